Source: an optimization exercise on an open RTL-to-GDS flow (aim: small area, a short achievable clock period and few clock cycles). Production flows keep margins and buffers that such runs may drop.
At most, simulation tests tie the RTL to the original design; equivalence was not proved.
Runs are listed by start time; runs that overlapped did not see each other's results, and the first one shown may already differ from the original design.
Not every run is shown, and edits may drop behaviour that the tests do not exercise.
Function not checked in runs 5 to 11 and 26: the RTL went through the layout flow alone.
Power and IR drop assume default switching activity.

==> design/flow/design.v <==
module mx_quant (
    input  wire [31:0]       v,       
    input  wire signed [8:0] xs,      
    input  wire [1:0]        fmt,     
    input  wire [2:0]        rnd,     
    output reg  [7:0]        elem,
    output reg               uf,
    output reg               nx
);
    localparam [2:0] RNE = 3'd0, RTZ = 3'd1, RU = 3'd2, RD = 3'd3, RNA = 3'd4;
    function round_up;
        input [2:0] mode;
        input       neg, lsb, g, s;
        begin
            case (mode)
                RNE:     round_up = g & (s | lsb);
                RU:      round_up = ~neg & (g | s);
                RD:      round_up = neg & (g | s);
                RNA:     round_up = g;
                default: round_up = 1'b0;
            endcase
        end
    endfunction
    reg [1:0]         fb;        
    reg signed [11:0] bias, emin;
    reg [6:0]         maxc;      
    always @* begin
        case (fmt)
            2'd0: begin fb = 2'd3; bias = 12'sd7;  emin = -12'sd6;  maxc = 7'h7E; end
            2'd1: begin fb = 2'd2; bias = 12'sd15; emin = -12'sd14; maxc = 7'h7B; end
            2'd2: begin fb = 2'd2; bias = 12'sd3;  emin = -12'sd2;  maxc = 7'h1F; end
            default: begin fb = 2'd3; bias = 12'sd1; emin = 12'sd0; maxc = 7'h1F; end
        endcase
    end
    wire        sgn  = v[31];
    wire [7:0]  ex   = v[30:23];
    wire [23:0] sig  = {(ex != 8'd0), v[22:0]};
    wire [7:0]  eeff = (ex == 8'd0) ? 8'd1 : ex;
    wire        zero = (v[30:0] == 31'd0);
    reg [4:0] ps;
    integer i;
    always @* begin
        ps = 5'd0;
        for (i = 0; i < 24; i = i + 1)
            if (sig[i]) ps = i[4:0];
    end
    wire signed [11:0] lsbw = $signed({4'd0, eeff}) - 12'sd150 - {{3{xs[8]}}, xs};
    wire signed [11:0] ev   = lsbw + $signed({7'd0, ps});
    wire               normal = (ev >= emin);
    wire signed [11:0] kk   = (normal ? ev : emin) - $signed({10'd0, fb}) - lsbw;
    wire signed [11:0] sa_w = kk + 12'sd3;
    wire [4:0]         sa   = (sa_w > 12'sd30) ? 5'd30 : sa_w[4:0];
    wire [28:0] wide  = {sig, 5'd0};
    wire [28:0] sh    = wide >> sa;
    wire [5:0]  m     = sh[7:2];
    wire        g     = sh[1];
    wire        r2    = sh[0];
    wire [28:0] lmask = ~({29{1'b1}} << sa);
    wire        stl   = |(wide & lmask);
    wire        s     = r2 | stl;
    wire        inexact = g | s;
    wire [3:0]  fmask = (fb == 2'd3) ? 4'h7 : 4'h3;
    wire [11:0] ebase = normal ? (ev + bias) : 12'sd0;
    wire [7:0]  base  = (fb == 2'd3) ? {ebase[4:0], m[2:0]} : {ebase[5:0], m[1:0]};
    wire        up    = round_up(rnd, sgn, m[0], g, s);
    wire [7:0]  rsum  = base + {7'd0, up};
    wire        ovf   = (rsum > {1'b0, maxc});
    wire        up_full = round_up(rnd, sgn, 1'b1, r2, stl);
    wire        reach   = (ev == emin - 12'sd1) & ((m[3:0] & fmask) == fmask) & g & up_full;
    wire        tiny    = ~normal & ~reach;
    wire [6:0]  mag_c = ovf ? maxc : rsum[6:0];
    always @* begin
        uf = 1'b0;
        nx = 1'b0;
        if (zero) begin
            elem = fmt[1] ? {2'b00, sgn, 5'd0} : {sgn, 7'd0};
        end else begin
            elem = fmt[1] ? {2'b00, sgn, mag_c[4:0]} : {sgn, mag_c};
            nx   = inexact | ovf;
            uf   = inexact & tiny;
        end
    end
endmodule
module kn4_mx_pack (
    input  wire         clk,
    input  wire         rst,           
    input  wire         in_valid,
    output wire         in_ready,
    input  wire [31:0]  in_data,       
    input  wire [1:0]   in_fmt,        
    input  wire [2:0]   in_rnd,        
    output reg          out_valid,
    input  wire         out_ready,
    output reg  [7:0]   out_scale,     
    output reg  [255:0] out_elem,      
    output reg  [3:0]   out_flags      
);
    localparam [1:0] S_COLLECT = 2'd0, S_WAIT = 2'd1, S_QUANT = 2'd2;
    reg [1:0]  state;
    reg [4:0]  cnt;                    
    reg [31:0] buffer [0:31];
    reg [1:0]  fmt_r;
    reg [2:0]  rnd_r;
    reg        spec_r;                 
    reg        nv_r;
    reg        nz_r;                   
    reg [8:0]  lg_r;                   
    reg signed [8:0] xs_r;
    reg        uf_r, nx_r;
    wire out_free = ~out_valid | out_ready;
    assign in_ready = (state == S_COLLECT);
    wire take = in_valid & in_ready;
    wire [7:0] v_ex   = in_data[30:23];
    wire       v_nan  = (&v_ex) & (in_data[22:0] != 23'd0);
    wire       v_inf  = (&v_ex) & (in_data[22:0] == 23'd0);
    wire       v_zero = (in_data[30:0] == 31'd0);
    reg  [4:0] v_ps;
    integer i;
    always @* begin
        v_ps = 5'd0;
        for (i = 0; i < 23; i = i + 1)
            if (in_data[i]) v_ps = i[4:0];
    end
    wire [8:0] v_lg = (v_ex == 8'd0) ? {4'd0, v_ps} : ({1'b0, v_ex} + 9'd22);
    wire       first = (cnt == 5'd0);
    wire [1:0] fmt_c = first ? in_fmt : fmt_r;
    wire       spec_n = (~first & spec_r) | v_nan | v_inf;
    wire       nv_n   = (~first & nv_r) | v_inf | (v_nan & ~in_data[22]);
    wire       nz_c   = ~first & nz_r;
    wire       fin_nz = ~(v_nan | v_inf | v_zero);
    wire       nz_n   = nz_c | fin_nz;
    wire [8:0] lg_n   = (fin_nz && (!nz_c || v_lg > lg_r)) ? v_lg : lg_r;
    reg  [4:0] emax;
    always @* begin
        case (fmt_c)
            2'd0:    emax = 5'd8;
            2'd1:    emax = 5'd15;
            2'd2:    emax = 5'd4;
            default: emax = 5'd2;
        endcase
    end
    wire signed [10:0] x_raw = $signed({2'd0, lg_n}) - 11'sd149 - $signed({6'd0, emax});
    wire signed [8:0]  x_n   = ~nz_n ? -9'sd127 :
                               (x_raw < -11'sd127) ? -9'sd127 :
                               (x_raw > 11'sd127) ? 9'sd127 : x_raw[8:0];
    wire [7:0] q_elem;
    wire       q_uf, q_nx;
    mx_quant u_q (
        .v(buffer[cnt]), .xs(xs_r), .fmt(fmt_r), .rnd(rnd_r),
        .elem(q_elem), .uf(q_uf), .nx(q_nx)
    );
    always @(posedge clk) begin
        if (take)
            buffer[cnt] <= in_data;
    end
    always @(posedge clk) begin
        if (rst) begin
            state     <= S_COLLECT;
            cnt       <= 5'd0;
            out_valid <= 1'b0;
        end else begin
            if (out_valid && out_ready)
                out_valid <= 1'b0;
            case (state)
                S_COLLECT: if (take) begin
                    if (first) begin
                        fmt_r <= in_fmt;
                        rnd_r <= in_rnd;
                    end
                    spec_r <= spec_n;
                    nv_r   <= nv_n;
                    nz_r   <= nz_n;
                    lg_r   <= lg_n;
                    cnt    <= cnt + 5'd1;
                    if (cnt == 5'd31) begin
                        xs_r  <= x_n;
                        state <= S_WAIT;
                    end
                end
                S_WAIT: if (out_free) begin
                    out_valid <= 1'b0;
                    uf_r      <= 1'b0;
                    nx_r      <= 1'b0;
                    state     <= S_QUANT;
                end
                default: begin    
                    out_elem[8*cnt +: 8] <= spec_r ? 8'd0 : q_elem;
                    uf_r <= uf_r | (~spec_r & q_uf);
                    nx_r <= nx_r | (~spec_r & q_nx);
                    cnt  <= cnt + 5'd1;
                    if (cnt == 5'd31) begin
                        out_valid <= 1'b1;
                        out_scale <= spec_r ? 8'hFF : (xs_r[7:0] + 8'd127);
                        out_flags <= {nv_r, 1'b0, uf_r | (~spec_r & q_uf),
                                      nx_r | (~spec_r & q_nx)};
                        state     <= S_COLLECT;
                    end
                end
            endcase
        end
    end
endmodule
==> design/flow/run.sh <==
#!/bin/bash
# synth_recipe.tcl (not shown) runs the flow's synth.tcl, then flattens the netlist and writes it again
# the make line also repeats each setting of config.mk as NAME=value (left out here)
make -C /OpenROAD-flow-scripts/flow DESIGN_CONFIG=/design/flow/config.mk WORK_HOME=/design/flow/orfs CLKGATE_MAP_FILE= SYNTH_SCRIPT=/design/flow/synth_recipe.tcl finish
==> design/flow/config.mk <==
export PLATFORM = sky130hd
export DESIGN_NAME = kn4_mx_pack
export DESIGN_NICKNAME = kn4_mx_pack
export VERILOG_FILES = /design/flow/design.v
export SDC_FILE = /design/flow/constraint.sdc
export NUM_CORES = 4
export LEC_CHECK = 0
export CAP_MARGIN = 20
export CORE_MARGIN = 2
export CORE_UTILIZATION = 40
export PLACE_DENSITY = 0.6
export SLEW_MARGIN = 20
==> design/flow/constraint.sdc <==
create_clock -name core_clock -period 15.0 [get_ports {clk}]
set_input_delay 3.0000 -clock core_clock [delete_from_list [all_inputs] [get_ports {clk}]]
set_output_delay 3.0000 -clock core_clock [all_outputs]
set_load 0.01 [all_outputs]
==> reports/metrics.cfg, run 1 <==
[outcome]
status=timing/DRC/antenna clean

[critical_path]
r2r_slack_ns=0.87
worstSetupStartpointType=register
cp.required_ns=15.52
r2r_cells=59
crit_type=reg -> reg
worstSetupEndpointType=register
critical_path.reg2reg.endpoint=out_elem[198]
crit_path_max_fanout=43
worst_ep_arrival_time_ns=14.64
worst_path_max_delay_cell=fa_1
worst_path_most_repeated_cell=ha_1
slowest_delay_ns=0.48

[sta]
rsz0062_at_grt=false
timing.final.crit_period_ns=14.13
tns_ns=0
skew_ns=0.0434
tightest_slew_ns=1.14
final-setup-viol-count=0
fmax_mhz=70.8
final-hold-violation-count=0
relSlewSlack=0.243
report.final.slew_viol_count=0
min_period_over_period=0.942

[floorplan]
fp.dieArea_um2=148000
initial_core_util=0.404
fp.dieW_um=385
ios=311
die_h_um=385
rows=139
core_um2=144000

[routing]
ant_nets=0
wire_per_inst_um=27.9
via_count=34200
finalWirelength_um=166000
drc=0
viasPerCell=5.74
drtIter0Drc=4158
first_pass_iters=6

[global_route]
grt_usage=0.220
antenna_found_initial=5
grt_max_degree=196
grt_pass1_wl_um=236000
overflow=0
grt_pass1_vias=32700

[final_layout]
num_antenna_cells=0
area_growth_pct=18.9
finish.utilization=0.480
final.fill_count=12200
nets=4087
layout_commonest_cell=edfxtp_1
drive_gt1_frac=0.206
layout_common_cells=edfxtp_1 (1319), nand2_1 (355), clkdlybuf4s50_1 (307)

[clock_tree]
root_buffer=clkbuf_16
cts_inserted_buffers=142
h-tree-depth=4
cts_tree=done
clk_pin_slew_ns=0.06
postCtsHoldBufs=0
clk_path_buf_depth=3
clk_latency_ns=0.80
cts.sinks=1332

[worst_hold_path]
hp-start=uf_r
min_path_type=reg -> reg
whs_path_depth=1
holdPathEnd=out_flags[1]

[logic_synthesis]
ys_seq_area_frac=0.686
syn_inst=3494
synth_edf_count=1319
ys_ff_latch=1332
syn_avg_cell_area_um2=16.6
syn-num-nets=3633
yosysUniqueCellTypes=93
async_reset_ff_frac=0
synthFlopType=edfxtp_1
yosysWarnings=2
netlist_area_um2=58200

[placement]
dpl.hpwl_um=99100
io_buffers=309
place.gp.congestion=0.911

[power]
vdd_drop_max_mv=0.393
leakagePower_uw=0.0229
power_density_nw_per_um2=187

[flow_run]
drv_cap=0

report_power, final:
| part | leakage, uW | internal, uW | total [uW] | switching, uW |
|---|---|---|---|---|
| registers | 0.0120 | 4110 | 4120 | 9.19 |
| clock network | 0.00219 | 1910 | 3390 | 1480 |
| logic | 0.00868 | 1990 | 5410 | 3420 |
Yosys cell counts, drive strengths merged, types with 9 or more instances:
cell type,count,area share
dfxtp,13,0.0045
nor2b,21,0.0023
ha,92,0.020
a21oi,96,0.0085
nand3,38,0.0033
mux4,280,0.11
o31ai,81,0.013
nor2,131,0.0085
nand2b,17,0.0018
nand4,11,0.0012
edfxtp,1319,0.68
and2,17,0.0018
and3,9,0.00097
a21o,15,0.0019
o21ai,189,0.016
o211ai,9,0.0012
xor2,19,0.0029
nor4,13,0.0014
buf,79,0.0096
mux2,80,0.015
inv,106,0.0068
o21bai,10,0.0013
a22oi,37,0.0048
nor3,38,0.0034
xnor2,44,0.0068
mux2i,85,0.016
a211oi,21,0.0027
clkbuf,102,0.0066
o21a,16,0.0021
nand2,356,0.023
a31oi,10,0.0011
or2,18,0.0019
metal layers:
| metal | track usage | part of all wire |
|---|---|---|
| met5 | 0 | 0 |
| met2 | 0.357 | 0.48 |
| met1 | 0.310 | 0.42 |
| met3 | 0.0351 | 0.073 |
| met4 | 0.0593 | 0.024 |
layout make-up:
cell class / count / area [um^2] / share of cell area
clock inverter: 82 / 749 / 0.0108
multi-input combinational: 1873 / 17300 / 0.250
inverter: 109 / 412 / 0.00595
tap: 1903 / 2380 / 0.0344
clock buffer: 180 / 3740 / 0.0540
sequential: 1332 / 39900 / 0.576
timing repair buffer: 490 / 4720 / 0.0683
how the worst max path moves through the flow:
stage / start / to / slack [ns] / cells after the start
CTS: register / out_elem[5] / 0.36 / 55
global placement: register / out_elem[5] / 0.52 / 55
detailed placement: register / out_elem[13] / 0.37 / 55
floorplan: register / out_elem[38] / 1.54 / 66
global route: register / out_elem[198] / 0.002 / 61
finish: register / out_elem[198] / 0.87 / 59
registers in the layout (all words and copies together), names as in the netlist, named ones only:
signal     flops
buffer      1024
lg_r           9
out_scale      8
spec_r         1
out_elem     256
nv_r           1
rnd_r          3
state          2
nx_r           1
fmt_r          2
uf_r           1
nz_r           1
out_valid      1
xs_r           9
cnt            5
out_flags      3
cells by family after synthesis:
kind of cell | synth area share
xor+xnor | 0.00962
buf+inv | 0.0233
simple gates | 0.0553
mux | 0.140
fa+ha+maj | 0.0219
other cells | 0.0000645
compound gates | 0.0645
flops | 0.686
stage by stage:
stage          area, um^2  worst slack, ns  hold slack [ns]  instances  power, uW
3_3_place_gp        64400            0.520            0.507       5691       9370
3_5_place_dp        64500            0.371            0.514       5693       9400
2_1_floorplan       58200             1.54            0.426       3494       7630
4_1_cts             69000            0.358            0.512       5955      12800
6_report            69200            0.872            0.512       5969      12900
5_1_grt             69200          0.00153            0.537       5969      13500
worst max-delay path, delay by kind of cell (launching register included):
family | cells | cell delay (ns)
mux | 3 | 1.16
compound gates | 23 | 4.79
flops | 1 | 0.47
xor+xnor | 1 | 0.16
simple gates | 13 | 2.54
fa+ha+maj | 10 | 2.94
buf+inv | 9 | 1.76
what timing repair did:
item,in CTS,in global routing
endpoints found under the hold margin,0,0
setup buffers,0,13
endpoints found under the setup margin,0,218
resized for setup,0,15
Testbench counts, summed over its fixed seeds: cycles 24,968.
==> run 2: changes to the inputs <==
==> design/flow/design.v (replaced) <==
module mx_quant (
    input  wire [14:0] it,
    input  wire [1:0]  fmt,     
    input  wire [2:0]  rnd,     
    input  wire        spec,    
    output wire [7:0]  elem,
    output wire        uf,
    output wire        nx
);
    localparam [2:0] RNE = 3'd0, RTZ = 3'd1, RU = 3'd2, RD = 3'd3, RNA = 3'd4;
    function round_up;
        input [2:0] mode;
        input       neg, lsb, g, s;
        begin
            case (mode)
                RNE:     round_up = g & (s | lsb);
                RU:      round_up = ~neg & (g | s);
                RD:      round_up = neg & (g | s);
                RNA:     round_up = g;
                default: round_up = 1'b0;
            endcase
        end
    endfunction
    wire       sgn  = it[14];
    wire       zero = it[13];
    wire [4:0] eb   = it[12:8];
    wire [2:0] sh   = it[7:5];
    wire [3:0] f    = it[4:1];
    wire       st   = it[0];
    wire fb3 = (fmt == 2'd0) | (fmt == 2'd3);    
    wire [9:0] p = {1'b1, f, 5'b0} >> sh;
    wire [3:0] kept = fb3 ? p[9:6] : {1'b0, p[9:7]};
    wire       g    = fb3 ? p[5] : p[6];
    wire       s    = (fb3 ? (|p[4:0]) : (|p[5:0])) | st;
    wire [7:0] code = fb3 ? ({eb, 3'b000} + {4'd0, kept}) : ({1'b0, eb, 2'b00} + {4'd0, kept});
    wire       up   = round_up(rnd, sgn, kept[0], g, s);
    wire [7:0] rsum = code + {7'd0, up};
    reg [6:0] maxc;
    always @* begin
        case (fmt)
            2'd0:    maxc = 7'h7E;
            2'd1:    maxc = 7'h7B;
            default: maxc = 7'h1F;
        endcase
    end
    wire       ovf  = (rsum > {1'b0, maxc});
    wire [6:0] mag  = ovf ? maxc : rsum[6:0];
    wire       inexact = g | s;
    wire allones = fb3 ? (&f[3:1]) : (&f[3:2]);
    wire g_full  = fb3 ? f[0] : f[1];
    wire s_full  = fb3 ? st : (f[0] | st);
    wire reach   = (sh == 3'd1) & allones & round_up(rnd, sgn, 1'b1, g_full, s_full);
    wire tiny    = (sh != 3'd0) & ~reach;
    wire [6:0] magz = zero ? 7'd0 : mag;
    assign elem = spec ? 8'd0 : (fmt[1] ? {2'b00, sgn, magz[4:0]} : {sgn, magz});
    assign nx   = ~spec & ~zero & (inexact | ovf);
    assign uf   = ~spec & ~zero & inexact & tiny;
endmodule
module kn4_mx_pack (
    input  wire         clk,
    input  wire         rst,           
    input  wire         in_valid,
    output wire         in_ready,
    input  wire [31:0]  in_data,       
    input  wire [1:0]   in_fmt,        
    input  wire [2:0]   in_rnd,        
    output reg          out_valid,
    input  wire         out_ready,
    output reg  [7:0]   out_scale,     
    output reg  [255:0] out_elem,      
    output reg  [3:0]   out_flags      
);
    reg        ir_v;                   
    reg [5:0]  occ;                    
    reg [4:0]  n;                      
    reg [5:0]  r;                      
    reg        f_v, b_v;               
    reg [4:0]  wc;                     
    wire pop  = (r != 6'd0) & ~b_v;
    wire load = ir_v & (~occ[5] | pop);
    assign in_ready = ~ir_v | ~occ[5] | pop;
    reg [31:0] ir_d;
    reg [1:0]  ir_fmt;
    reg [2:0]  ir_rnd;
    always @(posedge clk) begin
        if (in_ready) begin
            ir_d   <= in_data;
            ir_fmt <= in_fmt;
            ir_rnd <= in_rnd;
        end
    end
    wire        sgn   = ir_d[31];
    wire [7:0]  ex    = ir_d[30:23];
    wire [22:0] fr    = ir_d[22:0];
    wire        ex_z  = (ex == 8'd0);
    wire        ex_f  = (&ex);
    wire        fr_nz = (fr != 23'd0);
    wire        is_nan  = ex_f & fr_nz;
    wire        is_inf  = ex_f & ~fr_nz;
    wire        is_zero = ex_z & ~fr_nz;
    wire        z16 = ~(|fr[22:7]);
    wire [22:0] nb  = z16 ? {fr[6:0], 16'd0} : fr;
    wire        k1  = ~z16 & (|fr[2:0]);
    wire        z8  = ~(|nb[22:15]);
    wire [22:3] nc  = z8 ? {nb[14:3], 8'd0} : nb[22:3];
    wire        k2  = |nc[10:3];
    wire        z4  = ~(|nc[22:19]);
    wire [22:11] nd = z4 ? {nc[18:11], 4'd0} : nc[22:11];
    wire        k3  = |nd[14:11];
    wire        z2  = ~(|nd[22:21]);
    wire [22:15] ne = z2 ? {nd[20:15], 2'd0} : nd[22:15];
    wire        k4  = |ne[16:15];
    wire        z1  = ~ne[22];
    wire [22:17] ng = z1 ? {ne[21:17], 1'b0} : ne[22:17];
    wire        k5  = ng[17];
    wire [4:0]  lz  = {z16, z8, z4, z2, z1};
    wire [8:0]  c_ex = is_zero ? 9'd0 :
                       ex_z    ? {4'd0, 5'd23 - lz} :
                                 ({1'b0, ex} + 9'd23);
    wire [3:0]  c_f  = ex_z ? ng[21:18] : fr[22:19];
    wire        c_st = ex_z ? (k1 | k2 | k3 | k4 | k5) : (|fr[18:0]);
    wire [14:0] cin  = {sgn, c_ex, c_f, c_st};
    reg [1:0] fb_fmt;
    reg [2:0] fb_rnd;
    reg [7:0] fb_mx;                   
    reg       fb_spec, fb_nv;
    function [3:0] emax_of;
        input [1:0] fm;
        case (fm)
            2'd0:    emax_of = 4'd8;
            2'd1:    emax_of = 4'd15;
            2'd2:    emax_of = 4'd4;
            default: emax_of = 4'd2;
        endcase
    endfunction
    function [4:0] cf_of;
        input [1:0] fm;
        case (fm)
            2'd0:    cf_of = 5'd15;
            2'd1:    cf_of = 5'd30;
            2'd2:    cf_of = 5'd7;
            default: cf_of = 5'd3;
        endcase
    endfunction
    function [3:0] bias_of;
        input [1:0] fm;
        case (fm)
            2'd0:    bias_of = 4'd7;
            2'd1:    bias_of = 4'd15;
            2'd2:    bias_of = 4'd3;
            default: bias_of = 4'd1;
        endcase
    endfunction
    wire       first   = (n == 5'd0);
    wire [1:0] fmt_c   = first ? ir_fmt : fb_fmt;
    wire [2:0] rnd_c   = first ? ir_rnd : fb_rnd;
    wire [7:0] mx_prev = first ? {4'd0, emax_of(ir_fmt)} : fb_mx;
    wire [7:0] mx_c    = (ex > mx_prev) ? ex : mx_prev;
    wire       spec_c  = (~first & fb_spec) | ex_f;
    wire       nv_c    = (~first & fb_nv) | is_inf | (is_nan & ~fr[22]);
    wire       trans   = load & (n == 5'd31);
    always @(posedge clk) begin
        if (load) begin
            fb_fmt  <= fmt_c;
            fb_rnd  <= rnd_c;
            fb_mx   <= mx_c;
            fb_spec <= spec_c;
            fb_nv   <= nv_c;
        end
    end
    reg signed [9:0] hd_kn;            
    reg [1:0]  hd_fmt;
    reg [2:0]  hd_rnd;
    reg        hd_spec, hd_nv;
    always @(posedge clk) begin
        if (trans) begin
            hd_kn   <= $signed({5'd0, cf_of(fmt_c)}) - 10'sd24 - $signed({2'd0, mx_c});
            hd_fmt  <= fmt_c;
            hd_rnd  <= rnd_c;
            hd_spec <= spec_c;
            hd_nv   <= nv_c;
        end
    end
    wire [14:0] stg [0:31];
    genvar gi;
    generate
        for (gi = 0; gi < 32; gi = gi + 1) begin : g_fifo
            reg  [14:0] q;
            wire en = (load & (gi <= n)) | (pop & (gi + r >= 32));
            always @(posedge clk) begin
                if (en) q <= (gi == 0) ? cin : stg[(gi == 0) ? 0 : gi - 1];
            end
            assign stg[gi] = q;
        end
    endgenerate
    wire [14:0] hv   = stg[31];
    wire        h_z  = (hv[13:5] == 9'd0);
    wire signed [9:0] t = $signed({1'b0, hv[13:5]}) + hd_kn;    
    wire        h_nm = ~t[9];
    wire [9:0]  nt   = -t;
    wire [2:0]  h_sh = h_nm ? 3'd0 : ((nt > 10'd5) ? 3'd5 : nt[2:0]);
    wire [4:0]  h_eb = h_nm ? t[4:0] : 5'd0;
    wire [14:0] item = {hv[14], h_z, h_eb, h_sh, hv[4:0]};
    reg [1:0] op_fmt;
    reg [2:0] op_rnd;
    reg       op_spec, op_nv;
    reg [7:0] op_scale;
    wire [9:0] sc_w = {6'd0, bias_of(hd_fmt)} - 10'd24 - hd_kn;
    always @(posedge clk) begin
        if (pop && r == 6'd32) begin
            op_fmt   <= hd_fmt;
            op_rnd   <= hd_rnd;
            op_spec  <= hd_spec;
            op_nv    <= hd_nv;
            op_scale <= hd_spec ? 8'hFF : sc_w[7:0];
        end
    end
    reg [14:0] fq, bq;
    wire wr = f_v & (~out_valid | out_ready);
    always @(posedge clk) begin
        if (~f_v | wr)
            fq <= b_v ? bq : item;
        else if (pop)
            bq <= item;
    end
    wire [7:0] q_elem;
    wire       q_uf, q_nx;
    mx_quant u_q (
        .it(fq), .fmt(op_fmt), .rnd(op_rnd), .spec(op_spec),
        .elem(q_elem), .uf(q_uf), .nx(q_nx)
    );
    always @(posedge clk) begin
        if (wr) begin
            out_elem <= {q_elem, out_elem[255:8]};
            if (wc == 5'd0) begin
                out_scale <= op_scale;
                out_flags <= {op_nv, 1'b0, q_uf, q_nx};
            end else begin
                out_flags[1:0] <= out_flags[1:0] | {q_uf, q_nx};
            end
        end
    end
    always @(posedge clk) begin
        if (rst) begin
            ir_v      <= 1'b0;
            occ       <= 6'd0;
            n         <= 5'd0;
            r         <= 6'd0;
            f_v       <= 1'b0;
            b_v       <= 1'b0;
            wc        <= 5'd0;
            out_valid <= 1'b0;
        end else begin
            if (in_ready)
                ir_v <= in_valid;
            occ <= occ + {5'd0, load} - {5'd0, pop};
            n   <= n + {4'd0, load};
            r   <= trans ? 6'd32 : (r - {5'd0, pop});
            if (~f_v | wr) begin
                f_v <= b_v | pop;
                b_v <= 1'b0;
            end else if (pop) begin
                b_v <= 1'b1;
            end
            if (wr)
                wc <= wc + 5'd1;
            if (wr && wc == 5'd31)
                out_valid <= 1'b1;
            else if (out_ready)
                out_valid <= 1'b0;
        end
    end
endmodule
==> run 2 against run 1 <==
Against the previous run:
- still clean
- synthesized cell count decreased by 52%
- cell area decreased by 44%
- utilization increased by 2.0 points
- maximum frequency increased by 130%
- worst setup slack improved by 8.0 ns
- critical path type is now reg -> out
- critical endpoint is now in_ready
- largest cell class unchanged
==> reports/metrics.cfg, run 2 <==
[flow_run]
drv_cap=0

[logic_synthesis]
ys_seq_area_frac=0.838
netlist_top_cells_area=edfxtp_1 (82%), ha_1 (2.5%), dfxtp_1 (1.7%)
syn_inst=1684
synthFlopType=edfxtp_1
netlist_area_um2=31500
yosysUniqueCellTypes=73
yosysWarnings=2
ys_ff_latch=887
synth_edf_count=861
netlist.area_leader.share=0.822
async_reset_ff_frac=0
synth.most_common_cell=edfxtp_1
syn_avg_cell_area_um2=18.7
ys_top_cells_by_count=edfxtp_1 (861), nand2_1 (78), nor2_1 (78), inv_1 (70), a21oi_1 (64)
yosysTopAreaCell=edfxtp_1
syn-num-nets=1792

[clock_tree]
post_cts_buffers=0
clk_latency_ns=0.64
clk_path_buf_depth=3
root_buffer=clkbuf_16
post_cts_resized=0
cts_inserted_buffers=89
clk_pin_slew_ns=0.06
cts.sinks=887
h-tree-depth=3
cts_tree=done
postCtsHoldBufs=0

[routing]
wire_per_inst_um=19.5
drc=0
viasPerCell=4.95
via_count=15800
ant_nets=0
drtIter0Drc=1219
finalWirelength_um=62100
first_pass_iters=5

[sta]
timing.final.crit_period_ns=6.17
min_period_over_period=0.411
rsz0062_at_grt=false
tns_ns=0
final-setup-viol-count=0
tightest_slew_ns=1.07
skew_ns=0.0475
final-hold-violation-count=0
relSlewSlack=0.285
fmax_mhz=162
report.final.slew_viol_count=0

[critical_path]
crit_chain=nor3_1 -> nand2_1 -> nand2_1 -> nand3_2 -> buf_4 -> clkdlybuf4s50_1
cp.buffers_inverters=2
worst_path_max_delay_cell=dfxtp_1
cp.required_ns=12.00
worstSetupStartpointType=register
crit_path_max_fanout=39
worstSetupEndpointType=output pin
worst_ep_arrival_time_ns=3.17
slowest_delay_ns=0.71
path_delay_family=buffers and inverters
worst_path_most_repeated_cell=nand2_1
crit_type=reg -> out

[final_layout]
top_regs=g_fifo.q (480), out_elem (256), ir_d (32)
layout_commonest_cell=edfxtp_1
num_antenna_cells=0
nets=2183
largest_reg_flops=480
top_register=g_fifo.q
area_growth_pct=23.6
layout_common_cells=edfxtp_1 (861), clkdlybuf4s50_1 (309), clkbuf_16 (91)
finish.utilization=0.501
drive_gt1_frac=0.0959

[power]
vdd_drop_max_mv=0.102
power_density_nw_per_um2=216
leakagePower_uw=0.0133

[global_route]
grt_pass1_vias=15800
grt_usage=0.152
overflow=0
antenna_found_initial=0
grt_pass1_wl_um=94200
grt_max_degree=114

[floorplan]
fp.dieW_um=284
ios=311
fp.dieArea_um2=80900
rows=102
die_h_um=284
core_um2=77700
initial_core_util=0.405

[placement]
dpl.hpwl_um=44100
place.gp.congestion=0.873
io_buffers=309

[worst_hold_path]
min_path_type=reg -> reg

[outcome]
status=timing/DRC/antenna clean

==> run 2: changes by cell type after synthesis, moves of 29 or more <==
cell | previous run | this run
nand2_1 | 356 | 78
clkbuf_1 | 100 | 34
mux4_2 | 280 | 0
o31ai_2 | 31 | 0
inv_1 | 104 | 70
a22oi_1 | 37 | 0
nor2_1 | 130 | 78
a21oi_1 | 93 | 64
mux2i_1 | 78 | 19
edfxtp_1 | 1319 | 861
ha_1 | 92 | 63
o21ai_0 | 183 | 45
mux2_2 | 54 | 14
o31ai_1 | 50 | 8
==> run 2: layer usage <==
| metal | share of wire | track usage |
|---|---|---|
| met1 | 0.43 | 0.199 |
| met2 | 0.50 | 0.254 |
| met3 | 0.051 | 0.0294 |
| met4 | 0.027 | 0.0505 |
| met5 | 0 | 0 |
==> run 2: cell families after synthesis <==
kind of cell	after synthesis	synth area share
flip-flops	887	0.838
multiplexers	33	0.0111
adder cells (fa/ha/maj)	67	0.0276
AO/OA/AOI/OAI	234	0.0483
other	1	0.000119
AND/OR/NAND/NOR	300	0.0472
XOR/XNOR	48	0.0134
buffers and inverters	114	0.0143
==> run 2: cell type report <==
type,count,area [um^2]
repair buffers,344,3360
well taps,1040,1300
inverters,70,270
flip-flops and latches,887,26400
multi-input cells,683,4680
clock buffers,103,2320
fillers,6339,38800
clock inverters,61,599
==> run 2: path summary, 6_finish.rpt <==
kind,start,endpoint,slack [ns],cells after the start
worst max-delay path,r[2],in_ready,8.83,6
worst min-delay path,g_fifo[2].q[11],g_fifo[3].q[11],0.40,0
worst max register to register,n[1],hd_kn[8],9.71,21
worst min register to register,g_fifo[2].q[11],g_fifo[3].q[11],0.40,0
==> run 2: stage by stage <==
stage               hold WS (ns)  setup WS, ns  instances  cell area (um^2)  total power, uW
floorplan                  0.400          5.81       1684             31500             5270
global placement           0.400          8.46       3024             36000             6230
detailed placement         0.405          8.38       3024             36000             6290
CTS                        0.400          8.79       3188             38900             8510
global route               0.417          8.60       3188             38900             8820
finish                     0.402          8.83       3188             38900             8400
==> run 2: worst reg2reg max path, cell delays in order, from the launching register on <==
cell and delay [ns]:
dfxtp_1 0.42, or2_2 0.43, nor4_2 0.16, buf_4 0.28, mux2i_1 0.32, inv_1 0.08, ha_1 0.29, nor2b_1 0.14
o21a_1 0.16, o21ai_0 0.14, a211oi_1 0.13, nor2_1 0.62, o21ai_0 0.30, ha_1 0.41, nor2b_1 0.15, o21ai_0 0.14
nand2b_1 0.11, a21o_1 0.19, a21oi_1 0.21, o21bai_1 0.10, a21oi_1 0.17, xnor2_1 0.08
==> run 2: where the power goes <==
part / internal, uW / switching (uW) / total (uW)
registers: 3960 / 357 / 4310
clock network: 1260 / 920 / 2180
logic: 753 / 1160 / 1910
Testbench counts for the RTL of run 2, summed over its fixed seeds: cycles 12,568.
==> run 3: changes to the inputs <==
--- a/design/flow/config.mk
+++ b/design/flow/config.mk
@@ -6,4 +6,5 @@
 export NUM_CORES = 4
 export LEC_CHECK = 0
+export ABC_CLOCK_PERIOD_IN_PS = 3500
 export CAP_MARGIN = 20
 export CORE_MARGIN = 2
==> run 3 against run 2 <==
Against the previous run:
- cell area unchanged
- sequential power is essentially flat
- first-iteration DRC count stayed put
- clock power hardly changed
- largest cell class unchanged
- largest power group unchanged
- highest routed layer unchanged
==> reports/metrics.cfg, run 3 <==
[outcome]
status=timing/DRC/antenna clean

[global_route]
grt_usage=0.152
overflow=0
grt_pass1_vias=15800
antenna_found_initial=0
grt_max_degree=114
grt_pass1_wl_um=94200

[final_layout]
final.fill_count=6339
num_antenna_cells=0
final_cells=3188
nets=2183
drive_gt1_frac=0.0959
layout_common_cells=edfxtp_1 (861), clkdlybuf4s50_1 (309), clkbuf_16 (91)
multi_input_area_um2=4680
finish.utilization=0.501
top_register=g_fifo.q
top_regs=g_fifo.q (480), out_elem (256), ir_d (32)
fin_area_um2=38900
area_growth_pct=23.6
layout_commonest_cell=edfxtp_1
seq_area_um2=26400
largest_reg_flops=480

[logic_synthesis]
synthFlopType=edfxtp_1
yosysWarnings=2
syn-num-nets=1792
synth.most_common_cell=edfxtp_1
synth_edf_count=861
netlist_area_um2=31500
ys_seq_area_frac=0.838
netlist_top_cells_area=edfxtp_1 (82%), ha_1 (2.5%), dfxtp_1 (1.7%)
ys_ff_latch=887
netlist.area_leader.share=0.822
async_reset_ff_frac=0
yosysUniqueCellTypes=73
yosysTopAreaCell=edfxtp_1
syn_avg_cell_area_um2=18.7
syn_inst=1684
ys_top_cells_by_count=edfxtp_1 (861), nand2_1 (78), nor2_1 (78), inv_1 (70), a21oi_1 (64)

[routing]
drc=0
wire_per_inst_um=19.5
finalWirelength_um=62100
first_pass_iters=5
drtIter0Drc=1219
ant_nets=0
viasPerCell=4.95
via_count=15800

[clock_tree]
post_cts_buffers=0
h-tree-depth=3
clk_path_buf_depth=3
root_buffer=clkbuf_16
post_cts_resized=0
clk_pin_slew_ns=0.06
clk_latency_ns=0.64
postCtsHoldBufs=0
cts_tree=done
cts.sinks=887
cts_inserted_buffers=89

[critical_path]
timing.rr.start=n[1]
worstSetupEndpoint=in_ready
r2r_cells=21
r2r_slack_ns=9.71
worst_ep_arrival_time_ns=3.17
crit_type=reg -> out
critical_path.reg2reg.endpoint=hd_kn[8]
crit_path_max_fanout=39
worstSetupStartpointType=register
worstSetupEndpointType=output pin
cp.required_ns=12.00
cp-startpoint=r[2]

[power]
p_total_uw=8400
vdd_drop_max_mv=0.102
power_density_nw_per_um2=216
leakagePower_uw=0.0133

[sta]
skew_ns=0.0475
final-setup-viol-count=0
fmax_mhz=162
tightest_slew_ns=1.07
timing.final.crit_period_ns=6.17
tns_ns=0
report.final.slew_viol_count=0
rsz0062_at_grt=false
relSlewSlack=0.285
min_period_over_period=0.411
final-hold-violation-count=0

[floorplan]
ios=311
initial_core_util=0.405
fp.dieArea_um2=80900
fp.dieW_um=284
core_um2=77700
die_h_um=284
rows=102

[placement]
dpl.hpwl_um=44100
place_area_um2=36000
place.gp.congestion=0.873
dp.cells=3024
io_buffers=309

[worst_hold_path]
min_path_type=reg -> reg

[flow_run]
drv_cap=0

## run 3: cell counts after synthesis
Identical to the previous run, type by type.
## run 3: where the power goes
group,switching (uW),internal (uW)
Combinational,1160,753
Sequential,357,3960
Clock,920,1260
## run 3: per-stage QoR
stage	setup slack [ns]	hold WS (ns)
CTS	8.79	0.400
global route	8.60	0.417
floorplan	5.81	0.400
global placement	8.46	0.400
detailed placement	8.38	0.405
finish	8.83	0.402
## run 3: area by class of cell
| class | count | share of cell area |
|---|---|---|
| Sequential cell | 887 | 0.678 |
| Multi-Input combinational cell | 683 | 0.120 |
| Timing Repair Buffer | 344 | 0.0863 |
| Clock buffer | 103 | 0.0597 |
| Tap cell | 1040 | 0.0334 |
| Clock inverter | 61 | 0.0154 |
| Inverter | 70 | 0.00695 |
## run 3: logic make-up (layout without fill, tap and decap cells)
group / count (synthesis) / in the layout / share of synthesized area
flip-flops: 887 / 887 / 0.838
other: 1 / 1 / 0.000119
buffers and inverters: 114 / 578 / 0.0143
multiplexers: 33 / 33 / 0.0111
XOR/XNOR: 48 / 48 / 0.0134
adder cells (fa/ha/maj): 67 / 67 / 0.0276
AO/OA/AOI/OAI: 234 / 234 / 0.0483
AND/OR/NAND/NOR: 300 / 300 / 0.0472
## run 3: metal layers
metal,vias to the layer above,global-route usage,part of all wire
li1,7276,-,-
met1,7935,0.199,0.43
met2,463,0.254,0.50
met3,101,0.0294,0.051
met4,0,0.0505,0.027
met5,-,0,0
## run 3: critical path: stages, from the launching register on
cell	delay [ns]
dfxtp_1	0.71
nor3_1	0.13
nand2_1	0.12
nand2_1	0.31
nand3_2	0.18
buf_4	0.44
clkdlybuf4s50_1	0.64
## run 3: worst min path at each step
stage / cells past startpoint / from / to
after global routing: 0 / g_fifo[28].q[12] / g_fifo[29].q[12]
final: 0 / g_fifo[2].q[11] / g_fifo[3].q[11]
after global placement: 0 / g_fifo[16].q[4] / g_fifo[17].q[4]
after detailed placement: 0 / g_fifo[14].q[9] / g_fifo[15].q[9]
after floorplan: 0 / ir_d[31] / g_fifo[0].q[14]
after CTS: 0 / g_fifo[2].q[11] / g_fifo[3].q[11]
==> run 4: changes to the inputs <==
==> design/flow/flow/run.sh (new file) <==
#!/bin/bash
# Own layout flow: the standard synthesis unchanged, then the standard ORFS
# layout with plain buffers on the ports and timing repair aimed below the
# clock period (SETUP_SLACK_MARGIN) so that the achieved period shrinks.
set -euo pipefail
MARGIN=${MARGIN:-10.5}
bash standard.sh synth > synth.log 2>&1
bash standard.sh "BUFFER_PORTS_ARGS=-buffer_cell sky130_fd_sc_hd__buf_1" \
    "SETUP_SLACK_MARGIN=$MARGIN" finish > layout.log 2>&1
==> design/flow/standard.sh (new file) <==
#!/bin/bash
# synth_recipe.tcl (not shown) runs the flow's synth.tcl, then flattens the netlist and writes it again
# the make line also repeats each setting of config.mk as NAME=value (left out here)
make -C /OpenROAD-flow-scripts/flow DESIGN_CONFIG=/design/flow/config.mk WORK_HOME=/design/flow/orfs CLKGATE_MAP_FILE= SYNTH_SCRIPT=/design/flow/synth_recipe.tcl "${@:-finish}"
--- a/design/flow/config.mk
+++ b/design/flow/config.mk
@@ -6,5 +6,4 @@
 export NUM_CORES = 4
 export LEC_CHECK = 0
-export ABC_CLOCK_PERIOD_IN_PS = 3500
 export CAP_MARGIN = 20
 export CORE_MARGIN = 2
removed: design/flow/run.sh
==> run 4 against run 3 <==
Against the previous run:
- worst setup slack gained 1.5 ns
- via count rose by 1.8%
- non-clock buffer count rose by 35
- die area is the same
- final cell count up 1.0%
- worst hold slack got worse by 0.0069 ns
- sequential power about the same
- clock-buffer cell count up 3
==> reports/metrics.cfg, run 4 <==
[outcome]
status=timing/DRC/antenna clean

[logic_synthesis]
yosysTopAreaCell=edfxtp_1
async_reset_ff_frac=0
ys_seq_area_frac=0.838
yosysWarnings=2
synth.most_common_cell=edfxtp_1
syn_avg_cell_area_um2=18.7
syn_inst=1684
synthFlopType=edfxtp_1
netlist_area_um2=31500
netlist_top_cells_area=edfxtp_1 (82%), ha_1 (2.5%), dfxtp_1 (1.7%)
yosysUniqueCellTypes=73
ys_ff_latch=887
syn-num-nets=1792
netlist.area_leader.share=0.822
synth_edf_count=861
ys_top_cells_by_count=edfxtp_1 (861), nand2_1 (78), nor2_1 (78), inv_1 (70), a21oi_1 (64)

[critical_path]
worstSetupEndpointType=output pin
worstSetupStartpointType=register
slowest_delay_ns=0.38
crit_path_max_fanout=12
worst_ep_arrival_time_ns=1.65
crit_chain=nor3_2 -> nand2_2 -> nand2_4 -> nand3_4 -> buf_6
worst_path_max_delay_cell=dfxtp_2
cp.buffers_inverters=1
cp.required_ns=12.00
path_delay_family=simple AND/OR/NAND/NOR gates
crit_type=reg -> out

[floorplan]
fp.dieArea_um2=80900
rows=102
ios=311
fp.dieW_um=284
initial_core_util=0.405
die_h_um=284
core_um2=77700

[final_layout]
layout_commonest_cell=edfxtp_1
top_register=g_fifo.q
layout_common_cells=edfxtp_1 (861), buf_1 (308), clkbuf_16 (89)
area_growth_pct=18.9
num_antenna_cells=0
top_regs=g_fifo.q (480), out_elem (256), ir_d (32)
largest_reg_flops=480
finish.utilization=0.482
multi_input_area_um2=4860
seq_area_um2=26400
drive_gt1_frac=0.123
final.fill_count=6446
nets=2219
fin_area_um2=37400

[sta]
rsz0062_at_grt=true
relSlewSlack=0.307
report.final.slew_viol_count=0
tns_ns=0
final-hold-violation-count=0
min_period_over_period=0.310
skew_ns=0.0393
timing.final.crit_period_ns=4.65
final-setup-viol-count=0
fmax_mhz=215
tightest_slew_ns=1.04

[routing]
wire_per_inst_um=19.0
first_pass_iters=5
via_count=16100
finalWirelength_um=61100
drc=0
ant_nets=0
viasPerCell=4.99
drtIter0Drc=1254

[clock_tree]
postCtsHoldBufs=0
cts_tree=done
clk_path_buf_depth=3
clk_latency_ns=0.64
cts_inserted_buffers=87
cts.sinks=887
h-tree-depth=3
clk_pin_slew_ns=0.06
root_buffer=clkbuf_16

[power]
swShare=0.300
leakagePower_uw=0.0127
p_sw_uw=2440
power_frac_seq=0.530
vdd_drop_max_mv=0.118
internal_power_uw=5690
combPwrFrac=0.209
power_density_nw_per_um2=217
pwr-share-clk=0.261

[global_route]
grt_usage=0.146
overflow=0
grt_pass1_vias=15600
antenna_found_initial=1
grt_pass1_wl_um=91400
grt_max_degree=217

[flow_run]
drv_cap=0

[worst_hold_path]
min_path_type=reg -> reg

[placement]
io_buffers=309
place_area_um2=34100
dpl.hpwl_um=41900
place.gp.congestion=0.899

==> run 4: cell counts after synthesis <==
Identical to the previous run, type by type.
==> run 4: power groups by stage <==
stage                     Combinational, uW  Clock (uW)  Sequential, uW
after floorplan                         893           0            4370
after global placement                 1570           0            4340
after detailed placement               1600           0            4380
after CTS                              1640        2190            4340
after global routing                   1860        2290            4390
final                                  1700        2120            4320
==> run 4: area by class of cell <==
cell class / count / share of cell area
clock buffer: 106 / 0.0601
timing repair inverter: 1 / 0.000134
clock inverter: 52 / 0.0150
timing repair buffer: 379 / 0.0474
multi-input combinational: 685 / 0.130
sequential: 887 / 0.705
tap: 1040 / 0.0348
inverter: 70 / 0.00722
==> run 4: per-layer routing <==
| metal | GRT usage | share of wire | vias to the layer above |
|---|---|---|---|
| met3 | 0.0308 | 0.059 | 122 |
| li1 | - | - | 7350 |
| met2 | 0.242 | 0.49 | 557 |
| met1 | 0.191 | 0.42 | 8029 |
| met5 | 0 | 0 | - |
| met4 | 0.0509 | 0.028 | 0 |
==> run 4: logic make-up after synthesis <==
group	Yosys count	share of synthesized area
adder cells (fa/ha/maj)	67	0.0276
other	1	0.000119
flip-flops	887	0.838
buffers and inverters	114	0.0143
AND/OR/NAND/NOR	300	0.0472
multiplexers	33	0.0111
AO/OA/AOI/OAI	234	0.0483
XOR/XNOR	48	0.0134
==> run 4: what timing repair did <==
item	4_1_cts	5_1_grt
setup buffers	7	25
hold endpoints to repair	0	0
gates resized for setup	21	38
pin swaps	5	10
endpoints found under the setup margin	243	28
gates cloned	3	2
==> run 4: worst paths after layout <==
kind / start / to / slack [ns] / cells after the start
setup / recovery: r[1] / in_ready / 10.35 / 5
hold / removal: g_fifo[30].q[6] / g_fifo[31].q[6] / 0.40 / 0
setup reg to reg: op_fmt[1] / out_elem[253] / 10.65 / 17
hold reg to reg: g_fifo[30].q[6] / g_fifo[31].q[6] / 0.40 / 0
==> run 4: through the flow <==
step	power [uW]	setup WS (ns)	instances	hold slack, ns
finish	8140	10.35	3220	0.395
global route	8540	10.26	3220	0.397
CTS	8170	10.19	3192	0.389
detailed placement	5980	9.48	3024	0.405
global placement	5910	9.60	3024	0.401
floorplan	5260	7.48	1684	0.400
==> run 5: changes to the inputs <==
--- a/design/flow/design.v
+++ b/design/flow/design.v
@@ -77,7 +77,8 @@
     reg        f_v, b_v;               
     reg [4:0]  wc;                     
+    reg        rdy;                    
     wire pop  = (r != 6'd0) & ~b_v;
     wire load = ir_v & (~occ[5] | pop);
-    assign in_ready = ~ir_v | ~occ[5] | pop;
+    assign in_ready = rdy;
     reg [31:0] ir_d;
     reg [1:0]  ir_fmt;
@@ -241,4 +242,8 @@
         end
     end
+    wire       ir_v_n = in_ready ? in_valid : ir_v;
+    wire [5:0] occ_n  = occ + {5'd0, load} - {5'd0, pop};
+    wire [5:0] r_n    = trans ? 6'd32 : (r - {5'd0, pop});
+    wire       b_v_n  = (~f_v | wr) ? 1'b0 : (pop | b_v);
     always @(posedge clk) begin
         if (rst) begin
@@ -251,16 +256,14 @@
             wc        <= 5'd0;
             out_valid <= 1'b0;
+            rdy       <= 1'b1;
         end else begin
-            if (in_ready)
-                ir_v <= in_valid;
-            occ <= occ + {5'd0, load} - {5'd0, pop};
-            n   <= n + {4'd0, load};
-            r   <= trans ? 6'd32 : (r - {5'd0, pop});
-            if (~f_v | wr) begin
+            ir_v <= ir_v_n;
+            occ  <= occ_n;
+            n    <= n + {4'd0, load};
+            r    <= r_n;
+            b_v  <= b_v_n;
+            rdy  <= ~ir_v_n | ~occ_n[5] | ((r_n != 6'd0) & ~b_v_n);
+            if (~f_v | wr)
                 f_v <= b_v | pop;
-                b_v <= 1'b0;
-            end else if (pop) begin
-                b_v <= 1'b1;
-            end
             if (wr)
                 wc <= wc + 5'd1;
==> run 5 against run 4 <==
Against the previous run:
- sequential cell count increased by 1
- area after synthesis up 0.43%
- cell area is 0.71% higher
- register-to-register slack worse by 0.098 ns
- final cell count grew 0.90%
- utilization decreased by 0.21 points
- clock skew is 0.0034 ns higher
- critical endpoint is now out_elem[253]
- highest routed layer unchanged
==> reports/metrics.cfg, run 5 <==
[logic_synthesis]
syn_inst=1702
netlist.area_leader.share=0.818
ys_seq_area_frac=0.835
yosysUniqueCellTypes=73
ys_top_cells_by_count=edfxtp_1 (861), nand2_1 (95), nor2_1 (86), ha_1 (63), inv_1 (59)
netlist_top_cells_area=edfxtp_1 (82%), ha_1 (2.5%), dfxtp_1 (1.7%)
syn_avg_cell_area_um2=18.6
synth.most_common_cell=edfxtp_1
synth_edf_count=861
async_reset_ff_frac=0
syn-num-nets=1810
ys_ff_latch=888
yosysTopAreaCell=edfxtp_1
netlist_area_um2=31600
synthFlopType=edfxtp_1
yosysWarnings=2

[routing]
dr_wl_met3_um=3480
dr_wl_met2_um=29600
drt-met1-wl_um=26300
wire_per_inst_um=18.7
ant_nets=0
drtIter0Drc=1085
via_count=16100
drc=0
top_layer=met4
first_pass_iters=5
finalWirelength_um=60800
viasPerCell=4.94

[final_layout]
multi_input_area_um2=5030
nets=2233
top_regs=g_fifo.q (480), out_elem (256), ir_d (32)
layout_common_cells=edfxtp_1 (861), buf_1 (309), nand2_1 (90), clkbuf_16 (90), nor2_1 (82)
largest_reg_flops=480
fin_area_um2=37700
layout_commonest_cell=edfxtp_1
num_antenna_cells=0
area_growth_pct=19.3
seq_area_um2=26400
drive_gt1_frac=0.126
final.fill_count=6630
top_register=g_fifo.q

[floorplan]
fp.dieArea_um2=81300
rows=103
fp.dieW_um=285
ios=311
initial_core_util=0.402
core_um2=78600
die_h_um=285

[critical_path]
worstSetupEndpointType=register
crit_type=reg -> reg
worst_ep_arrival_time_ns=4.85
crit_path_max_fanout=5
worstSetupStartpointType=register
cp.required_ns=15.40

[clock_tree]
root_buffer=clkbuf_16
cts_tree=done
clk_latency_ns=0.65
clk_path_buf_depth=3
postCtsHoldBufs=0
cts_inserted_buffers=89
cts.sinks=888
clk_pin_slew_ns=0.06
h-tree-depth=3

[sta]
tightest_slew_ns=0.809
rsz0062_at_grt=true
timing.final.crit_period_ns=4.45
final-hold-violation-count=0
relSlewSlack=0.455
whs_ns=0.383
final-setup-viol-count=0
min_period_over_period=0.297
report.final.slew_viol_count=0
tns_ns=0
fmax_mhz=225
skew_ns=0.0427

[global_route]
grt_pass1_vias=15600
grt_pass1_wl_um=92300
overflow=0
grt_usage=0.146
antenna_found_initial=0
grt_max_degree=97

[flow_run]
drv_cap=0

[placement]
io_buffers=309
place.gp.congestion=0.896
place_area_um2=34200
dpl.hpwl_um=42500

[power]
p_total_uw=8330
vdd_drop_max_mv=0.102
leakagePower_uw=0.0128
power_density_nw_per_um2=221

[outcome]
status=timing/DRC/antenna clean

[worst_hold_path]
min_path_type=reg -> reg

-- run 5: what timing repair did --
action                                 CTS  global route
endpoints found under the hold margin    0             0
setup buffers                           11            15
cloned                                   0             1
gates resized for setup                 27            31
pin swaps                                4            18
setup endpoints to repair              179           190
-- run 5: layout make-up --
cell class              count  area share
multi-input cells         714       0.134
clock buffers             114      0.0627
repair buffers            372      0.0442
clock inverters            51      0.0181
well taps                1050      0.0349
flip-flops and latches    888       0.700
inverters                  60     0.00621
-- run 5: power breakdown --
group	total (uW)	leakage, uW	internal (uW)	switching, uW
sequential	4360	0.00844	4000	365
clock	2250	0.00147	1340	914
combinational	1720	0.00290	526	1190
total	8330	0.0128	5860	2470
-- run 5: final timing paths --
kind / start / to / slack (ns) / cells past startpoint
worst max-delay path: fq[4] / out_elem[253] / 10.55 / 19
worst min-delay path: hd_rnd[0] / op_rnd[0] / 0.38 / 0
worst max register to register: fq[4] / out_elem[253] / 10.55 / 19
worst min register to register: hd_rnd[0] / op_rnd[0] / 0.38 / 0
-- run 5: stage by stage --
stage	worst slack [ns]	util	std cells
floorplan	7.48	-	1702
global placement	9.21	0.436	3057
detailed placement	9.11	0.436	3057
CTS	10.50	0.476	3233
global route	10.33	0.479	3249
finish	10.55	0.479	3249
-- run 5: cells by family (layout without fill, tap and decap cells) --
| kind of cell | Yosys count | in the layout | synth area share |
|---|---|---|---|
| muxes | 29 | 29 | 0.00986 |
| adders and majority gates | 67 | 67 | 0.0275 |
| other | 1 | 1 | 0.000119 |
| DFF | 888 | 888 | 0.835 |
| and+or+nand+nor | 351 | 351 | 0.0559 |
| xor gates and xnor gates | 49 | 49 | 0.0136 |
| AOI/OAI and AO/OA | 217 | 217 | 0.0459 |
| buffers and inverters | 100 | 597 | 0.0120 |
-- run 5: layer usage --
layer,GRT usage,vias up
met5,0,-
met4,0.0454,0
met3,0.0293,100
met2,0.239,478
met1,0.197,8065
li1,-,7418
-- run 5: critical path, cell delays in order, from the launching register on --
cell and delay, ns:
edfxtp_1 0.42, or2_4 0.27, or3_1 0.32, o31ai_2 0.26, o2111ai_2 0.18, or3_1 0.41, a21oi_2 0.12, nor2_1 0.06
ha_2 0.22, ha_4 0.18, xor2_2 0.18, ha_1 0.33, a31oi_1 0.08, or4_1 0.49, o21ai_1 0.17, o21ai_2 0.08
nand2_2 0.11, buf_6 0.14, a21o_1 0.12, o31ai_2 0.05
==> run 6: changes to the inputs <==
--- a/design/flow/config.mk
+++ b/design/flow/config.mk
@@ -9,4 +9,6 @@
 export CORE_MARGIN = 2
 export CORE_UTILIZATION = 40
+export CTS_BUF_LIST = sky130_fd_sc_hd__clkbuf_4 sky130_fd_sc_hd__clkbuf_8
+export CTS_CLUSTER_SIZE = 20
 export PLACE_DENSITY = 0.6
 export SLEW_MARGIN = 20
==> run 6 against run 5 <==
Against the previous run:
- worst setup slack got worse by 0.016 ns
- die area unchanged
- via count up 1.7%
- critical endpoint unchanged
- highest routed layer unchanged
==> reports/metrics.cfg, run 6 <==
[sta]
skew_ns=0.0530
final-setup-viol-count=0
timing.final.crit_period_ns=4.46
setup_ws_ns=10.54
report.final.slew_viol_count=0
final-hold-violation-count=0
tightest_slew_ns=0.833
rsz0062_at_grt=true
whs_ns=0.389
relSlewSlack=0.439
fmax_mhz=224
min_period_over_period=0.298
tns_ns=0

[final_layout]
final.fill_count=6739
finish.utilization=0.476
largest_reg_flops=480
top_register=g_fifo.q
top_regs=g_fifo.q (480), out_elem (256), ir_d (32)
drive_gt1_frac=0.164
area_growth_pct=18.4
layout_common_cells=edfxtp_1 (861), buf_1 (305), clkbuf_8 (144)
seq_area_um2=26400
final_cells=3334
layout_commonest_cell=edfxtp_1
nets=2291
multi_input_area_um2=5030

[logic_synthesis]
syn_inst=1702
synthFlopType=edfxtp_1
synthAdderAreaFrac=0.0275
synthXorXnorAreaFrac=0.0136
netlist_area_um2=31600
synth_edf_count=861
synth_compound_area_frac=0.0459
syn-num-nets=1810
ys_ff_latch=888
syn_avg_cell_area_um2=18.6
ys_top_cells_by_count=edfxtp_1 (861), nand2_1 (95), nor2_1 (86), ha_1 (63), inv_1 (59)
netlist.area_leader.share=0.818
netlist_top_cells_area=edfxtp_1 (82%), ha_1 (2.5%), dfxtp_1 (1.7%)
yosys.area_share.simple=0.0559
yosysUniqueCellTypes=73
ys_seq_area_frac=0.835
synthMuxAreaShare=0.00986
synth.most_common_cell=edfxtp_1
yosysTopAreaCell=edfxtp_1
async_reset_ff_frac=0
synth_comb_area_leader=simple AND/OR/NAND/NOR gates
yosysWarnings=2

[global_route]
grt_usage=0.148
antenna_found_initial=1
grt.met2_usage=0.239
use_met3=0.0385
grtUsageMet1=0.195
grt_pass1_wl_um=92700
busiest_layer=met2
grt_max_degree=97
grt_pass1_vias=16000
overflow=0

[flow_run]
drv_cap=0

[routing]
ant_nets=0
drc=0
drtIter0Drc=1187
first_pass_iters=5
via_count=16300
finalWirelength_um=61400
viasPerCell=4.90
wire_per_inst_um=18.4

[clock_tree]
clk_latency_ns=0.79
cts_tree=done
clk_pin_slew_ns=0.06
clk_path_buf_depth=3
root_buffer=clkbuf_8
cts_inserted_buffers=143
cts.sinks=888
h-tree-depth=4

[power]
vdd_drop_max_mv=0.108
leakagePower_uw=0.0128
power_density_nw_per_um2=215

[placement]
pre_cts_ws_ns=9.11
io_buffers=309
dpl.hpwl_um=42500
place.gp.congestion=0.896
dp.cells=3057

[critical_path]
worstSetupEndpointType=register
slowest_delay_ns=0.49
cp.buffers_inverters=1
worst_path_max_delay_cell=or4_1
path_delay_family=simple AND/OR/NAND/NOR gates
worst_ep_arrival_time_ns=4.98
crit_type=reg -> reg
cp.required_ns=15.51
crit_path_max_fanout=5
worstSetupStartpointType=register
crit_chain=or2_4 -> or3_1 -> o31ai_2 -> o2111ai_2 -> or3_1 -> a21oi_2 -> nor2_1 -> ha_2 -> ha_4 -> xor2_2 -> ha_1 -> a31oi_1 -> or4_1 -> o21ai_1 -> o21ai_2 -> nand2_2 -> buf_6 -> a21o_1 -> o31ai_2

[floorplan]
initial_core_util=0.402
fp.dieW_um=285
rows=103
die_h_um=285
fp.dieArea_um2=81300
core_um2=78600
ios=311

[worst_hold_path]
min_path_type=reg -> reg

[outcome]
status=timing/DRC/antenna clean

run 6: cell count changes in the layout (fill, tap and decap cells not counted), moves of 5 or more:
cell       delta
clkbuf_1     -22
clkbuf_16    -90
clkinv_1     +13
inv_12        +6
bufinv_16    -10
clkbuf_8    +142
inv_8         +5
clkbuf_4     +44
run 6: worst reg2reg max path: cells and delay by family (launching register included):
kind | cells | cell delay [ns]
buffers and inverters | 1 | 0.13
adder cells (fa/ha/maj) | 3 | 0.73
flip-flops | 1 | 0.43
AND/OR/NAND/NOR | 6 | 1.65
XOR/XNOR | 1 | 0.18
AO/OA/AOI/OAI | 8 | 1.08
run 6: metrics by stage:
step / total power (uW) / area [um^2]
final: 8070 / 37400
after global routing: 8500 / 37400
after floorplan: 5330 / 31600
after global placement: 5990 / 34200
after detailed placement: 6060 / 34200
after CTS: 8120 / 37200
run 6: final timing paths:
kind,startpoint,endpoint,slack (ns),depth (start not counted)
setup / recovery,fq[4],out_elem[253],10.54,19
hold / removal,g_fifo[29].q[8],g_fifo[30].q[8],0.39,0
hold reg to reg,g_fifo[29].q[8],g_fifo[30].q[8],0.39,0
setup reg to reg,fq[4],out_elem[253],10.54,19
run 6: cell type report:
cell class,instances,area share
Inverter,60,0.00625
Sequential cell,888,0.705
Tap cell,1050,0.0351
Clock inverter,57,0.0119
Antenna cell,1,0.0000669
Clock buffer,188,0.0618
Timing Repair Buffer,376,0.0452
Multi-Input combinational cell,714,0.134
run 6: metal layers:
layer | up-vias | share of wire
met1 | 8186 | 0.43
met3 | 81 | 0.061
met5 | - | 0
met2 | 528 | 0.49
met4 | 0 | 0.019
li1 | 7539 | -
run 6: timing repair:
action | 4_1_cts | 5_1_grt
hold buffers | 0 | 0
pin swaps | 4 | 18
cloned | 0 | 1
endpoints found under the setup margin | 186 | 160
setup buffers | 15 | 15
gates resized for setup | 24 | 37
run 6: cells by family after synthesis:
logic type,Yosys count
adders and majority gates,67
AOI/OAI and AO/OA,217
muxes,29
and+or+nand+nor,351
xor gates and xnor gates,49
buffers and inverters,100
DFF,888
other,1
run 6: power by group:
group	total, uW	internal (uW)	leakage (uW)	switching, uW
Combinational	1720	529	0.00292	1190
Sequential	4350	4000	0.00844	356
Clock	1990	1060	0.00146	932
Total	8070	5580	0.0128	2480
==> run 7: changes to the inputs <==
--- a/design/flow/flow/run.sh
+++ b/design/flow/flow/run.sh
@@ -4,5 +4,5 @@
 # clock period (SETUP_SLACK_MARGIN) so that the achieved period shrinks.
 set -euo pipefail
-MARGIN=${MARGIN:-10.5}
+MARGIN=${MARGIN:-11.3}
 bash standard.sh synth > synth.log 2>&1
 bash standard.sh "BUFFER_PORTS_ARGS=-buffer_cell sky130_fd_sc_hd__buf_1" \
--- a/design/flow/config.mk
+++ b/design/flow/config.mk
@@ -9,6 +9,5 @@
 export CORE_MARGIN = 2
 export CORE_UTILIZATION = 40
-export CTS_BUF_LIST = sky130_fd_sc_hd__clkbuf_4 sky130_fd_sc_hd__clkbuf_8
-export CTS_CLUSTER_SIZE = 20
+export CTS_CLUSTER_SIZE = 30
 export PLACE_DENSITY = 0.6
 export SLEW_MARGIN = 20
==> run 7 against run 6 <==
Against the previous run:
- critical path type unchanged
- synthesized cell count unchanged
- sequential power about the same
- routed wire length up 8.6%
- sequential cell count unchanged
- total power up 8.8%
- worst hold slack better by 0.018 ns
- sequential share of layout area down 5.6 points
- final cell count up 5.5%
- clock skew up 0.0029 ns
==> reports/metrics.cfg, run 7 <==
[critical_path]
crit_type=reg -> reg
worst_ep_arrival_time_ns=4.77
r2r_cells=20
worstSetupStartpointType=register
crit_chain=or2_4 -> or3_1 -> o31ai_2 -> o2111ai_2 -> or3_1 -> a21oi_2 -> nor2_1 -> ha_2 -> ha_4 -> and3_4 -> nand2_4 -> xnor2_2 -> ha_1 -> nand2_2 -> nor3_2 -> nand4_1 -> o21ai_2 -> nand2_2 -> buf_6 -> a221o_1
r2r_slack_ns=10.62
timing.rr.start=fq[5]
critical_path.reg2reg.endpoint=out_flags[0]
worst_path_max_delay_cell=edfxtp_1
slowest_delay_ns=0.45
cp.required_ns=15.39
crit_path_max_fanout=6
worstSetupEndpointType=register

[routing]
ant_nets=0
wire_per_inst_um=18.9
finalWirelength_um=66600
viasPerCell=4.95
drc=0
drtIter0Drc=1410
first_pass_iters=6
via_count=17400

[logic_synthesis]
syn-num-nets=1810
yosysTopAreaCell=edfxtp_1
synth.most_common_cell=edfxtp_1
synthAdderAreaFrac=0.0275
async_reset_ff_frac=0
synthXorXnorAreaFrac=0.0136
ys_ff_latch=888
syn_avg_cell_area_um2=18.6
yosysUniqueCellTypes=73
yosysWarnings=2
synth_edf_count=861
netlist.area_leader.share=0.818
ys_seq_area_frac=0.835
synthFlopType=edfxtp_1
netlist_top_cells_area=edfxtp_1 (82%), ha_1 (2.5%), dfxtp_1 (1.7%)
ys_top_cells_by_count=edfxtp_1 (861), nand2_1 (95), nor2_1 (86), ha_1 (63), inv_1 (59)
yosys.area_share.simple=0.0559
syn_inst=1702
synth_compound_area_frac=0.0459
synth_comb_area_leader=simple AND/OR/NAND/NOR gates
netlist_area_um2=31600
synthMuxAreaShare=0.00986

[global_route]
grt_usage=0.154
use_met3=0.0313
overflow=0
grt_pass1_wl_um=96500
antenna_found_initial=0
grtUsageMet1=0.198
busiest_layer=met2
grt_max_degree=109
grt.met2_usage=0.261
grt_pass1_vias=16800

[worst_hold_path]
holdPathEnd=g_fifo[11].q[12]
hp-start=g_fifo[10].q[12]
min_path_type=reg -> reg
whs_path_depth=0

[floorplan]
fp.dieW_um=285
rows=103
initial_core_util=0.402
ios=311
fp.dieArea_um2=81300
die_h_um=285
core_um2=78600

[clock_tree]
cts_inserted_buffers=88
clk_latency_ns=0.65
cts.sinks=888
cts_tree=done
h-tree-depth=3
clk_path_buf_depth=3
root_buffer=clkbuf_16
clk_pin_slew_ns=0.06

[placement]
place.gp.congestion=0.863
io_buffers=309
dpl.hpwl_um=42500

[sta]
skew_ns=0.0559
rsz0062_at_grt=true
tightest_slew_ns=0.785
final-hold-violation-count=0
timing.final.crit_period_ns=4.38
tns_ns=0
min_period_over_period=0.292
relSlewSlack=0.471
final-setup-viol-count=0
fmax_mhz=228
report.final.slew_viol_count=0

[final_layout]
top_regs=g_fifo.q (480), out_elem (256), ir_d (32)
layout_commonest_cell=edfxtp_1
top_register=g_fifo.q
num_antenna_cells=0
area_growth_pct=28.7
largest_reg_flops=480
layout_common_cells=edfxtp_1 (861), buf_4 (317), clkbuf_2 (102)
finish.utilization=0.517
drive_gt1_frac=0.343
nets=2508

[flow_run]
drv_cap=0

[power]
vdd_drop_max_mv=0.112
power_density_nw_per_um2=216
leakagePower_uw=0.0150

[outcome]
status=timing/DRC/antenna clean

run 7: final cells by class:
cell class	instances	area (um^2)
tap	1050	1310
sequential	888	26400
inverter	60	234
clock inverter	47	475
timing repair buffer	645	4540
timing repair inverter	3	20.0
fill	6236	37900
multi-input combinational	714	5340
clock buffer	112	2330
run 7: power by group:
| group | leakage [uW] | internal, uW | switching, uW |
|---|---|---|---|
| combinational | 0.00517 | 965 | 1330 |
| clock | 0.00135 | 1210 | 895 |
| sequential | 0.00844 | 3990 | 378 |
| total | 0.0150 | 6170 | 2610 |
run 7: how the worst max path moves through the flow:
stage / start / end / slack (ns) / depth (start not counted)
2_1_floorplan: out_ready / out_elem[0] / 7.48 / 3
3_3_place_gp: out_ready / wc[0] / 9.76 / 7
3_5_place_dp: out_ready / out_elem[223] / 9.68 / 5
4_1_cts: out_elem[62] / out_elem[62] / 10.66 / 1
5_1_grt: fq[5] / out_flags[0] / 10.43 / 20
6_report: fq[5] / out_flags[0] / 10.62 / 20
run 7: kinds of logic (layout without fill, tap and decap cells):
kind of cell    count (synthesis)  in the layout
compound gates                217            217
xor+xnor                       49             49
fa+ha+maj                      67             67
buf+inv                       100            867
flops                         888            888
mux                            29             29
other cells                     1              1
simple gates                  351            351
run 7: what timing repair did:
| action | 4_1_cts | 5_1_grt |
|---|---|---|
| pin swaps | 18 | 22 |
| gates resized for setup | 266 | 179 |
| gates cloned | 5 | 3 |
| setup endpoints to repair | 834 | 678 |
| setup buffers | 184 | 115 |
| hold buffers | 0 | 0 |
run 7: metrics by stage:
| step | power, uW | cells | hold slack, ns | setup WS [ns] | cell area (um^2) |
|---|---|---|---|---|---|
| 2_1_floorplan | 5360 | 1702 | 0.400 | 7.48 | 31800 |
| 3_3_place_gp | 6020 | 3053 | 0.400 | 9.76 | 34400 |
| 3_5_place_dp | 6090 | 3053 | 0.405 | 9.68 | 34400 |
| 4_1_cts | 8570 | 3401 | 0.400 | 10.66 | 39300 |
| 5_1_grt | 9200 | 3519 | 0.417 | 10.43 | 40700 |
| 6_report | 8780 | 3519 | 0.407 | 10.62 | 40700 |
run 7: layer usage:
metal	wire (um)	vias to the layer above	part of all wire
met2	33600	597	0.51
met3	3940	106	0.059
met1	27200	8746	0.41
met4	1790	0	0.027
li1	-	7980	-
met5	0	-	0
run 7: critical path: cells and delay by family, from the launching register on:
family	cells	cell delay, ns
AO/OA/AOI/OAI	5	1.02
XOR/XNOR	1	0.07
adder cells (fa/ha/maj)	3	0.72
buffers and inverters	1	0.18
flip-flops	1	0.45
AND/OR/NAND/NOR	10	1.70
==> run 8: changes to the inputs <==
--- a/design/flow/design.v
+++ b/design/flow/design.v
@@ -24,5 +24,5 @@
     wire       sgn  = it[14];
     wire       zero = it[13];
-    wire [4:0] eb   = it[12:8];
+    wire [4:0] ef   = it[12:8];
     wire [2:0] sh   = it[7:5];
     wire [3:0] f    = it[4:1];
@@ -30,20 +30,21 @@
     wire fb3 = (fmt == 2'd0) | (fmt == 2'd3);    
     wire [9:0] p = {1'b1, f, 5'b0} >> sh;
-    wire [3:0] kept = fb3 ? p[9:6] : {1'b0, p[9:7]};
+    wire [6:0] code = fb3 ? {ef[3:0], p[8:6]} : {ef, p[8:7]};
+    wire       lsb  = fb3 ? p[6] : p[7];
     wire       g    = fb3 ? p[5] : p[6];
     wire       s    = (fb3 ? (|p[4:0]) : (|p[5:0])) | st;
-    wire [7:0] code = fb3 ? ({eb, 3'b000} + {4'd0, kept}) : ({1'b0, eb, 2'b00} + {4'd0, kept});
-    wire       up   = round_up(rnd, sgn, kept[0], g, s);
-    wire [7:0] rsum = code + {7'd0, up};
+    wire       up   = round_up(rnd, sgn, lsb, g, s);
+    wire [6:0] code_inc = code + 7'd1;
+    wire [6:0] rsum     = up ? code_inc : code;
     reg [6:0] maxc;
+    reg       ovf;
     always @* begin
         case (fmt)
-            2'd0:    maxc = 7'h7E;
-            2'd1:    maxc = 7'h7B;
-            default: maxc = 7'h1F;
+            2'd0:    begin maxc = 7'h7E; ovf = (code == 7'h7F) | (up & (code == 7'h7E)); end
+            2'd1:    begin maxc = 7'h7B; ovf = up & (code == 7'h7B); end
+            default: begin maxc = 7'h1F; ovf = up & (code[4:0] == 5'h1F); end
         endcase
     end
-    wire       ovf  = (rsum > {1'b0, maxc});
-    wire [6:0] mag  = ovf ? maxc : rsum[6:0];
+    wire [6:0] mag     = ovf ? maxc : rsum;
     wire       inexact = g | s;
     wire allones = fb3 ? (&f[3:1]) : (&f[3:2]);
@@ -144,13 +145,4 @@
         endcase
     endfunction
-    function [3:0] bias_of;
-        input [1:0] fm;
-        case (fm)
-            2'd0:    bias_of = 4'd7;
-            2'd1:    bias_of = 4'd15;
-            2'd2:    bias_of = 4'd3;
-            default: bias_of = 4'd1;
-        endcase
-    endfunction
     wire       first   = (n == 5'd0);
     wire [1:0] fmt_c   = first ? ir_fmt : fb_fmt;
@@ -170,16 +162,8 @@
         end
     end
-    reg signed [9:0] hd_kn;            
-    reg [1:0]  hd_fmt;
-    reg [2:0]  hd_rnd;
-    reg        hd_spec, hd_nv;
-    always @(posedge clk) begin
-        if (trans) begin
-            hd_kn   <= $signed({5'd0, cf_of(fmt_c)}) - 10'sd24 - $signed({2'd0, mx_c});
-            hd_fmt  <= fmt_c;
-            hd_rnd  <= rnd_c;
-            hd_spec <= spec_c;
-            hd_nv   <= nv_c;
-        end
+    reg signed [9:0] hd_kn1;
+    always @(posedge clk) begin
+        if (trans)
+            hd_kn1 <= $signed({5'd0, cf_of(fb_fmt)}) - 10'sd23 - $signed({2'd0, mx_c});
     end
     wire [14:0] stg [0:31];
@@ -197,26 +181,25 @@
     wire [14:0] hv   = stg[31];
     wire        h_z  = (hv[13:5] == 9'd0);
-    wire signed [9:0] t = $signed({1'b0, hv[13:5]}) + hd_kn;    
-    wire        h_nm = ~t[9];
-    wire [9:0]  nt   = -t;
-    wire [2:0]  h_sh = h_nm ? 3'd0 : ((nt > 10'd5) ? 3'd5 : nt[2:0]);
-    wire [4:0]  h_eb = h_nm ? t[4:0] : 5'd0;
-    wire [14:0] item = {hv[14], h_z, h_eb, h_sh, hv[4:0]};
+    wire signed [9:0] ef = $signed({1'b0, hv[13:5]}) + hd_kn1;    
+    wire        h_nm = ~ef[9] & (ef != 10'd0);
+    wire [9:0]  ns   = 10'd1 - ef;                                
+    wire [2:0]  h_sh = h_nm ? 3'd0 : ((ns > 10'd5) ? 3'd5 : ns[2:0]);
+    wire [4:0]  h_ef = h_nm ? ef[4:0] : 5'd0;
+    wire [14:0] item = {hv[14], h_z, h_ef, h_sh, hv[4:0]};
     reg [1:0] op_fmt;
     reg [2:0] op_rnd;
     reg       op_spec, op_nv;
     reg [7:0] op_scale;
-    wire [9:0] sc_w = {6'd0, bias_of(hd_fmt)} - 10'd24 - hd_kn;
     always @(posedge clk) begin
         if (pop && r == 6'd32) begin
-            op_fmt   <= hd_fmt;
-            op_rnd   <= hd_rnd;
-            op_spec  <= hd_spec;
-            op_nv    <= hd_nv;
-            op_scale <= hd_spec ? 8'hFF : sc_w[7:0];
+            op_fmt   <= fb_fmt;
+            op_rnd   <= fb_rnd;
+            op_spec  <= fb_spec;
+            op_nv    <= fb_nv;
+            op_scale <= fb_spec ? 8'hFF : (fb_mx - {4'd0, emax_of(fb_fmt)});
         end
     end
     reg [14:0] fq, bq;
-    wire wr = f_v & (~out_valid | out_ready);
+    wire wr = f_v & ((wc != 5'd0) | ~out_valid | out_ready);
     always @(posedge clk) begin
         if (~f_v | wr)
@@ -231,7 +214,16 @@
         .elem(q_elem), .uf(q_uf), .nx(q_nx)
     );
+    wire out_free = ~out_valid | out_ready;
+    genvar gj;
+    generate
+        for (gj = 0; gj < 32; gj = gj + 1) begin : g_out
+            wire we = f_v & (wc == gj) & ((gj != 0) | out_free);
+            always @(posedge clk) begin
+                if (we) out_elem[8*gj +: 8] <= q_elem;
+            end
+        end
+    endgenerate
     always @(posedge clk) begin
         if (wr) begin
-            out_elem <= {q_elem, out_elem[255:8]};
             if (wc == 5'd0) begin
                 out_scale <= op_scale;
--- a/design/flow/flow/run.sh
+++ b/design/flow/flow/run.sh
@@ -4,5 +4,5 @@
 # clock period (SETUP_SLACK_MARGIN) so that the achieved period shrinks.
 set -euo pipefail
-MARGIN=${MARGIN:-11.3}
+MARGIN=${MARGIN:-10.8}
 bash standard.sh synth > synth.log 2>&1
 bash standard.sh "BUFFER_PORTS_ARGS=-buffer_cell sky130_fd_sc_hd__buf_1" \
==> run 8 against run 7 <==
Against the previous run:
- routed wire length shrank 5.2%
- worst setup slack gained 0.040 ns
- via count shrank 6.7%
- sequential cell count shrank 7
- first-iteration DRC count shrank 9.6%
- worst hold slack lost 0.033 ns
==> reports/metrics.cfg, run 8 <==
[outcome]
status=timing/DRC/antenna clean

[sta]
skew_ns=0.0695
timing.final.crit_period_ns=4.34
rsz0062_at_grt=true
tns_ns=0
setup_ws_ns=10.66
relSlewSlack=0.291
final-setup-viol-count=0
report.final.slew_viol_count=0
tightest_slew_ns=1.06
final-hold-violation-count=0
min_period_over_period=0.289
fmax_mhz=230

[logic_synthesis]
syn-num-nets=1818
netlist.area_leader.share=0.812
async_reset_ff_frac=0
synth_comb_area_leader=simple AND/OR/NAND/NOR gates
syn_inst=1713
netlist_area_um2=31600
yosysTopAreaCell=edfxtp_1
synthXorXnorAreaFrac=0.0111
netlist_top_cells_area=edfxtp_1 (81%), ha_1 (2.4%), dfxtp_1 (1.7%)
synth_compound_area_frac=0.0514
yosysWarnings=2
ys_seq_area_frac=0.829
synthMuxAreaShare=0.0164
ys_ff_latch=881
syn_avg_cell_area_um2=18.4
synthFlopType=edfxtp_1
ys_top_cells_by_count=edfxtp_1 (854), nor2_1 (107), inv_1 (61), nand2_1 (61), ha_1 (60)
yosysUniqueCellTypes=78
yosys.area_share.simple=0.0521
synth_edf_count=854
synthAdderAreaFrac=0.0263
synth.most_common_cell=edfxtp_1

[power]
pwr-share-clk=0.290
power_density_nw_per_um2=198
swShare=0.281
leakagePower_uw=0.0132
power_frac_seq=0.524
combPwrFrac=0.185
internal_power_uw=5380
p_sw_uw=2100
vdd_drop_max_mv=0.0999

[routing]
first_pass_iters=5
viasPerCell=5.00
drc=0
drtIter0Drc=1274
finalWirelength_um=63100
wire_per_inst_um=19.4
via_count=16300
ant_nets=0

[global_route]
grt_usage=0.152
grt_max_degree=39
grt_pass1_vias=16100
overflow=0
antenna_found_initial=1
grt_pass1_wl_um=95200

[critical_path]
crit_path_max_fanout=1
crit_type=reg -> out
worstSetupStartpointType=register
worst_path_max_delay_cell=edfxtp_1
crit_chain=buf_1
worst_ep_arrival_time_ns=1.34
slowest_delay_ns=0.51
cp.required_ns=12.00
worstSetupEndpointType=output pin
path_delay_family=flip-flops
cp.buffers_inverters=1

[floorplan]
rows=103
fp.dieW_um=285
die_h_um=285
core_um2=78600
initial_core_util=0.402
ios=311
fp.dieArea_um2=81200

[clock_tree]
h-tree-depth=3
cts_inserted_buffers=88
cts.sinks=881
clk_path_buf_depth=3
clk_pin_slew_ns=0.06
clk_latency_ns=0.67
root_buffer=clkbuf_16
cts_tree=done

[placement]
place_area_um2=34300
dpl.hpwl_um=43200
place.gp.congestion=0.875
pre_cts_ws_ns=9.94
io_buffers=309

[final_layout]
layout_common_cells=edfxtp_1 (854), clkbuf_2 (111), nor2_1 (104)
num_antenna_cells=0
fin_area_um2=37800
layout_commonest_cell=edfxtp_1
drive_gt1_frac=0.226
area_growth_pct=19.7
top_regs=g_fifo.q (480), out_elem (256), ir_d (32)
largest_reg_flops=480
nets=2237
top_register=g_fifo.q

[flow_run]
drv_cap=0

[worst_hold_path]
min_path_type=reg -> reg

## run 8: cell types whose count changed after synthesis, sizes merged, moves of 7 or more
| cell | previous run | this run |
|---|---|---|
| a21o | 13 | 21 |
| a21oi | 51 | 59 |
| buf | 6 | 14 |
| edfxtp | 861 | 854 |
| mux2i | 12 | 26 |
| nand2 | 95 | 61 |
| nand2b | 22 | 15 |
| nor2 | 87 | 107 |
| nor2b | 14 | 24 |
| o21a | 1 | 8 |
| o21ai | 47 | 37 |
| o22ai | 14 | 24 |
## run 8: worst register-to-register path, cell delays in order, from the launching register on
cell and delay [ns]:
dfxtp_4 0.37, nor3_4 0.25, nand2_4 0.11, mux2_2 0.30, ha_1 0.19, nor2b_1 0.12
o31ai_1 0.21, a21o_1 0.15, a21oi_1 0.06, o21ai_1 0.14, o31ai_2 0.09, buf_6 0.12
buf_4 0.16, mux2_2 0.29, ha_1 0.35, nor2b_1 0.15, o21ai_1 0.14, a21boi_1 0.10
o21a_1 0.20, o21ai_0 0.15, a21oi_1 0.08, nor2_1 0.12, xnor2_1 0.07
## run 8: kinds of logic (layout without fill, tap and decap cells)
group           Yosys count  in the layout
simple gates            332            332
flops                   881            881
buf+inv                 107            596
xor+xnor                 40             40
compound gates          240            241
mux                      48             48
other cells               1              1
fa+ha+maj                64             64
## run 8: power by group through the flow
stage	sequential, uW	clock [uW]	combinational (uW)
after floorplan	3870	0	904
after global placement	3960	0	1320
after detailed placement	3970	0	1350
after CTS	3930	2230	1380
after global routing	3980	2330	1540
final	3920	2170	1380
## run 8: per-stage QoR
step | util | std cells | hold slack (ns) | total power, uW
2_1_floorplan | - | 1713 | 0.400 | 4770
3_3_place_gp | 0.436 | 3070 | 0.401 | 5270
3_5_place_dp | 0.436 | 3070 | 0.405 | 5320
4_1_cts | 0.477 | 3240 | 0.378 | 7530
5_1_grt | 0.481 | 3253 | 0.379 | 7840
6_report | 0.481 | 3253 | 0.374 | 7470
## run 8: worst paths after layout
kind	start	end	slack, ns	depth (start not counted)
setup / recovery	out_scale[0]	out_scale[0]	10.66	1
hold / removal	ir_rnd[2]	fb_rnd[2]	0.37	0
setup reg to reg	n[4]	hd_kn1[8]	10.86	22
hold reg to reg	ir_rnd[2]	fb_rnd[2]	0.37	0
## run 8: final cells by class
cell class,count,area [um^2]
Clock buffer,113,2340
Clock inverter,48,582
Fill cell,6597,40800
Inverter,61,233
Multi-Input combinational cell,726,5170
Sequential cell,881,26200
Tap cell,1050,1310
Timing Repair Buffer,374,1980
## run 8: what timing repair did
| item | 4_1_cts | 5_1_grt |
|---|---|---|
| pin swaps | 3 | 10 |
| gates resized for setup | 131 | 139 |
| cloned | 0 | 1 |
| setup buffers | 9 | 12 |
| hold buffers | 0 | 0 |
| endpoints found under the setup margin | 426 | 538 |
## run 8: routing by layer
metal / GRT usage / share of wire / wire [um]
met1: 0.196 / 0.42 / 26400
met2: 0.255 / 0.50 / 31400
met3: 0.0335 / 0.057 / 3580
met4: 0.0538 / 0.029 / 1810
met5: 0 / 0 / 0
==> run 9: changes to the inputs <==
--- a/design/flow/flow/run.sh
+++ b/design/flow/flow/run.sh
@@ -4,5 +4,5 @@
 # clock period (SETUP_SLACK_MARGIN) so that the achieved period shrinks.
 set -euo pipefail
-MARGIN=${MARGIN:-10.8}
+MARGIN=${MARGIN:-11.1}
 bash standard.sh synth > synth.log 2>&1
 bash standard.sh "BUFFER_PORTS_ARGS=-buffer_cell sky130_fd_sc_hd__buf_1" \
==> run 9 against run 8 <==
Against the previous run:
- critical path depth unchanged
- cell area increased by 1.2%
- sequential power about the same
- routed wire length increased by 3.3%
- sequential share of layout area decreased by 0.83 points
- final cell count increased by 0.31%
- highest routed layer unchanged
- critical path type unchanged
- clock skew decreased by 0.046 ns
- total power increased by 1.1%
- via count increased by 1.3%
==> reports/metrics.cfg, run 9 <==
[critical_path]
crit_chain=buf_1
crit_type=reg -> out
cp.buffers_inverters=1
slowest_delay_ns=0.51
path_delay_family=flip-flops
r2r_slack_ns=10.95
worstSetupEndpointType=output pin
cp.required_ns=12.00
worst_ep_arrival_time_ns=1.32
crit_path_max_fanout=1
worst_path_max_delay_cell=edfxtp_1
worstSetupStartpointType=register

[global_route]
grt_pass1_wl_um=96900
overflow=0
grt_pass1_vias=16100
grt_max_degree=39
antenna_found_initial=1
grt_usage=0.156

[logic_synthesis]
yosys.area_share.simple=0.0521
netlist.area_leader.share=0.812
yosysWarnings=2
yosysTopAreaCell=edfxtp_1
netlist_area_um2=31600
synth_edf_count=854
synthMuxAreaShare=0.0164
yosysUniqueCellTypes=78
async_reset_ff_frac=0
ys_top_cells_by_count=edfxtp_1 (854), nor2_1 (107), inv_1 (61), nand2_1 (61), ha_1 (60)
ys_ff_latch=881
netlist_top_cells_area=edfxtp_1 (81%), ha_1 (2.4%), dfxtp_1 (1.7%)
syn-num-nets=1818
ys_seq_area_frac=0.829
synthAdderAreaFrac=0.0263
synth_comb_area_leader=simple AND/OR/NAND/NOR gates
syn_avg_cell_area_um2=18.4
synth.most_common_cell=edfxtp_1
synthFlopType=edfxtp_1
synthXorXnorAreaFrac=0.0111
syn_inst=1713
synth_compound_area_frac=0.0514

[power]
vdd_drop_max_mv=0.113
leakagePower_uw=0.0134
p_total_uw=7550
power_density_nw_per_um2=197

[clock_tree]
cts_inserted_buffers=88
clk_pin_slew_ns=0.06
cts.sinks=881
cts_tree=done
clk_path_buf_depth=3
root_buffer=clkbuf_16
postCtsHoldBufs=0
clk_latency_ns=0.64
h-tree-depth=3

[sta]
setup_ws_ns=10.68
report.final.slew_viol_count=0
final-setup-viol-count=0
rsz0062_at_grt=true
timing.final.crit_period_ns=4.32
tns_ns=0
min_period_over_period=0.288
relSlewSlack=0.262
fmax_mhz=231
skew_ns=0.0237
tightest_slew_ns=1.10
final-hold-violation-count=0

[final_layout]
num_antenna_cells=0
top_register=g_fifo.q
area_growth_pct=21.2
largest_reg_flops=480
nets=2246
final.fill_count=6596
layout_common_cells=edfxtp_1 (854), clkbuf_2 (129), buf_2 (106)
finish.utilization=0.487
layout_commonest_cell=edfxtp_1
drive_gt1_frac=0.258
top_regs=g_fifo.q (480), out_elem (256), ir_d (32)

[routing]
drtIter0Drc=1243
first_pass_iters=5
wire_per_inst_um=20.0
viasPerCell=5.05
finalWirelength_um=65200
ant_nets=0
via_count=16500
drc=0

[placement]
pre_cts_ws_ns=10.13
io_buffers=309
place.gp.congestion=0.881
dpl.hpwl_um=44100

[floorplan]
core_um2=78600
rows=103
ios=311
fp.dieW_um=285
fp.dieArea_um2=81200
die_h_um=285
initial_core_util=0.402

[worst_hold_path]
min_path_type=reg -> reg

[outcome]
status=timing/DRC/antenna clean

[flow_run]
drv_cap=0

[run 9: cell counts after synthesis]
No cell type changed its count.
[run 9: power by group]
part           internal [uW]  leakage [uW]  switching, uW
clock                   1260       0.00141            916
sequential              3680       0.00824            244
combinational            484       0.00376            969
[run 9: stage by stage]
stage | area [um^2] | hold WS [ns] | std cells
3_5_place_dp | 34300 | 0.405 | 3067
6_report | 38300 | 0.411 | 3263
3_3_place_gp | 34300 | 0.400 | 3067
5_1_grt | 38300 | 0.418 | 3263
2_1_floorplan | 31800 | 0.400 | 1713
4_1_cts | 37900 | 0.415 | 3258
[run 9: routing by layer]
layer | track usage | vias to the layer above | share of wire
met2 | 0.260 | 518 | 0.50
met5 | 0 | - | 0
met4 | 0.0552 | 0 | 0.026
li1 | - | 7482 | -
met3 | 0.0272 | 98 | 0.049
met1 | 0.209 | 8365 | 0.43
[run 9: area by class of cell]
cell class | count | area [um^2] | share of cell area
clock buffers | 110 | 2340 | 0.0613
clock inverters | 52 | 592 | 0.0155
inverters | 61 | 233 | 0.00608
multi-input cells | 726 | 5350 | 0.140
flip-flops and latches | 881 | 26200 | 0.685
well taps | 1050 | 1310 | 0.0343
repair buffers | 383 | 2230 | 0.0584
[run 9: repair_timing]
item,4_1_cts,5_1_grt
cloned,1,0
gates resized for setup,187,181
setup buffers,28,5
endpoints found under the setup margin,649,503
pin swaps,18,21
hold endpoints to repair,0,0
[run 9: cells by family after synthesis]
logic type,after synthesis
simple gates,332
other cells,1
buf+inv,107
fa+ha+maj,64
flops,881
mux,48
compound gates,240
xor+xnor,40
[run 9: final timing paths]
| check | cells past startpoint | to | startpoint |
|---|---|---|---|
| max | 1 | out_scale[0] | out_scale[0] |
| min | 0 | out_scale[5] | op_scale[5] |
| max reg2reg | 21 | hd_kn1[8] | n[2] |
| min reg2reg | 0 | out_scale[5] | op_scale[5] |
==> run 10: changes to the inputs <==
--- a/design/flow/flow/run.sh
+++ b/design/flow/flow/run.sh
@@ -4,5 +4,5 @@
 # clock period (SETUP_SLACK_MARGIN) so that the achieved period shrinks.
 set -euo pipefail
-MARGIN=${MARGIN:-11.1}
+MARGIN=${MARGIN:-10.9}
 bash standard.sh synth > synth.log 2>&1
 bash standard.sh "BUFFER_PORTS_ARGS=-buffer_cell sky130_fd_sc_hd__buf_1" \
--- a/design/flow/config.mk
+++ b/design/flow/config.mk
@@ -8,6 +8,7 @@
 export CAP_MARGIN = 20
 export CORE_MARGIN = 2
-export CORE_UTILIZATION = 40
+export CORE_UTILIZATION = 60
+export CTS_CLUSTER_DIAMETER = 60
 export CTS_CLUSTER_SIZE = 30
-export PLACE_DENSITY = 0.6
+export PLACE_DENSITY = 0.7
 export SLEW_MARGIN = 20
==> run 10 against run 9 <==
Against the previous run:
- still clean on timing, DRC and antenna
- area after synthesis is the same
- first-iteration DRC count up 8.4%
- sequential power is essentially flat
==> reports/metrics.cfg, run 10 <==
[power]
pwr-share-clk=0.219
leakagePower_uw=0.0129
vdd_drop_max_mv=0.116
p_sw_uw=2000
swShare=0.294
power_frac_seq=0.576
internal_power_uw=4810
power_density_nw_per_um2=187
combPwrFrac=0.205

[routing]
first_pass_iters=8
drtIter0Drc=1348
ant_nets=0
viasPerCell=5.69
via_count=16100
drc=0
finalWirelength_um=59700
wire_per_inst_um=21.1

[floorplan]
ios=311
core_um2=52300
fp.dieArea_um2=54500
rows=84
fp.dieW_um=233
die_h_um=233
initial_core_util=0.604

[sta]
timing.final.crit_period_ns=4.26
final-setup-viol-count=0
min_period_over_period=0.284
fmax_mhz=235
skew_ns=0.0217
relSlewSlack=0.205
tightest_slew_ns=1.19
tns_ns=0
rsz0062_at_grt=true
report.final.slew_viol_count=0
final-hold-violation-count=0

[critical_path]
crit_chain=clkbuf_2
cp.required_ns=12.00
timing.rr.start=n[3]
worst_ep_arrival_time_ns=1.26
cp.buffers_inverters=1
slowest_delay_ns=0.49
crit_type=reg -> out
worst_path_max_delay_cell=edfxtp_1
r2r_cells=22
path_delay_family=flip-flops
r2r_slack_ns=10.90
crit_path_max_fanout=1
critical_path.reg2reg.endpoint=hd_kn1[8]
worstSetupStartpointType=register
worstSetupEndpointType=output pin

[logic_synthesis]
synth.most_common_cell=edfxtp_1
ys_seq_area_frac=0.829
netlist_area_um2=31600
syn-num-nets=1818
netlist_top_cells_area=edfxtp_1 (81%), ha_1 (2.4%), dfxtp_1 (1.7%)
yosysWarnings=2
syn_avg_cell_area_um2=18.4
netlist.area_leader.share=0.812
async_reset_ff_frac=0
ys_ff_latch=881
ys_top_cells_by_count=edfxtp_1 (854), nor2_1 (107), inv_1 (61), nand2_1 (61), ha_1 (60)
synthFlopType=edfxtp_1
yosysTopAreaCell=edfxtp_1
syn_inst=1713
yosysUniqueCellTypes=78
synth_edf_count=854

[final_layout]
layout_commonest_cell=edfxtp_1
top_register=g_fifo.q
layout_common_cells=edfxtp_1 (854), clkbuf_2 (191), nor2_1 (104)
largest_reg_flops=480
area_growth_pct=15.5
multi_input_area_um2=5280
top_regs=g_fifo.q (480), out_elem (256), ir_d (32)
nets=2205
fin_area_um2=36500
drive_gt1_frac=0.240
seq_area_um2=26200
final.fill_count=3360

[clock_tree]
cts_tree=done
cts_inserted_buffers=46
clk_path_buf_depth=3
clk_latency_ns=0.61
clk_pin_slew_ns=0.10
cts.sinks=881
root_buffer=clkbuf_16
h-tree-depth=2

[worst_hold_path]
min_path_type=reg -> reg
hp-start=g_fifo[18].q[0]
whs_path_depth=0
holdPathEnd=g_fifo[19].q[0]

[placement]
io_buffers=309
place_area_um2=33900
place.gp.congestion=0.866
dpl.hpwl_um=40200

[flow_run]
drv_cap=0

[global_route]
overflow=0
grt_pass1_vias=15700
grt_pass1_wl_um=88900
grt_usage=0.216
antenna_found_initial=1
grt_max_degree=38

[outcome]
status=timing/DRC/antenna clean

run 10: changes by cell type in the layout (fill, tap and decap cells not counted), sizes merged, moves of 2 or more:
cell,delta
buf,-60
bufbuf,+2
bufinv,-7
clkbuf,+2
clkinv,-19
clkinvlp,-4
inv,+9
run 10: logic make-up after synthesis:
kind of cell | synth area share
compound gates | 0.0514
xor+xnor | 0.0111
fa+ha+maj | 0.0263
buf+inv | 0.0137
flops | 0.829
mux | 0.0164
other cells | 0.000119
simple gates | 0.0521
run 10: through the flow:
| step | hold slack, ns | setup slack [ns] | power (uW) | instances | util |
|---|---|---|---|---|---|
| 6_report | 0.413 | 10.74 | 6810 | 2825 | 0.697 |
| 5_1_grt | 0.421 | 10.68 | 7150 | 2824 | 0.697 |
| 4_1_cts | 0.419 | 10.70 | 6840 | 2818 | 0.689 |
| 3_5_place_dp | 0.405 | 10.19 | 5300 | 2705 | 0.647 |
| 3_3_place_gp | 0.402 | 10.23 | 5250 | 2705 | 0.647 |
| 2_1_floorplan | 0.400 | 10.80 | 4780 | 1713 | - |
run 10: power groups by stage:
stage / logic, uW / clock network (uW) / registers (uW)
4_1_cts: 1370 / 1530 / 3930
5_1_grt: 1550 / 1620 / 3980
3_3_place_gp: 1290 / 0 / 3960
2_1_floorplan: 909 / 0 / 3870
3_5_place_dp: 1330 / 0 / 3970
6_report: 1400 / 1490 / 3920
run 10: routing by layer:
metal  GRT usage  part of all wire
met1       0.279              0.40
met2       0.368              0.50
met3      0.0403             0.068
met4      0.0809             0.035
met5           0                 0
run 10: worst max path at each step:
stage,from,cells past startpoint,to
6_report,out_elem[150],1,out_elem[150]
4_1_cts,out_elem[150],1,out_elem[150]
5_1_grt,n[3],22,hd_kn1[8]
2_1_floorplan,op_fmt[1],18,out_elem[100]
3_5_place_dp,n[3],22,hd_kn1[8]
3_3_place_gp,n[3],22,hd_kn1[8]
run 10: worst reg2reg max path: cells and delay by family (launching register included):
kind,cells,cell delay [ns]
AO/OA/AOI/OAI,10,1.20
adder cells (fa/ha/maj),3,0.71
AND/OR/NAND/NOR,5,0.67
multiplexers,2,0.65
flip-flops,1,0.37
buffers and inverters,1,0.13
XOR/XNOR,1,0.12
run 10: timing repair:
item                       in CTS  in global routing
setup endpoints to repair     432                474
hold buffers                    0                  0
gates cloned                    2                  1
setup buffers                  27                  5
hold endpoints to repair        0                  0
pin swaps                      11                 17
resized for setup             110                231
run 10: cell type report:
cell class              instances  area share
diodes                          1   0.0000686
clock buffers                  53      0.0343
repair buffers                384      0.0607
inverters                      61     0.00638
well taps                     688      0.0236
multi-input cells             726       0.145
flip-flops and latches        881       0.718
clock inverters                31      0.0123
==> run 11: changes to the inputs <==
--- a/design/flow/config.mk
+++ b/design/flow/config.mk
@@ -8,7 +8,7 @@
 export CAP_MARGIN = 20
 export CORE_MARGIN = 2
-export CORE_UTILIZATION = 60
-export CTS_CLUSTER_DIAMETER = 60
-export CTS_CLUSTER_SIZE = 30
-export PLACE_DENSITY = 0.7
+export CORE_UTILIZATION = 40
+export CTS_CLUSTER_DIAMETER = 80
+export CTS_CLUSTER_SIZE = 35
+export PLACE_DENSITY = 0.6
 export SLEW_MARGIN = 20
==> run 11 against run 10 <==
Against the previous run:
- sequential power about the same
- cell area down 0.24%
- global-route usage down 6.9 points
- critical path depth unchanged
- clock skew up 0.022 ns
- area after synthesis unchanged
- final cell count up 12%
- clock power down 13%
- non-clock buffer count down 9
==> reports/metrics.cfg, run 11 <==
[outcome]
status=timing/DRC/antenna clean

[final_layout]
drive_gt1_frac=0.225
multi_input_area_um2=5290
num_antenna_cells=0
nets=2189
top_regs=g_fifo.q (480), out_elem (256), ir_d (32)
layout_common_cells=edfxtp_1 (854), clkbuf_2 (132), buf_2 (111)
layout_commonest_cell=edfxtp_1
final.fill_count=6766
area_growth_pct=15.3
largest_reg_flops=480
seq_area_um2=26200
top_register=g_fifo.q

[logic_synthesis]
netlist_top_cells_area=edfxtp_1 (81%), ha_1 (2.4%), dfxtp_1 (1.7%)
yosysUniqueCellTypes=78
netlist_area_um2=31600
syn-num-nets=1818
synth_edf_count=854
ys_seq_area_frac=0.829
synthFlopType=edfxtp_1
syn_avg_cell_area_um2=18.4
netlist.area_leader.share=0.812
ys_ff_latch=881
yosysWarnings=2
async_reset_ff_frac=0
synth.most_common_cell=edfxtp_1
syn_inst=1713
yosysTopAreaCell=edfxtp_1
ys_top_cells_by_count=edfxtp_1 (854), nor2_1 (107), inv_1 (61), nand2_1 (61), ha_1 (60)

[global_route]
grt_usage=0.147
grt_pass1_wl_um=92600
antenna_found_initial=0
overflow=0
grt_max_degree=39
grt_pass1_vias=15400

[clock_tree]
clk_path_buf_depth=3
cts_tree=done
clk_latency_ns=0.62
root_buffer=clkbuf_16
postCtsHoldBufs=0
clk_pin_slew_ns=0.12
cts.sinks=881
cts_inserted_buffers=38
h-tree-depth=2

[sta]
final-setup-viol-count=0
report.final.slew_viol_count=0
rsz0062_at_grt=true
relSlewSlack=0.236
skew_ns=0.0438
setup_ws_ns=10.67
final-hold-violation-count=0
fmax_mhz=231
timing.final.crit_period_ns=4.33
min_period_over_period=0.289
tns_ns=0
tightest_slew_ns=1.14

[routing]
viasPerCell=5.04
via_count=15900
ant_nets=0
finalWirelength_um=62300
drc=0
wire_per_inst_um=19.7
drtIter0Drc=1298
first_pass_iters=7

[critical_path]
timing.rr.start=n[2]
worst_path_max_delay_cell=edfxtp_1
cp.required_ns=12.00
worstSetupStartpointType=register
crit_path_max_fanout=1
crit_chain=clkbuf_2
worst_ep_arrival_time_ns=1.33
cp-startpoint=out_scale[0]
crit_type=reg -> out
cp.buffers_inverters=1
slowest_delay_ns=0.54
worstSetupEndpointType=output pin
path_delay_family=flip-flops

[worst_hold_path]
hp-start=g_fifo[4].q[13]
min_path_type=reg -> reg

[floorplan]
fp.dieW_um=285
die_h_um=285
ios=311
core_um2=78600
initial_core_util=0.402
rows=103
fp.dieArea_um2=81200

[power]
leakagePower_uw=0.0126
power_frac_seq=0.591
vdd_drop_max_mv=0.115
pwr-share-clk=0.196
p_sw_uw=1950
internal_power_uw=4660
swShare=0.295
combPwrFrac=0.214
power_density_nw_per_um2=182

[flow_run]
drv_cap=0

[placement]
io_buffers=309
place.gp.congestion=0.880
dpl.hpwl_um=43600
pre_cts_ws_ns=10.14

## run 11: changes by cell type in the layout (fill, tap and decap cells not counted), moves of 3 or more
cell       change
buf_1          +3
buf_4          -5
buf_2         +57
clkbuf_2      -59
clkbuf_16     -10
inv_6          -3
inv_12         -3
o21ai_2        -4
clkinv_8       -3
## run 11: per-stage QoR
step                power [uW]  instances  utilization  hold slack, ns  instance area (um^2)
floorplan                 4780       1713            -           0.400                 31700
global placement          5280       3068        0.437           0.401                 34300
detailed placement        5320       3068        0.437           0.405                 34300
CTS                       6650       3150        0.458           0.390                 36000
global route              6950       3157        0.463           0.398                 36400
finish                    6610       3157        0.463           0.399                 36400
## run 11: logic make-up (layout without fill, tap and decap cells)
kind of cell    after synthesis  after routing  share of synthesized area
flops                       881            881                      0.829
fa+ha+maj                    64             64                     0.0263
compound gates              240            242                     0.0514
mux                          48             48                     0.0164
xor+xnor                     40             40                     0.0111
simple gates                332            332                     0.0521
other cells                   1              1                   0.000119
buf+inv                     107            499                     0.0137
## run 11: final cells by class
class | count | area share
timing repair buffer | 375 | 0.0569
tap | 1050 | 0.0361
clock inverter | 21 | 0.00869
multi-input combinational | 727 | 0.145
inverter | 61 | 0.00639
sequential | 881 | 0.720
clock buffer | 42 | 0.0271
## run 11: per-layer routing
metal | track usage | vias to the layer above | wire length, um | share of wire
met2 | 0.255 | 406 | 31600 | 0.51
met4 | 0.0344 | 0 | 1200 | 0.019
met5 | 0 | - | 0 | 0
met1 | 0.197 | 8129 | 26800 | 0.43
met3 | 0.0200 | 76 | 2790 | 0.045
li1 | - | 7315 | - | -
## run 11: timing repair
| action | CTS | global route |
|---|---|---|
| pin swaps | 5 | 18 |
| gates resized for setup | 157 | 169 |
| setup buffers | 19 | 5 |
| setup endpoints to repair | 506 | 499 |
| gates cloned | 0 | 2 |
## run 11: path summary, 6_finish.rpt
path	slack, ns	to	depth (start not counted)
worst max-delay path	10.67	out_scale[0]	1
worst min-delay path	0.40	g_fifo[5].q[13]	0
worst max register to register	10.79	hd_kn1[8]	22
worst min register to register	0.40	g_fifo[5].q[13]	0
## run 11: power groups by stage
stage	clock network (uW)	registers, uW	logic (uW)
detailed placement	0	3970	1360
CTS	1340	3910	1390
global route	1420	3960	1560
floorplan	0	3870	909
global placement	0	3950	1320
finish	1290	3910	1410
==> run 12: changes to the inputs <==
--- a/design/flow/design.v
+++ b/design/flow/design.v
@@ -85,6 +85,7 @@
     reg [1:0]  ir_fmt;
     reg [2:0]  ir_rnd;
-    always @(posedge clk) begin
-        if (in_ready) begin
+    wire ir_free = ~ir_v | ~occ[5] | pop;      
+    always @(posedge clk) begin
+        if (ir_free) begin
             ir_d   <= in_data;
             ir_fmt <= in_fmt;
@@ -117,7 +118,7 @@
     wire        k5  = ng[17];
     wire [4:0]  lz  = {z16, z8, z4, z2, z1};
-    wire [8:0]  c_ex = is_zero ? 9'd0 :
-                       ex_z    ? {4'd0, 5'd23 - lz} :
-                                 ({1'b0, ex} + 9'd23);
+    wire [8:0]  c_ex = is_zero ? 9'h100 :
+                       ex_z    ? (9'd0 - {4'd0, lz}) :
+                                 {1'b0, ex};
     wire [3:0]  c_f  = ex_z ? ng[21:18] : fr[22:19];
     wire        c_st = ex_z ? (k1 | k2 | k3 | k4 | k5) : (|fr[18:0]);
@@ -165,5 +166,5 @@
     always @(posedge clk) begin
         if (trans)
-            hd_kn1 <= $signed({5'd0, cf_of(fb_fmt)}) - 10'sd23 - $signed({2'd0, mx_c});
+            hd_kn1 <= $signed({5'd0, cf_of(fb_fmt)}) - $signed({2'd0, mx_c});
     end
     wire [14:0] stg [0:31];
@@ -180,6 +181,6 @@
     endgenerate
     wire [14:0] hv   = stg[31];
-    wire        h_z  = (hv[13:5] == 9'd0);
-    wire signed [9:0] ef = $signed({1'b0, hv[13:5]}) + hd_kn1;    
+    wire        h_z  = (hv[13:5] == 9'h100);
+    wire signed [9:0] ef = $signed({hv[13], hv[13:5]}) + hd_kn1;    
     wire        h_nm = ~ef[9] & (ef != 10'd0);
     wire [9:0]  ns   = 10'd1 - ef;                                
@@ -234,5 +235,5 @@
         end
     end
-    wire       ir_v_n = in_ready ? in_valid : ir_v;
+    wire       ir_v_n = ir_free ? in_valid : ir_v;
     wire [5:0] occ_n  = occ + {5'd0, load} - {5'd0, pop};
     wire [5:0] r_n    = trans ? 6'd32 : (r - {5'd0, pop});
--- a/design/flow/config.mk
+++ b/design/flow/config.mk
@@ -8,7 +8,7 @@
 export CAP_MARGIN = 20
 export CORE_MARGIN = 2
-export CORE_UTILIZATION = 40
-export CTS_CLUSTER_DIAMETER = 80
-export CTS_CLUSTER_SIZE = 35
-export PLACE_DENSITY = 0.6
+export CORE_UTILIZATION = 70
+export CTS_CLUSTER_DIAMETER = 50
+export CTS_CLUSTER_SIZE = 25
+export PLACE_DENSITY = 0.8
 export SLEW_MARGIN = 20
==> run 12 against run 11 <==
Against the previous run:
- combinational power about the same
- non-clock buffer count is 16 lower
- largest cell class unchanged
- maximum frequency increased by 0.47%
- cell area decreased by 2.2%
- register-to-register slack better by 0.09 ns
- utilization is 34 points higher
- clock skew down 0.020 ns
- clock power increased by 13%
- critical path depth stayed put
- sequential power rose by 2%
- critical endpoint is now out_elem[24]
- total power rose by 4.0%
- still clean
==> reports/metrics.cfg, run 12 <==
[floorplan]
fp.dieW_um=216
initial_core_util=0.708
ios=311
core_um2=44200
fp.dieArea_um2=46500
die_h_um=216
rows=77

[critical_path]
cp.required_ns=12.00
worst_ep_arrival_time_ns=1.31
r2r_slack_ns=10.88
worstSetupEndpoint=out_elem[24]
timing.rr.start=n[3]
slowest_delay_ns=0.51
critical_path_depth=1
crit_path_max_fanout=1
crit_chain=clkbuf_2
worst_path_max_delay_cell=edfxtp_1
worstSetupEndpointType=output pin
r2r_cells=19
critical_path.reg2reg.endpoint=hd_kn1[8]
crit_type=reg -> out
path_delay_family=flip-flops
worstSetupStartpointType=register
cp.buffers_inverters=1
cp-startpoint=out_elem[24]

[logic_synthesis]
syn_inst=1705
synthAdderAreaFrac=0.0235
synth_compound_area_frac=0.0498
syn-num-nets=1803
yosysTopAreaCell=edfxtp_1
netlist.area_leader.share=0.818
synthXorXnorAreaFrac=0.00923
netlist_top_cells_area=edfxtp_1 (82%), ha_1 (2.2%), dfxtp_1 (1.7%)
yosys.area_share.simple=0.0591
synthFlopType=edfxtp_1
ys_top_cells_by_count=edfxtp_1 (853), nor2_1 (125), nand2_1 (69), a21oi_1 (57), inv_1 (57)
ys_seq_area_frac=0.835
yosysWarnings=2
netlist_area_um2=31300
synth_comb_area_leader=simple AND/OR/NAND/NOR gates
ys_ff_latch=880
async_reset_ff_frac=0
syn_avg_cell_area_um2=18.4
synthMuxAreaShare=0.00982
synth.most_common_cell=edfxtp_1
yosysUniqueCellTypes=77
synth_edf_count=853

[clock_tree]
cts_inserted_buffers=49
h-tree-depth=2
cts.sinks=880
root_buffer=clkbuf_16
cts_tree=done
clk_latency_ns=0.62
clk_pin_slew_ns=0.10
clk_path_buf_depth=3

[worst_hold_path]
min_path_type=reg -> reg

[global_route]
antenna_found_initial=0
grt_pass1_wl_um=98900
grt_usage=0.285
grt_max_degree=39
overflow=0
grt_pass1_vias=16500

[routing]
finalWirelength_um=66500
drtIter0Drc=1961
first_pass_iters=7
via_count=16700
ant_nets=0
viasPerCell=6.21
wire_per_inst_um=24.7
drc=0

[final_layout]
num_antenna_cells=0
top_register=g_fifo.q
layout_common_cells=edfxtp_1 (853), clkbuf_2 (160), nor2_1 (123)
area_growth_pct=13.7
top_regs=g_fifo.q (480), out_elem (256), ir_d (32)
final.fill_count=2180
drive_gt1_frac=0.210
nets=2164
layout_commonest_cell=edfxtp_1
multi_input_area_um2=4970
seq_area_um2=26200
largest_reg_flops=480

[power]
power_density_nw_per_um2=193
vdd_drop_max_mv=0.161
leakagePower_uw=0.0125

[sta]
fmax_mhz=232
final-setup-viol-count=0
rsz0062_at_grt=true
relSlewSlack=0.237
tightest_slew_ns=1.14
skew_ns=0.0240
report.final.slew_viol_count=0
tns_ns=0
timing.final.crit_period_ns=4.31
whs_ns=0.417
min_period_over_period=0.288
final-hold-violation-count=0

[placement]
io_buffers=309
place.gp.congestion=0.898
dpl.hpwl_um=39800

[outcome]
status=timing/DRC/antenna clean

[flow_run]
drv_cap=0

[run 12: worst min path at each step]
| stage | start | end | slack, ns | cells past startpoint |
|---|---|---|---|---|
| after CTS | g_fifo[16].q[8] | g_fifo[17].q[8] | 0.42 | 0 |
| after detailed placement | g_fifo[9].q[11] | g_fifo[10].q[11] | 0.40 | 0 |
| final | g_fifo[24].q[0] | g_fifo[25].q[0] | 0.42 | 0 |
| after global routing | g_fifo[16].q[8] | g_fifo[17].q[8] | 0.41 | 0 |
| after global placement | g_fifo[11].q[4] | g_fifo[12].q[4] | 0.40 | 0 |
| after floorplan | ir_rnd[0] | fb_rnd[0] | 0.40 | 0 |
[run 12: report_power, final]
group          internal, uW  switching [uW]
Combinational           433             989
Clock                   664             798
Sequential             3690             298
[run 12: timing repair]
item,CTS,global route
hold buffers,0,0
cloned,1,0
setup endpoints to repair,341,495
setup buffers,1,8
pin swaps,1,5
resized for setup,104,180
[run 12: logic make-up (layout without fill, tap and decap cells)]
kind of cell / after synthesis / after routing
AND/OR/NAND/NOR: 372 / 373
buffers and inverters: 107 / 501
XOR/XNOR: 33 / 33
multiplexers: 28 / 28
AO/OA/AOI/OAI: 227 / 227
other: 1 / 1
adder cells (fa/ha/maj): 57 / 57
flip-flops: 880 / 880
[run 12: cell type report]
class / count / area share
clock buffers: 59 / 0.0372
clock inverters: 26 / 0.00791
inverters: 57 / 0.00601
multi-input cells: 719 / 0.139
flip-flops and latches: 880 / 0.735
well taps: 592 / 0.0208
repair buffers: 359 / 0.0536
[run 12: metal layers]
| layer | part of all wire | track usage | up-vias |
|---|---|---|---|
| li1 | - | - | 7243 |
| met1 | 0.36 | 0.352 | 8186 |
| met2 | 0.52 | 0.515 | 1070 |
| met3 | 0.073 | 0.0372 | 209 |
| met4 | 0.046 | 0.116 | 0 |
| met5 | 0 | 0 | - |
[run 12: through the flow]
stage / cells / worst slack [ns] / total power [uW] / area [um^2] / util
6_report: 2692 / 10.69 / 6870 / 35600 / 0.805
5_1_grt: 2692 / 10.68 / 7140 / 35600 / 0.805
4_1_cts: 2683 / 10.71 / 6850 / 35300 / 0.797
3_5_place_dp: 2596 / 10.17 / 5340 / 33500 / 0.757
3_3_place_gp: 2596 / 10.28 / 5230 / 33500 / 0.757
2_1_floorplan: 1705 / 10.73 / 4790 / 31500 / -
Testbench counts for the RTL of run 12, summed over its fixed seeds: cycles 12,568.
==> run 13: changes to the inputs <==
--- a/design/flow/config.mk
+++ b/design/flow/config.mk
@@ -8,7 +8,7 @@
 export CAP_MARGIN = 20
 export CORE_MARGIN = 2
-export CORE_UTILIZATION = 70
-export CTS_CLUSTER_DIAMETER = 50
-export CTS_CLUSTER_SIZE = 25
-export PLACE_DENSITY = 0.8
+export CORE_UTILIZATION = 60
+export CTS_CLUSTER_DIAMETER = 60
+export CTS_CLUSTER_SIZE = 30
+export PLACE_DENSITY = 0.7
 export SLEW_MARGIN = 20
==> run 13 against run 12 <==
Against the previous run:
- clock skew rose by 0.0021 ns
- clock-buffer cell count decreased by 11
- synthesized cell count did not move
- largest power group unchanged
- highest routed layer unchanged
==> reports/metrics.cfg, run 13 <==
[outcome]
status=timing/DRC/antenna clean

[logic_synthesis]
synth.most_common_cell=edfxtp_1
yosysWarnings=2
synthFlopType=edfxtp_1
ys_seq_area_frac=0.835
yosysUniqueCellTypes=77
netlist_top_cells_area=edfxtp_1 (82%), ha_1 (2.2%), dfxtp_1 (1.7%)
synth_edf_count=853
syn-num-nets=1803
ys_top_cells_by_count=edfxtp_1 (853), nor2_1 (125), nand2_1 (69), a21oi_1 (57), inv_1 (57)
netlist_area_um2=31300
syn_avg_cell_area_um2=18.4
ys_ff_latch=880
yosysTopAreaCell=edfxtp_1
netlist.area_leader.share=0.818
async_reset_ff_frac=0
syn_inst=1705

[final_layout]
layout_commonest_cell=edfxtp_1
area_growth_pct=14.1
top_register=g_fifo.q
drive_gt1_frac=0.217
top_regs=g_fifo.q (480), out_elem (256), ir_d (32)
nets=2169
layout_common_cells=edfxtp_1 (853), clkbuf_2 (198), nor2_1 (123)
largest_reg_flops=480
num_antenna_cells=0

[critical_path]
worstSetupStartpointType=register
path_delay_family=flip-flops
cp.buffers_inverters=1
worst_path_max_delay_cell=edfxtp_1
crit_type=reg -> out
worst_ep_arrival_time_ns=1.20
crit_chain=buf_2
crit_path_max_fanout=1
slowest_delay_ns=0.42
worstSetupEndpointType=output pin
cp.required_ns=12.00

[clock_tree]
clk_path_buf_depth=3
cts.sinks=880
cts_inserted_buffers=46
postCtsHoldBufs=0
h-tree-depth=2
clk_pin_slew_ns=0.10
root_buffer=clkbuf_16
cts_tree=done
clk_latency_ns=0.61

[routing]
finalWirelength_um=57400
via_count=15800
ant_nets=0
wire_per_inst_um=20.6
drtIter0Drc=1239
viasPerCell=5.66
drc=0
first_pass_iters=5

[floorplan]
core_um2=51500
fp.dieArea_um2=54100
ios=311
rows=83
fp.dieW_um=233
die_h_um=233
initial_core_util=0.608

[global_route]
grt_max_degree=39
overflow=0
grt_pass1_wl_um=86700
grt_pass1_vias=15200
antenna_found_initial=0
grt_usage=0.210

[worst_hold_path]
min_path_type=reg -> reg

[placement]
io_buffers=309
pre_cts_ws_ns=10.17
dpl.hpwl_um=38700
place.gp.congestion=0.900

[power]
leakagePower_uw=0.0126
vdd_drop_max_mv=0.107
power_density_nw_per_um2=188

[sta]
setup_ws_ns=10.80
relSlewSlack=0.299
skew_ns=0.0261
fmax_mhz=238
tightest_slew_ns=1.05
timing.final.crit_period_ns=4.20
tns_ns=0
rsz0062_at_grt=true
final-setup-viol-count=0
final-hold-violation-count=0
min_period_over_period=0.280
report.final.slew_viol_count=0

[flow_run]
drv_cap=0

-- run 13: cell types whose count changed in the layout (fill, tap and decap cells not counted), sizes merged --
cell	previous run	this run
bufinv	0	2
buf	199	169
clkbuf	219	246
clkinv	16	17
inv	66	67
-- run 13: timing repair --
| action | in CTS | in global routing |
|---|---|---|
| cloned | 1 | 0 |
| endpoints found under the hold margin | 0 | 0 |
| setup buffers | 3 | 14 |
| gates resized for setup | 64 | 217 |
| endpoints found under the setup margin | 309 | 338 |
| pin swaps | 1 | 4 |
-- run 13: worst paths after layout --
path	start	to	slack (ns)	cells after the start
hold / removal	g_fifo[29].q[8]	g_fifo[30].q[8]	0.40	0
setup reg to reg	n[3]	hd_kn1[8]	10.91	19
setup / recovery	out_elem[215]	out_elem[215]	10.80	1
hold reg to reg	g_fifo[29].q[8]	g_fifo[30].q[8]	0.40	0
-- run 13: layout make-up --
cell class,instances,area [um^2]
Sequential cell,880,26200
Timing Repair Buffer,367,1950
Inverter,57,214
Tap cell,680,851
Clock inverter,30,438
Fill cell,3328,15800
Clock buffer,48,1180
Multi-Input combinational cell,719,4940
-- run 13: stage by stage --
step	hold WS, ns	cell area [um^2]	util	total power (uW)	std cells
detailed placement	0.405	33600	0.652	5300	2684
CTS	0.401	35300	0.686	6770	2766
floorplan	0.400	31500	-	4790	1705
global placement	0.401	33600	0.652	5250	2684
global route	0.397	35700	0.694	7070	2781
finish	0.402	35700	0.694	6730	2781
-- run 13: per-layer routing --
metal  track usage  wire length, um  vias to the layer above
met5             0                0                        -
met4        0.0430              938                        0
met3        0.0344             3570                       78
met2         0.372            29300                      584
met1         0.278            23500                     7831
li1              -                -                     7258
-- run 13: where the power goes --
part	internal [uW]	total, uW	leakage, uW	switching (uW)
Sequential	3680	3930	0.00824	248
Clock	653	1450	0.000776	795
Combinational	432	1350	0.00355	917
-- run 13: logic make-up (layout without fill, tap and decap cells) --
logic type	count (synthesis)	count (layout)	synth area share
muxes	28	28	0.00982
adders and majority gates	57	57	0.0235
xor gates and xnor gates	33	33	0.00923
and+or+nand+nor	372	373	0.0591
AOI/OAI and AO/OA	227	227	0.0498
DFF	880	880	0.835
buffers and inverters	107	502	0.0136
other	1	1	0.000120
-- run 13: worst register-to-register path, stage by stage (launching register included) --
cell and delay [ns]:
dfxtp_4 0.37, or2_4 0.27, or3_4 0.45, nor2_4 0.13, a21oi_4 0.04, ha_1 0.31
nor2b_2 0.15, o21a_1 0.11, o21ai_1 0.05, a211o_1 0.33, and2_4 0.17, mux2_4 0.32
ha_4 0.18, ha_4 0.15, nor2b_1 0.10, o21ai_1 0.07, nand2b_1 0.10, and2_1 0.14
o21ai_2 0.06, or3_1 0.32
==> run 14: changes to the inputs <==
--- a/design/flow/flow/run.sh
+++ b/design/flow/flow/run.sh
@@ -4,5 +4,5 @@
 # clock period (SETUP_SLACK_MARGIN) so that the achieved period shrinks.
 set -euo pipefail
-MARGIN=${MARGIN:-10.9}
+MARGIN=${MARGIN:-10.6}
 bash standard.sh synth > synth.log 2>&1
 bash standard.sh "BUFFER_PORTS_ARGS=-buffer_cell sky130_fd_sc_hd__buf_1" \
==> run 14 against run 13 <==
Against the previous run:
- still clean on timing, DRC and antenna
- sequential power hardly changed
- cell area down 1.3%
- register-to-register slack got worse by 0.10 ns
- clock-buffer cell count shrank 1
- clock power hardly changed
- utilization down 0.87 points
- worst setup slack got worse by 0.028 ns
- area after synthesis unchanged
- critical endpoint is now out_elem[11]
- largest power group unchanged
==> reports/metrics.cfg, run 14 <==
[floorplan]
core_um2=51500
rows=83
initial_core_util=0.608
fp.dieW_um=233
die_h_um=233
fp.dieArea_um2=54100
ios=311

[power]
vdd_drop_max_mv=0.110
power_density_nw_per_um2=190
p_total_uw=6710
leakagePower_uw=0.0118

[sta]
relSlewSlack=0.343
report.final.slew_viol_count=0
tightest_slew_ns=0.978
skew_ns=0.0444
timing.final.crit_period_ns=4.23
fmax_mhz=237
min_period_over_period=0.282
tns_ns=0
rsz0062_at_grt=false
final-hold-violation-count=0
setup_ws_ns=10.77
final-setup-viol-count=0

[logic_synthesis]
synth_edf_count=853
netlist.area_leader.share=0.818
yosysTopAreaCell=edfxtp_1
netlist_area_um2=31300
ys_top_cells_by_count=edfxtp_1 (853), nor2_1 (125), nand2_1 (69), a21oi_1 (57), inv_1 (57)
ys_ff_latch=880
synthFlopType=edfxtp_1
syn_inst=1705
yosysWarnings=2
yosysUniqueCellTypes=77
syn_avg_cell_area_um2=18.4
synth.most_common_cell=edfxtp_1
netlist_top_cells_area=edfxtp_1 (82%), ha_1 (2.2%), dfxtp_1 (1.7%)
syn-num-nets=1803
async_reset_ff_frac=0
ys_seq_area_frac=0.835

[clock_tree]
postCtsHoldBufs=0
clk_pin_slew_ns=0.10
cts_inserted_buffers=45
h-tree-depth=2
clk_path_buf_depth=3
cts_tree=done
cts.sinks=880
clk_latency_ns=0.62
root_buffer=clkbuf_16

[final_layout]
seq_area_um2=26200
layout_commonest_cell=edfxtp_1
top_register=g_fifo.q
final_cells=2774
num_antenna_cells=0
nets=2166
final.fill_count=3326
top_regs=g_fifo.q (480), out_elem (256), ir_d (32)
drive_gt1_frac=0.0936
finish.utilization=0.685
area_growth_pct=12.7
layout_common_cells=edfxtp_1 (853), buf_1 (308), nor2_1 (123)
largest_reg_flops=480
multi_input_area_um2=4880

[critical_path]
crit_path_max_fanout=1
worst_path_max_delay_cell=edfxtp_1
r2r_slack_ns=10.81
critical_path.reg2reg.endpoint=hd_kn1[8]
crit_type=reg -> out
cp.buffers_inverters=1
path_delay_family=flip-flops
crit_chain=buf_1
r2r_cells=18
timing.rr.start=n[3]
slowest_delay_ns=0.34
worst_ep_arrival_time_ns=1.23
worstSetupStartpointType=register
cp.required_ns=12.00
worstSetupEndpointType=output pin

[global_route]
grt_max_degree=39
antenna_found_initial=0
overflow=0
grt_pass1_vias=15100
grt_usage=0.207
grt_pass1_wl_um=85600

[outcome]
status=timing/DRC/antenna clean

[routing]
viasPerCell=5.65
via_count=15700
ant_nets=0
wire_per_inst_um=20.4
finalWirelength_um=56500
drtIter0Drc=1201
first_pass_iters=5
drc=0

[placement]
pre_cts_ws_ns=10.09
dp.cells=2686
io_buffers=309
place.gp.congestion=0.883
dpl.hpwl_um=38400

[worst_hold_path]
min_path_type=reg -> reg
holdPathEnd=g_fifo[10].q[1]
hp-start=g_fifo[9].q[1]
whs_path_depth=0

[flow_run]
drv_cap=0

run 14: cell counts after synthesis:
No cell type changed its count.
run 14: final cells by class:
cell class / instances / share of cell area
multi-input combinational: 719 / 0.138
clock buffer: 47 / 0.0327
timing repair buffer: 365 / 0.0452
tap: 680 / 0.0241
sequential: 880 / 0.741
inverter: 57 / 0.00606
clock inverter: 26 / 0.0125
run 14: metal layers:
metal	wire [um]	vias up	GRT usage	share of wire
li1	-	7245	-	-
met1	23300	7742	0.279	0.41
met2	28100	618	0.356	0.50
met3	3780	81	0.0320	0.067
met4	1370	0	0.0593	0.024
met5	0	-	0	0
run 14: power breakdown:
| group | internal (uW) | switching, uW |
|---|---|---|
| clock | 657 | 786 |
| combinational | 424 | 917 |
| sequential | 3680 | 242 |
| total | 4770 | 1940 |
run 14: worst max path at each step:
stage          cells past startpoint    startpoint            to  slack, ns
2_1_floorplan                     23          n[4]     hd_kn1[8]      10.63
3_3_place_gp                      18          n[3]     hd_kn1[8]      10.09
6_report                           1  out_elem[11]  out_elem[11]      10.77
4_1_cts                           19          n[3]     hd_kn1[8]      10.62
5_1_grt                           18          n[3]     hd_kn1[8]      10.59
3_5_place_dp                      19          n[3]     hd_kn1[8]      10.09
run 14: cell families after synthesis:
group           Yosys count  synth area share
flops                   880             0.835
simple gates            372            0.0591
compound gates          227            0.0498
other cells               1          0.000120
buf+inv                 107            0.0136
mux                      28           0.00982
xor+xnor                 33           0.00923
fa+ha+maj                57            0.0235
run 14: metrics by stage:
stage | cell area, um^2 | hold WS, ns
2_1_floorplan | 31400 | 0.400
3_3_place_gp | 33500 | 0.400
3_5_place_dp | 33500 | 0.405
4_1_cts | 35200 | 0.398
5_1_grt | 35300 | 0.401
6_report | 35300 | 0.400
run 14: what timing repair did:
action / CTS / global route
pin swaps: 1 / 7
endpoints found under the setup margin: 6 / 4
gates resized for setup: 9 / 14
gates cloned: 1 / 0
setup buffers: 3 / 10
==> run 15: changes to the inputs <==
--- a/design/flow/design.v
+++ b/design/flow/design.v
@@ -73,5 +73,5 @@
 );
     reg        ir_v;                   
-    reg [5:0]  occ;                    
+    reg        full;                   
     reg [4:0]  n;                      
     reg [5:0]  r;                      
@@ -80,10 +80,10 @@
     reg        rdy;                    
     wire pop  = (r != 6'd0) & ~b_v;
-    wire load = ir_v & (~occ[5] | pop);
+    wire load = ir_v & (~full | pop);
     assign in_ready = rdy;
     reg [31:0] ir_d;
     reg [1:0]  ir_fmt;
     reg [2:0]  ir_rnd;
-    wire ir_free = ~ir_v | ~occ[5] | pop;      
+    wire ir_free = ~ir_v | ~full | pop;        
     always @(posedge clk) begin
         if (ir_free) begin
@@ -146,4 +146,13 @@
         endcase
     endfunction
+    function [7:0] bias_of;
+        input [1:0] fm;
+        case (fm)
+            2'd0:    bias_of = 8'd7;
+            2'd1:    bias_of = 8'd15;
+            2'd2:    bias_of = 8'd3;
+            default: bias_of = 8'd1;
+        endcase
+    endfunction
     wire       first   = (n == 5'd0);
     wire [1:0] fmt_c   = first ? ir_fmt : fb_fmt;
@@ -183,7 +192,10 @@
     wire        h_z  = (hv[13:5] == 9'h100);
     wire signed [9:0] ef = $signed({hv[13], hv[13:5]}) + hd_kn1;    
-    wire        h_nm = ~ef[9] & (ef != 10'd0);
-    wire [9:0]  ns   = 10'd1 - ef;                                
-    wire [2:0]  h_sh = h_nm ? 3'd0 : ((ns > 10'd5) ? 3'd5 : ns[2:0]);
+    wire        ef_z = (ef == 10'd0);
+    wire        h_nm = ~ef[9] & ~ef_z;
+    wire        ef_n4 = &ef[9:2];                                 
+    wire [2:0]  h_sh = h_nm ? 3'd0 :
+                       ef_z ? 3'd1 :
+                       ef_n4 ? (3'd1 - ef[2:0]) : 3'd5;
     wire [4:0]  h_ef = h_nm ? ef[4:0] : 5'd0;
     wire [14:0] item = {hv[14], h_z, h_ef, h_sh, hv[4:0]};
@@ -191,5 +203,4 @@
     reg [2:0] op_rnd;
     reg       op_spec, op_nv;
-    reg [7:0] op_scale;
     always @(posedge clk) begin
         if (pop && r == 6'd32) begin
@@ -198,5 +209,4 @@
             op_spec  <= fb_spec;
             op_nv    <= fb_nv;
-            op_scale <= fb_spec ? 8'hFF : (fb_mx - {4'd0, emax_of(fb_fmt)});
         end
     end
@@ -228,5 +238,5 @@
         if (wr) begin
             if (wc == 5'd0) begin
-                out_scale <= op_scale;
+                out_scale <= op_spec ? 8'hFF : (bias_of(op_fmt) - hd_kn1[7:0]);
                 out_flags <= {op_nv, 1'b0, q_uf, q_nx};
             end else begin
@@ -236,11 +246,12 @@
     end
     wire       ir_v_n = ir_free ? in_valid : ir_v;
-    wire [5:0] occ_n  = occ + {5'd0, load} - {5'd0, pop};
+    wire [4:0] n_n    = n + {4'd0, load};
     wire [5:0] r_n    = trans ? 6'd32 : (r - {5'd0, pop});
+    wire [5:0] occ_n  = {1'b0, n_n} + r_n;
     wire       b_v_n  = (~f_v | wr) ? 1'b0 : (pop | b_v);
     always @(posedge clk) begin
         if (rst) begin
             ir_v      <= 1'b0;
-            occ       <= 6'd0;
+            full      <= 1'b0;
             n         <= 5'd0;
             r         <= 6'd0;
@@ -252,6 +263,6 @@
         end else begin
             ir_v <= ir_v_n;
-            occ  <= occ_n;
-            n    <= n + {4'd0, load};
+            full <= occ_n[5];
+            n    <= n_n;
             r    <= r_n;
             b_v  <= b_v_n;
--- a/design/flow/flow/run.sh
+++ b/design/flow/flow/run.sh
@@ -4,5 +4,5 @@
 # clock period (SETUP_SLACK_MARGIN) so that the achieved period shrinks.
 set -euo pipefail
-MARGIN=${MARGIN:-10.6}
+MARGIN=${MARGIN:-10.8}
 bash standard.sh synth > synth.log 2>&1
 bash standard.sh "BUFFER_PORTS_ARGS=-buffer_cell sky130_fd_sc_hd__buf_1" \
--- a/design/flow/config.mk
+++ b/design/flow/config.mk
@@ -9,6 +9,6 @@
 export CORE_MARGIN = 2
 export CORE_UTILIZATION = 60
-export CTS_CLUSTER_DIAMETER = 60
-export CTS_CLUSTER_SIZE = 30
+export CTS_CLUSTER_DIAMETER = 50
+export CTS_CLUSTER_SIZE = 20
 export PLACE_DENSITY = 0.7
 export SLEW_MARGIN = 20
==> run 15 against run 14 <==
Against the previous run:
- largest power group unchanged
- sequential cell count is 13 lower
- clock-buffer cell count grew 19
- worst setup slack improved by 0.021 ns
- global-route usage increased by 0.35 points
- utilization up 1.0 points
- first-iteration DRC count up 7.1%
- critical path type unchanged
- register-to-register slack better by 0.18 ns
- die area decreased by 2.3%
- worst hold slack better by 0.0043 ns
- maximum frequency increased by 0.51%
- sequential power down 2%
- largest cell class unchanged
==> reports/metrics.cfg, run 15 <==
[sta]
tightest_slew_ns=1.06
rsz0062_at_grt=true
final-setup-viol-count=0
skew_ns=0.0224
relSlewSlack=0.289
whs_ns=0.404
min_period_over_period=0.280
timing.final.crit_period_ns=4.21
fmax_mhz=238
report.final.slew_viol_count=0
final-hold-violation-count=0
tns_ns=0

[clock_tree]
cts.sinks=867
clk_path_buf_depth=3
h-tree-depth=2
clk_latency_ns=0.63
clk_pin_slew_ns=0.08
cts_tree=done
cts_inserted_buffers=57
root_buffer=clkbuf_16

[logic_synthesis]
syn_inst=1644
async_reset_ff_frac=0
synth_edf_count=845
synthFlopType=edfxtp_1
ys_top_cells_by_count=edfxtp_1 (845), nor2_1 (123), nand2_1 (69), a21oi_1 (52), inv_1 (49)
ys_ff_latch=867
yosysWarnings=2
yosysTopAreaCell=edfxtp_1
netlist_area_um2=30600
syn-num-nets=1735
synth.most_common_cell=edfxtp_1
netlist_top_cells_area=edfxtp_1 (83%), ha_1 (2.0%), nor2_1 (1.5%)
yosysUniqueCellTypes=73
syn_avg_cell_area_um2=18.6
ys_seq_area_frac=0.843
netlist.area_leader.share=0.829

[outcome]
status=timing/DRC/antenna clean

[critical_path]
path_delay_family=flip-flops
worst_ep_arrival_time_ns=1.21
crit_chain=buf_6
worst_path_max_delay_cell=edfxtp_1
crit_path_max_fanout=1
worstSetupStartpointType=register
slowest_delay_ns=0.43
worstSetupEndpointType=output pin
cp.required_ns=12.00
cp.buffers_inverters=1
crit_type=reg -> out

[power]
internal_power_uw=4760
swShare=0.280
p_sw_uw=1860
p_total_uw=6620
power_density_nw_per_um2=189
power_frac_seq=0.583
vdd_drop_max_mv=0.127
leakagePower_uw=0.0118
pwr-share-clk=0.233
combPwrFrac=0.184

[final_layout]
area_growth_pct=14.3
largest_reg_flops=480
layout_common_cells=edfxtp_1 (845), buf_1 (249), nor2_1 (120)
fin_area_um2=35000
layout_commonest_cell=edfxtp_1
final_cells=2724
nets=2108
top_regs=g_fifo.q (480), out_elem (256), ir_d (32)
drive_gt1_frac=0.129
num_antenna_cells=0
top_register=g_fifo.q

[global_route]
grt_usage=0.211
grt_max_degree=39
antenna_found_initial=0
overflow=0
grt_pass1_vias=14800
grt_pass1_wl_um=85500

[floorplan]
die_h_um=230
core_um2=50300
fp.dieW_um=230
initial_core_util=0.609
fp.dieArea_um2=52800
rows=82
ios=311

[routing]
drtIter0Drc=1286
wire_per_inst_um=20.5
drc=0
first_pass_iters=6
via_count=15500
ant_nets=0
viasPerCell=5.67
finalWirelength_um=55900

[worst_hold_path]
min_path_type=reg -> reg

[placement]
place_area_um2=32800
dp.cells=2620
place.gp.congestion=0.905
dpl.hpwl_um=37700
io_buffers=309

[flow_run]
drv_cap=0

run 15: cell type report:
| type | instances | area [um^2] |
|---|---|---|
| Multi-Input combinational cell | 683 | 4640 |
| Sequential cell | 867 | 25800 |
| Clock buffer | 66 | 1470 |
| Clock inverter | 28 | 339 |
| Tap cell | 672 | 841 |
| Timing Repair Buffer | 358 | 1680 |
| Inverter | 50 | 191 |
| Fill cell | 3228 | 15300 |
run 15: path summary, 6_finish.rpt:
| check | cells past startpoint | start | slack [ns] | endpoint |
|---|---|---|---|---|
| max | 1 | out_elem[57] | 10.79 | out_elem[57] |
| min reg2reg | 0 | g_fifo[20].q[8] | 0.40 | g_fifo[21].q[8] |
| max reg2reg | 17 | n[1] | 10.99 | hd_kn1[7] |
| min | 0 | g_fifo[20].q[8] | 0.40 | g_fifo[21].q[8] |
run 15: logic make-up (layout without fill, tap and decap cells):
kind of cell | after synthesis | count (layout) | synth area share
multiplexers | 32 | 32 | 0.0115
other | 1 | 1 | 0.000123
adder cells (fa/ha/maj) | 50 | 50 | 0.0209
XOR/XNOR | 29 | 29 | 0.00830
flip-flops | 867 | 867 | 0.843
AO/OA/AOI/OAI | 217 | 218 | 0.0474
buffers and inverters | 95 | 502 | 0.0119
AND/OR/NAND/NOR | 353 | 353 | 0.0564
run 15: metrics by stage:
stage	setup WS (ns)	utilization
final	10.79	0.696
after global routing	10.70	0.696
after CTS	10.75	0.693
after detailed placement	9.96	0.653
after global placement	10.34	0.653
after floorplan	10.81	-
run 15: power by group through the flow:
stage | Clock, uW | Sequential (uW) | Combinational [uW]
6_report | 1540 | 3860 | 1220
5_1_grt | 1670 | 3910 | 1350
4_1_cts | 1590 | 3860 | 1220
3_5_place_dp | 0 | 3910 | 1190
3_3_place_gp | 0 | 3890 | 1150
2_1_floorplan | 0 | 3810 | 781
run 15: layer usage:
metal / global-route usage / wire length, um / vias to the layer above
li1: - / - / 7094
met1: 0.280 / 22500 / 7696
met2: 0.370 / 28600 / 594
met3: 0.0304 / 3600 / 71
met4: 0.0560 / 1100 / 0
met5: 0 / 0 / -
run 15: repair_timing:
action / 4_1_cts / 5_1_grt
hold endpoints to repair: 0 / 0
setup endpoints to repair: 144 / 255
setup buffers: 8 / 0
cloned: 1 / 0
hold buffers: 0 / 0
pin swaps: 1 / 1
resized for setup: 34 / 61
run 15: worst reg2reg max path, cell delays in order, from the launching register on:
cell       delay (ns)
dfxtp_1          0.41
nor3_4           0.33
nand2_4          0.17
o21ai_1          0.23
inv_1            0.08
ha_1             0.29
and3_1           0.20
a221oi_1         0.29
a211o_2          0.22
mux2_2           0.36
ha_1             0.22
inv_1            0.09
a2111oi_2        0.05
mux2i_1          0.25
a31oi_1          0.14
o21bai_2         0.17
nand2_1          0.10
xor2_1           0.14
Testbench counts for the RTL of run 15, summed over its fixed seeds: cycles 12,568.
==> run 16: changes to the inputs <==
--- a/design/flow/config.mk
+++ b/design/flow/config.mk
@@ -9,6 +9,6 @@
 export CORE_MARGIN = 2
 export CORE_UTILIZATION = 60
-export CTS_CLUSTER_DIAMETER = 50
-export CTS_CLUSTER_SIZE = 20
+export CTS_CLUSTER_DIAMETER = 60
+export CTS_CLUSTER_SIZE = 30
 export PLACE_DENSITY = 0.7
 export SLEW_MARGIN = 20
==> run 16 against run 15 <==
Against the previous run:
- still clean
- sequential cell count did not move
- combinational power barely moved
- clock skew rose by 0.0044 ns
- worst hold slack barely moved
- largest cell class unchanged
==> reports/metrics.cfg, run 16 <==
[critical_path]
crit_chain=buf_6
slowest_delay_ns=0.44
path_delay_family=flip-flops
cp.buffers_inverters=1
cp.required_ns=12.00
worst_path_max_delay_cell=edfxtp_1
timing.rr.start=n[0]
cp-startpoint=out_elem[245]
crit_type=reg -> out
worstSetupStartpointType=register
crit_path_max_fanout=1
worst_ep_arrival_time_ns=1.19
worstSetupEndpointType=output pin

[clock_tree]
postCtsHoldBufs=0
h-tree-depth=2
cts_tree=done
cts.sinks=867
root_buffer=clkbuf_16
clk_latency_ns=0.62
clk_pin_slew_ns=0.10
clk_path_buf_depth=3
cts_inserted_buffers=43

[final_layout]
final_cells=2705
seq_area_um2=25800
nets=2094
drive_gt1_frac=0.127
layout_common_cells=edfxtp_1 (845), buf_1 (249), nor2_1 (120)
layout_commonest_cell=edfxtp_1
largest_reg_flops=480
top_register=g_fifo.q
top_regs=g_fifo.q (480), out_elem (256), ir_d (32)
area_growth_pct=13.0
final.fill_count=3289
multi_input_area_um2=4650
num_antenna_cells=0

[global_route]
use_met3=0.0389
grtUsageMet1=0.269
grt_max_degree=39
grt_usage=0.208
grt_pass1_wl_um=84000
overflow=0
busiest_layer=met2
antenna_found_initial=0
grt.met2_usage=0.360
grt_pass1_vias=14700

[floorplan]
fp.dieArea_um2=52800
ios=311
fp.dieW_um=230
rows=82
initial_core_util=0.609
core_um2=50300
die_h_um=230

[logic_synthesis]
netlist.area_leader.share=0.829
syn_avg_cell_area_um2=18.6
yosysTopAreaCell=edfxtp_1
yosysUniqueCellTypes=73
synthFlopType=edfxtp_1
yosysWarnings=2
async_reset_ff_frac=0
syn-num-nets=1735
ys_seq_area_frac=0.843
ys_top_cells_by_count=edfxtp_1 (845), nor2_1 (123), nand2_1 (69), a21oi_1 (52), inv_1 (49)
netlist_area_um2=30600
ys_ff_latch=867
syn_inst=1644
netlist_top_cells_area=edfxtp_1 (83%), ha_1 (2.0%), nor2_1 (1.5%)
synth_edf_count=845
synth.most_common_cell=edfxtp_1

[routing]
drtIter0Drc=1269
finalWirelength_um=55300
drc=0
first_pass_iters=5
via_count=15200
ant_nets=0
viasPerCell=5.64
wire_per_inst_um=20.5

[worst_hold_path]
min_path_type=reg -> reg
hp-start=g_fifo[19].q[13]

[flow_run]
drv_cap=0

[sta]
final-hold-violation-count=0
tns_ns=0
rsz0062_at_grt=true
timing.final.crit_period_ns=4.19
report.final.slew_viol_count=0
relSlewSlack=0.268
setup_ws_ns=10.81
skew_ns=0.0268
min_period_over_period=0.280
fmax_mhz=238
tightest_slew_ns=1.09
final-setup-viol-count=0

[power]
leakagePower_uw=0.0116
power_density_nw_per_um2=185
vdd_drop_max_mv=0.135

[outcome]
status=timing/DRC/antenna clean

[placement]
place.gp.congestion=0.905
dpl.hpwl_um=37700
pre_cts_ws_ns=9.96
io_buffers=309
dp.cells=2620

[run 16: repair_timing]
action	4_1_cts	5_1_grt
gates resized for setup	22	74
pin swaps	2	1
gates cloned	1	0
endpoints found under the setup margin	92	265
setup buffers	5	3
[run 16: kinds of logic (layout without fill, tap and decap cells)]
logic type	count (synthesis)	in the layout	synth area share
flip-flops	867	867	0.843
AND/OR/NAND/NOR	353	353	0.0564
AO/OA/AOI/OAI	217	218	0.0474
buffers and inverters	95	483	0.0119
adder cells (fa/ha/maj)	50	50	0.0209
multiplexers	32	32	0.0115
XOR/XNOR	29	29	0.00830
other	1	1	0.000123
[run 16: worst paths after layout]
check                     end  slack, ns  depth (start not counted)
min          g_fifo[20].q[13]       0.40                          0
max reg2reg         hd_kn1[7]      11.03                         17
min reg2reg  g_fifo[20].q[13]       0.40                          0
max             out_elem[245]      10.81                          1
[run 16: area by class of cell]
type | count | area share
sequential | 867 | 0.746
multi-input combinational | 683 | 0.134
clock buffer | 43 | 0.0311
tap | 672 | 0.0243
timing repair buffer | 358 | 0.0473
inverter | 50 | 0.00553
clock inverter | 32 | 0.0110
[run 16: report_power, final]
group / total (uW) / switching, uW / internal [uW]
Combinational: 1210 / 846 / 361
Clock: 1350 / 750 / 598
Sequential: 3850 / 234 / 3620
Total: 6410 / 1830 / 4580
[run 16: routing by layer]
layer  part of all wire  vias up
li1                   -     7052
met1               0.40     7548
met2               0.51      566
met3              0.062       83
met4              0.023        0
met5                  0        -
[run 16: metrics by stage]
stage	instance area, um^2	total power, uW	hold WS [ns]	utilization
floorplan	30600	4590	0.400	-
global placement	32800	5040	0.403	0.653
detailed placement	32800	5090	0.405	0.653
CTS	34400	6460	0.410	0.684
global route	34600	6710	0.416	0.688
finish	34600	6410	0.404	0.688
==> run 17: changes to the inputs <==
--- a/design/flow/flow/run.sh
+++ b/design/flow/flow/run.sh
@@ -7,3 +7,3 @@
 bash standard.sh synth > synth.log 2>&1
 bash standard.sh "BUFFER_PORTS_ARGS=-buffer_cell sky130_fd_sc_hd__buf_1" \
-    "SETUP_SLACK_MARGIN=$MARGIN" finish > layout.log 2>&1
+    "SETUP_SLACK_MARGIN=$MARGIN" "CTS_ARGS=-sink_clustering_enable -repair_clock_nets -sink_clustering_size 30 -sink_clustering_max_diameter 60 -sink_clustering_levels 2" finish > layout.log 2>&1
--- a/design/flow/config.mk
+++ b/design/flow/config.mk
@@ -6,5 +6,5 @@
 export NUM_CORES = 4
 export LEC_CHECK = 0
-export CAP_MARGIN = 20
+export CAP_MARGIN = 5
 export CORE_MARGIN = 2
 export CORE_UTILIZATION = 60
@@ -12,3 +12,3 @@
 export CTS_CLUSTER_SIZE = 30
 export PLACE_DENSITY = 0.7
-export SLEW_MARGIN = 20
+export SLEW_MARGIN = 5
==> run 17 against run 16 <==
Against the previous run:
- maximum frequency grew 0.19%
- final cell count grew 0.11%
- critical path depth is the same
- global-route usage shrank 0.14 points
- routed wire length shrank 0.56%
- sequential power is essentially flat
- critical endpoint is now out_elem[157]
- sequential share of layout area grew 0.13 points
- total power is essentially flat
- area after synthesis is the same
- die area is the same
- via count grew 0.64%
- largest cell class unchanged
==> reports/metrics.cfg, run 17 <==
[clock_tree]
postCtsHoldBufs=0
root_buffer=clkbuf_16
clk_path_buf_depth=3
cts_tree=done
clk_pin_slew_ns=0.10
h-tree-depth=2
clk_latency_ns=0.60
cts.sinks=867
cts_inserted_buffers=43

[logic_synthesis]
syn_inst=1644
syn-num-nets=1735
yosysTopAreaCell=edfxtp_1
netlist_area_um2=30600
ys_seq_area_frac=0.843
synth.most_common_cell=edfxtp_1
yosysUniqueCellTypes=73
async_reset_ff_frac=0
ys_top_cells_by_count=edfxtp_1 (845), nor2_1 (123), nand2_1 (69), a21oi_1 (52), inv_1 (49)
yosysWarnings=2
synthFlopType=edfxtp_1
syn_avg_cell_area_um2=18.6
netlist_top_cells_area=edfxtp_1 (83%), ha_1 (2.0%), nor2_1 (1.5%)
synth_edf_count=845
ys_ff_latch=867
netlist.area_leader.share=0.829

[power]
pwr-share-clk=0.210
combPwrFrac=0.189
internal_power_uw=4590
swShare=0.285
leakagePower_uw=0.0115
power_frac_seq=0.601
vdd_drop_max_mv=0.122
p_sw_uw=1820
power_density_nw_per_um2=186

[flow_run]
drv_cap=0

[routing]
drtIter0Drc=1289
first_pass_iters=5
finalWirelength_um=55000
drc=0
ant_nets=0
viasPerCell=5.67
wire_per_inst_um=20.3
via_count=15300

[floorplan]
die_h_um=230
fp.dieW_um=230
rows=82
initial_core_util=0.609
core_um2=50300
fp.dieArea_um2=52800
ios=311

[global_route]
overflow=0
grt_usage=0.207
grt_pass1_wl_um=83900
antenna_found_initial=0
grt_max_degree=39
grt_pass1_vias=14800

[sta]
relSlewSlack=0.265
whs_ns=0.416
report.final.slew_viol_count=0
fmax_mhz=239
tns_ns=0
final-hold-violation-count=0
min_period_over_period=0.279
rsz0062_at_grt=true
tightest_slew_ns=1.10
final-setup-viol-count=0
skew_ns=0.0115
timing.final.crit_period_ns=4.19

[critical_path]
slowest_delay_ns=0.44
crit_type=reg -> out
worstSetupEndpoint=out_elem[157]
r2r_slack_ns=11.01
cp.buffers_inverters=1
path_delay_family=flip-flops
cp.required_ns=12.00
worst_ep_arrival_time_ns=1.19
critical_path_depth=1
r2r_cells=15
worstSetupEndpointType=output pin
cp-startpoint=out_elem[157]
worstSetupStartpointType=register
crit_path_max_fanout=1
critical_path.reg2reg.endpoint=out_elem[141]
worst_path_max_delay_cell=edfxtp_1
timing.rr.start=op_fmt[0]
crit_chain=clkbuf_2

[final_layout]
area_growth_pct=12.8
layout_commonest_cell=edfxtp_1
top_register=g_fifo.q
top_regs=g_fifo.q (480), out_elem (256), ir_d (32)
fin_area_um2=34500
nets=2098
layout_common_cells=edfxtp_1 (845), buf_1 (284), nor2_1 (120)
num_antenna_cells=0
final_cells=2708
drive_gt1_frac=0.111
largest_reg_flops=480

[worst_hold_path]
min_path_type=reg -> reg
hp-start=g_fifo[19].q[13]

[outcome]
status=timing/DRC/antenna clean

[placement]
io_buffers=309
place.gp.congestion=0.905
dpl.hpwl_um=37600
dp.cells=2620
place_area_um2=32800

[run 17: layout make-up]
class,instances,area (um^2)
Sequential cell,867,25800
Fill cell,3287,15700
Multi-Input combinational cell,683,4600
Timing Repair Buffer,362,1640
Clock buffer,43,1080
Tap cell,672,841
Clock inverter,31,363
Inverter,50,191
[run 17: worst min path at each step]
stage                             endpoint  slack, ns  cells past startpoint
after floorplan                  fb_rnd[0]       0.40                      0
after global placement     g_fifo[24].q[9]       0.40                      0
after detailed placement  g_fifo[11].q[13]       0.40                      0
after CTS                  g_fifo[18].q[9]       0.42                      0
after global routing       g_fifo[20].q[1]       0.42                      0
final                     g_fifo[20].q[13]       0.42                      0
[run 17: timing repair]
| item | CTS | global route |
|---|---|---|
| pin swaps | 1 | 1 |
| gates resized for setup | 16 | 40 |
| setup buffers | 8 | 4 |
| endpoints found under the hold margin | 0 | 0 |
| endpoints found under the setup margin | 82 | 227 |
| cloned | 1 | 0 |
[run 17: cells by family (layout without fill, tap and decap cells)]
logic type      count (synthesis)  after routing  share of synthesized area
mux                            32             32                     0.0115
other cells                     1              1                   0.000123
buf+inv                        95            486                     0.0119
flops                         867            867                      0.843
simple gates                  353            353                     0.0564
fa+ha+maj                      50             50                     0.0209
xor+xnor                       29             29                    0.00830
compound gates                217            218                     0.0474
[run 17: routing by layer]
layer | global-route usage | wire, um | up-vias
met4 | 0.0609 | 1340 | 0
met5 | 0 | 0 | -
met2 | 0.365 | 28000 | 603
met3 | 0.0316 | 3590 | 80
li1 | - | - | 7067
met1 | 0.267 | 22100 | 7596
[run 17: per-stage QoR]
stage	utilization	setup WS [ns]	total power, uW
floorplan	-	10.81	4590
global placement	0.653	10.34	5040
detailed placement	0.653	10.00	5090
CTS	0.684	10.77	6460
global route	0.687	10.68	6720
finish	0.687	10.81	6410
[run 17: power by group through the flow]
| stage | logic (uW) | registers, uW | clock network [uW] |
|---|---|---|---|
| floorplan | 781 | 3810 | 0 |
| global placement | 1150 | 3890 | 0 |
| detailed placement | 1180 | 3900 | 0 |
| CTS | 1210 | 3860 | 1390 |
| global route | 1350 | 3900 | 1470 |
| finish | 1210 | 3850 | 1350 |
==> run 18: changes to the inputs <==
--- a/design/flow/flow/run.sh
+++ b/design/flow/flow/run.sh
@@ -7,3 +7,3 @@
 bash standard.sh synth > synth.log 2>&1
 bash standard.sh "BUFFER_PORTS_ARGS=-buffer_cell sky130_fd_sc_hd__buf_1" \
-    "SETUP_SLACK_MARGIN=$MARGIN" "CTS_ARGS=-sink_clustering_enable -repair_clock_nets -sink_clustering_size 30 -sink_clustering_max_diameter 60 -sink_clustering_levels 2" finish > layout.log 2>&1
+    "SETUP_SLACK_MARGIN=$MARGIN" "CTS_ARGS=-sink_clustering_enable -repair_clock_nets -sink_clustering_size 30 -sink_clustering_max_diameter 60 -balance_levels" finish > layout.log 2>&1
==> run 18 against run 17 <==
Against the previous run:
- combinational power hardly changed
- cell area stayed put
- still clean
- first-iteration DRC count stayed put
- synthesized cell count stayed put
- clock skew stayed put
- sequential cell count stayed put
- routed wire length stayed put
- non-clock buffer count stayed put
- final cell count stayed put
- global-route usage stayed put
- die area stayed put
==> reports/metrics.cfg, run 18 <==
[logic_synthesis]
ys_top_cells_by_count=edfxtp_1 (845), nor2_1 (123), nand2_1 (69), a21oi_1 (52), inv_1 (49)
yosysWarnings=2
synthFlopType=edfxtp_1
synthXorXnorAreaFrac=0.00830
synth_comb_area_leader=simple AND/OR/NAND/NOR gates
yosysTopAreaCell=edfxtp_1
ys_seq_area_frac=0.843
syn_avg_cell_area_um2=18.6
synth_compound_area_frac=0.0474
synthMuxAreaShare=0.0115
syn-num-nets=1735
netlist.area_leader.share=0.829
async_reset_ff_frac=0
synth_edf_count=845
netlist_top_cells_area=edfxtp_1 (83%), ha_1 (2.0%), nor2_1 (1.5%)
synth.most_common_cell=edfxtp_1
netlist_area_um2=30600
syn_inst=1644
yosys.area_share.simple=0.0564
ys_ff_latch=867
yosysUniqueCellTypes=73
synthAdderAreaFrac=0.0209

[final_layout]
layout_common_cells=edfxtp_1 (845), buf_1 (284), nor2_1 (120)
num_antenna_cells=0
top_register=g_fifo.q
area_growth_pct=12.8
top_regs=g_fifo.q (480), out_elem (256), ir_d (32)
drive_gt1_frac=0.111
layout_commonest_cell=edfxtp_1
largest_reg_flops=480
final.fill_count=3287
nets=2098

[floorplan]
fp.dieW_um=230
ios=311
fp.dieArea_um2=52800
initial_core_util=0.609
rows=82
core_um2=50300
die_h_um=230

[clock_tree]
h-tree-depth=2
clk_pin_slew_ns=0.10
root_buffer=clkbuf_16
cts_tree=done
clk_path_buf_depth=3
clk_latency_ns=0.60
cts.sinks=867
cts_inserted_buffers=43

[critical_path]
cp-startpoint=out_elem[157]
cp.required_ns=12.00
crit_chain=clkbuf_2
worstSetupEndpointType=output pin
worst_ep_arrival_time_ns=1.19
worstSetupStartpointType=register
critical_path.reg2reg.endpoint=out_elem[141]
crit_path_max_fanout=1
crit_type=reg -> out
cp.buffers_inverters=1
r2r_slack_ns=11.01
r2r_cells=15
timing.rr.start=op_fmt[0]
path_delay_family=flip-flops
worst_path_max_delay_cell=edfxtp_1
worstSetupEndpoint=out_elem[157]
critical_path_depth=1
slowest_delay_ns=0.44

[sta]
fmax_mhz=239
final-setup-viol-count=0
setup_ws_ns=10.81
skew_ns=0.0115
timing.final.crit_period_ns=4.19
tns_ns=0
final-hold-violation-count=0
report.final.slew_viol_count=0
tightest_slew_ns=1.10
relSlewSlack=0.265
min_period_over_period=0.279
rsz0062_at_grt=true

[global_route]
overflow=0
grt_max_degree=39
antenna_found_initial=0
grt_pass1_wl_um=83900
grt_usage=0.207
grt_pass1_vias=14800

[power]
leakagePower_uw=0.0115
power_density_nw_per_um2=186
vdd_drop_max_mv=0.122

[routing]
drtIter0Drc=1289
wire_per_inst_um=20.3
drc=0
finalWirelength_um=55000
first_pass_iters=5
viasPerCell=5.67
ant_nets=0
via_count=15300

[outcome]
status=timing/DRC/antenna clean

[flow_run]
drv_cap=0

[placement]
pre_cts_ws_ns=10.00
dpl.hpwl_um=37600
io_buffers=309
place.gp.congestion=0.905

[worst_hold_path]
min_path_type=reg -> reg
hp-start=g_fifo[19].q[13]

## run 18: cell counts after synthesis
Identical to the previous run, type by type.
## run 18: how the worst min path moves through the flow
stage	end	slack [ns]	cells after the start
4_1_cts	g_fifo[18].q[9]	0.42	0
3_5_place_dp	g_fifo[11].q[13]	0.40	0
2_1_floorplan	fb_rnd[0]	0.40	0
5_1_grt	g_fifo[20].q[1]	0.42	0
6_report	g_fifo[20].q[13]	0.42	0
3_3_place_gp	g_fifo[24].q[9]	0.40	0
## run 18: area by class of cell
type,instances,area [um^2],area share
multi-input combinational,683,4600,0.133
tap,672,841,0.0243
timing repair buffer,362,1640,0.0476
inverter,50,191,0.00554
sequential,867,25800,0.748
clock inverter,31,363,0.0105
clock buffer,43,1080,0.0312
## run 18: through the flow
| stage | util | hold WS, ns | cell area [um^2] | cells | total power, uW |
|---|---|---|---|---|---|
| CTS | 0.684 | 0.419 | 34400 | 2703 | 6460 |
| global route | 0.687 | 0.425 | 34500 | 2708 | 6720 |
| floorplan | - | 0.400 | 30600 | 1644 | 4590 |
| global placement | 0.653 | 0.403 | 32800 | 2620 | 5040 |
| detailed placement | 0.653 | 0.405 | 32800 | 2620 | 5090 |
| finish | 0.687 | 0.416 | 34500 | 2708 | 6410 |
## run 18: cell families (layout without fill, tap and decap cells)
logic type,count (synthesis),after routing
adders and majority gates,50,50
other,1,1
muxes,32,32
and+or+nand+nor,353,353
xor gates and xnor gates,29,29
AOI/OAI and AO/OA,217,218
buffers and inverters,95,486
DFF,867,867
## run 18: power by group
part           total, uW  leakage [uW]  switching, uW  internal (uW)
Clock               1350      0.000698            748            599
Sequential          3850       0.00812            232           3620
Combinational       1210       0.00269            845            369
## run 18: repair_timing
action / CTS / global route
setup buffers: 8 / 4
resized for setup: 16 / 40
endpoints found under the setup margin: 82 / 227
hold buffers: 0 / 0
pin swaps: 1 / 1
gates cloned: 1 / 0
## run 18: metal layers
metal  GRT usage  wire length [um]  share of wire
met5           0                 0              0
met4      0.0609              1340          0.024
met3      0.0316              3590          0.065
met2       0.365             28000           0.51
met1       0.267             22100           0.40
==> run 19: changes to the inputs <==
--- a/design/flow/flow/run.sh
+++ b/design/flow/flow/run.sh
@@ -7,3 +7,3 @@
 bash standard.sh synth > synth.log 2>&1
 bash standard.sh "BUFFER_PORTS_ARGS=-buffer_cell sky130_fd_sc_hd__buf_1" \
-    "SETUP_SLACK_MARGIN=$MARGIN" "CTS_ARGS=-sink_clustering_enable -repair_clock_nets -sink_clustering_size 30 -sink_clustering_max_diameter 60 -balance_levels" finish > layout.log 2>&1
+    "SETUP_SLACK_MARGIN=$MARGIN" finish > layout.log 2>&1
--- a/design/flow/config.mk
+++ b/design/flow/config.mk
@@ -8,7 +8,7 @@
 export CAP_MARGIN = 5
 export CORE_MARGIN = 2
-export CORE_UTILIZATION = 60
+export CORE_UTILIZATION = 55
 export CTS_CLUSTER_DIAMETER = 60
 export CTS_CLUSTER_SIZE = 30
-export PLACE_DENSITY = 0.7
+export PLACE_DENSITY = 0.65
 export SLEW_MARGIN = 5
==> run 19 against run 18 <==
Against the previous run:
- register-to-register slack improved by 0.06 ns
- first-iteration DRC count fell by 18%
- area after synthesis unchanged
- global-route usage down 1.6 points
- combinational power barely moved
- sequential share of layout area down 0.72 points
- clock skew is 0.022 ns higher
- worst hold slack got worse by 0.023 ns
- cell area rose by 0.98%
- sequential cell count unchanged
- clock power rose by 8%
- critical path depth did not move
==> reports/metrics.cfg, run 19 <==
[power]
leakagePower_uw=0.0117
swShare=0.287
internal_power_uw=4650
combPwrFrac=0.187
power_density_nw_per_um2=187
pwr-share-clk=0.224
vdd_drop_max_mv=0.130
p_sw_uw=1870
power_frac_seq=0.589

[clock_tree]
clk_latency_ns=0.63
cts_tree=done
h-tree-depth=2
cts.sinks=867
cts_inserted_buffers=46
clk_path_buf_depth=3
root_buffer=clkbuf_16
clk_pin_slew_ns=0.10

[final_layout]
area_growth_pct=14.0
nets=2095
top_regs=g_fifo.q (480), out_elem (256), ir_d (32)
layout_commonest_cell=edfxtp_1
fin_area_um2=34900
top_register=g_fifo.q
largest_reg_flops=480
drive_gt1_frac=0.136
layout_common_cells=edfxtp_1 (845), buf_1 (232), nor2_1 (120)
num_antenna_cells=0
finish.utilization=0.633

[global_route]
use_met3=0.0309
grt_usage=0.190
grt_max_degree=39
grt.met2_usage=0.337
busiest_layer=met2
antenna_found_initial=1
grt_pass1_wl_um=84000
grtUsageMet1=0.239
grt_pass1_vias=14800
overflow=0

[critical_path]
worst_path_max_delay_cell=edfxtp_1
slowest_delay_ns=0.42
worstSetupStartpointType=register
cp-startpoint=out_elem[151]
worstSetupEndpointType=output pin
timing.rr.start=n[3]
cp.required_ns=12.00
path_delay_family=flip-flops
crit_chain=clkbuf_2
cp.buffers_inverters=1
worst_ep_arrival_time_ns=1.19
crit_path_max_fanout=1
crit_type=reg -> out

[sta]
whs_ns=0.392
relSlewSlack=0.248
rsz0062_at_grt=true
final-hold-violation-count=0
tns_ns=0
final-setup-viol-count=0
skew_ns=0.0336
report.final.slew_viol_count=0
setup_ws_ns=10.81
min_period_over_period=0.280
tightest_slew_ns=1.12
fmax_mhz=238
timing.final.crit_period_ns=4.19

[placement]
place.gp.congestion=0.894
pre_cts_ws_ns=9.92
place_area_um2=32900
io_buffers=309
dpl.hpwl_um=37300

[logic_synthesis]
netlist_top_cells_area=edfxtp_1 (83%), ha_1 (2.0%), nor2_1 (1.5%)
netlist.area_leader.share=0.829
ys_seq_area_frac=0.843
async_reset_ff_frac=0
yosysWarnings=2
ys_top_cells_by_count=edfxtp_1 (845), nor2_1 (123), nand2_1 (69), a21oi_1 (52), inv_1 (49)
yosysTopAreaCell=edfxtp_1
syn_avg_cell_area_um2=18.6
yosysUniqueCellTypes=73
ys_ff_latch=867
synthFlopType=edfxtp_1
synth.most_common_cell=edfxtp_1
syn_inst=1644
synth_edf_count=845
syn-num-nets=1735
netlist_area_um2=30600

[floorplan]
initial_core_util=0.556
ios=311
die_h_um=240
fp.dieW_um=240
fp.dieArea_um2=57500
rows=86
core_um2=55100

[routing]
ant_nets=0
wire_per_inst_um=19.8
first_pass_iters=5
viasPerCell=5.47
via_count=15200
drc=0
finalWirelength_um=55200
drtIter0Drc=1061

[worst_hold_path]
hp-start=g_fifo[19].q[8]
min_path_type=reg -> reg

[flow_run]
drv_cap=0

[outcome]
status=timing/DRC/antenna clean

-- run 19: cell counts after synthesis --
Identical to the previous run, type by type.
-- run 19: cells by family after synthesis --
| logic type | share of synthesized area |
|---|---|
| simple gates | 0.0564 |
| flops | 0.843 |
| mux | 0.0115 |
| compound gates | 0.0474 |
| xor+xnor | 0.00830 |
| fa+ha+maj | 0.0209 |
| buf+inv | 0.0119 |
| other cells | 0.000123 |
-- run 19: worst paths after layout --
kind                     endpoint  slack (ns)  cells past startpoint
setup reg to reg        hd_kn1[7]       11.07                     17
hold / removal    g_fifo[20].q[8]        0.39                      0
hold reg to reg   g_fifo[20].q[8]        0.39                      0
setup / recovery    out_elem[151]       10.81                      1
-- run 19: per-layer routing --
layer  routed length [um]  vias up
li1                     -     7065
met1                22100     7599
met2                28400      485
met3                 3200       84
met4                 1560        2
met5                    9        -
-- run 19: per-stage QoR --
stage,total power (uW),instances
after floorplan,4590,1644
after global placement,5050,2696
after detailed placement,5100,2696
after CTS,6580,2784
after global routing,6840,2786
final,6520,2786
-- run 19: area by class of cell --
cell class	count	area, um^2
well taps	748	936
multi-input cells	683	4650
clock inverters	33	469
clock buffers	49	1160
fillers	3897	20200
inverters	50	191
repair buffers	356	1640
flip-flops and latches	867	25800
-- run 19: power groups by stage --
stage                     clock network [uW]  registers, uW  logic [uW]
final                                   1460           3840        1220
after global routing                    1590           3900        1360
after CTS                               1510           3850        1220
after detailed placement                   0           3900        1200
after global placement                     0           3890        1160
after floorplan                            0           3810         781
-- run 19: repair_timing --
item | in CTS | in global routing
resized for setup | 31 | 85
setup buffers | 5 | 2
pin swaps | 2 | 1
gates cloned | 1 | 0
setup endpoints to repair | 138 | 307
hold buffers | 0 | 0
==> run 20: changes to the inputs <==
--- a/design/flow/config.mk
+++ b/design/flow/config.mk
@@ -8,7 +8,7 @@
 export CAP_MARGIN = 5
 export CORE_MARGIN = 2
-export CORE_UTILIZATION = 55
+export CORE_UTILIZATION = 65
 export CTS_CLUSTER_DIAMETER = 60
 export CTS_CLUSTER_SIZE = 30
-export PLACE_DENSITY = 0.65
+export PLACE_DENSITY = 0.75
 export SLEW_MARGIN = 5
==> run 20 against run 19 <==
Against the previous run:
- still clean
- maximum frequency shrank 1.2%
- synthesized cell count is the same
- first-iteration DRC count rose by 29%
- largest power group unchanged
==> reports/metrics.cfg, run 20 <==
[sta]
final-hold-violation-count=0
tightest_slew_ns=1.13
whs_ns=0.413
min_period_over_period=0.283
fmax_mhz=236
relSlewSlack=0.244
final-setup-viol-count=0
timing.final.crit_period_ns=4.25
rsz0062_at_grt=true
skew_ns=0.0386
tns_ns=0
report.final.slew_viol_count=0

[critical_path]
crit_chain=clkbuf_2
path_delay_family=flip-flops
r2r_slack_ns=11.01
worst_path_max_delay_cell=edfxtp_1
slowest_delay_ns=0.46
worst_ep_arrival_time_ns=1.25
cp.buffers_inverters=1
crit_type=reg -> out
cp.required_ns=12.00
worstSetupStartpointType=register
worstSetupEndpointType=output pin
crit_path_max_fanout=1

[floorplan]
die_h_um=221
ios=311
fp.dieArea_um2=48800
initial_core_util=0.657
fp.dieW_um=221
rows=79
core_um2=46600

[final_layout]
layout_commonest_cell=edfxtp_1
top_register=g_fifo.q
nets=2096
num_antenna_cells=0
area_growth_pct=13.2
top_regs=g_fifo.q (480), out_elem (256), ir_d (32)
largest_reg_flops=480
layout_common_cells=edfxtp_1 (845), buf_1 (213), nor2_1 (119)
final.fill_count=2704
drive_gt1_frac=0.143

[power]
leakagePower_uw=0.0118
power_density_nw_per_um2=188
vdd_drop_max_mv=0.139

[worst_hold_path]
min_path_type=reg -> reg

[logic_synthesis]
async_reset_ff_frac=0
netlist_area_um2=30600
yosysUniqueCellTypes=73
syn-num-nets=1735
syn_avg_cell_area_um2=18.6
netlist.area_leader.share=0.829
ys_seq_area_frac=0.843
synth_edf_count=845
synthFlopType=edfxtp_1
ys_top_cells_by_count=edfxtp_1 (845), nor2_1 (123), nand2_1 (69), a21oi_1 (52), inv_1 (49)
yosysTopAreaCell=edfxtp_1
netlist_top_cells_area=edfxtp_1 (83%), ha_1 (2.0%), nor2_1 (1.5%)
syn_inst=1644
synth.most_common_cell=edfxtp_1
yosysWarnings=2
ys_ff_latch=867

[clock_tree]
cts.sinks=867
root_buffer=clkbuf_16
clk_latency_ns=0.63
h-tree-depth=2
cts_inserted_buffers=43
clk_pin_slew_ns=0.11
cts_tree=done
postCtsHoldBufs=0
clk_path_buf_depth=3

[placement]
io_buffers=309
place.gp.congestion=0.890
dpl.hpwl_um=38900

[global_route]
antenna_found_initial=0
grt_pass1_wl_um=89600
overflow=0
grt_usage=0.240
grt_max_degree=39
grt_pass1_vias=15100

[routing]
drc=0
ant_nets=0
finalWirelength_um=59300
via_count=15600
wire_per_inst_um=22.5
first_pass_iters=8
drtIter0Drc=1365
viasPerCell=5.92

[flow_run]
drv_cap=0

[outcome]
status=timing/DRC/antenna clean

[run 20: cell counts after synthesis]
Identical to the previous run, type by type.
[run 20: per-stage QoR]
step / utilization / power (uW) / instance area, um^2 / setup WS [ns] / cells
5_1_grt: 0.744 / 6810 / 34600 / 10.72 / 2640
3_5_place_dp: 0.703 / 5100 / 32700 / 10.17 / 2555
2_1_floorplan: - / 4590 / 30600 / 10.81 / 1644
3_3_place_gp: 0.703 / 5030 / 32700 / 10.30 / 2555
6_report: 0.744 / 6510 / 34600 / 10.75 / 2640
4_1_cts: 0.739 / 6540 / 34400 / 10.71 / 2637
[run 20: layout make-up]
cell class                      count  area [um^2]  share of cell area
Sequential cell                   867        25800               0.746
Clock buffer                       46         1110              0.0320
Tap cell                          607          759              0.0219
Clock inverter                     27          390              0.0113
Inverter                           50          191             0.00553
Multi-Input combinational cell    683         4640               0.134
Timing Repair Buffer              360         1720              0.0497
[run 20: cell families (layout without fill, tap and decap cells)]
family,after synthesis,in the layout,synth area share
AOI/OAI and AO/OA,217,218,0.0474
xor gates and xnor gates,29,29,0.00830
muxes,32,32,0.0115
buffers and inverters,95,483,0.0119
adders and majority gates,50,50,0.0209
other,1,1,0.000123
and+or+nand+nor,353,353,0.0564
DFF,867,867,0.843
[run 20: where the power goes]
part	leakage [uW]	internal, uW	switching (uW)
combinational	0.00290	368	877
clock	0.000734	619	778
sequential	0.00812	3620	248
[run 20: per-layer routing]
layer,GRT usage,routed length [um],vias up
met5,0,0,-
met2,0.425,31000,680
met4,0.0632,1350,0
met3,0.0398,3520,99
li1,-,-,7049
met1,0.312,23400,7790
[run 20: final timing paths]
check	startpoint	end	depth (start not counted)
worst max-delay path	out_elem[9]	out_elem[9]	1
worst min-delay path	g_fifo[27].q[3]	g_fifo[28].q[3]	0
worst max register to register	n[0]	hd_kn1[7]	18
worst min register to register	g_fifo[27].q[3]	g_fifo[28].q[3]	0
[run 20: what timing repair did]
action / 4_1_cts / 5_1_grt
pin swaps: 2 / 1
cloned: 1 / 0
setup endpoints to repair: 144 / 309
setup buffers: 8 / 3
resized for setup: 34 / 102
==> run 21: changes to the inputs <==
--- a/design/flow/config.mk
+++ b/design/flow/config.mk
@@ -8,7 +8,8 @@
 export CAP_MARGIN = 5
 export CORE_MARGIN = 2
-export CORE_UTILIZATION = 65
-export CTS_CLUSTER_DIAMETER = 60
-export CTS_CLUSTER_SIZE = 30
-export PLACE_DENSITY = 0.75
+export CORE_UTILIZATION = 60
+export CTS_BUF_LIST = sky130_fd_sc_hd__clkbuf_8
+export CTS_CLUSTER_DIAMETER = 45
+export CTS_CLUSTER_SIZE = 20
+export PLACE_DENSITY = 0.7
 export SLEW_MARGIN = 5
==> run 21 against run 20 <==
Against the previous run:
- still clean
- worst setup slack got worse by 0.043 ns
- area after synthesis unchanged
- synthesized cell count unchanged
- routed wire length decreased by 4.8%
- cell area increased by 0.85%
- worst hold slack got worse by 0.0072 ns
- clock skew decreased by 0.011 ns
- non-clock buffer count increased by 2
- first-iteration DRC count decreased by 8.6%
- critical path depth unchanged
- die area increased by 8.2%
==> reports/metrics.cfg, run 21 <==
[floorplan]
rows=82
fp.dieW_um=230
initial_core_util=0.609
core_um2=50300
ios=311
fp.dieArea_um2=52800
die_h_um=230

[clock_tree]
clk_path_buf_depth=3
cts.sinks=867
postCtsHoldBufs=0
clk_latency_ns=0.67
root_buffer=clkbuf_8
cts_tree=done
clk_pin_slew_ns=0.11
h-tree-depth=3
cts_inserted_buffers=72

[logic_synthesis]
syn_inst=1644
ys_top_cells_by_count=edfxtp_1 (845), nor2_1 (123), nand2_1 (69), a21oi_1 (52), inv_1 (49)
ys_seq_area_frac=0.843
yosysUniqueCellTypes=73
yosysWarnings=2
syn-num-nets=1735
synthFlopType=edfxtp_1
synth_edf_count=845
netlist.area_leader.share=0.829
syn_avg_cell_area_um2=18.6
netlist_top_cells_area=edfxtp_1 (83%), ha_1 (2.0%), nor2_1 (1.5%)
synth.most_common_cell=edfxtp_1
async_reset_ff_frac=0
netlist_area_um2=30600
ys_ff_latch=867
yosysTopAreaCell=edfxtp_1

[sta]
final-setup-viol-count=0
whs_ns=0.406
report.final.slew_viol_count=0
relSlewSlack=0.217
skew_ns=0.0274
tightest_slew_ns=1.17
fmax_mhz=233
timing.final.crit_period_ns=4.29
rsz0062_at_grt=true
tns_ns=0
final-hold-violation-count=0
min_period_over_period=0.286

[global_route]
grt_max_degree=39
grt_pass1_wl_um=85400
antenna_found_initial=1
grt_pass1_vias=15100
overflow=0
grt_usage=0.213

[critical_path]
critical_path_depth=1
timing.rr.start=fq[6]
worstSetupEndpointType=output pin
cp.buffers_inverters=1
crit_type=reg -> out
cp.required_ns=12.00
crit_chain=buf_6
slowest_delay_ns=0.45
path_delay_family=flip-flops
r2r_cells=8
r2r_slack_ns=10.91
worstSetupStartpointType=register
cp-startpoint=out_elem[100]
critical_path.reg2reg.endpoint=out_elem[78]
crit_path_max_fanout=1
worst_ep_arrival_time_ns=1.29
worst_path_max_delay_cell=edfxtp_1

[final_layout]
nets=2127
final.fill_count=3255
largest_reg_flops=480
layout_common_cells=edfxtp_1 (845), clkbuf_2 (180), nor2_1 (120)
area_growth_pct=14.1
fin_area_um2=34900
top_register=g_fifo.q
top_regs=g_fifo.q (480), out_elem (256), ir_d (32)
drive_gt1_frac=0.230
layout_commonest_cell=edfxtp_1
num_antenna_cells=0

[worst_hold_path]
hp-start=g_fifo[17].q[9]
holdPathEnd=g_fifo[18].q[9]
whs_path_depth=0
min_path_type=reg -> reg

[routing]
wire_per_inst_um=20.5
drc=0
via_count=15400
ant_nets=0
drtIter0Drc=1247
viasPerCell=5.61
finalWirelength_um=56400
first_pass_iters=8

[placement]
dpl.hpwl_um=37600
place.gp.congestion=0.905
io_buffers=309
place_area_um2=32800

[power]
power_density_nw_per_um2=184
vdd_drop_max_mv=0.167
leakagePower_uw=0.0122

[flow_run]
drv_cap=0

[outcome]
status=timing/DRC/antenna clean

[run 21: cell counts after synthesis]
No cell type changed its count.
[run 21: cell families after synthesis]
group	synth area share
AOI/OAI and AO/OA	0.0474
xor gates and xnor gates	0.00830
adders and majority gates	0.0209
buffers and inverters	0.0119
DFF	0.843
muxes	0.0115
other	0.000123
and+or+nand+nor	0.0564
[run 21: power breakdown]
part	internal, uW	leakage (uW)	switching (uW)
combinational	370	0.00330	846
sequential	3620	0.00812	230
clock	564	0.000791	807
[run 21: how the worst max path moves through the flow]
stage	to	slack (ns)
floorplan	rdy	10.81
global placement	out_elem[173]	10.34
detailed placement	out_elem[173]	10.00
CTS	out_elem[157]	10.67
global route	hd_kn1[7]	10.60
finish	out_elem[100]	10.71
[run 21: layout make-up]
class / count / area [um^2] / share of cell area
flip-flops and latches: 867 / 25800 / 0.739
well taps: 672 / 841 / 0.0241
clock inverters: 48 / 541 / 0.0155
clock buffers: 74 / 1020 / 0.0292
inverters: 50 / 191 / 0.00548
multi-input cells: 683 / 4610 / 0.132
repair buffers: 362 / 1900 / 0.0545
[run 21: through the flow]
| stage | utilization | std cells | setup WS, ns | total power (uW) |
|---|---|---|---|---|
| global route | 0.695 | 2756 | 10.60 | 6760 |
| CTS | 0.688 | 2752 | 10.67 | 6480 |
| finish | 0.695 | 2756 | 10.71 | 6440 |
| detailed placement | 0.653 | 2620 | 10.00 | 5090 |
| floorplan | - | 1644 | 10.81 | 4590 |
| global placement | 0.653 | 2620 | 10.34 | 5040 |
[run 21: repair_timing]
action,in CTS,in global routing
endpoints found under the setup margin,342,468
cloned,1,0
resized for setup,72,199
setup buffers,9,3
pin swaps,2,0
[run 21: layer usage]
layer,vias to the layer above,track usage,part of all wire
li1,7137,-,-
met1,7570,0.266,0.39
met2,620,0.364,0.50
met3,119,0.0455,0.066
met4,2,0.0889,0.038
met5,-,0,0.00023
==> run 22: changes to the inputs <==
==> design/flow/run.sh (new file) <==
#!/bin/bash
# synth_recipe.tcl (not shown) runs the flow's synth.tcl, then flattens the netlist and writes it again
# the make line also repeats each setting of config.mk as NAME=value (left out here)
make -C /OpenROAD-flow-scripts/flow DESIGN_CONFIG=/design/flow/config.mk WORK_HOME=/design/flow/orfs CLKGATE_MAP_FILE= SYNTH_SCRIPT=/design/flow/synth_recipe.tcl finish
==> design/flow/config.mk (replaced) <==
export PLATFORM = sky130hd
export DESIGN_NAME = kn4_mx_pack
export DESIGN_NICKNAME = kn4_mx_pack
export VERILOG_FILES = /design/flow/design.v
export SDC_FILE = /design/flow/constraint.sdc
export NUM_CORES = 4
export LEC_CHECK = 0
export CAP_MARGIN = 20
export CORE_MARGIN = 2
export CORE_UTILIZATION = 60
export CTS_CLUSTER_DIAMETER = 60
export CTS_CLUSTER_SIZE = 30
export PLACE_DENSITY = 0.7
export SETUP_SLACK_MARGIN = 5
export SLEW_MARGIN = 20
removed: design/flow/flow/run.sh
removed: design/flow/standard.sh
==> run 22 against run 21 <==
Against the previous run:
- cell area increased by 3.9%
- synthesized cell count unchanged
- non-clock buffer count down 13
- clock skew about the same
- area after synthesis unchanged
- worst setup slack got worse by 0.64 ns
- global-route usage up 0.072 points
- largest cell class unchanged
- final cell count fell by 2.3%
- sequential share of layout area down 2.8 points
==> reports/metrics.cfg, run 22 <==
[outcome]
status=timing/DRC/antenna clean

[critical_path]
worstSetupStartpointType=input pin
worstSetupEndpointType=register
r2r_cells=17
cp.required_ns=15.23
crit_path_max_fanout=18
worst_ep_arrival_time_ns=5.16
crit_type=in -> reg

[flow_run]
drv_cap=0

[placement]
dpl.hpwl_um=39500
place.gp.congestion=0.895
io_buffers=309
dp.cells=2620

[logic_synthesis]
yosysWarnings=2
syn_avg_cell_area_um2=18.6
async_reset_ff_frac=0
ys_seq_area_frac=0.843
ys_ff_latch=867
netlist_area_um2=30600
synthFlopType=edfxtp_1
netlist.area_leader.share=0.829
syn_inst=1644
netlist_top_cells_area=edfxtp_1 (83%), ha_1 (2.0%), nor2_1 (1.5%)
yosysUniqueCellTypes=73
synth.most_common_cell=edfxtp_1
synth_edf_count=845
yosysTopAreaCell=edfxtp_1
ys_top_cells_by_count=edfxtp_1 (845), nor2_1 (123), nand2_1 (69), a21oi_1 (52), inv_1 (49)
syn-num-nets=1735

[clock_tree]
cts.sinks=867
postCtsHoldBufs=0
root_buffer=clkbuf_16
clk_pin_slew_ns=0.11
h-tree-depth=2
cts_tree=done
post_cts_resized=0
post_cts_buffers=0
cts_inserted_buffers=44
clk_latency_ns=0.61
clk_path_buf_depth=3

[routing]
finalWirelength_um=56900
wire_per_inst_um=21.1
ant_nets=0
drtIter0Drc=1115
viasPerCell=5.62
drc=0
first_pass_iters=6
via_count=15100

[final_layout]
final_cells=2693
multi_input_area_um2=4510
nets=2085
largest_reg_flops=480
num_antenna_cells=0
top_regs=g_fifo.q (480), out_elem (256), ir_d (32)
final.fill_count=3135
seq_area_um2=25800
top_register=g_fifo.q
layout_common_cells=edfxtp_1 (845), clkdlybuf4s50_1 (309), nor2_1 (121)
layout_commonest_cell=edfxtp_1
drive_gt1_frac=0.0797
area_growth_pct=18.5

[sta]
final-setup-viol-count=0
tightest_slew_ns=0.999
min_period_over_period=0.329
final-hold-violation-count=0
timing.final.crit_period_ns=4.93
relSlewSlack=0.329
report.final.slew_viol_count=0
whs_ns=0.409
skew_ns=0.0278
fmax_mhz=203
rsz0062_at_grt=false
tns_ns=0

[power]
power_density_nw_per_um2=178
vdd_drop_max_mv=0.120
leakagePower_uw=0.0122
p_total_uw=6470

[floorplan]
ios=311
core_um2=50300
die_h_um=230
initial_core_util=0.609
fp.dieW_um=230
fp.dieArea_um2=52800
rows=82

[worst_hold_path]
min_path_type=reg -> reg
whs_path_depth=0

[global_route]
antenna_found_initial=0
grt_max_degree=39
overflow=0
grt_pass1_vias=14700
grt_pass1_wl_um=86300
grt_usage=0.214

run 22: through the flow:
stage	util	area (um^2)	worst slack, ns
CTS	0.722	36300	9.73
global route	0.722	36300	9.64
detailed placement	0.691	34700	9.11
global placement	0.691	34700	9.19
floorplan	-	30600	8.92
finish	0.722	36300	10.07
run 22: worst max-delay path: stages:
cell	delay (ns)
clkdlybuf4s50_1	0.40
nor2b_1	0.28
nor2b_1	0.22
nand2_1	0.47
nor2_2	0.78
run 22: routing by layer:
| metal | track usage | wire [um] |
|---|---|---|
| met1 | 0.283 | 23700 |
| met2 | 0.369 | 28500 |
| met3 | 0.0379 | 3530 |
| met4 | 0.0573 | 1170 |
| met5 | 0 | 0 |
run 22: logic make-up after synthesis:
logic type | after synthesis | synth area share
flip-flops | 867 | 0.843
AND/OR/NAND/NOR | 353 | 0.0564
AO/OA/AOI/OAI | 217 | 0.0474
buffers and inverters | 95 | 0.0119
adder cells (fa/ha/maj) | 50 | 0.0209
multiplexers | 32 | 0.0115
XOR/XNOR | 29 | 0.00830
other | 1 | 0.000123
run 22: where the power goes:
group	internal, uW	switching, uW	leakage, uW
sequential	3620	227	0.00812
clock	631	768	0.000742
combinational	380	841	0.00337
run 22: cell type report:
type / instances / area share
Sequential cell: 867 / 0.712
Multi-Input combinational cell: 682 / 0.124
Timing Repair Buffer: 349 / 0.0935
Clock buffer: 48 / 0.0314
Tap cell: 672 / 0.0232
Clock inverter: 25 / 0.0109
Inverter: 50 / 0.00517
run 22: path summary, 6_finish.rpt:
| path | startpoint | endpoint | slack, ns |
|---|---|---|---|
| setup / recovery | out_ready | bq[11] | 10.07 |
| hold / removal | g_fifo[0].q[6] | g_fifo[1].q[6] | 0.41 |
| hold reg to reg | g_fifo[0].q[6] | g_fifo[1].q[6] | 0.41 |
| setup reg to reg | n[2] | hd_kn1[7] | 10.08 |
==> run 23: changes to the inputs <==
==> design/flow/flow/run.sh (new file) <==
#!/bin/bash
# Own layout flow: the standard synthesis unchanged, then the standard ORFS
# layout with plain buffers on the ports and timing repair aimed below the
# clock period (SETUP_SLACK_MARGIN) so that the achieved period shrinks.
set -euo pipefail
MARGIN=${MARGIN:-10.8}
bash standard.sh synth > synth.log 2>&1
bash standard.sh "BUFFER_PORTS_ARGS=-buffer_cell sky130_fd_sc_hd__buf_1" \
    "SETUP_SLACK_MARGIN=$MARGIN" finish > layout.log 2>&1
==> design/flow/standard.sh (new file) <==
#!/bin/bash
# synth_recipe.tcl (not shown) runs the flow's synth.tcl, then flattens the netlist and writes it again
# the make line also repeats each setting of config.mk as NAME=value (left out here)
make -C /OpenROAD-flow-scripts/flow DESIGN_CONFIG=/design/flow/config.mk WORK_HOME=/design/flow/orfs CLKGATE_MAP_FILE= SYNTH_SCRIPT=/design/flow/synth_recipe.tcl "${@:-finish}"
--- a/design/flow/config.mk
+++ b/design/flow/config.mk
@@ -6,5 +6,5 @@
 export NUM_CORES = 4
 export LEC_CHECK = 0
-export CAP_MARGIN = 20
+export CAP_MARGIN = 5
 export CORE_MARGIN = 2
 export CORE_UTILIZATION = 60
@@ -12,4 +12,3 @@
 export CTS_CLUSTER_SIZE = 30
 export PLACE_DENSITY = 0.7
-export SETUP_SLACK_MARGIN = 5
-export SLEW_MARGIN = 20
+export SLEW_MARGIN = 5
removed: design/flow/run.sh
==> run 23 against run 22 <==
Against the previous run:
- global-route usage decreased by 0.72 points
- critical endpoint is now out_elem[157]
- sequential power about the same
- still clean
- combinational power about the same
- maximum frequency increased by 18%
- largest power group unchanged
- critical path type is now reg -> out
- total power decreased by 0.85%
- non-clock buffer count increased by 13
==> reports/metrics.cfg, run 23 <==
[logic_synthesis]
syn_inst=1644
synth.most_common_cell=edfxtp_1
ys_top_cells_by_count=edfxtp_1 (845), nor2_1 (123), nand2_1 (69), a21oi_1 (52), inv_1 (49)
netlist_area_um2=30600
syn-num-nets=1735
ys_seq_area_frac=0.843
syn_avg_cell_area_um2=18.6
yosysUniqueCellTypes=73
yosysWarnings=2
ys_ff_latch=867
yosysTopAreaCell=edfxtp_1
async_reset_ff_frac=0
synthFlopType=edfxtp_1
netlist.area_leader.share=0.829
netlist_top_cells_area=edfxtp_1 (83%), ha_1 (2.0%), nor2_1 (1.5%)
synth_edf_count=845

[critical_path]
cp.buffers_inverters=1
path_delay_family=flip-flops
crit_path_max_fanout=1
crit_type=reg -> out
slowest_delay_ns=0.44
worst_path_max_delay_cell=edfxtp_1
r2r_slack_ns=11.01
cp.required_ns=12.00
worstSetupEndpointType=output pin
worstSetupStartpointType=register
crit_chain=clkbuf_2
worst_ep_arrival_time_ns=1.19

[routing]
first_pass_iters=5
ant_nets=0
via_count=15300
drc=0
finalWirelength_um=55000
viasPerCell=5.67
wire_per_inst_um=20.3
drtIter0Drc=1289

[floorplan]
ios=311
fp.dieW_um=230
core_um2=50300
initial_core_util=0.609
die_h_um=230
fp.dieArea_um2=52800
rows=82

[sta]
whs_ns=0.416
timing.final.crit_period_ns=4.19
skew_ns=0.0115
tightest_slew_ns=1.10
rsz0062_at_grt=true
final-hold-violation-count=0
final-setup-viol-count=0
min_period_over_period=0.279
tns_ns=0
fmax_mhz=239
relSlewSlack=0.265
report.final.slew_viol_count=0

[worst_hold_path]
min_path_type=reg -> reg

[clock_tree]
clk_latency_ns=0.60
cts.sinks=867
cts_tree=done
root_buffer=clkbuf_16
h-tree-depth=2
clk_path_buf_depth=3
clk_pin_slew_ns=0.10
postCtsHoldBufs=0
cts_inserted_buffers=43

[final_layout]
area_growth_pct=12.8
final.fill_count=3287
top_register=g_fifo.q
top_regs=g_fifo.q (480), out_elem (256), ir_d (32)
layout_common_cells=edfxtp_1 (845), buf_1 (284), nor2_1 (120)
seq_area_um2=25800
nets=2098
largest_reg_flops=480
num_antenna_cells=0
multi_input_area_um2=4600
fin_area_um2=34500
drive_gt1_frac=0.111
layout_commonest_cell=edfxtp_1

[power]
p_total_uw=6410
power_density_nw_per_um2=186
leakagePower_uw=0.0115
vdd_drop_max_mv=0.122

[global_route]
overflow=0
grt_pass1_vias=14800
grt_pass1_wl_um=83900
antenna_found_initial=0
grt_usage=0.207
grt_max_degree=39

[placement]
io_buffers=309
dpl.hpwl_um=37600
place_area_um2=32800
place.gp.congestion=0.905

[outcome]
status=timing/DRC/antenna clean

[flow_run]
drv_cap=0

## run 23: changes by cell type in the layout (fill, tap and decap cells not counted), moves of 5 or more
cell	delta
clkdlybuf4s50_1	-309
inv_8	+5
buf_4	+9
buf_1	+284
clkinvlp_4	+5
clkbuf_2	+20
## run 23: cell type report
type | count | share of cell area
clock inverter | 31 | 0.0105
multi-input combinational | 683 | 0.133
timing repair buffer | 362 | 0.0476
clock buffer | 43 | 0.0312
inverter | 50 | 0.00554
tap | 672 | 0.0243
sequential | 867 | 0.748
## run 23: final timing paths
kind                     from          endpoint  cells after the start
min          g_fifo[19].q[13]  g_fifo[20].q[13]                      0
max             out_elem[157]     out_elem[157]                      1
min reg2reg  g_fifo[19].q[13]  g_fifo[20].q[13]                      0
max reg2reg         op_fmt[0]     out_elem[141]                     15
## run 23: cell families after synthesis
logic type	count (synthesis)	synth area share
buffers and inverters	95	0.0119
muxes	32	0.0115
DFF	867	0.843
AOI/OAI and AO/OA	217	0.0474
xor gates and xnor gates	29	0.00830
other	1	0.000123
adders and majority gates	50	0.0209
and+or+nand+nor	353	0.0564
## run 23: where the power goes
part           internal, uW  switching (uW)  total (uW)  leakage (uW)
sequential             3620             232        3850       0.00812
combinational           369             845        1210       0.00269
clock                   599             748        1350      0.000698
## run 23: stage by stage
step	util	cells	setup WS (ns)
2_1_floorplan	-	1644	10.81
3_3_place_gp	0.653	2620	10.34
3_5_place_dp	0.653	2620	10.00
4_1_cts	0.684	2703	10.77
5_1_grt	0.687	2708	10.68
6_report	0.687	2708	10.81
## run 23: what timing repair did
action / 4_1_cts / 5_1_grt
cloned: 1 / 0
setup buffers: 8 / 4
endpoints found under the setup margin: 82 / 227
gates resized for setup: 16 / 40
pin swaps: 1 / 1
## run 23: metal layers
| layer | vias up | track usage | routed length, um |
|---|---|---|---|
| met5 | - | 0 | 0 |
| met4 | 0 | 0.0609 | 1340 |
| met3 | 80 | 0.0316 | 3590 |
| met2 | 603 | 0.365 | 28000 |
| met1 | 7596 | 0.267 | 22100 |
| li1 | 7067 | - | - |
==> run 24: changes to the inputs <==
--- a/design/flow/config.mk
+++ b/design/flow/config.mk
@@ -10,5 +10,5 @@
 export CORE_UTILIZATION = 60
 export CTS_CLUSTER_DIAMETER = 60
-export CTS_CLUSTER_SIZE = 30
+export CTS_CLUSTER_SIZE = 40
 export PLACE_DENSITY = 0.7
 export SLEW_MARGIN = 5
==> run 24 against run 23 <==
Against the previous run:
- largest cell class unchanged
- combinational power about the same
- still clean on timing, DRC and antenna
- critical endpoint is now out_elem[107]
- synthesized cell count unchanged
- clock-buffer cell count unchanged
- worst setup slack got worse by 0.039 ns
==> reports/metrics.cfg, run 24 <==
[critical_path]
worstSetupStartpointType=register
worstSetupEndpointType=output pin
crit_type=reg -> out
worst_ep_arrival_time_ns=1.22
critical_path_depth=1
cp-startpoint=out_elem[107]
path_delay_family=flip-flops
cp.buffers_inverters=1
crit_chain=buf_1
crit_path_max_fanout=1
slowest_delay_ns=0.45
timing.rr.start=op_fmt[0]
worst_path_max_delay_cell=edfxtp_1
cp.required_ns=12.00
r2r_cells=15

[logic_synthesis]
syn_inst=1644
synth.most_common_cell=edfxtp_1
synthFlopType=edfxtp_1
async_reset_ff_frac=0
netlist.area_leader.share=0.829
syn-num-nets=1735
yosysWarnings=2
yosysUniqueCellTypes=73
ys_top_cells_by_count=edfxtp_1 (845), nor2_1 (123), nand2_1 (69), a21oi_1 (52), inv_1 (49)
ys_seq_area_frac=0.843
yosysTopAreaCell=edfxtp_1
netlist_area_um2=30600
synth_edf_count=845
ys_ff_latch=867
syn_avg_cell_area_um2=18.6
netlist_top_cells_area=edfxtp_1 (83%), ha_1 (2.0%), nor2_1 (1.5%)

[floorplan]
initial_core_util=0.609
die_h_um=230
rows=82
fp.dieArea_um2=52800
ios=311
core_um2=50300
fp.dieW_um=230

[global_route]
grt_max_degree=41
grt_pass1_vias=14800
grt_pass1_wl_um=84400
antenna_found_initial=0
overflow=0
grt_usage=0.208

[routing]
first_pass_iters=5
finalWirelength_um=55000
wire_per_inst_um=20.3
via_count=15300
ant_nets=0
drtIter0Drc=1319
viasPerCell=5.65
drc=0

[sta]
report.final.slew_viol_count=0
final-setup-viol-count=0
whs_ns=0.401
tns_ns=0
skew_ns=0.0464
tightest_slew_ns=1.07
min_period_over_period=0.282
fmax_mhz=237
final-hold-violation-count=0
rsz0062_at_grt=true
timing.final.crit_period_ns=4.22
relSlewSlack=0.283

[final_layout]
area_growth_pct=13.4
nets=2096
layout_common_cells=edfxtp_1 (845), buf_1 (269), nor2_1 (120)
fin_area_um2=34700
seq_area_um2=25800
top_register=g_fifo.q
layout_commonest_cell=edfxtp_1
final.fill_count=3240
num_antenna_cells=0
top_regs=g_fifo.q (480), out_elem (256), ir_d (32)
final_cells=2710
drive_gt1_frac=0.119
largest_reg_flops=480
multi_input_area_um2=4620

[power]
vdd_drop_max_mv=0.122
power_density_nw_per_um2=187
leakagePower_uw=0.0116

[placement]
place.gp.congestion=0.905
io_buffers=309
dp.cells=2620
dpl.hpwl_um=37600
place_area_um2=32800

[worst_hold_path]
hp-start=g_fifo[4].q[11]
whs_path_depth=0
min_path_type=reg -> reg

[clock_tree]
cts_tree=done
root_buffer=clkbuf_16
clk_pin_slew_ns=0.12
clk_path_buf_depth=3
h-tree-depth=2
clk_latency_ns=0.62
cts_inserted_buffers=42
cts.sinks=867

[flow_run]
drv_cap=0

[outcome]
status=timing/DRC/antenna clean

-- run 24: kinds of logic after synthesis --
group           count (synthesis)  synth area share
compound gates                217            0.0474
xor+xnor                       29           0.00830
fa+ha+maj                      50            0.0209
buf+inv                        95            0.0119
flops                         867             0.843
mux                            32            0.0115
other cells                     1          0.000123
simple gates                  353            0.0564
-- run 24: per-layer routing --
layer  wire [um]  global-route usage
met3        3060              0.0279
met2       28300               0.369
met4        1410              0.0627
met5           0                   0
met1       22300               0.269
-- run 24: repair_timing --
action | 4_1_cts | 5_1_grt
setup buffers | 7 | 4
gates resized for setup | 22 | 50
cloned | 1 | 0
pin swaps | 2 | 0
hold buffers | 0 | 0
setup endpoints to repair | 89 | 240
hold endpoints to repair | 0 | 0
-- run 24: area by class of cell --
type,instances,area share
clock inverters,34,0.0159
multi-input cells,683,0.133
inverters,50,0.00552
well taps,672,0.0242
clock buffers,43,0.0310
flip-flops and latches,867,0.744
repair buffers,361,0.0464
-- run 24: metrics by stage --
step	worst slack (ns)	util	power (uW)
after CTS	10.75	0.688	6550
after floorplan	10.81	-	4590
after global routing	10.68	0.690	6810
final	10.78	0.690	6500
after detailed placement	10.00	0.653	5090
after global placement	10.34	0.653	5040
-- run 24: path summary, 6_finish.rpt --
| kind | end | slack (ns) |
|---|---|---|
| max reg2reg | out_elem[37] | 11.01 |
| min | g_fifo[5].q[11] | 0.40 |
| min reg2reg | g_fifo[5].q[11] | 0.40 |
| max | out_elem[107] | 10.78 |
-- run 24: power breakdown --
group	total [uW]	internal, uW	switching (uW)
Combinational	1200	361	841
Sequential	3850	3620	233
Clock	1450	622	825
Total	6500	4600	1900
==> run 25: changes to the inputs <==
--- a/design/flow/config.mk
+++ b/design/flow/config.mk
@@ -9,6 +9,6 @@
 export CORE_MARGIN = 2
 export CORE_UTILIZATION = 60
-export CTS_CLUSTER_DIAMETER = 60
-export CTS_CLUSTER_SIZE = 40
+export CTS_CLUSTER_DIAMETER = 40
+export CTS_CLUSTER_SIZE = 16
 export PLACE_DENSITY = 0.7
 export SLEW_MARGIN = 5
==> run 25 against run 24 <==
Against the previous run:
- worst hold slack gained 0.0010 ns
- worst setup slack lost 0.012 ns
- critical endpoint is now out_elem[106]
- clock skew shrank 0.021 ns
- still clean
- sequential power is essentially flat
- highest routed layer unchanged
- first-iteration DRC count grew 2.8%
- largest cell class unchanged
==> reports/metrics.cfg, run 25 <==
[critical_path]
worst_ep_arrival_time_ns=1.24
crit_chain=clkbuf_2
crit_type=reg -> out
timing.rr.start=n[2]
r2r_slack_ns=11.02
r2r_cells=16
critical_path.reg2reg.endpoint=hd_kn1[7]
cp.required_ns=12.00
worst_path_max_delay_cell=edfxtp_1
worstSetupStartpointType=register
crit_path_max_fanout=1
worstSetupEndpointType=output pin
slowest_delay_ns=0.45
path_delay_family=flip-flops
cp.buffers_inverters=1

[worst_hold_path]
holdPathEnd=g_fifo[28].q[13]
hp-start=g_fifo[27].q[13]
whs_path_depth=0
min_path_type=reg -> reg

[final_layout]
drive_gt1_frac=0.173
num_antenna_cells=0
nets=2145
top_regs=g_fifo.q (480), out_elem (256), ir_d (32)
layout_commonest_cell=edfxtp_1
finish.utilization=0.724
largest_reg_flops=480
top_register=g_fifo.q
layout_common_cells=edfxtp_1 (845), buf_1 (218), nor2_1 (120)
area_growth_pct=19.0

[clock_tree]
cts.sinks=867
clk_latency_ns=0.63
cts_tree=done
clk_pin_slew_ns=0.07
cts_inserted_buffers=91
root_buffer=clkbuf_16
h-tree-depth=3
postCtsHoldBufs=0
clk_path_buf_depth=3

[placement]
pre_cts_ws_ns=10.00
dpl.hpwl_um=37600
io_buffers=309
place.gp.congestion=0.905

[flow_run]
drv_cap=0

[logic_synthesis]
netlist.area_leader.share=0.829
ys_top_cells_by_count=edfxtp_1 (845), nor2_1 (123), nand2_1 (69), a21oi_1 (52), inv_1 (49)
synthFlopType=edfxtp_1
syn_inst=1644
synthMuxAreaShare=0.0115
syn_avg_cell_area_um2=18.6
synth_comb_area_leader=simple AND/OR/NAND/NOR gates
yosysWarnings=2
netlist_top_cells_area=edfxtp_1 (83%), ha_1 (2.0%), nor2_1 (1.5%)
netlist_area_um2=30600
syn-num-nets=1735
yosys.area_share.simple=0.0564
async_reset_ff_frac=0
synthXorXnorAreaFrac=0.00830
synth.most_common_cell=edfxtp_1
ys_ff_latch=867
yosysUniqueCellTypes=73
synthAdderAreaFrac=0.0209
synth_edf_count=845
synth_compound_area_frac=0.0474
yosysTopAreaCell=edfxtp_1
ys_seq_area_frac=0.843

[floorplan]
die_h_um=230
core_um2=50300
fp.dieW_um=230
ios=311
fp.dieArea_um2=52800
rows=82
initial_core_util=0.609

[sta]
tns_ns=0
final-hold-violation-count=0
fmax_mhz=236
whs_ns=0.402
setup_ws_ns=10.76
tightest_slew_ns=1.04
relSlewSlack=0.301
final-setup-viol-count=0
timing.final.crit_period_ns=4.24
rsz0062_at_grt=true
min_period_over_period=0.282
report.final.slew_viol_count=0
skew_ns=0.0253

[routing]
via_count=15900
drc=0
drtIter0Drc=1356
ant_nets=0
wire_per_inst_um=20.9
finalWirelength_um=58500
first_pass_iters=5
viasPerCell=5.67

[global_route]
grt_pass1_wl_um=89700
grt_usage=0.222
grt_max_degree=39
overflow=0
antenna_found_initial=0
grt_pass1_vias=15600

[power]
power_density_nw_per_um2=204
p_total_uw=7430
vdd_drop_max_mv=0.115
leakagePower_uw=0.0126

[outcome]
status=timing/DRC/antenna clean

==> run 25: cell counts after synthesis <==
Identical to the previous run, type by type.
==> run 25: metrics by stage <==
step / cells / instance area [um^2]
global placement: 2620 / 32800
detailed placement: 2620 / 32800
finish: 2800 / 36400
global route: 2800 / 36400
CTS: 2796 / 36200
floorplan: 1644 / 30600
==> run 25: cells by family after synthesis <==
kind of cell / count (synthesis)
buffers and inverters: 95
AOI/OAI and AO/OA: 217
and+or+nand+nor: 353
muxes: 32
xor gates and xnor gates: 29
adders and majority gates: 50
other: 1
DFF: 867
==> run 25: cell type report <==
cell class / count / area, um^2
clock inverters: 72 / 902
flip-flops and latches: 867 / 25800
repair buffers: 361 / 1710
well taps: 672 / 841
clock buffers: 95 / 2330
inverters: 50 / 191
multi-input cells: 683 / 4620
fillers: 3075 / 13900
==> run 25: power by group <==
group / switching (uW) / internal, uW / leakage, uW / total [uW]
clock: 963 / 1380 / 0.00156 / 2340
combinational: 854 / 368 / 0.00288 / 1220
sequential: 237 / 3630 / 0.00812 / 3860
total: 2050 / 5370 / 0.0126 / 7430
==> run 25: routing by layer <==
layer	global-route usage	wire length, um	up-vias
met4	0.0710	1500	0
met5	0	0	-
met2	0.386	30100	674
met1	0.286	23100	7876
met3	0.0417	3770	107
li1	-	-	7207
==> run 25: repair_timing <==
item	CTS	global route
cloned	1	0
resized for setup	33	92
pin swaps	1	1
setup endpoints to repair	132	296
setup buffers	8	4
==> run 25: worst max-delay path by stage <==
stage / start / endpoint / slack [ns] / depth (start not counted)
2_1_floorplan: out_ready / rdy / 10.81 / 7
3_3_place_gp: op_fmt[1] / out_elem[173] / 10.34 / 14
3_5_place_dp: op_fmt[1] / out_elem[173] / 10.00 / 14
4_1_cts: out_elem[106] / out_elem[106] / 10.75 / 1
5_1_grt: n[0] / hd_kn1[7] / 10.67 / 17
6_report: out_elem[106] / out_elem[106] / 10.76 / 1
==> run 26: changes to the inputs <==
--- a/design/flow/design.v
+++ b/design/flow/design.v
@@ -1,4 +1,4 @@
 module mx_quant (
-    input  wire [14:0] it,
+    input  wire [11:0] it,
     input  wire [1:0]  fmt,     
     input  wire [2:0]  rnd,     
@@ -22,8 +22,9 @@
         end
     endfunction
-    wire       sgn  = it[14];
-    wire       zero = it[13];
-    wire [4:0] ef   = it[12:8];
-    wire [2:0] sh   = it[7:5];
+    wire       sgn  = it[11];
+    wire       nm   = it[10];
+    wire [4:0] ef   = {5{nm}} & it[9:5];
+    wire [2:0] sh   = {3{~nm}} & it[7:5];
+    wire       zero = ~nm & (it[7:5] == 3'd0);
     wire [3:0] f    = it[4:1];
     wire       st   = it[0];
@@ -199,5 +200,6 @@
                        ef_n4 ? (3'd1 - ef[2:0]) : 3'd5;
     wire [4:0]  h_ef = h_nm ? ef[4:0] : 5'd0;
-    wire [14:0] item = {hv[14], h_z, h_ef, h_sh, hv[4:0]};
+    wire [4:0]  h_v  = h_nm ? ef[4:0] : (h_z ? 5'd0 : {2'd0, h_sh});
+    wire [11:0] item = {hv[14], h_nm, h_v, hv[4:0]};
     reg [1:0] op_fmt;
     reg [2:0] op_rnd;
@@ -211,5 +213,5 @@
         end
     end
-    reg [14:0] fq, bq;
+    reg [11:0] fq, bq;
     wire wr = f_v & ((wc != 5'd0) | ~out_valid | out_ready);
     always @(posedge clk) begin
--- a/design/flow/config.mk
+++ b/design/flow/config.mk
@@ -9,6 +9,6 @@
 export CORE_MARGIN = 2
 export CORE_UTILIZATION = 60
-export CTS_CLUSTER_DIAMETER = 40
-export CTS_CLUSTER_SIZE = 16
+export CTS_CLUSTER_DIAMETER = 60
+export CTS_CLUSTER_SIZE = 30
 export PLACE_DENSITY = 0.7
 export SLEW_MARGIN = 5
==> run 26 against run 25 <==
Against the previous run:
- still clean
- worst setup slack lost 0.0015 ns
- utilization decreased by 3.1 points
- combinational power rose by 11%
- register-to-register slack lost 0.16 ns
- first-iteration DRC count is 1.9% higher
- sequential share of layout area grew 2.9 points
- via count down 1.9%
- critical endpoint is now out_flags[0]
- clock skew grew 0.0035 ns
- worst hold slack improved by 0.0026 ns
- sequential cell count shrank 6
- critical path depth did not move
==> reports/metrics.cfg, run 26 <==
[outcome]
status=timing/DRC/antenna clean

[sta]
tightest_slew_ns=1.03
timing.final.crit_period_ns=4.24
fmax_mhz=236
whs_ns=0.404
report.final.slew_viol_count=0
skew_ns=0.0287
rsz0062_at_grt=true
final-setup-viol-count=0
min_period_over_period=0.283
final-hold-violation-count=0
relSlewSlack=0.313
tns_ns=0

[clock_tree]
clk_pin_slew_ns=0.09
cts_inserted_buffers=46
cts.sinks=861
postCtsHoldBufs=0
clk_latency_ns=0.61
root_buffer=clkbuf_16
h-tree-depth=2
clk_path_buf_depth=3
cts_tree=done

[logic_synthesis]
syn_inst=1642
ys_seq_area_frac=0.839
synthXorXnorAreaFrac=0.00803
ys_top_cells_by_count=edfxtp_1 (839), nor2_1 (110), nand2_1 (71), inv_1 (50), ha_1 (48)
synth_edf_count=839
netlist.area_leader.share=0.825
yosysTopAreaCell=edfxtp_1
synthMuxAreaShare=0.0103
syn-num-nets=1733
netlist_top_cells_area=edfxtp_1 (82%), ha_1 (2.0%), dfxtp_1 (1.4%)
async_reset_ff_frac=0
synth.most_common_cell=edfxtp_1
netlist_area_um2=30600
synthAdderAreaFrac=0.0210
synthFlopType=edfxtp_1
syn_avg_cell_area_um2=18.6
synth_comb_area_leader=simple AND/OR/NAND/NOR gates
synth_compound_area_frac=0.0520
yosys.area_share.simple=0.0568
yosysUniqueCellTypes=79
yosysWarnings=2
ys_ff_latch=861

[routing]
viasPerCell=5.71
via_count=15600
wire_per_inst_um=21.5
first_pass_iters=7
drtIter0Drc=1382
ant_nets=0
drc=0
finalWirelength_um=58500

[power]
p_total_uw=6650
power_density_nw_per_um2=191
vdd_drop_max_mv=0.148
leakagePower_uw=0.0116

[worst_hold_path]
min_path_type=reg -> reg
whs_path_depth=0

[critical_path]
crit_type=reg -> out
worstSetupEndpoint=out_flags[0]
cp.buffers_inverters=1
worstSetupEndpointType=output pin
r2r_cells=14
crit_path_max_fanout=2
slowest_delay_ns=0.47
timing.rr.start=fq[10]
critical_path_depth=1
critical_path.reg2reg.endpoint=out_elem[123]
path_delay_family=flip-flops
worst_path_max_delay_cell=edfxtp_1
r2r_slack_ns=10.86
cp-startpoint=out_flags[0]
crit_chain=buf_1
worstSetupStartpointType=register
cp.required_ns=12.00
worst_ep_arrival_time_ns=1.24

[final_layout]
drive_gt1_frac=0.113
top_regs=g_fifo.q (480), out_elem (256), ir_d (32)
nets=2108
largest_reg_flops=480
layout_commonest_cell=edfxtp_1
layout_common_cells=edfxtp_1 (839), buf_1 (296), nor2_1 (107)
top_register=g_fifo.q
area_growth_pct=13.8

[global_route]
grt_usage=0.220
grt_max_degree=39
overflow=0
grt_pass1_wl_um=87700
antenna_found_initial=3
grt_pass1_vias=14800

[placement]
place.gp.congestion=0.904
io_buffers=309
dpl.hpwl_um=40100

[flow_run]
drv_cap=0

[floorplan]
initial_core_util=0.609
die_h_um=230
fp.dieW_um=230
fp.dieArea_um2=52700
rows=82
ios=311
core_um2=50200

-- run 26: cell types whose count changed in the layout (fill, tap and decap cells not counted), moves of 7 or more --
cell / delta
buf_1: +78
clkbuf_2: -66
clkbuf_16: -44
nor2_1: -13
bufinv_16: -12
clkinv_1: -10
buf_4: +9
nor2b_1: +9
buf_2: -8
inv_6: -8
a21oi_1: -7
o21ai_0: +7
-- run 26: report_power, final --
group	leakage (uW)	total, uW	internal (uW)	switching (uW)
registers	0.00807	3860	3640	223
logic	0.00279	1350	402	944
clock network	0.000793	1440	648	794
total	0.0116	6650	4690	1960
-- run 26: cells by family (layout without fill, tap and decap cells) --
family | Yosys count | in the layout
multiplexers | 30 | 30
flip-flops | 861 | 861
adder cells (fa/ha/maj) | 50 | 50
XOR/XNOR | 28 | 28
other | 1 | 4
AO/OA/AOI/OAI | 227 | 229
AND/OR/NAND/NOR | 348 | 348
buffers and inverters | 97 | 503
-- run 26: what timing repair did --
item	4_1_cts	5_1_grt
gates resized for setup	22	26
pin swaps	3	9
cloned	2	0
hold endpoints to repair	0	0
endpoints found under the setup margin	244	235
setup buffers	12	16
-- run 26: cell type report --
type                            count  area [um^2]
Clock buffer                       49         1230
Sequential cell                   861        25600
Timing Repair Buffer              372         1690
Antenna cell                        3         7.51
Tap cell                          672          841
Multi-Input combinational cell    686         4750
Clock inverter                     32          423
Fill cell                        3256        15400
Inverter                           50          191
-- run 26: worst min-delay path by stage --
stage	start	endpoint	slack, ns
after detailed placement	ir_rnd[2]	fb_rnd[2]	0.40
after global routing	g_fifo[25].q[6]	g_fifo[26].q[6]	0.41
final	g_fifo[1].q[7]	g_fifo[2].q[7]	0.40
after global placement	g_fifo[20].q[8]	g_fifo[21].q[8]	0.40
after CTS	g_fifo[1].q[7]	g_fifo[2].q[7]	0.40
after floorplan	ir_rnd[0]	fb_rnd[0]	0.40
-- run 26: stage by stage --
| stage | cells | utilization | cell area [um^2] | setup WS [ns] |
|---|---|---|---|---|
| after CTS | 2706 | 0.689 | 34600 | 10.73 |
| final | 2725 | 0.693 | 34800 | 10.76 |
| after global placement | 2611 | 0.652 | 32700 | 10.28 |
| after detailed placement | 2611 | 0.652 | 32700 | 10.07 |
| after global routing | 2725 | 0.693 | 34800 | 10.73 |
| after floorplan | 1642 | - | 30600 | 10.80 |
-- run 26: per-layer routing --
layer / global-route usage / part of all wire / vias to the layer above
met3: 0.0317 / 0.059 / 99
li1: - / - / 7098
met1: 0.314 / 0.42 / 7813
met4: 0.0708 / 0.028 / 2
met5: 0 / 0.00027 / -
met2: 0.356 / 0.50 / 545
==> run 27: changes to the inputs <==
--- a/design/flow/design.v
+++ b/design/flow/design.v
@@ -1,4 +1,4 @@
 module mx_quant (
-    input  wire [11:0] it,
+    input  wire [14:0] it,
     input  wire [1:0]  fmt,     
     input  wire [2:0]  rnd,     
@@ -22,9 +22,8 @@
         end
     endfunction
-    wire       sgn  = it[11];
-    wire       nm   = it[10];
-    wire [4:0] ef   = {5{nm}} & it[9:5];
-    wire [2:0] sh   = {3{~nm}} & it[7:5];
-    wire       zero = ~nm & (it[7:5] == 3'd0);
+    wire       sgn  = it[14];
+    wire       zero = it[13];
+    wire [4:0] ef   = it[12:8];
+    wire [2:0] sh   = it[7:5];
     wire [3:0] f    = it[4:1];
     wire       st   = it[0];
@@ -200,6 +199,5 @@
                        ef_n4 ? (3'd1 - ef[2:0]) : 3'd5;
     wire [4:0]  h_ef = h_nm ? ef[4:0] : 5'd0;
-    wire [4:0]  h_v  = h_nm ? ef[4:0] : (h_z ? 5'd0 : {2'd0, h_sh});
-    wire [11:0] item = {hv[14], h_nm, h_v, hv[4:0]};
+    wire [14:0] item = {hv[14], h_z, h_ef, h_sh, hv[4:0]};
     reg [1:0] op_fmt;
     reg [2:0] op_rnd;
@@ -213,5 +211,5 @@
         end
     end
-    reg [11:0] fq, bq;
+    reg [14:0] fq, bq;
     wire wr = f_v & ((wc != 5'd0) | ~out_valid | out_ready);
     always @(posedge clk) begin
--- a/design/flow/config.mk
+++ b/design/flow/config.mk
@@ -11,4 +11,5 @@
 export CTS_CLUSTER_DIAMETER = 60
 export CTS_CLUSTER_SIZE = 30
+export GPL_TIMING_DRIVEN = 0
 export PLACE_DENSITY = 0.7
 export SLEW_MARGIN = 5
==> run 27 against run 26 <==
Against the previous run:
- largest power group unchanged
- cell area rose by 1.1%
- utilization rose by 0.59 points
- clock power fell by 5%
- still clean on timing, DRC and antenna
- area after synthesis rose by 0.17%
- critical endpoint is now out_elem[105]
- worst setup slack improved by 0.034 ns
- clock-buffer cell count fell by 2
- routed wire length fell by 2.8%
==> reports/metrics.cfg, run 27 <==
[final_layout]
top_register=g_fifo.q
num_antenna_cells=0
area_growth_pct=14.8
nets=2134
layout_commonest_cell=edfxtp_1
drive_gt1_frac=0.145
fin_area_um2=35100
largest_reg_flops=480
layout_common_cells=edfxtp_1 (845), buf_1 (244), nor2_1 (119)
top_regs=g_fifo.q (480), out_elem (256), ir_d (32)
final_cells=2747

[logic_synthesis]
netlist_top_cells_area=edfxtp_1 (83%), ha_1 (2.0%), nor2_1 (1.5%)
syn_avg_cell_area_um2=18.6
syn_inst=1644
ys_seq_area_frac=0.843
ys_ff_latch=867
yosysWarnings=2
yosysUniqueCellTypes=73
async_reset_ff_frac=0
ys_top_cells_by_count=edfxtp_1 (845), nor2_1 (123), nand2_1 (69), a21oi_1 (52), inv_1 (49)
synth_edf_count=845
netlist_area_um2=30600
netlist.area_leader.share=0.829
yosysTopAreaCell=edfxtp_1
synth.most_common_cell=edfxtp_1
syn-num-nets=1735
synthFlopType=edfxtp_1

[clock_tree]
cts_tree=done
cts_inserted_buffers=43
h-tree-depth=2
root_buffer=clkbuf_16
cts.sinks=867
clk_latency_ns=0.61
clk_pin_slew_ns=0.11
clk_path_buf_depth=3

[global_route]
busiest_layer=met2
grt_pass1_wl_um=84800
antenna_found_initial=0
use_met3=0.0371
grt.met2_usage=0.365
grtUsageMet1=0.276
grt_pass1_vias=14700
grt_max_degree=38
grt_usage=0.210
overflow=0

[critical_path]
path_delay_family=flip-flops
worstSetupEndpointType=output pin
slowest_delay_ns=0.43
crit_type=reg -> out
worst_path_max_delay_cell=edfxtp_1
worstSetupStartpointType=register
cp.buffers_inverters=1
cp.required_ns=12.00
crit_path_max_fanout=1
crit_chain=clkbuf_2
worst_ep_arrival_time_ns=1.20

[sta]
skew_ns=0.0253
fmax_mhz=238
report.final.slew_viol_count=0
tns_ns=0
timing.final.crit_period_ns=4.20
tightest_slew_ns=1.13
relSlewSlack=0.244
rsz0062_at_grt=true
final-setup-viol-count=0
final-hold-violation-count=0
min_period_over_period=0.280

[power]
power_density_nw_per_um2=184
leakagePower_uw=0.0118
p_total_uw=6480
vdd_drop_max_mv=0.119

[routing]
ant_nets=0
drc=0
finalWirelength_um=56900
first_pass_iters=5
drtIter0Drc=1136
wire_per_inst_um=20.7
via_count=15600
viasPerCell=5.67

[floorplan]
rows=82
core_um2=50300
die_h_um=230
fp.dieW_um=230
fp.dieArea_um2=52800
ios=311
initial_core_util=0.609

[placement]
dpl.hpwl_um=38700
dp.cells=2644
io_buffers=308
place.gp.congestion=0.895
place_area_um2=33000

[outcome]
status=timing/DRC/antenna clean

[worst_hold_path]
min_path_type=reg -> reg

[flow_run]
drv_cap=0

[run 27: cell count changes in the layout (fill, tap and decap cells not counted), moves of 14 or more]
cell      before  now
o22ai_1       19    5
o22ai_2        0   20
clkbuf_1       0   34
buf_1        296  244
buf_4         59   34
clkbuf_2       7   56
[run 27: area by class of cell]
| class | count | area [um^2] |
|---|---|---|
| sequential | 867 | 25800 |
| timing repair buffer | 351 | 1690 |
| inverter | 50 | 191 |
| clock buffer | 47 | 1100 |
| tap | 672 | 841 |
| multi-input combinational | 685 | 4900 |
| buffer | 45 | 210 |
| fill | 3213 | 15100 |
| clock inverter | 30 | 403 |
[run 27: worst paths after layout]
kind	startpoint	to	slack, ns	cells after the start
max	out_elem[105]	out_elem[105]	10.80	1
min	g_fifo[19].q[14]	g_fifo[20].q[14]	0.41	0
max reg2reg	n[2]	hd_kn1[3]	10.94	21
min reg2reg	g_fifo[19].q[14]	g_fifo[20].q[14]	0.41	0
[run 27: stage by stage]
step,worst slack [ns],utilization,hold slack (ns)
after global placement,8.67,0.649,0.402
final,10.80,0.699,0.406
after floorplan,10.81,-,0.400
after CTS,10.75,0.692,0.417
after detailed placement,9.82,0.657,0.405
after global routing,10.72,0.699,0.417
[run 27: where the power goes]
group	total, uW	internal (uW)	switching, uW
sequential	3830	3630	200
combinational	1280	368	911
clock	1370	598	772
total	6480	4590	1880
[run 27: logic make-up after synthesis]
logic type / synth area share
compound gates: 0.0474
simple gates: 0.0564
mux: 0.0115
flops: 0.843
xor+xnor: 0.00830
other cells: 0.000123
buf+inv: 0.0119
fa+ha+maj: 0.0209
[run 27: metal layers]
metal  up-vias  share of wire
li1       7140              -
met1      7743           0.40
met2       600           0.50
met3        89          0.071
met4         0          0.026
met5         -              0
[run 27: timing repair]
item,CTS,global route
resized for setup,41,103
setup buffers,14,9
setup endpoints to repair,194,288
gates cloned,2,1
pin swaps,7,7
hold buffers,0,0
Testbench counts for the RTL of run 27, summed over its fixed seeds: cycles 12,568.
==> run 28: changes to the inputs <==
--- a/design/flow/config.mk
+++ b/design/flow/config.mk
@@ -11,5 +11,4 @@
 export CTS_CLUSTER_DIAMETER = 60
 export CTS_CLUSTER_SIZE = 30
-export GPL_TIMING_DRIVEN = 0
-export PLACE_DENSITY = 0.7
+export PLACE_DENSITY = 0.62
 export SLEW_MARGIN = 5
==> run 28 against run 27 <==
Against the previous run:
- clock power rose by 4%
- sequential share of layout area rose by 0.83 points
- combinational power fell by 5%
- utilization fell by 0.78 points
- die area did not move
- critical path type unchanged
- register-to-register slack improved by 0.08 ns
- total power barely moved
- critical endpoint is now out_elem[10]
- routed wire length fell by 1.3%
- maximum frequency fell by 0.82%
- highest routed layer unchanged
==> reports/metrics.cfg, run 28 <==
[routing]
ant_nets=0
viasPerCell=5.65
top_layer=met4
first_pass_iters=5
drc=0
via_count=15300
finalWirelength_um=56200
wire_per_inst_um=20.7
drt-met1-wl_um=22800
drtIter0Drc=1092
dr_wl_met3_um=2950
dr_wl_met2_um=29300

[critical_path]
critical_path.reg2reg.endpoint=hd_kn1[7]
timing.rr.start=n[1]
critical_path_depth=1
slowest_delay_ns=0.47
crit_chain=clkbuf_2
worst_path_max_delay_cell=edfxtp_1
crit_type=reg -> out
cp.buffers_inverters=1
r2r_cells=16
worstSetupStartpointType=register
worstSetupEndpointType=output pin
path_delay_family=flip-flops
worst_ep_arrival_time_ns=1.24
crit_path_max_fanout=1
cp.required_ns=12.00
r2r_slack_ns=11.02

[sta]
final-hold-violation-count=0
rsz0062_at_grt=true
tns_ns=0
fmax_mhz=236
timing.final.crit_period_ns=4.24
final-setup-viol-count=0
relSlewSlack=0.260
setup_ws_ns=10.76
min_period_over_period=0.283
tightest_slew_ns=1.10
skew_ns=0.0191
report.final.slew_viol_count=0

[logic_synthesis]
syn-num-nets=1735
synth.most_common_cell=edfxtp_1
ys_seq_area_frac=0.843
synth_edf_count=845
netlist.area_leader.share=0.829
syn_avg_cell_area_um2=18.6
ys_ff_latch=867
synthFlopType=edfxtp_1
yosysUniqueCellTypes=73
syn_inst=1644
ys_top_cells_by_count=edfxtp_1 (845), nor2_1 (123), nand2_1 (69), a21oi_1 (52), inv_1 (49)
yosysWarnings=2
async_reset_ff_frac=0
netlist_top_cells_area=edfxtp_1 (83%), ha_1 (2.0%), nor2_1 (1.5%)
netlist_area_um2=30600
yosysTopAreaCell=edfxtp_1

[floorplan]
ios=311
fp.dieW_um=230
core_um2=50300
die_h_um=230
fp.dieArea_um2=52800
initial_core_util=0.609
rows=82

[clock_tree]
root_buffer=clkbuf_16
clk_pin_slew_ns=0.10
h-tree-depth=2
cts_tree=done
cts_inserted_buffers=46
clk_path_buf_depth=3
clk_latency_ns=0.60
cts.sinks=867

[final_layout]
area_growth_pct=13.6
largest_reg_flops=480
top_register=g_fifo.q
final_cells=2710
nets=2098
drive_gt1_frac=0.137
final.fill_count=3329
layout_common_cells=edfxtp_1 (845), buf_1 (229), nor2_1 (120)
top_regs=g_fifo.q (480), out_elem (256), ir_d (32)
layout_commonest_cell=edfxtp_1

[power]
leakagePower_uw=0.0117
combPwrFrac=0.187
power_frac_seq=0.593
pwr-share-clk=0.220
swShare=0.289
p_sw_uw=1870
vdd_drop_max_mv=0.155
power_density_nw_per_um2=186
internal_power_uw=4610

[global_route]
grt_pass1_wl_um=85600
grt_max_degree=39
grt_usage=0.211
antenna_found_initial=1
grt_pass1_vias=14800
overflow=0

[worst_hold_path]
holdPathEnd=g_fifo[1].q[8]
min_path_type=reg -> reg
hp-start=g_fifo[0].q[8]
whs_path_depth=0

[placement]
dpl.hpwl_um=38100
io_buffers=309
pre_cts_ws_ns=9.97
dp.cells=2618
place.gp.congestion=0.885

[outcome]
status=timing/DRC/antenna clean

[flow_run]
drv_cap=0

run 28: changes by cell type in the layout (fill, tap and decap cells not counted), moves of 3 or more:
cell	previous run	this run
a21oi_4	3	0
buf_1	244	229
buf_2	13	9
buf_4	34	47
buf_6	10	4
buf_8	3	0
clkbuf_1	34	1
clkbuf_16	43	47
clkbuf_2	56	68
clkinv_2	6	2
inv_6	5	8
o22ai_1	5	25
o22ai_2	20	0
run 28: power groups by stage:
stage          clock [uW]  sequential [uW]  combinational, uW
2_1_floorplan           0             3810                781
3_3_place_gp            0             3890               1150
3_5_place_dp            0             3900               1180
4_1_cts              1460             3860               1210
5_1_grt              1550             3900               1350
6_report             1430             3850               1210
run 28: how the worst max path moves through the flow:
stage            startpoint            end  slack, ns
3_3_place_gp      op_fmt[1]  out_elem[173]      10.25
4_1_cts        out_elem[10]   out_elem[10]      10.68
5_1_grt        out_elem[10]   out_elem[10]      10.68
6_report       out_elem[10]   out_elem[10]      10.76
3_5_place_dp      op_fmt[1]  out_elem[173]       9.97
2_1_floorplan     out_ready            rdy      10.81
run 28: cells by family after synthesis:
group | Yosys count | synth area share
buffers and inverters | 95 | 0.0119
adders and majority gates | 50 | 0.0209
muxes | 32 | 0.0115
DFF | 867 | 0.843
AOI/OAI and AO/OA | 217 | 0.0474
other | 1 | 0.000123
xor gates and xnor gates | 29 | 0.00830
and+or+nand+nor | 353 | 0.0564
run 28: stage by stage:
step,hold slack [ns],power [uW],utilization,cell area [um^2]
finish,0.416,6480,0.691,34800
global route,0.407,6800,0.691,34800
CTS,0.413,6530,0.687,34500
detailed placement,0.405,5080,0.653,32800
global placement,0.400,5050,0.653,32800
floorplan,0.400,4590,-,30600
run 28: timing repair:
item,4_1_cts,5_1_grt
hold buffers,0,0
endpoints found under the setup margin,101,286
cloned,1,0
pin swaps,2,2
setup buffers,8,4
gates resized for setup,26,87
run 28: per-layer routing:
layer,track usage,vias up
met5,0,-
met4,0.0466,0
met3,0.0352,77
met2,0.379,478
met1,0.273,7707
li1,-,7053
run 28: final cells by class:
| cell class | count | area [um^2] | area share |
|---|---|---|---|
| diodes | 1 | 2.50 | 0.0000720 |
| flip-flops and latches | 867 | 25800 | 0.743 |
| multi-input cells | 683 | 4630 | 0.133 |
| inverters | 50 | 191 | 0.00551 |
| clock buffers | 48 | 1180 | 0.0339 |
| well taps | 672 | 841 | 0.0242 |
| clock inverters | 30 | 408 | 0.0117 |
| repair buffers | 359 | 1680 | 0.0484 |
==> run 29: changes to the inputs <==
--- a/design/flow/flow/run.sh
+++ b/design/flow/flow/run.sh
@@ -4,5 +4,5 @@
 # clock period (SETUP_SLACK_MARGIN) so that the achieved period shrinks.
 set -euo pipefail
-MARGIN=${MARGIN:-10.8}
+MARGIN=${MARGIN:-11.0}
 bash standard.sh synth > synth.log 2>&1
 bash standard.sh "BUFFER_PORTS_ARGS=-buffer_cell sky130_fd_sc_hd__buf_1" \
--- a/design/flow/config.mk
+++ b/design/flow/config.mk
@@ -11,4 +11,4 @@
 export CTS_CLUSTER_DIAMETER = 60
 export CTS_CLUSTER_SIZE = 30
-export PLACE_DENSITY = 0.62
+export PLACE_DENSITY = 0.7
 export SLEW_MARGIN = 5
==> run 29 against run 28 <==
Against the previous run:
- sequential share of layout area fell by 0.93 points
- die area did not move
- cell area rose by 1.3%
- critical path depth did not move
- total power rose by 1.3%
- clock-buffer cell count rose by 2
- combinational power rose by 3%
- clock power barely moved
- critical path type unchanged
- critical endpoint is now out_elem[101]
==> reports/metrics.cfg, run 29 <==
[outcome]
status=timing/DRC/antenna clean

[logic_synthesis]
ys_seq_area_frac=0.843
netlist_area_um2=30600
netlist.area_leader.share=0.829
async_reset_ff_frac=0
synth_edf_count=845
syn_inst=1644
yosysWarnings=2
netlist_top_cells_area=edfxtp_1 (83%), ha_1 (2.0%), nor2_1 (1.5%)
synth.most_common_cell=edfxtp_1
ys_top_cells_by_count=edfxtp_1 (845), nor2_1 (123), nand2_1 (69), a21oi_1 (52), inv_1 (49)
synthFlopType=edfxtp_1
yosysTopAreaCell=edfxtp_1
ys_ff_latch=867
yosysUniqueCellTypes=73
syn_avg_cell_area_um2=18.6
syn-num-nets=1735

[sta]
relSlewSlack=0.232
skew_ns=0.0311
tightest_slew_ns=1.15
rsz0062_at_grt=true
setup_ws_ns=10.80
timing.final.crit_period_ns=4.20
final-setup-viol-count=0
fmax_mhz=238
final-hold-violation-count=0
min_period_over_period=0.280
tns_ns=0
report.final.slew_viol_count=0

[clock_tree]
cts_inserted_buffers=45
clk_latency_ns=0.61
cts_tree=done
h-tree-depth=2
cts.sinks=867
root_buffer=clkbuf_16
clk_path_buf_depth=3
clk_pin_slew_ns=0.10

[global_route]
use_met3=0.0360
grt_pass1_wl_um=85900
busiest_layer=met2
overflow=0
grt_usage=0.212
grt_pass1_vias=15000
antenna_found_initial=1
grt.met2_usage=0.374
grt_max_degree=39
grtUsageMet1=0.277

[critical_path]
worstSetupEndpoint=out_elem[101]
cp.buffers_inverters=1
slowest_delay_ns=0.44
worstSetupStartpointType=register
timing.rr.start=fq[6]
cp.required_ns=12.00
cp-startpoint=out_elem[101]
r2r_cells=8
worst_path_max_delay_cell=edfxtp_1
critical_path.reg2reg.endpoint=out_elem[238]
worst_ep_arrival_time_ns=1.20
critical_path_depth=1
crit_type=reg -> out
path_delay_family=flip-flops
worstSetupEndpointType=output pin
crit_chain=buf_6
crit_path_max_fanout=1
r2r_slack_ns=10.93

[final_layout]
nets=2116
largest_reg_flops=480
fin_area_um2=35200
drive_gt1_frac=0.220
layout_commonest_cell=edfxtp_1
layout_common_cells=edfxtp_1 (845), clkbuf_2 (165), nor2_1 (119)
area_growth_pct=15.1
top_register=g_fifo.q
top_regs=g_fifo.q (480), out_elem (256), ir_d (32)

[floorplan]
fp.dieArea_um2=52800
rows=82
ios=311
initial_core_util=0.609
die_h_um=230
fp.dieW_um=230
core_um2=50300

[flow_run]
drv_cap=0

[power]
combPwrFrac=0.191
p_sw_uw=1890
pwr-share-clk=0.222
swShare=0.289
vdd_drop_max_mv=0.130
power_density_nw_per_um2=186
leakagePower_uw=0.0123
internal_power_uw=4670
power_frac_seq=0.587
p_total_uw=6560

[routing]
finalWirelength_um=57300
via_count=15500
ant_nets=0
wire_per_inst_um=21.0
viasPerCell=5.69
drtIter0Drc=1131
drc=0
first_pass_iters=5

[placement]
io_buffers=309
dpl.hpwl_um=38100
place.gp.congestion=0.893
pre_cts_ws_ns=10.04
place_area_um2=32800

[worst_hold_path]
min_path_type=reg -> reg

[run 29: cell types whose count changed in the layout (fill, tap and decap cells not counted), sizes merged]
| cell | previous run | this run |
|---|---|---|
| inv | 68 | 66 |
| clkinv | 10 | 9 |
| nand2 | 69 | 70 |
| bufinv | 0 | 2 |
| buf | 291 | 212 |
| clkbuf | 116 | 215 |
| clkinvlp | 2 | 1 |
[run 29: how the worst min path moves through the flow]
stage / slack [ns] / cells past startpoint / end / from
3_3_place_gp: 0.40 / 0 / g_fifo[12].q[0] / g_fifo[11].q[0]
4_1_cts: 0.40 / 0 / g_fifo[9].q[0] / g_fifo[8].q[0]
6_report: 0.40 / 0 / g_fifo[9].q[0] / g_fifo[8].q[0]
5_1_grt: 0.40 / 0 / g_fifo[9].q[0] / g_fifo[8].q[0]
2_1_floorplan: 0.40 / 0 / fb_rnd[0] / ir_rnd[0]
3_5_place_dp: 0.40 / 0 / g_fifo[10].q[12] / g_fifo[9].q[12]
[run 29: cells by family (layout without fill, tap and decap cells)]
logic type      after synthesis  count (layout)  share of synthesized area
buf+inv                      95             505                     0.0119
simple gates                353             354                     0.0564
compound gates              217             218                     0.0474
other cells                   1               2                   0.000123
fa+ha+maj                    50              50                     0.0209
flops                       867             867                      0.843
mux                          32              32                     0.0115
xor+xnor                     29              29                    0.00830
[run 29: through the flow]
step / util / hold slack [ns] / instances
2_1_floorplan: - / 0.400 / 1644
3_3_place_gp: 0.653 / 0.401 / 2619
3_5_place_dp: 0.653 / 0.405 / 2619
4_1_cts: 0.691 / 0.396 / 2706
5_1_grt: 0.701 / 0.396 / 2729
6_report: 0.701 / 0.399 / 2729
[run 29: power groups by stage]
stage	Combinational (uW)	Sequential, uW	Clock, uW
floorplan	785	3810	0
detailed placement	1190	3910	0
CTS	1220	3860	1500
global route	1390	3910	1580
global placement	1150	3890	0
finish	1250	3850	1460
[run 29: what timing repair did]
item	CTS	global route
hold buffers	0	0
resized for setup	84	195
setup buffers	8	21
hold endpoints to repair	0	0
cloned	1	1
pin swaps	2	9
setup endpoints to repair	484	514
[run 29: layout make-up]
class,count,area [um^2]
sequential,867,25800
inverter,50,191
fill,3252,15100
clock inverter,28,440
multi-input combinational,684,4720
timing repair buffer,377,1990
tap,672,841
clock buffer,50,1200
antenna,1,2.50
[run 29: routing by layer]
metal  part of all wire  up-vias
li1                   -     7101
met4              0.026        2
met1               0.40     7749
met3              0.064       99
met5            0.00023        -
met2               0.51      587

==> what the ideal ports hide <==
Ports are ideal in the flow. The routed layouts listed here were re-timed in OpenROAD.
Step 1 assumes that a clkbuf_16 drives the clock port and a buf_2 every other input.
Step 2 times the ports against the registers' clock, not the clock port: input delays grow and output delays shrink by t, the midpoint of the rising clock arrivals with the driver on.
Slacks: ideal / step 1 / step 2; pairs: ideal / step 1.
run | shift t [ns] | setup WS [ns] | worst setup path at the end
run 1 | 0.847 | 0.872 / 0.872 / 0.872 | register to register
run 2 | 0.676 | 8.835 / 8.774 / 8.416 | input to register
run 3 | 0.676 | 8.835 / 8.774 / 8.416 | input to register
run 4 | 0.681 | 10.348 / 10.285 / 10.096 | input to register
run 5 | 0.690 | 10.552 / 10.552 / 9.981 | input to register
run 6 | 0.816 | 10.536 / 10.507 / 9.859 | input to register
run 7 | 0.679 | 10.620 / 10.620 / 10.620 | register to register
run 8 | 0.700 | 10.659 / 10.594 / 10.356 | input to register
run 9 | 0.690 | 10.676 / 10.615 / 10.519 | input to register
run 10 | 0.661 | 10.737 / 10.677 / 10.538 | input to register
run 11 | 0.659 | 10.666 / 10.603 / 10.523 | input to register
run 12 | 0.661 | 10.686 / 10.629 / 10.362 | input to register
run 13 | 0.651 | 10.801 / 10.749 / 10.547 | input to register
run 14 | 0.649 | 10.773 / 10.721 / 10.243 | input to register
run 15 | 0.674 | 10.794 / 10.740 / 10.502 | input to register
run 16 | 0.655 | 10.807 / 10.754 / 10.503 | input to register
run 17 | 0.647 | 10.815 / 10.763 / 10.520 | input to register
run 18 | 0.647 | 10.815 / 10.763 / 10.520 | input to register
run 19 | 0.665 | 10.805 / 10.749 / 10.465 | input to register
run 20 | 0.659 | 10.754 / 10.699 / 10.456 | input to register
run 21 | 0.705 | 10.711 / 10.662 / 10.509 | input to register
run 22 | 0.647 | 10.067 / 10.081 / 9.435 | input to register
run 23 | 0.647 | 10.815 / 10.763 / 10.520 | input to register
run 24 | 0.653 | 10.776 / 10.724 / 10.503 | input to register
run 25 | 0.673 | 10.764 / 10.706 / 10.529 | input to register
run 26 | 0.659 | 10.762 / 10.703 / 10.458 | input to register
run 27 | 0.659 | 10.796 / 10.740 / 10.327 | input to register
run 28 | 0.652 | 10.761 / 10.705 / 10.523 | input to register
run 29 | 0.648 | 10.798 / 10.743 / 10.580 | input to register
After both steps every run listed still meets setup and hold. For run 6, which loses most, drivers alone change the setup slack by -0.029 ns; drivers and shift together by -0.677 ns.
